What follows belongs to an exercise in optimizing a design on an open flow for small area; a production flow would make more cautious choices.
RTL that was checked went through simulation tests only; none was proved equivalent to the original.
Order is by start time. A run may have started before the one above it ended, and the first run may already hold edits.
Not every run is shown, and edits may drop behaviour that the tests do not exercise.
Function not checked in runs 3 to 7: the RTL went through the layout flow alone.

File: run.sh
#!/bin/bash
# synth_recipe.tcl (not shown) runs the flow's synth.tcl, then flattens the netlist and writes it again
# the make line also repeats each setting of config.mk as NAME=value (left out here)
make -C /OpenROAD-flow-scripts/flow DESIGN_CONFIG=/design/flow/config.mk WORK_HOME=/design/flow/orfs CLKGATE_MAP_FILE= SYNTH_SCRIPT=/design/flow/synth_recipe.tcl finish
File: config.mk
export PLATFORM = sky130hd
export DESIGN_NAME = ecc_dec
export DESIGN_NICKNAME = ecc_dec
export VERILOG_FILES = /design/flow/design.v
export SDC_FILE = /design/flow/constraint.sdc
export NUM_CORES = 4
export LEC_CHECK = 0
export CAP_MARGIN = 20
export CORE_MARGIN = 2
export CORE_UTILIZATION = 65
export GPL_TIMING_DRIVEN = 0
export PLACE_DENSITY = 0.75
export SLEW_MARGIN = 20
File: constraint.sdc
create_clock -name core_clock -period 6.0 [get_ports {clk}]
set_input_delay 1.2000 -clock core_clock [delete_from_list [all_inputs] [get_ports {clk}]]
set_output_delay 1.2000 -clock core_clock [all_outputs]
set_load 0.01 [all_outputs]
File: design.v
module ecc_dec (
    input  wire         clk,
    input  wire         rst,
    input  wire         in_valid,
    input  wire [639:0] line_in,
    input  wire [45:0]  addr,
    output reg          out_valid,
    output reg  [511:0] data_out,
    output reg          err,
    output reg  [2:0]   kind,
    output reg  [3:0]   device,
    output reg  [7:0]   syn0,
    output reg  [7:0]   syn1,
    output reg  [7:0]   swmask
);
    function [7:0] xtime;
        input [7:0] b;
        xtime = {b[6:0], 1'b0} ^ (b[7] ? 8'h1D : 8'h00);
    endfunction
    wire [63:0] ad = {18'd0, addr};
    reg [63:0]  s0, s1;
    reg [7:0]   acc, u;
    reg [79:0]  nz;         
    reg [7:0]   clean;
    reg [9:0]   rest_name;  
    reg [9:0]   all_name;   
    reg         all_clean, is_ce, mark0, is_mark;
    reg [3:0]   dev_c;
    reg [2:0]   kind_c;
    reg [7:0]   syn0_c, syn1_c;
    reg         found;
    reg         en;
    reg [511:0] data_c;
    integer j, k;
    always @(*) begin
        for (j = 0; j < 8; j = j + 1) begin
            s0[8*j +: 8] = ad[8*j +: 8];
            acc = 8'h00;
            for (k = 9; k >= 0; k = k - 1) begin
                s0[8*j +: 8] = s0[8*j +: 8] ^ line_in[8*(10*j+k) +: 8];
                acc = xtime(acc) ^ line_in[8*(10*j+k) +: 8];
            end
            s1[8*j +: 8] = acc;
            clean[j] = ~|{s0[8*j +: 8], s1[8*j +: 8]};
            u = s0[8*j +: 8];
            for (k = 0; k < 10; k = k + 1) begin
                nz[10*j+k] = |(s1[8*j +: 8] ^ u);
                u = xtime(u);
            end
        end
        for (k = 0; k < 10; k = k + 1) begin
            rest_name[k] = 1'b1;
            for (j = 1; j < 8; j = j + 1)
                rest_name[k] = rest_name[k] & ~nz[10*j+k];
            all_name[k] = rest_name[k] & ~nz[k];
        end
        all_clean = &clean;
        is_ce     = !all_clean && (|all_name);
        mark0     = (s0[7:0] == 8'h00) && (s1[7:0] >= 8'd1) && (s1[7:0] <= 8'd5);
        is_mark   = mark0 && (|rest_name);
        dev_c = 4'd0;
        if (!all_clean)
            for (k = 0; k < 10; k = k + 1)
                if (all_name[k]) dev_c = dev_c | k[3:0];
        if (all_clean || is_ce) kind_c = 3'd0;
        else if (is_mark)       kind_c = s1[2:0] + 3'd1;
        else                    kind_c = 3'd1;
        syn0_c = 8'h00;
        syn1_c = 8'h00;
        found  = 1'b0;
        for (j = 0; j < 8; j = j + 1) begin
            if (!found) begin
                syn0_c = s0[8*j +: 8];
                syn1_c = s1[8*j +: 8];
            end
            found = found | !clean[j];
        end
        for (j = 0; j < 8; j = j + 1)
            for (k = 0; k < 8; k = k + 1) begin
                if (j == 0) en = all_name[k];
                else        en = rest_name[k] & (~nz[k] | mark0);
                data_c[8*(8*j+k) +: 8] = line_in[8*(10*j+k) +: 8] ^ (en ? s0[8*j +: 8] : 8'h00);
            end
    end
    always @(posedge clk) begin
        if (rst) out_valid <= 1'b0;
        else     out_valid <= in_valid;
        data_out <= data_c;
        err      <= !all_clean;
        kind     <= kind_c;
        device   <= dev_c;
        syn0     <= syn0_c;
        syn1     <= syn1_c;
        swmask   <= ~clean;
    end
endmodule
==> results of run 1 <==
==> synthesized netlist by cell type (13+ instances only) <==
library cell / n
nor4_1: 73
xnor2_1: 1629
nor2_2: 40
buf_1: 25
and3_1: 16
xor2_1: 484
nand2b_1: 48
nand3_1: 45
nor3_1: 40
mux2_2: 60
buf_2: 44
xnor3_1: 325
nand4_1: 72
inv_1: 32
a21oi_1: 29
clkbuf_1: 92
nor2_1: 182
nand2_1: 256
mux2i_1: 13
o21ai_0: 38
dfxtp_1: 545
xnor2_2: 39
or3_1: 61
xor3_1: 69
==> cell families after synthesis <==
| logic type | count (synthesis) | synth area share [%] |
|---|---|---|
| buffers and inverters | 218 | 2.06 |
| adders and majority gates | 3 | 0.0795 |
| DFF | 545 | 23.1 |
| AOI/OAI and AO/OA | 166 | 2.44 |
| and+or+nand+nor | 910 | 9.92 |
| muxes | 73 | 1.71 |
| xor gates and xnor gates | 2570 | 60.7 |
==> qor.txt, run 1 <==
Status - stopped before the end
Halt Stage - I/O pin placement (3_2_place_iop)
Tool Error - [ERROR PPL-0024] Number of IO pins (1234) exceeds maximum number of available positions (984). Increase the die perimeter from 1093.90um to 1678.24um.
Synth cell types - 82
Yosys top cell area share - 30.2%
Post-Synthesis Cells - 4485
Top post-synthesis cells by area - xnor2_1 (30%), dfxtp_1 (23%), xnor3_1 (16%), xor2_1 (9.0%), xor3_1 (3.5%)
Yosys warning total - 1
Register area share after synthesis - 23.1%
Initial core utilization - 65.8%
EDFF count, synth - 0
Avg Inst Size Synth - 10.5 sq um
Area leader, netlist - xnor2_1
Rows - 98
Asr flop ratio synth - 0%
Seq cells post-synth - 545
Top_reg_cell synth - dfxtp_1
Die W - 273 um
Synth Cell Area - 47200 sq um
Post-Syn Nets - 5177
Die outline height - 273 um
==> run 2, diff against run 1 <==
==> config.mk (replaced) <==
export PLATFORM = sky130hd
export DESIGN_NAME = ecc_dec
export DESIGN_NICKNAME = ecc_dec
export VERILOG_FILES = /design/flow/design.v
export SDC_FILE = /design/flow/constraint.sdc
export NUM_CORES = 4
export LEC_CHECK = 0
export CAP_MARGIN = 0
export CORE_MARGIN = 2
export CORE_UTILIZATION = 65
export CTS_BUF_LIST = sky130_fd_sc_hd__clkbuf_4 sky130_fd_sc_hd__clkbuf_8
export PLACE_DENSITY = 0.75
export SLEW_MARGIN = 0
==> qor.txt, run 2 <==
Asr flop ratio synth - 0% (unchanged)
Yosys warning total - 1 (unchanged)
EDFF count, synth - 0 (unchanged)
Synth cell types - 82 (unchanged)
Post-Syn Nets - 5177 (unchanged)
Post-Synthesis Cells - 4485 (unchanged)
Tool Error - [ERROR PPL-0024] Number of IO pins (1234) exceeds maximum number of available positions (984). Increase the die perimeter from 1093.90um to 1678.24um.
Register area share after synthesis - 23.1% (unchanged)
Rows - 98 (unchanged)
Initial core utilization - 65.8% (unchanged)
Area leader, netlist - xnor2_1
Status - stopped before the end
Halt Stage - I/O pin placement (3_2_place_iop)
Top cells by count, synth - xnor2_1 (1629), dfxtp_1 (545), xor2_1 (484)
Top post-synthesis cells by area - xnor2_1 (30%), dfxtp_1 (23%), xnor3_1 (16%), xor2_1 (9.0%), xor3_1 (3.5%)
Avg Inst Size Synth - 10.5 sq um (unchanged)
Seq cells post-synth - 545 (unchanged)
Die outline height - 273 um (unchanged)
Yosys top cell area share - 30.2% (unchanged)
Die W - 273 um (unchanged)
Most common cell in the netlist - xnor2_1
Synth Cell Area - 47200 sq um (unchanged)
Top_reg_cell synth - dfxtp_1
run 2: cell counts after synthesis:
Identical to the previous run, type by type.
run 2: cell families after synthesis:
group           after synthesis  share of synthesized area, %
xor+xnor                   2570                          60.7
simple gates                910                          9.92
flops                       545                          23.1
buf+inv                     218                          2.06
compound gates              166                          2.44
mux                          73                          1.71
fa+ha+maj                     3                        0.0795
==> run 3, diff against run 2 <==
--- a/design.v
+++ b/design.v
@@ -25,11 +25,10 @@
     reg [9:0]   rest_name;  
     reg [9:0]   all_name;   
     reg         all_clean, is_ce, mark0, is_mark;
-    reg [3:0]   dev_c;
+    reg [3:0]   ce_dev, rest_dev, cdev_c;
     reg [2:0]   kind_c;
     reg [7:0]   syn0_c, syn1_c;
     reg         found;
-    reg         en;
     reg [511:0] data_c;
     integer j, k;
     always @(*) begin
@@ -47,6 +46,8 @@
                 nz[10*j+k] = |(s1[8*j +: 8] ^ u);
                 u = xtime(u);
             end
+            for (k = 0; k < 8; k = k + 1)
+                data_c[8*(8*j+k) +: 8] = line_in[8*(10*j+k) +: 8];
         end
         for (k = 0; k < 10; k = k + 1) begin
             rest_name[k] = 1'b1;
@@ -58,10 +59,13 @@
         is_ce     = !all_clean && (|all_name);
         mark0     = (s0[7:0] == 8'h00) && (s1[7:0] >= 8'd1) && (s1[7:0] <= 8'd5);
         is_mark   = mark0 && (|rest_name);
-        dev_c = 4'd0;
-        if (!all_clean)
-            for (k = 0; k < 10; k = k + 1)
-                if (all_name[k]) dev_c = dev_c | k[3:0];
+        ce_dev   = 4'd0;
+        rest_dev = 4'd0;
+        for (k = 0; k < 10; k = k + 1) begin
+            if (all_name[k])  ce_dev   = ce_dev   | k[3:0];
+            if (rest_name[k]) rest_dev = rest_dev | k[3:0];
+        end
+        cdev_c = is_ce ? ce_dev : rest_dev;
         if (all_clean || is_ce) kind_c = 3'd0;
         else if (is_mark)       kind_c = s1[2:0] + 3'd1;
         else                    kind_c = 3'd1;
@@ -75,22 +79,38 @@
             end
             found = found | !clean[j];
         end
-        for (j = 0; j < 8; j = j + 1)
-            for (k = 0; k < 8; k = k + 1) begin
-                if (j == 0) en = all_name[k];
-                else        en = rest_name[k] & (~nz[k] | mark0);
-                data_c[8*(8*j+k) +: 8] = line_in[8*(10*j+k) +: 8] ^ (en ? s0[8*j +: 8] : 8'h00);
-            end
     end
+    reg [511:0] data_r;
+    reg [63:0]  s0_r;
+    reg [3:0]   cdev_r;    
+    reg [2:0]   kind_r;
+    reg [7:0]   swmask_r, syn0_r, syn1_r;
     always @(posedge clk) begin
         if (rst) out_valid <= 1'b0;
         else     out_valid <= in_valid;
-        data_out <= data_c;
-        err      <= !all_clean;
-        kind     <= kind_c;
-        device   <= dev_c;
-        syn0     <= syn0_c;
-        syn1     <= syn1_c;
-        swmask   <= ~clean;
+        data_r   <= data_c;
+        s0_r     <= s0;
+        cdev_r   <= cdev_c;
+        kind_r   <= kind_c;
+        swmask_r <= ~clean;
+        syn0_r   <= syn0_c;
+        syn1_r   <= syn1_c;
+    end
+    reg       fix, ce_r;
+    reg [7:0] en;
+    always @(*) begin
+        fix = (kind_r != 3'd1);                
+        for (k = 0; k < 8; k = k + 1)
+            en[k] = fix && (cdev_r == k);
+        for (j = 0; j < 8; j = j + 1)
+            for (k = 0; k < 8; k = k + 1)
+                data_out[8*(8*j+k) +: 8] = data_r[8*(8*j+k) +: 8] ^ (en[k] ? s0_r[8*j +: 8] : 8'h00);
+        err    = |swmask_r;
+        ce_r   = err && (kind_r == 3'd0);
+        device = ce_r ? cdev_r : 4'd0;
+        kind   = kind_r;
+        syn0   = syn0_r;
+        syn1   = syn1_r;
+        swmask = swmask_r;
     end
 endmodule
==> flow/run.sh (new file) <==
#!/bin/bash
# Standard layout with two changes: the port buffers are buf_1 cells (the
# resizer upsizes those on critical paths), and the 3-input xor/xnor cells
# are left out (two 2-input cells are smaller).
export BUFFER_PORTS_ARGS="-buffer_cell sky130_fd_sc_hd__buf_1"
bash standard.sh "DONT_USE_CELLS=sky130_fd_sc_hd__probe_p_8 sky130_fd_sc_hd__probec_p_8 sky130_fd_sc_hd__lpflow_bleeder_1 sky130_fd_sc_hd__lpflow_clkbufkapwr_1 sky130_fd_sc_hd__lpflow_clkbufkapwr_16 sky130_fd_sc_hd__lpflow_clkbufkapwr_2 sky130_fd_sc_hd__lpflow_clkbufkapwr_4 sky130_fd_sc_hd__lpflow_clkbufkapwr_8 sky130_fd_sc_hd__lpflow_clkinvkapwr_1 sky130_fd_sc_hd__lpflow_clkinvkapwr_16 sky130_fd_sc_hd__lpflow_clkinvkapwr_2 sky130_fd_sc_hd__lpflow_clkinvkapwr_4 sky130_fd_sc_hd__lpflow_clkinvkapwr_8 sky130_fd_sc_hd__lpflow_decapkapwr_12 sky130_fd_sc_hd__lpflow_decapkapwr_3 sky130_fd_sc_hd__lpflow_decapkapwr_4 sky130_fd_sc_hd__lpflow_decapkapwr_6 sky130_fd_sc_hd__lpflow_decapkapwr_8 sky130_fd_sc_hd__lpflow_inputiso0n_1 sky130_fd_sc_hd__lpflow_inputiso0p_1 sky130_fd_sc_hd__lpflow_inputiso1n_1 sky130_fd_sc_hd__lpflow_inputiso1p_1 sky130_fd_sc_hd__lpflow_inputisolatch_1 sky130_fd_sc_hd__lpflow_isobufsrc_1 sky130_fd_sc_hd__lpflow_isobufsrc_16 sky130_fd_sc_hd__lpflow_isobufsrc_2 sky130_fd_sc_hd__lpflow_isobufsrc_4 sky130_fd_sc_hd__lpflow_isobufsrc_8 sky130_fd_sc_hd__lpflow_isobufsrckapwr_16 sky130_fd_sc_hd__lpflow_lsbuf_lh_hl_isowell_tap_1 sky130_fd_sc_hd__lpflow_lsbuf_lh_hl_isowell_tap_2 sky130_fd_sc_hd__lpflow_lsbuf_lh_hl_isowell_tap_4 sky130_fd_sc_hd__lpflow_lsbuf_lh_isowell_4 sky130_fd_sc_hd__lpflow_lsbuf_lh_isowell_tap_1 sky130_fd_sc_hd__lpflow_lsbuf_lh_isowell_tap_2 sky130_fd_sc_hd__lpflow_lsbuf_lh_isowell_tap_4 sky130_fd_sc_hd__xor3_1 sky130_fd_sc_hd__xor3_2 sky130_fd_sc_hd__xor3_4 sky130_fd_sc_hd__xnor3_1 sky130_fd_sc_hd__xnor3_2 sky130_fd_sc_hd__xnor3_4" finish > standard.log 2>&1
==> standard.sh (new file) <==
#!/bin/bash
# synth_recipe.tcl (not shown) runs the flow's synth.tcl, then flattens the netlist and writes it again
# the make line also repeats each setting of config.mk as NAME=value (left out here)
make -C /OpenROAD-flow-scripts/flow DESIGN_CONFIG=/design/flow/config.mk WORK_HOME=/design/flow/orfs CLKGATE_MAP_FILE= SYNTH_SCRIPT=/design/flow/synth_recipe.tcl "${@:-finish}"
==> config.mk (replaced) <==
export PLATFORM = sky130hd
export DESIGN_NAME = ecc_dec
export DESIGN_NICKNAME = ecc_dec
export VERILOG_FILES = /design/flow/design.v
export SDC_FILE = /design/flow/constraint.sdc
export NUM_CORES = 4
export LEC_CHECK = 0
export CAP_MARGIN = 20
export CORE_MARGIN = 2
export CORE_UTILIZATION = 40
export PLACE_DENSITY = 0.6
export SLEW_MARGIN = 20
removed: run.sh
==> qor.txt, run 3 <==
Status - stopped before the end
Halt Stage - I/O pin placement (3_2_place_iop)
Tool Error - [ERROR PPL-0024] Number of IO pins (1234) exceeds maximum number of available positions (1212). Increase the die perimeter from 1340.96um to 1678.24um.
Register area share after synthesis - 27.7% (+4.6 points)
Yosys warning total - 1 (unchanged)
Avg Inst Size Synth - 9.17 sq um (-13%)
Top cells by count, synth - xnor2_1 (2255), dfxtp_1 (608), nand2_1 (547)
Post-Synthesis Cells - 4788 (+6.8%)
Synth cell types - 74 (-9.8%)
Asr flop ratio synth - 0% (unchanged)
Synth Cell Area - 43900 sq um (-7.0%)
Area leader, netlist - xnor2_1
Post-Syn Nets - 5480 (+5.9%)
Yosys top cell area share - 45.0% (+15 points)
Most common cell in the netlist - xnor2_1
Seq cells post-synth - 608 (+12%)
Initial core utilization - 40.3% (-25 points)
Top_reg_cell synth - dfxtp_1
Rows - 121 (+23%)
Die outline height - 335 um (+23%)
Top post-synthesis cells by area - xnor2_1 (45%), dfxtp_1 (28%), xor2_1 (9.0%), nand2_1 (4.7%), xnor2_2 (1.8%)
EDFF count, synth - 0 (unchanged)
Die W - 335 um (+23%)
## run 3: kinds of logic after synthesis
logic type | synth area share (%)
AOI/OAI and AO/OA | 2.67
xor gates and xnor gates | 56.5
adders and majority gates | 0.0855
buffers and inverters | 2.31
DFF | 27.7
muxes | 0.413
and+or+nand+nor | 10.3
==> run 4, diff against run 3 <==
--- a/config.mk
+++ b/config.mk
@@ -8,5 +8,7 @@
 export CAP_MARGIN = 20
 export CORE_MARGIN = 2
 export CORE_UTILIZATION = 40
+export CTS_BUF_LIST = sky130_fd_sc_hd__clkbuf_4 sky130_fd_sc_hd__clkbuf_8
+export GPL_TIMING_DRIVEN = 0
 export PLACE_DENSITY = 0.6
 export SLEW_MARGIN = 20
==> qor.txt, run 4 <==
Status - stopped before the end
Halt Stage - I/O pin placement (3_2_place_iop)
Tool Error - [ERROR PPL-0024] Number of IO pins (1234) exceeds maximum number of available positions (1212). Increase the die perimeter from 1340.96um to 1678.24um.
Die outline height - 335 um (unchanged)
Seq cells post-synth - 608 (unchanged)
Die W - 335 um (unchanged)
Synth cell types - 74 (unchanged)
EDFF count, synth - 0 (unchanged)
Post-Syn Nets - 5480 (unchanged)
Initial core utilization - 40.3% (unchanged)
Avg Inst Size Synth - 9.17 sq um (unchanged)
Post-Synthesis Cells - 4788 (unchanged)
Top post-synthesis cells by area - xnor2_1 (45%), dfxtp_1 (28%), xor2_1 (9.0%), nand2_1 (4.7%), xnor2_2 (1.8%)
Area leader, netlist - xnor2_1
Register area share after synthesis - 27.7% (unchanged)
Top_reg_cell synth - dfxtp_1
Rows - 121 (unchanged)
Top cells by count, synth - xnor2_1 (2255), dfxtp_1 (608), nand2_1 (547)
Yosys warning total - 1 (unchanged)
Synth Cell Area - 43900 sq um (unchanged)
Asr flop ratio synth - 0% (unchanged)
Most common cell in the netlist - xnor2_1
Yosys top cell area share - 45.0% (unchanged)
==> run 4: cell counts after synthesis <==
No cell type changed its count.
==> run 4: cell families after synthesis <==
logic type      after synthesis  synth area share, %
flops                       608                 27.7
xor+xnor                   2767                 56.5
compound gates              169                 2.67
mux                          18                0.413
simple gates                978                 10.3
buf+inv                     245                 2.31
fa+ha+maj                     3               0.0855
==> run 5, diff against run 4 <==
==> config.mk (replaced) <==
export PLATFORM = sky130hd
export DESIGN_NAME = ecc_dec
export DESIGN_NICKNAME = ecc_dec
export VERILOG_FILES = /design/flow/design.v
export SDC_FILE = /design/flow/constraint.sdc
export NUM_CORES = 4
export LEC_CHECK = 0
export CAP_MARGIN = 20
export CORE_AREA = 2 2 348 348
export DIE_AREA = 0 0 350 350
export PLACE_DENSITY = 0.6
export SLEW_MARGIN = 20
==> qor.txt, run 5 <==
Rows - 126 (+4.1%)
Period utilization - 92.4%
Non-filler instance count after layout - 8162
Startpoint types - primary input
Die outline height - 350 um (+4.4%)
Worst min path class - primary input to register
Largest register by flop count - data_r
GRT Residual Overflow - 0
Setup CP Type - primary input to register
TritonCTS Buffers - 74
Fin. max-slew vios - 0
Top_reg_cell synth - dfxtp_1
Post-Synthesis Cells - 4788 (unchanged)
CP max FO - 4
CTS max path bufs - 3
Met1 WL - 92.3 mm
Register area share after synthesis - 27.7% (unchanged)
Yosys warning total - 1 (unchanged)
Biggest regs - data_r x512, s0_r x64
Top post-synthesis cells by area - xnor2_1 (45%), dfxtp_1 (28%), xor2_1 (9.0%), nand2_1 (4.7%), xnor2_2 (1.8%)
DP HPWL - 188 mm
Top cells by count, synth - xnor2_1 (2255), dfxtp_1 (608), nand2_1 (547)
H-tree depth - 3
Commonest non-fill, non-tap cell in the layout - xnor2_1
Area leader, netlist - xnor2_1
Core ar. - 118000 sq um
Total Routing Usage GR - 35.6%
Reg clk slew, reported paths - 0.06 ns
Min Tclk post-route - 5.54 ns
Share of layout cells above drive strength 1 - 13.3%
Uppermost layer routed - met5
Residual DRC count - 0
Die W - 350 um (+4.4%)
Resize count post-CTS - 0
Vias per cell - 5.02
First-pass GRT wire length - 310 mm
Most common cell in the netlist - xnor2_1
Clock Sinks - 608
Placer Congestion - 1.10
CTS tree - done
Most frequent cells in the layout - xnor2_1 (2197), buf_1 (1233), dfxtp_1 (608)
Detailed Routing Iterations Pass 1 - 5
# placed instances - 8021
Seq cells post-synth - 608 (unchanged)
Status - finished clean
DRT iter0 DRCs - 3874
I/O Pins - 1234
Max-Slew Margin vs Limit - 27.4%
Die ar. - 123000 sq um
Unrepaired setup endpoints after global routing - no
Setup TNS - 0 ns
Post-CTS Setup Inserts - 0
Utilization after layout - 48.7%
Routed len/inst - 27.8 um
Routed wire length - 227 mm
Max Fclk - 180 MHz
Hold Buf Count CTS - 0
Vias in the first global route - 40800
CP Data Arrival Time - 6.12 ns
Slew at the pin closest to its max-slew limit - 1.08 ns
# port buffers - 1233
Critical Path End Type - register
Layout area overhead - 31.4%
Hold depth - 1
Max reg flops - 512
Post-Syn Nets - 5480 (unchanged)
Maxcap violations - 0
Initial core utilization - 37.1% (-3.2 points)
Initial antenna violation count - 16
Root Buffer Master - clkbuf_16
Worst EP required - 6.58 ns
Largest net degree at the start of global routing - 65
Met2 Wirelength - 105 mm
Synth Cell Area - 43900 sq um (unchanged)
DRT antenna net count - 0
DR vias - 41000
Avg Inst Size Synth - 9.17 sq um (unchanged)
EDFF count, synth - 0 (unchanged)
Hold Vio Cnt, Final - 0
Asr flop ratio synth - 0% (unchanged)
Met3 WL - 16.8 mm
Yosys top cell area share - 45.0% (unchanged)
Final setup viols - 0
Net count, final - 7189
Synth cell types - 74 (unchanged)
==> run 5: cell counts after synthesis <==
No cell type changed its count.
==> run 5: final timing paths <==
check,startpoint,endpoint,slack [ns]
setup / recovery,line_in[479],kind_r[2],0.46
hold / removal,line_in[335],data_r[271],0.68
==> run 5: kinds of logic (layout without fill, tap and decap cells) <==
| kind of cell | Yosys count | in the layout | share of synthesized area (%) |
|---|---|---|---|
| muxes | 18 | 18 | 0.413 |
| buffers and inverters | 245 | 2007 | 2.31 |
| other | 0 | 12 | 0 |
| and+or+nand+nor | 978 | 978 | 10.3 |
| adders and majority gates | 3 | 3 | 0.0855 |
| xor gates and xnor gates | 2767 | 2767 | 56.5 |
| AOI/OAI and AO/OA | 169 | 169 | 2.67 |
| DFF | 608 | 608 | 27.7 |
==> run 5: worst max-delay path: stages <==
cell and delay (ns):
buf_1 0.16, xnor2_1 0.35, xnor2_1 0.14, xnor2_1 0.15
xnor2_1 0.42, xnor2_1 0.18, buf_4 0.16, xor2_2 0.19
buf_4 0.15, xor2_1 0.34, nand4_1 0.30, nor4_1 0.65
buf_4 0.22, o2111ai_1 0.12, buf_4 0.18, or4b_2 0.66
nand4_1 0.15, o311ai_1 0.16, nor3_1 0.23
==> run 5: cell type report <==
class,count,area (sq um)
Inverter,38,143
Timing Repair Buffer,1840,9470
Antenna cell,12,30.0
Sequential cell,608,12200
Fill cell,11600,60700
Tap cell,1600,2000
Clock buffer,100,2140
Multi-Input combinational cell,3935,31300
Clock inverter,29,407
==> run 5: routing by layer <==
layer | GRT usage [%] | up-vias
li1 | - | 18500
met1 | 45.1 | 19900
met2 | 58.3 | 2075
met3 | 6.28 | 420
met4 | 17.6 | 4
met5 | 0 | -
==> run 5: metrics by stage <==
step	setup WS, ns	hold WS, ns	instance area (sq um)
floorplan	0.727	1.23	43900
global placement	-0.234	1.34	55100
detailed placement	-0.161	1.35	55100
CTS	0.537	0.621	57600
global route	0.243	0.639	57700
finish	0.457	0.680	57700
Power of run 5 is not shown: the default activity estimate is doubtful for this run.
==> run 6, diff against run 5 <==
--- a/config.mk
+++ b/config.mk
@@ -7,6 +7,8 @@
 export LEC_CHECK = 0
 export CAP_MARGIN = 20
 export CORE_AREA = 2 2 348 348
+export CTS_BUF_LIST = sky130_fd_sc_hd__clkbuf_4 sky130_fd_sc_hd__clkbuf_8
 export DIE_AREA = 0 0 350 350
+export GPL_TIMING_DRIVEN = 0
 export PLACE_DENSITY = 0.6
 export SLEW_MARGIN = 20
==> qor.txt, run 6 <==
Area leader, netlist - xnor2_1
Unrepaired setup endpoints after global routing - yes
Biggest regs - data_r x512, s0_r x64
Violated checks - setup timing
Post-Synthesis Cells - 4788 (unchanged)
Top post-synthesis cells by area - xnor2_1 (45%), dfxtp_1 (28%), xor2_1 (9.0%), nand2_1 (4.7%), xnor2_2 (1.8%)
CP bufs+invs - 3 (-2)
CP Data Arrival Time - 6.91 ns (+0.79 ns)
DRT antenna net count - 0 (unchanged)
Worst min path class - primary input to register
Met2 Wirelength - 107 mm (+1.4%)
Synth Cell Area - 43900 sq um (unchanged)
Final setup viols - 2 (+2)
Most frequent cells in the layout - xnor2_1 (2208), buf_1 (1244), dfxtp_1 (608)
Synthesized-area fraction occupied by and/or/nand/nor cells - 10.3% (unchanged)
Root Buffer Master - clkbuf_8
FF+latch area - 12200 sq um (unchanged)
Routed len/inst - 29.2 um (+5.1%)
Period utilization - 103% (+10 points)
Worst EP required - 6.75 ns (+0.17 ns)
Slew at the pin closest to its max-slew limit - 1.29 ns (+0.209 ns)
GRT Residual Overflow - 0 (unchanged)
Total Routing Usage GR - 35.9% (+0.29 points)
Top cells by count, synth - xnor2_1 (2255), dfxtp_1 (608), nand2_1 (547)
Rows - 126 (unchanged)
Met3 WL - 17.9 mm (+6.8%)
Uppermost layer routed - met5
DR vias - 39700 (-3.1%)
Vias per cell - 5.04 (+0.42%)
Critical Path, Cell by Cell - buf_1, xnor2_1, xnor2_1, xnor2_1, xnor2_1, buf_2, clkinv_1, xnor2_1, nor4_1, nand3_1, or4_1, nor4_1, a2111oi_2, a31oi_2, mux2i_1
Detailed Routing Iterations Pass 1 - 6 (+1)
Yosys warning total - 1 (unchanged)
Largest register by flop count - data_r
Post-Syn Nets - 5480 (unchanged)
Seq cells post-synth - 608 (unchanged)
Initial core utilization - 37.1% (unchanged)
Hold Vio Cnt, Final - 0 (unchanged)
Share of layout cells above drive strength 1 - 8.00% (-5.3 points)
Post-Layout Inst Area - 54200 sq um (-6.0%)
DP HPWL - 189 mm (+0.77%)
CTS tree - done
Net count, final - 6866 (-4.5%)
Status - failed layout checks
TritonCTS Buffers - 109 (+47%)
Startpoint types - primary input
Die outline height - 350 um (unchanged)
Die W - 350 um (unchanged)
First-pass GRT wire length - 307 mm (-0.90%)
Max Fclk - 163 MHz (-9.9%)
Initial antenna violation count - 26 (+10)
Clock Sinks - 608 (unchanged)
Min Tclk post-route - 6.15 ns (+0.609 ns)
Critical Path End Type - register
Hold depth - 1 (unchanged)
Die ar. - 123000 sq um (unchanged)
Yosys top cell area share - 45.0% (unchanged)
Commonest non-fill, non-tap cell in the layout - xnor2_1
Residual DRC count - 0 (unchanged)
Area occupied by multi-input gates - 31400 sq um (+0.36%)
WP depth - 15 (-4)
Adder-Cell Fraction of Synth Area - 0.0855% (unchanged)
Layout area overhead - 23.6%
Fin. max-slew vios - 0 (unchanged)
Mux cell area share after synthesis - 0.413% (unchanged)
Avg Inst Size Synth - 9.17 sq um (unchanged)
Post-synthesis compound-gate area fraction - 2.67% (unchanged)
Core ar. - 118000 sq um (unchanged)
Top_reg_cell synth - dfxtp_1
Synth cell types - 74 (unchanged)
CP max FO - 10 (+6)
Register area share after synthesis - 27.7% (unchanged)
Placer Congestion - 1.04 (-4.8%)
Vias in the first global route - 39000 (-4.4%)
Max reg flops - 512 (unchanged)
CTS max path bufs - 3 (unchanged)
# port buffers - 1230 (-0.24%)
XOR/XNOR share of the synthesized area - 56.5% (unchanged)
Slowest CP cell - nor4_1
Post-route setup slack - -0.151 ns (-0.609 ns)
Reg clk slew, reported paths - 0.06 ns (about the same)
CP delay by family, top - simple AND/OR/NAND/NOR gates
I/O Pins - 1234 (unchanged)
Met1 WL - 92.3 mm (about the same)
Layout fillers - 12000 (+2.9%)
Asr flop ratio synth - 0% (unchanged)
Largest net degree at the start of global routing - 17 (-74%)
H-tree depth - 3 (unchanged)
Maxcap violations - 0 (unchanged)
Placed instance area - 51200 sq um (-7.1%)
Max incr delay on CP - 1.10 ns (+0.44 ns)
Setup CP Type - primary input to register
EDFF count, synth - 0 (unchanged)
DRT iter0 DRCs - 3529 (-8.9%)
Most frequent CP cell - xnor2_1
Main combinational cell family by area after synthesis - XOR/XNOR gates
Most common cell in the netlist - xnor2_1
Routed wire length - 230 mm (+1.5%)
Max-Slew Margin vs Limit - 13.1% (-14 points)
-- run 6: cell counts after synthesis --
No cell type changed its count.
-- run 6: metrics by stage --
stage	setup WS, ns	std cells	util (%)	setup TNS (ns)	hold WS [ns]
floorplan	0.727	4788	-	0	1.23
global placement	-2.73	7618	42.7	-567.23	1.35
detailed placement	-1.68	7655	43.2	-24.16	1.35
CTS	0.00291	7856	45.5	0	0.412
global route	-0.00328	7874	45.8	-0.00366	0.464
finish	-0.151	7877	45.8	-0.282	0.478
-- run 6: worst paths after layout --
kind                      from         end  slack, ns
setup / recovery  line_in[356]   cdev_r[0]      -0.15
hold / removal     line_in[37]  data_r[37]       0.48
-- run 6: cells by family (layout without fill, tap and decap cells) --
logic type,count (synthesis),count (layout)
XOR/XNOR,2767,2767
AO/OA/AOI/OAI,169,169
other,0,13
multiplexers,18,18
flip-flops,608,608
AND/OR/NAND/NOR,978,978
adder cells (fa/ha/maj),3,3
buffers and inverters,245,1721
-- run 6: layout make-up --
class | instances | share of cell area (%)
inverter | 38 | 0.265
timing repair buffer | 1276 | 9.28
antenna | 13 | 0.0600
clock inverter | 31 | 0.623
clock buffer | 170 | 4.03
tap | 1600 | 3.69
sequential | 608 | 22.4
buffer | 206 | 1.69
multi-input combinational | 3935 | 57.9
-- run 6: per-layer routing --
layer / track usage, % / vias up
li1: - / 17900
met1: 44.4 / 19100
met2: 59.3 / 2133
met3: 6.94 / 528
met4: 18.4 / 16
met5: 0 / -
-- run 6: timing repair --
action	in CTS	in global routing
resized for setup	28	52
hold endpoints to repair	0	0
hold buffers	0	0
setup buffers	1	5
endpoints found under the setup margin	12	17
pin swaps	1	4
Power of run 6 is not shown: the default activity estimate is doubtful for this run.
==> run 7, diff against run 6 <==
--- a/design.v
+++ b/design.v
@@ -27,7 +27,7 @@
     reg         all_clean, is_ce, mark0, is_mark;
     reg [3:0]   ce_dev, rest_dev, cdev_c;
     reg [2:0]   kind_c;
-    reg [7:0]   syn0_c, syn1_c;
+    reg [7:0]   syn1_c;
     reg         found;
     reg [511:0] data_c;
     integer j, k;
@@ -69,14 +69,10 @@
         if (all_clean || is_ce) kind_c = 3'd0;
         else if (is_mark)       kind_c = s1[2:0] + 3'd1;
         else                    kind_c = 3'd1;
-        syn0_c = 8'h00;
         syn1_c = 8'h00;
         found  = 1'b0;
         for (j = 0; j < 8; j = j + 1) begin
-            if (!found) begin
-                syn0_c = s0[8*j +: 8];
-                syn1_c = s1[8*j +: 8];
-            end
+            if (!found) syn1_c = s1[8*j +: 8];
             found = found | !clean[j];
         end
     end
@@ -84,7 +80,7 @@
     reg [63:0]  s0_r;
     reg [3:0]   cdev_r;    
     reg [2:0]   kind_r;
-    reg [7:0]   swmask_r, syn0_r, syn1_r;
+    reg [7:0]   swmask_r, syn1_r;
     always @(posedge clk) begin
         if (rst) out_valid <= 1'b0;
         else     out_valid <= in_valid;
@@ -93,10 +89,9 @@
         cdev_r   <= cdev_c;
         kind_r   <= kind_c;
         swmask_r <= ~clean;
-        syn0_r   <= syn0_c;
         syn1_r   <= syn1_c;
     end
-    reg       fix, ce_r;
+    reg       fix, ce_r, found_r;
     reg [7:0] en;
     always @(*) begin
         fix = (kind_r != 3'd1);                
@@ -109,7 +104,12 @@
         ce_r   = err && (kind_r == 3'd0);
         device = ce_r ? cdev_r : 4'd0;
         kind   = kind_r;
-        syn0   = syn0_r;
+        syn0    = 8'h00;
+        found_r = 1'b0;
+        for (j = 0; j < 8; j = j + 1) begin
+            if (!found_r) syn0 = s0_r[8*j +: 8];
+            found_r = found_r | swmask_r[j];
+        end
         syn1   = syn1_r;
         swmask = swmask_r;
     end
--- a/config.mk
+++ b/config.mk
@@ -7,8 +7,6 @@
 export LEC_CHECK = 0
 export CAP_MARGIN = 20
 export CORE_AREA = 2 2 348 348
-export CTS_BUF_LIST = sky130_fd_sc_hd__clkbuf_4 sky130_fd_sc_hd__clkbuf_8
 export DIE_AREA = 0 0 350 350
-export GPL_TIMING_DRIVEN = 0
 export PLACE_DENSITY = 0.6
 export SLEW_MARGIN = 20
==> qor.txt, run 7 <==
Startpoint types - primary input
Status - finished clean
Final setup viols - 0 (-2)
Yosys top cell area share - 42.5% (-2.5 points)
Die ar. - 123000 sq um (unchanged)
CP max FO - 5 (-5)
I/O Pins - 1234 (unchanged)
Routed len/inst - 30.5 um (+4.4%)
Routed wire length - 255 mm (+11%)
Avg Inst Size Synth - 9.34 sq um (+1.8%)
Initial antenna violation count - 59 (+130%)
Initial core utilization - 38.0% (+0.98 points)
Rows - 126 (unchanged)
Fin. max-slew vios - 0 (unchanged)
Min Tclk post-route - 5.79 ns (-0.364 ns)
# placed instances - 8204 (+7.2%)
Max reg flops - 512 (unchanged)
Max Fclk - 173 MHz (+6.3%)
Seq cells post-synth - 600 (-1.3%)
Core ar. - 118000 sq um (unchanged)
Top post-synthesis cells by area - xnor2_1 (43%), dfxtp_1 (27%), xor2_1 (8.6%), nand2_1 (4.7%), xnor2_2 (3.4%)
Largest net degree at the start of global routing - 65 (+48)
Area occupied by multi-input gates - 32600 sq um (+3.7%)
Detailed Routing Iterations Pass 1 - 7 (+1)
Setup CP Type - primary input to register
Hold Buf Count CTS - 0 (unchanged)
Top cells by count, synth - xnor2_1 (2186), dfxtp_1 (600), nand2_1 (565)
Placer Congestion - 1.11 (+6.4%)
CP Data Arrival Time - 6.35 ns (-0.56 ns)
Synth Cell Area - 45000 sq um (+2.6%)
First-pass GRT wire length - 339 mm (+10%)
Critical Path End Type - register
DRT antenna net count - 0 (unchanged)
Non-filler instance count after layout - 8361 (+6.1%)
Layout fillers - 11500 (-4.2%)
Layout area overhead - 33.2%
Clock Sinks - 600 (-1.3%)
GRT Residual Overflow - 0 (unchanged)
Reg clk slew, reported paths - 0.06 ns (about the same)
Net count, final - 7374 (+7.4%)
EDFF count, synth - 0 (unchanged)
DRT iter0 DRCs - 4344 (+23%)
DR vias - 42200 (+6.4%)
TritonCTS Buffers - 76 (-30%)
Commonest non-fill, non-tap cell in the layout - xnor2_1
Asr flop ratio synth - 0% (unchanged)
Top_reg_cell synth - dfxtp_1
H-tree depth - 3 (unchanged)
Period utilization - 96.5% (-6.1 points)
Residual DRC count - 0 (unchanged)
DP HPWL - 214 mm (+13%)
Total Routing Usage GR - 40.0% (+4.1 points)
Largest register by flop count - data_r
Worst min path class - primary input to register
Die outline height - 350 um (unchanged)
Maxcap violations - 0 (unchanged)
Area leader, netlist - xnor2_1
Most common cell in the netlist - xnor2_1
Die W - 350 um (unchanged)
CTS tree - done
Post-Syn Nets - 5517 (+0.68%)
Vias per cell - 5.05 (+0.24%)
Biggest regs - data_r x512, s0_r x64
Yosys warning total - 1 (unchanged)
Max-Slew Margin vs Limit - 24.1% (+11 points)
Post-Synthesis Cells - 4825 (+0.77%)
Vias in the first global route - 41300 (+5.9%)
Synth cell types - 85 (+15%)
# port buffers - 1233 (+0.24%)
Final Hold Slack - 0.665 ns (+0.187 ns)
FF+latch area - 12000 sq um (-1.3%)
Share of layout cells above drive strength 1 - 16.4% (+8.4 points)
CTS max path bufs - 3 (unchanged)
Hold Vio Cnt, Final - 0 (unchanged)
Resize count post-CTS - 0 (-100%)
Worst EP required - 6.56 ns (-0.19 ns)
Unrepaired setup endpoints after global routing - no
Post-CTS Setup Inserts - 0 (-1)
Slew at the pin closest to its max-slew limit - 1.13 ns (-0.166 ns)
Register area share after synthesis - 26.7% (-1.1 points)
Root Buffer Master - clkbuf_16
Most frequent cells in the layout - xnor2_1 (2140), buf_1 (1233), buf_4 (717)
-- run 7: changes by cell type in the layout (fill, tap and decap cells not counted), sizes merged, moves of 6 or more --
cell    previous run  this run
buf             1304      1977
clkbuf           345       102
a21oi             41        63
nor2              64        84
nand2            547       565
xor2             459       471
nor4              87        77
o21bai            12         3
dfxtp            608       600
nor3              54        46
clkinv            25        18
diode             13        20
and4               1         7
-- run 7: through the flow --
step / cell area (sq um) / TNS [ns] / utilization [%] / setup WS (ns)
2_1_floorplan: 45000 / 0 / - / 0.936
3_3_place_gp: 57200 / -0.966 / 48.3 / -0.302
3_5_place_dp: 57200 / -1.24 / 48.3 / -0.358
4_1_cts: 59900 / 0 / 50.6 / 0.333
5_1_grt: 59900 / 0 / 50.6 / 0.174
6_report: 60000 / 0 / 50.7 / 0.213
-- run 7: cell families after synthesis --
logic type      share of synthesized area, %
xor+xnor                                57.7
buf+inv                                 2.01
flops                                   26.7
fa+ha+maj                             0.0833
compound gates                          2.66
mux                                    0.383
simple gates                            10.5
-- run 7: metal layers --
metal  up-vias  global-route usage (%)  part of all wire [%]
met5         -                       0                  0.12
met4        42                    15.0                   4.1
met3       407                    9.22                   9.0
met2      2143                    62.1                    44
met1     20700                    53.8                    43
li1      19000                       -                     -
-- run 7: worst paths after layout --
check / start / cells after the start / end / slack [ns]
setup / recovery: line_in[302] / 22 / cdev_r[0] / 0.21
hold / removal: line_in[494] / 1 / data_r[398] / 0.67
-- run 7: final cells by class --
class | instances | area share (%)
clock inverter | 35 | 0.895
inverter | 29 | 0.181
sequential | 600 | 20.0
tap | 1600 | 3.34
clock buffer | 102 | 3.60
antenna | 20 | 0.0834
timing repair buffer | 1977 | 17.6
multi-input combinational | 3998 | 54.3
-- run 7: critical path, cell delays in order --
cell and delay, ns:
buf_1 0.15, xor2_1 0.32, buf_4 0.18, xnor2_1 0.21, buf_4 0.18, xor2_1 0.21
xnor2_1 0.17, xnor2_1 0.14, buf_4 0.17, buf_4 0.15, xnor2_1 0.11, nor4_1 0.52
buf_4 0.25, nand4_1 0.10, buf_4 0.18, nor3_1 0.44, nand4_1 0.20, nor4_1 0.58
a2111o_2 0.22, nor4bb_4 0.06, or2_1 0.22, o41a_1 0.39
Power of run 7 is not shown: the default activity estimate is doubtful for this run.
==> run 8, diff against run 7 <==
==> design.v (replaced) <==
module ecc_dec (
    input  wire         clk,
    input  wire         rst,
    input  wire         in_valid,
    input  wire [639:0] line_in,
    input  wire [45:0]  addr,
    output reg          out_valid,
    output reg  [511:0] data_out,
    output reg          err,
    output reg  [2:0]   kind,
    output reg  [3:0]   device,
    output reg  [7:0]   syn0,
    output reg  [7:0]   syn1,
    output reg  [7:0]   swmask
);
    function [7:0] xtime;
        input [7:0] b;
        xtime = {b[6:0], 1'b0} ^ (b[7] ? 8'h1D : 8'h00);
    endfunction
    wire [63:0] ad = {18'd0, addr};
    reg [63:0]  s0, s1;
    reg [7:0]   acc, u;
    reg [79:0]  z;          
    reg [7:0]   clean;
    reg [9:0]   rest_name;  
    reg [9:0]   dc_c;
    reg         mark0, mk_c;
    reg [7:0]   syn1_c;
    reg         found;
    reg [511:0] data_c;
    integer j, k;
    always @(*) begin
        for (j = 0; j < 8; j = j + 1) begin
            s0[8*j +: 8] = ad[8*j +: 8];
            acc = 8'h00;
            for (k = 9; k >= 0; k = k - 1) begin
                s0[8*j +: 8] = s0[8*j +: 8] ^ line_in[8*(10*j+k) +: 8];
                acc = xtime(acc) ^ line_in[8*(10*j+k) +: 8];
            end
            s1[8*j +: 8] = acc;
            clean[j] = ~|{s0[8*j +: 8], s1[8*j +: 8]};
            u = s0[8*j +: 8];
            for (k = 0; k < 10; k = k + 1) begin
                z[10*j+k] = ~|(s1[8*j +: 8] ^ u);
                u = xtime(u);
            end
            for (k = 0; k < 8; k = k + 1)
                data_c[8*(8*j+k) +: 8] = line_in[8*(10*j+k) +: 8];
        end
        mark0 = (s0[7:0] == 8'h00) && (s1[7:0] >= 8'd1) && (s1[7:0] <= 8'd5);
        for (k = 0; k < 10; k = k + 1) begin
            rest_name[k] = 1'b1;
            for (j = 1; j < 8; j = j + 1)
                rest_name[k] = rest_name[k] & z[10*j+k];
            dc_c[k] = rest_name[k] & (z[k] | mark0);
        end
        mk_c = mark0 && (|rest_name);
        syn1_c = 8'h00;
        found  = 1'b0;
        for (j = 0; j < 8; j = j + 1) begin
            if (!found) syn1_c = s1[8*j +: 8];
            found = found | !clean[j];
        end
    end
    reg [511:0] data_r;
    reg [63:0]  s0_r;
    reg [9:0]   dc_r;
    reg         mk_r;
    reg [7:0]   swmask_r, syn1_r;
    always @(posedge clk) begin
        if (rst) out_valid <= 1'b0;
        else     out_valid <= in_valid;
        data_r   <= data_c;
        s0_r     <= s0;
        dc_r     <= dc_c;
        mk_r     <= mk_c;
        swmask_r <= ~clean;
        syn1_r   <= syn1_c;
    end
    reg       found_r;
    reg [3:0] dev_enc;
    always @(*) begin
        for (j = 0; j < 8; j = j + 1)
            for (k = 0; k < 8; k = k + 1)
                data_out[8*(8*j+k) +: 8] = data_r[8*(8*j+k) +: 8] ^ (dc_r[k] ? s0_r[8*j +: 8] : 8'h00);
        err = |swmask_r;
        dev_enc = 4'd0;
        for (k = 0; k < 10; k = k + 1)
            if (dc_r[k]) dev_enc = dev_enc | k[3:0];
        device = (err && !mk_r) ? dev_enc : 4'd0;
        if (mk_r)                    kind = syn1_r[2:0] + 3'd1;
        else if (err && ~|dc_r)      kind = 3'd1;
        else                         kind = 3'd0;
        syn0    = 8'h00;
        found_r = 1'b0;
        for (j = 0; j < 8; j = j + 1) begin
            if (!found_r) syn0 = s0_r[8*j +: 8];
            found_r = found_r | swmask_r[j];
        end
        syn1   = syn1_r;
        swmask = swmask_r;
    end
endmodule
--- a/config.mk
+++ b/config.mk
@@ -8,5 +8,7 @@
 export CAP_MARGIN = 20
 export CORE_AREA = 2 2 348 348
 export DIE_AREA = 0 0 350 350
+export GPL_TIMING_DRIVEN = 0
 export PLACE_DENSITY = 0.6
+export SETUP_SLACK_MARGIN = 0.3
 export SLEW_MARGIN = 20
==> qor.txt, run 8 <==
Status - failed layout checks
Violated checks - setup timing
Layout fillers - 12100 (+5.4%)
DRT antenna net count - 0 (unchanged)
Min Tclk post-route - 6.04 ns (+0.253 ns)
Register area share after synthesis - 28.1% (+1.4 points)
Rows - 126 (unchanged)
Reg clk slew, reported paths - 0.06 ns (about the same)
Utilization after layout - 45.1% (-5.6 points)
Die outline height - 350 um (unchanged)
Vias in the first global route - 38000 (-7.9%)
CTS max path bufs - 3 (unchanged)
Routed wire length - 228 mm (-11%)
Initial core utilization - 36.4% (-1.7 points)
Seq cells post-synth - 604 (+0.67%)
Slowest CP cell - clkdlybuf4s15_2
Hold Vio Cnt, Final - 0 (unchanged)
FF+latch area - 12100 sq um (+0.67%)
Most common cell in the netlist - xnor2_1
Maxcap violations - 0 (unchanged)
Area occupied by multi-input gates - 30600 sq um (-6.0%)
TritonCTS Buffers - 77 (+1.3%)
# port buffers - 1231 (-0.16%)
Top_reg_cell synth - dfxtp_1
Core ar. - 118000 sq um (unchanged)
Most frequent CP cell - xnor2_1
Initial antenna violation count - 60 (+1.7%)
Unrepaired setup endpoints after global routing - yes
Top post-synthesis cells by area - xnor2_1 (44%), dfxtp_1 (28%), xor2_1 (9.3%), nand2_1 (4.7%), xnor2_2 (2.5%)
Fin. max-slew vios - 0 (unchanged)
Die ar. - 123000 sq um (unchanged)
Biggest regs - data_r x512, s0_r x64, dc_r x10
Worst min path class - primary input to register
DRT iter0 DRCs - 3724 (-14%)
First-pass GRT wire length - 303 mm (-11%)
CP delay by family, top - simple AND/OR/NAND/NOR gates
Routed len/inst - 29.6 um (-2.7%)
Largest register by flop count - data_r
Worst EP required - 6.52 ns (-0.04 ns)
Post-Synthesis Cells - 4666 (-3.3%)
Placer Congestion - 1.05 (-5.2%)
Setup CP Type - primary input to register
Max-Slew Margin vs Limit - 18.5% (-5.6 points)
Commonest non-fill, non-tap cell in the layout - xnor2_1
CP Data Arrival Time - 6.56 ns (+0.21 ns)
Top cells by count, synth - xnor2_1 (2171), dfxtp_1 (604), nand2_1 (542)
Critical Path, Cell by Cell - buf_1, xor2_1, xnor2_1, xnor2_1, xnor2_1, xnor2_1, xnor2_2, clkdlybuf4s15_2, xnor2_1, nor4_1, nand3_1, nor4_2, nand4_1, nor4_2, nor3_1, a41oi_1
Clock Sinks - 604 (+0.67%)
DR vias - 38900 (-7.8%)
EDFF count, synth - 0 (unchanged)
Startpoint types - primary input
Largest net degree at the start of global routing - 13 (-80%)
Yosys warning total - 1 (unchanged)
Asr flop ratio synth - 0% (unchanged)
Avg Inst Size Synth - 9.23 sq um (-1.2%)
Slew at the pin closest to its max-slew limit - 1.22 ns (+0.0956 ns)
Layout area overhead - 24.0%
Vias per cell - 5.07 (+0.30%)
Period utilization - 101% (+4.2 points)
Post-route setup slack - -0.0406 ns (-0.253 ns)
Setup TNS - -0.0406 ns (-0.0406 ns)
Residual DRC count - 0 (unchanged)
Max reg flops - 512 (unchanged)
I/O Pins - 1234 (unchanged)
Detailed Routing Iterations Pass 1 - 6 (-1)
CTS tree - done
Critical Path End Type - register
Area leader, netlist - xnor2_1
Synth Cell Area - 43100 sq um (-4.4%)
Die W - 350 um (unchanged)
H-tree depth - 3 (unchanged)
CP max FO - 10 (+5)
CP bufs+invs - 2 (-5)
Most frequent cells in the layout - xnor2_1 (2134), buf_1 (1293), dfxtp_1 (604)
Post-Syn Nets - 5356 (-2.9%)
Synth cell types - 68 (-20%)
Max Fclk - 166 MHz (-4.2%)
Final Hold Slack - 0.670 ns (+0.00478 ns)
Yosys top cell area share - 44.2% (+1.7 points)
Net count, final - 6691 (-9.3%)
Root Buffer Master - clkbuf_16
Final setup viols - 1 (+1)
Total Routing Usage GR - 35.6% (-4.4 points)
GRT Residual Overflow - 0 (unchanged)
Share of layout cells above drive strength 1 - 5.78% (-11 points)
Max incr delay on CP - 0.64 ns (+0.06 ns)
DP HPWL - 188 mm (-12%)
==> run 8: changes by cell type after synthesis, moves of 9 or more <==
| cell | before | now |
|---|---|---|
| buf_1 | 12 | 66 |
| clkbuf_1 | 156 | 117 |
| xnor2_2 | 94 | 67 |
| nand2_1 | 565 | 542 |
| xnor2_4 | 32 | 11 |
| or3_1 | 24 | 7 |
| xnor2_1 | 2186 | 2171 |
| xor2_1 | 444 | 456 |
| xor2_2 | 19 | 7 |
| nor4_1 | 74 | 84 |
| and2_1 | 13 | 4 |
==> run 8: repair_timing <==
item / in CTS / in global routing
setup endpoints to repair: 12 / 13
pin swaps: 1 / 1
setup buffers: 0 / 4
hold buffers: 0 / 0
resized for setup: 42 / 23
==> run 8: path summary, 6_finish.rpt <==
| path | from | depth (start not counted) | to | slack, ns |
|---|---|---|---|---|
| worst max-delay path | line_in[619] | 16 | mk_r | -0.04 |
| worst min-delay path | line_in[103] | 1 | data_r[87] | 0.67 |
==> run 8: area by class of cell <==
| class | count | share of cell area, % |
|---|---|---|
| sequential | 604 | 22.6 |
| multi-input combinational | 3832 | 57.4 |
| clock buffer | 109 | 4.14 |
| tap | 1600 | 3.75 |
| buffer | 204 | 1.60 |
| clock inverter | 26 | 0.738 |
| inverter | 26 | 0.183 |
| timing repair buffer | 1256 | 9.46 |
| antenna | 27 | 0.127 |
==> run 8: stage by stage <==
| stage | std cells | setup slack [ns] | cell area (sq um) |
|---|---|---|---|
| 6_report | 7684 | -0.0406 | 53400 |
| 5_1_grt | 7681 | 0.0693 | 53400 |
| 4_1_cts | 7652 | 0.246 | 53200 |
| 3_5_place_dp | 7517 | -1.60 | 50300 |
| 3_3_place_gp | 7497 | -1.68 | 49700 |
| 2_1_floorplan | 4666 | 1.33 | 43100 |
==> run 8: logic make-up (layout without fill, tap and decap cells) <==
group                      Yosys count  after routing  synth area share [%]
adders and majority gates            1              1                0.0291
muxes                               13             13                 0.311
buffers and inverters              230           1621                  2.08
xor gates and xnor gates          2713           2713                  57.0
other                                0             27                     0
DFF                                604            604                  28.1
and+or+nand+nor                    948            948                  10.2
AOI/OAI and AO/OA                  157            157                  2.32
==> run 8: per-layer routing <==
metal	global-route usage [%]	up-vias	part of all wire, %
li1	-	17400	-
met1	43.2	18900	39
met2	58.5	2118	47
met3	7.90	500	8.6
met4	19.3	12	5.8
met5	0	-	0.033
Power of run 8 is not shown: the default activity estimate is doubtful for this run.
==> run 9, diff against run 8 <==
--- a/config.mk
+++ b/config.mk
@@ -8,7 +8,5 @@
 export CAP_MARGIN = 20
 export CORE_AREA = 2 2 348 348
 export DIE_AREA = 0 0 350 350
-export GPL_TIMING_DRIVEN = 0
 export PLACE_DENSITY = 0.6
-export SETUP_SLACK_MARGIN = 0.3
 export SLEW_MARGIN = 20
==> qor.txt, run 9 <==
Slew at the pin closest to its max-slew limit - 1.17 ns (-0.0488 ns)
Post-CTS Setup Inserts - 0 (unchanged)
Placer Congestion - 1.08 (+2.4%)
Layout area overhead - 25.5%
Max-Slew Margin vs Limit - 21.2% (+2.7 points)
Asr flop ratio synth - 0% (unchanged)
Critical Path End Type - output port
DP HPWL - 185 mm (-1.8%)
Synth Cell Area - 43100 sq um (unchanged)
Largest net degree at the start of global routing - 46 (+33)
Slowest CP cell - dfxtp_1
GRT Residual Overflow - 0 (unchanged)
Most frequent CP cell - a21oi_1
Worst min path class - primary input to register
Biggest regs - data_r x512, s0_r x64, dc_r x10
Unrepaired setup endpoints after global routing - no
Startpoint types - register
DRT iter0 DRCs - 3644 (-2.1%)
Root Buffer Master - clkbuf_16
# port buffers - 1233 (+0.16%)
Core ar. - 118000 sq um (unchanged)
Final setup viols - 0 (-1)
Min Tclk post-route - 5.50 ns (-0.537 ns)
Seq cells post-synth - 604 (unchanged)
Largest register by flop count - data_r
First-pass GRT wire length - 304 mm (+0.21%)
Synth cell types - 68 (unchanged)
Yosys top cell area share - 44.2% (unchanged)
Area leader, netlist - xnor2_1
Initial antenna violation count - 48 (-20%)
CTS max path bufs - 3 (unchanged)
Net count, final - 6716 (+0.37%)
Resize count post-CTS - 0 (-100%)
Critical Path, Cell by Cell - nor2b_1, a22oi_1, nor2_1, a21oi_1, nor2_1, a21oi_1, nor2_1, a21oi_1, nor2_1, a21oi_1, a21oi_1, buf_1
Setup TNS - 0 ns (+0.0406 ns)
Initial core utilization - 36.4% (unchanged)
Max Fclk - 182 MHz (+9.7%)
Detailed Routing Iterations Pass 1 - 6 (unchanged)
Vias per cell - 5.00 (-1.2%)
Vias in the first global route - 38500 (+1.1%)
Period utilization - 91.7% (-8.9 points)
Setup CP Type - register to output port
Reg clk slew, reported paths - 0.06 ns (about the same)
Residual DRC count - 0 (unchanged)
Max incr delay on CP - 0.86 ns (+0.22 ns)
Status - finished clean
Commonest non-fill, non-tap cell in the layout - xnor2_1
Total Routing Usage GR - 35.3% (-0.27 points)
Die W - 350 um (unchanged)
I/O Pins - 1234 (unchanged)
Post-Syn Nets - 5356 (unchanged)
Die ar. - 123000 sq um (unchanged)
Top cells by count, synth - xnor2_1 (2171), dfxtp_1 (604), nand2_1 (542)
EDFF count, synth - 0 (unchanged)
Utilization after layout - 45.7% (+0.56 points)
Routed len/inst - 29.3 um (-1.0%)
CP max FO - 11 (+1)
Die outline height - 350 um (unchanged)
DRT antenna net count - 0 (unchanged)
Worst EP required - 4.80 ns (-1.72 ns)
Most frequent cells in the layout - xnor2_1 (2116), buf_1 (1233), dfxtp_1 (596)
Hold Vio Cnt, Final - 0 (unchanged)
CP Data Arrival Time - 4.30 ns (-2.26 ns)
Register area share after synthesis - 28.1% (unchanged)
Rows - 126 (unchanged)
H-tree depth - 3 (unchanged)
Maxcap violations - 0 (unchanged)
DR vias - 38600 (-0.89%)
Fin. max-slew vios - 0 (unchanged)
CTS tree - done
Most common cell in the netlist - xnor2_1
Clock Sinks - 604 (unchanged)
Yosys warning total - 1 (unchanged)
Max reg flops - 512 (unchanged)
Post-Synthesis Cells - 4666 (unchanged)
Top_reg_cell synth - dfxtp_1
Hold Buf Count CTS - 0 (unchanged)
Top post-synthesis cells by area - xnor2_1 (44%), dfxtp_1 (28%), xor2_1 (9.3%), nand2_1 (4.7%), xnor2_2 (2.5%)
Share of layout cells above drive strength 1 - 9.05% (+3.3 points)
TritonCTS Buffers - 75 (-2.6%)
Avg Inst Size Synth - 9.23 sq um (unchanged)
Routed wire length - 226 mm (-0.72%)
==> run 9: cell counts after synthesis <==
No cell type changed its count.
==> run 9: cells by family (layout without fill, tap and decap cells) <==
kind of cell,after synthesis,after routing,synth area share [%]
adders and majority gates,1,1,0.0291
DFF,604,604,28.1
AOI/OAI and AO/OA,157,157,2.32
other,0,21,0
xor gates and xnor gates,2713,2713,57.0
and+or+nand+nor,948,948,10.2
buffers and inverters,230,1651,2.08
muxes,13,13,0.311
==> run 9: final cells by class <==
type	count	area, sq um
tap	1600	2000
timing repair buffer	1487	6560
clock inverter	40	576
clock buffer	98	2140
inverter	26	97.6
fill	11700	64300
multi-input combinational	3832	30500
antenna	21	52.6
sequential	604	12100
==> run 9: critical path: cells and delay by family, from the launching register on <==
family                 cells  cell delay [ns]
AO/OA/AOI/OAI              6             1.91
buffers and inverters      1             0.21
AND/OR/NAND/NOR            5             0.64
flip-flops                 1             0.86
==> run 9: worst paths after layout <==
kind	startpoint	endpoint	cells after the start
hold / removal	line_in[30]	data_r[30]	1
setup / recovery	swmask_r[4]	syn0[2]	12
==> run 9: stage by stage <==
| step | instance area [sq um] | setup WS (ns) | hold WS (ns) | instances |
|---|---|---|---|---|
| 2_1_floorplan | 43100 | 1.33 | 1.23 | 4666 |
| 3_3_place_gp | 51300 | 0.0964 | 1.35 | 7549 |
| 3_5_place_dp | 51300 | 0.0538 | 1.35 | 7549 |
| 4_1_cts | 54000 | 0.565 | 0.626 | 7687 |
| 5_1_grt | 54000 | 0.342 | 0.665 | 7706 |
| 6_report | 54100 | 0.496 | 0.678 | 7708 |
==> run 9: layer usage <==
layer  vias to the layer above  GRT usage (%)  wire length (um)
met5                         -              0                46
met4                         8           19.2             12900
met3                       482           5.86             16000
met2                      1972           59.4            108000
met1                     18700           42.9             89400
li1                      17400              -                 -
Power of run 9 is not shown: the default activity estimate is doubtful for this run.
==> run 10, diff against run 9 <==
--- a/config.mk
+++ b/config.mk
@@ -7,6 +7,7 @@
 export LEC_CHECK = 0
 export CAP_MARGIN = 20
 export CORE_AREA = 2 2 348 348
+export CTS_CLUSTER_SIZE = 30
 export DIE_AREA = 0 0 350 350
 export PLACE_DENSITY = 0.6
 export SLEW_MARGIN = 20
==> qor.txt, run 10 <==
Max-Slew Margin vs Limit - 21.2% (unchanged)
Residual DRC count - 0 (unchanged)
Critical Path, Cell by Cell - nor2b_1, a22oi_1, nor2_1, a21oi_1, nor2_1, a21oi_1, nor2_1, a21oi_1, nor2_1, a21oi_1, a21oi_1, buf_1
Met3 GRT Util - 5.86% (unchanged)
Initial core utilization - 36.4% (unchanged)
Min Tclk post-route - 5.50 ns (unchanged)
Placer Congestion - 1.08 (unchanged)
Hold Vio Cnt, Final - 0 (unchanged)
Max incr delay on CP - 0.86 ns (about the same)
Routed len/inst - 29.3 um (unchanged)
Vias in the first global route - 38500 (unchanged)
Asr flop ratio synth - 0% (unchanged)
CP max FO - 11 (unchanged)
Largest register by flop count - data_r
Core ar. - 118000 sq um (unchanged)
DRT iter0 DRCs - 3644 (unchanged)
Net count, final - 6716 (unchanged)
Period utilization - 91.7% (unchanged)
Reg clk slew, reported paths - 0.06 ns (about the same)
Synth cell types - 68 (unchanged)
Rows - 126 (unchanged)
Synth Cell Area - 43100 sq um (unchanged)
DR vias - 38600 (unchanged)
Critical Path End Type - output port
Register area share after synthesis - 28.1% (unchanged)
Share of layout cells above drive strength 1 - 9.05% (unchanged)
Initial antenna violation count - 48 (unchanged)
Vias per cell - 5.00 (unchanged)
Worst min path class - primary input to register
Status - finished clean
Routed wire length - 226 mm (unchanged)
Met2 Use GR - 59.4% (unchanged)
Max Fclk - 182 MHz (unchanged)
GR peak layer - met2
CTS max path bufs - 3 (unchanged)
Layout fillers - 11700 (unchanged)
H-tree depth - 3 (unchanged)
Seq cells post-synth - 604 (unchanged)
Maxcap violations - 0 (unchanged)
Commonest non-fill, non-tap cell in the layout - xnor2_1
First-pass GRT wire length - 304 mm (unchanged)
Area leader, netlist - xnor2_1
CP bufs+invs - 1 (unchanged)
Setup CP Type - register to output port
Resize count post-CTS - 0 (unchanged)
I/O Pins - 1234 (unchanged)
Most frequent cells in the layout - xnor2_1 (2116), buf_1 (1233), dfxtp_1 (596)
Die W - 350 um (unchanged)
Avg Inst Size Synth - 9.23 sq um (unchanged)
Post-Syn Nets - 5356 (unchanged)
Post-CTS Setup Inserts - 0 (unchanged)
M1 GR Usage - 42.9% (unchanged)
EDFF count, synth - 0 (unchanged)
Die outline height - 350 um (unchanged)
CTS tree - done
Top post-synthesis cells by area - xnor2_1 (44%), dfxtp_1 (28%), xor2_1 (9.3%), nand2_1 (4.7%), xnor2_2 (2.5%)
Yosys warning total - 1 (unchanged)
Unrepaired setup endpoints after global routing - no
Yosys top cell area share - 44.2% (unchanged)
Largest net degree at the start of global routing - 46 (unchanged)
Post-Synthesis Cells - 4666 (unchanged)
Fin. max-slew vios - 0 (unchanged)
Worst EP required - 4.80 ns (about the same)
Total Routing Usage GR - 35.3% (unchanged)
Utilization after layout - 45.7% (unchanged)
CP delay by family, top - compound AO/OA/AOI/OAI gates
Layout area overhead - 25.5% (unchanged)
DP HPWL - 185 mm (unchanged)
Slowest CP cell - dfxtp_1
Hold Buf Count CTS - 0 (unchanged)
CP Data Arrival Time - 4.30 ns (about the same)
Max reg flops - 512 (unchanged)
Detailed Routing Iterations Pass 1 - 6 (unchanged)
Startpoint types - register
Biggest regs - data_r x512, s0_r x64, dc_r x10
DRT antenna net count - 0 (unchanged)
Most common cell in the netlist - xnor2_1
Final setup viols - 0 (unchanged)
# port buffers - 1233 (unchanged)
Clock Sinks - 604 (unchanged)
Slew at the pin closest to its max-slew limit - 1.17 ns (unchanged)
Top_reg_cell synth - dfxtp_1
Most frequent CP cell - a21oi_1
Top cells by count, synth - xnor2_1 (2171), dfxtp_1 (604), nand2_1 (542)
Root Buffer Master - clkbuf_16
Setup TNS - 0 ns (unchanged)
Die ar. - 123000 sq um (unchanged)
GRT Residual Overflow - 0 (unchanged)
TritonCTS Buffers - 75 (unchanged)
-- run 10: cell counts in the layout (fill, tap and decap cells not counted) --
Identical to the previous run, type by type.
-- run 10: cells by family after synthesis --
family	Yosys count	share of synthesized area, %
XOR/XNOR	2713	57.0
AND/OR/NAND/NOR	948	10.2
flip-flops	604	28.1
buffers and inverters	230	2.08
AO/OA/AOI/OAI	157	2.32
multiplexers	13	0.311
adder cells (fa/ha/maj)	1	0.0291
-- run 10: worst paths after layout --
| check | end | depth (start not counted) | startpoint | slack [ns] |
|---|---|---|---|---|
| setup / recovery | syn0[2] | 12 | swmask_r[4] | 0.50 |
| hold / removal | data_r[30] | 1 | line_in[30] | 0.68 |
-- run 10: cell type report --
cell class / instances / area (sq um) / area share [%]
multi-input combinational: 3832 / 30500 / 56.4
sequential: 604 / 12100 / 22.4
timing repair buffer: 1487 / 6560 / 12.1
clock buffer: 98 / 2140 / 3.95
tap: 1600 / 2000 / 3.70
clock inverter: 40 / 576 / 1.06
inverter: 26 / 97.6 / 0.181
antenna: 21 / 52.6 / 0.0972
-- run 10: per-stage QoR --
step / hold slack, ns / cell area [sq um] / std cells / worst slack, ns
2_1_floorplan: 1.23 / 43100 / 4666 / 1.33
3_5_place_dp: 1.35 / 51300 / 7549 / 0.0538
4_1_cts: 0.626 / 54000 / 7687 / 0.565
3_3_place_gp: 1.35 / 51300 / 7549 / 0.0964
6_report: 0.678 / 54100 / 7708 / 0.496
5_1_grt: 0.665 / 54000 / 7706 / 0.342
-- run 10: per-layer routing --
| layer | vias up | wire length, um |
|---|---|---|
| met5 | - | 46 |
| met4 | 8 | 12900 |
| met3 | 482 | 16000 |
| met2 | 1972 | 108000 |
| met1 | 18700 | 89400 |
| li1 | 17400 | - |
Power of run 10 is not shown: the default activity estimate is doubtful for this run.
==> run 11, diff against run 10 <==
--- a/flow/run.sh
+++ b/flow/run.sh
@@ -3,4 +3,5 @@
 # resizer upsizes those on critical paths), and the 3-input xor/xnor cells
 # are left out (two 2-input cells are smaller).
 export BUFFER_PORTS_ARGS="-buffer_cell sky130_fd_sc_hd__buf_1"
+export PLACE_PINS_ARGS="-min_distance 1 -min_distance_in_tracks"
 bash standard.sh "DONT_USE_CELLS=sky130_fd_sc_hd__probe_p_8 sky130_fd_sc_hd__probec_p_8 sky130_fd_sc_hd__lpflow_bleeder_1 sky130_fd_sc_hd__lpflow_clkbufkapwr_1 sky130_fd_sc_hd__lpflow_clkbufkapwr_16 sky130_fd_sc_hd__lpflow_clkbufkapwr_2 sky130_fd_sc_hd__lpflow_clkbufkapwr_4 sky130_fd_sc_hd__lpflow_clkbufkapwr_8 sky130_fd_sc_hd__lpflow_clkinvkapwr_1 sky130_fd_sc_hd__lpflow_clkinvkapwr_16 sky130_fd_sc_hd__lpflow_clkinvkapwr_2 sky130_fd_sc_hd__lpflow_clkinvkapwr_4 sky130_fd_sc_hd__lpflow_clkinvkapwr_8 sky130_fd_sc_hd__lpflow_decapkapwr_12 sky130_fd_sc_hd__lpflow_decapkapwr_3 sky130_fd_sc_hd__lpflow_decapkapwr_4 sky130_fd_sc_hd__lpflow_decapkapwr_6 sky130_fd_sc_hd__lpflow_decapkapwr_8 sky130_fd_sc_hd__lpflow_inputiso0n_1 sky130_fd_sc_hd__lpflow_inputiso0p_1 sky130_fd_sc_hd__lpflow_inputiso1n_1 sky130_fd_sc_hd__lpflow_inputiso1p_1 sky130_fd_sc_hd__lpflow_inputisolatch_1 sky130_fd_sc_hd__lpflow_isobufsrc_1 sky130_fd_sc_hd__lpflow_isobufsrc_16 sky130_fd_sc_hd__lpflow_isobufsrc_2 sky130_fd_sc_hd__lpflow_isobufsrc_4 sky130_fd_sc_hd__lpflow_isobufsrc_8 sky130_fd_sc_hd__lpflow_isobufsrckapwr_16 sky130_fd_sc_hd__lpflow_lsbuf_lh_hl_isowell_tap_1 sky130_fd_sc_hd__lpflow_lsbuf_lh_hl_isowell_tap_2 sky130_fd_sc_hd__lpflow_lsbuf_lh_hl_isowell_tap_4 sky130_fd_sc_hd__lpflow_lsbuf_lh_isowell_4 sky130_fd_sc_hd__lpflow_lsbuf_lh_isowell_tap_1 sky130_fd_sc_hd__lpflow_lsbuf_lh_isowell_tap_2 sky130_fd_sc_hd__lpflow_lsbuf_lh_isowell_tap_4 sky130_fd_sc_hd__xor3_1 sky130_fd_sc_hd__xor3_2 sky130_fd_sc_hd__xor3_4 sky130_fd_sc_hd__xnor3_1 sky130_fd_sc_hd__xnor3_2 sky130_fd_sc_hd__xnor3_4" finish > standard.log 2>&1
--- a/config.mk
+++ b/config.mk
@@ -6,8 +6,7 @@
 export NUM_CORES = 4
 export LEC_CHECK = 0
 export CAP_MARGIN = 20
-export CORE_AREA = 2 2 348 348
-export CTS_CLUSTER_SIZE = 30
-export DIE_AREA = 0 0 350 350
-export PLACE_DENSITY = 0.6
+export CORE_AREA = 2 2 288 288
+export DIE_AREA = 0 0 290 290
+export PLACE_DENSITY = 0.7
 export SLEW_MARGIN = 20
==> qor.txt, run 11 <==
Worst min path class - primary input to register
Root Buffer Master - clkbuf_16
Largest net degree at the start of global routing - 63 (+37%)
Setup TNS - 0 ns (unchanged)
DP HPWL - 155 mm (-16%)
H-tree depth - 3 (unchanged)
Initial core utilization - 53.3% (+17 points)
Seq cells post-synth - 604 (unchanged)
Routed wire length - 197 mm (-13%)
Asr flop ratio synth - 0% (unchanged)
Placer Congestion - 1.07 (-0.38%)
Rows - 104 (-17%)
Final setup viols - 0 (unchanged)
# port buffers - 1233 (unchanged)
# placed instances - 6995 (-7.3%)
Startpoint types - register
Max reg flops - 512 (unchanged)
First-pass GRT wire length - 279 mm (-8.1%)
Most frequent cells in the layout - xnor2_1 (2135), buf_1 (1233), dfxtp_1 (596)
CP max FO - 12 (+1)
Slew at the pin closest to its max-slew limit - 1.21 ns (+0.0410 ns)
Post-Synthesis Cells - 4666 (unchanged)
Max Fclk - 190 MHz (+4.7%)
Yosys warning total - 1 (unchanged)
Status - finished clean
Synth Cell Area - 43100 sq um (unchanged)
Resize count post-CTS - 0 (unchanged)
DR vias - 39800 (+3.3%)
CTS max path bufs - 3 (unchanged)
Setup CP Type - register to output port
DRT antenna net count - 0 (unchanged)
Hold Buf Count CTS - 0 (unchanged)
Net count, final - 6697 (-0.28%)
Fin. max-slew vios - 0 (unchanged)
Total Routing Usage GR - 45.1% (+9.7 points)
Synth cell types - 68 (unchanged)
Residual DRC count - 0 (unchanged)
Top cells by count, synth - xnor2_1 (2171), dfxtp_1 (604), nand2_1 (542)
Most frequent CP cell - a21oi_1
Max incr delay on CP - 0.73 ns (-0.13 ns)
Biggest regs - data_r x512, s0_r x64, dc_r x10
Unrepaired setup endpoints after global routing - no
Top post-synthesis cells by area - xnor2_1 (44%), dfxtp_1 (28%), xor2_1 (9.3%), nand2_1 (4.7%), xnor2_2 (2.5%)
Min Tclk post-route - 5.25 ns (-0.249 ns)
Routed len/inst - 27.6 um (-5.9%)
Post-CTS Setup Inserts - 0 (unchanged)
Most common cell in the netlist - xnor2_1
Die outline height - 290 um (-17%)
Layout area overhead - 22.4%
Largest register by flop count - data_r
Clock Sinks - 604 (unchanged)
Yosys top cell area share - 44.2% (unchanged)
Reg clk slew, reported paths - 0.06 ns (about the same)
Post-Syn Nets - 5356 (unchanged)
Vias per cell - 5.60 (+12%)
Detailed Routing Iterations Pass 1 - 8 (+2)
CP Data Arrival Time - 4.05 ns (-0.25 ns)
Hold_sp - rst
Initial antenna violation count - 10 (-79%)
Commonest non-fill, non-tap cell in the layout - xnor2_1
Vias in the first global route - 40900 (+6.2%)
Hold depth - 2 (+1)
Avg Inst Size Synth - 9.23 sq um (unchanged)
Area leader, netlist - xnor2_1
Core ar. - 80800 sq um (-32%)
Period utilization - 87.6% (-4.2 points)
Maxcap violations - 0 (unchanged)
Critical Path End Type - output port
CTS tree - done
DRT iter0 DRCs - 3769 (+3.4%)
Share of layout cells above drive strength 1 - 8.13% (-0.93 points)
Hold Vio Cnt, Final - 0 (unchanged)
GRT Residual Overflow - 0 (unchanged)
Critical Path, Cell by Cell - nor2b_1, a22oi_1, nor2_1, a21oi_1, nor2_1, a21oi_1, nor2_1, a21oi_1, nor2_1, a21oi_1, a21oi_1, buf_1
Slowest CP cell - dfxtp_1
Die W - 290 um (-17%)
Hold EP - out_valid
Max-Slew Margin vs Limit - 18.5% (-2.8 points)
Register area share after synthesis - 28.1% (unchanged)
EDFF count, synth - 0 (unchanged)
Top_reg_cell synth - dfxtp_1
Non-filler instance count after layout - 7120 (-7.6%)
TritonCTS Buffers - 69 (-8.0%)
Worst EP required - 4.80 ns (about the same)
I/O Pins - 1234 (unchanged)
Die ar. - 84100 sq um (-31%)
run 11: cell types whose count changed in the layout (fill, tap and decap cells not counted), moves of 6 or more:
cell,change
xnor2_2,-19
diode_2,-16
clkbuf_1,+6
clkbuf_16,-9
buf_4,-14
xnor2_1,+19
run 11: layout make-up:
type                    instances  area [sq um]
multi-input cells            3832         30300
flip-flops and latches        604         12100
clock inverters                20           330
clock buffers                  99          1990
well taps                    1060          1330
inverters                      26          97.6
repair buffers               1474          6480
fillers                      6814         28100
diodes                          5          12.5
run 11: stage by stage:
stage / instance area, sq um / util [%] / hold slack, ns / setup WS (ns)
finish: 52700 / 65.2 / 0.688 / 0.745
global route: 52700 / 65.2 / 0.692 / 0.573
CTS: 52700 / 65.2 / 0.671 / 0.936
detailed placement: 50300 / 62.3 / 1.35 / 0.301
global placement: 50300 / 62.3 / 1.35 / 0.331
floorplan: 43100 / - / 1.23 / 1.33
run 11: how the worst max path moves through the flow:
stage	start	end	slack [ns]	cells after the start
floorplan	line_in[79]	syn1_r[6]	1.33	17
global placement	line_in[557]	mk_r	0.33	16
detailed placement	line_in[557]	mk_r	0.30	16
CTS	line_in[557]	dc_r[9]	0.94	16
global route	line_in[557]	mk_r	0.57	16
finish	swmask_r[4]	syn0[2]	0.75	12
run 11: per-layer routing:
metal	GRT usage (%)	vias to the layer above	wire, um
met3	15.1	788	23500
met2	69.8	2824	85200
met1	53.6	18900	73600
met4	28.5	18	14200
li1	-	17300	-
met5	0.113	-	121
run 11: logic make-up (layout without fill, tap and decap cells):
| logic type | Yosys count | count (layout) | share of synthesized area, % |
|---|---|---|---|
| xor gates and xnor gates | 2713 | 2713 | 57.0 |
| and+or+nand+nor | 948 | 948 | 10.2 |
| muxes | 13 | 13 | 0.311 |
| AOI/OAI and AO/OA | 157 | 157 | 2.32 |
| DFF | 604 | 604 | 28.1 |
| other | 0 | 5 | 0 |
| adders and majority gates | 1 | 1 | 0.0291 |
| buffers and inverters | 230 | 1619 | 2.08 |
run 11: critical path: cells and delay by family, from the launching register on:
kind / cells / cell delay (ns)
buffers and inverters: 1 / 0.20
AO/OA/AOI/OAI: 6 / 1.89
flip-flops: 1 / 0.73
AND/OR/NAND/NOR: 5 / 0.58
Power of run 11 is not shown: the default activity estimate is doubtful for this run.
==> run 12, diff against run 11 <==
--- a/config.mk
+++ b/config.mk
@@ -7,6 +7,8 @@
 export LEC_CHECK = 0
 export CAP_MARGIN = 20
 export CORE_AREA = 2 2 288 288
+export CTS_CLUSTER_DIAMETER = 150
+export CTS_CLUSTER_SIZE = 25
 export DIE_AREA = 0 0 290 290
 export PLACE_DENSITY = 0.7
 export SLEW_MARGIN = 20
==> qor.txt, run 12 <==
Placer Congestion - 1.07 (unchanged)
Largest register by flop count - data_r
Total Routing Usage GR - 44.2% (-0.85 points)
Setup CP Type - register to output port
Seq cells post-synth - 604 (unchanged)
Register area share after synthesis - 28.1% (unchanged)
Mux cell area share after synthesis - 0.311% (unchanged)
Area leader, netlist - xnor2_1
Resize count post-CTS - 0 (unchanged)
Core ar. - 80800 sq um (unchanged)
# port buffers - 1233 (unchanged)
Hold Buf Count CTS - 0 (unchanged)
Min Tclk post-route - 5.29 ns (+0.0393 ns)
Avg Inst Size Synth - 9.23 sq um (unchanged)
Post-synthesis compound-gate area fraction - 2.32% (unchanged)
Yosys warning total - 1 (unchanged)
Hold Vio Cnt, Final - 0 (unchanged)
Root Buffer Master - clkbuf_16
Status - finished clean
Max incr delay on CP - 0.80 ns (+0.07 ns)
GRT Residual Overflow - 0 (unchanged)
Top_reg_cell synth - dfxtp_1
Critical Path End Type - output port
Die ar. - 84100 sq um (unchanged)
First-pass GRT wire length - 274 mm (-1.6%)
Vias in the first global route - 39900 (-2.4%)
Biggest regs - data_r x512, s0_r x64, dc_r x10
DR vias - 39300 (-1.5%)
Synth Cell Area - 43100 sq um (unchanged)
Die outline height - 290 um (unchanged)
Worst min path class - primary input to register
DRT iter0 DRCs - 3784 (+0.40%)
Unrepaired setup endpoints after global routing - no
Max reg flops - 512 (unchanged)
Post-Syn Nets - 5356 (unchanged)
Net count, final - 6655 (-0.63%)
Slew at the pin closest to its max-slew limit - 1.25 ns (+0.0311 ns)
Top post-synthesis cells by area - xnor2_1 (44%), dfxtp_1 (28%), xor2_1 (9.3%), nand2_1 (4.7%), xnor2_2 (2.5%)
Residual DRC count - 0 (unchanged)
Synthesized-area fraction occupied by and/or/nand/nor cells - 10.2% (unchanged)
Non-filler instance count after layout - 7029 (-1.3%)
Rows - 104 (unchanged)
Pre-CTS setup slack - 0.301 ns (unchanged)
Asr flop ratio synth - 0% (unchanged)
Main combinational cell family by area after synthesis - XOR/XNOR gates
CTS tree - done
Post-Synthesis Cells - 4666 (unchanged)
Layout area overhead - 18.7%
TritonCTS Buffers - 28 (-59%)
Post-route setup slack - 0.706 ns (-0.0393 ns)
Largest net degree at the start of global routing - 63 (unchanged)
Detailed Routing Iterations Pass 1 - 5 (-3)
Most frequent cells in the layout - xnor2_1 (2134), buf_1 (1233), dfxtp_1 (596)
Hold_sp - line_in[95]
Post-CTS Setup Inserts - 0 (unchanged)
Worst EP required - 4.80 ns (about the same)
Initial antenna violation count - 10 (unchanged)
CP Data Arrival Time - 4.09 ns (+0.04 ns)
I/O Pins - 1234 (unchanged)
Fin. max-slew vios - 0 (unchanged)
Most common cell in the netlist - xnor2_1
Hold depth - 1 (-1)
Synth cell types - 68 (unchanged)
Final setup viols - 0 (unchanged)
Clock Sinks - 604 (unchanged)
Top cells by count, synth - xnor2_1 (2171), dfxtp_1 (604), nand2_1 (542)
Max Fclk - 189 MHz (-0.74%)
Max-Slew Margin vs Limit - 17.0% (-1.5 points)
Setup TNS - 0 ns (unchanged)
Routed len/inst - 27.6 um (-0.11%)
Adder-Cell Fraction of Synth Area - 0.0291% (unchanged)
CTS max path bufs - 3 (unchanged)
Reg clk slew, reported paths - 0.12 ns (+0.06 ns)
Critical Path, Cell by Cell - nor2b_1, a22oi_1, nor2_1, a21oi_1, nor2_1, a21oi_1, nor2_1, a21oi_1, nor2_1, a21oi_1, a21oi_1, buf_1
Commonest non-fill, non-tap cell in the layout - xnor2_1
Setup crit end - syn0[3]
EDFF count, synth - 0 (unchanged)
Routed wire length - 194 mm (-1.4%)
# placed instances - 6995 (unchanged)
CP max FO - 11 (-1)
Die W - 290 um (unchanged)
Most frequent CP cell - a21oi_1
Share of layout cells above drive strength 1 - 7.01% (-1.1 points)
Period utilization - 88.2% (+0.65 points)
Vias per cell - 5.59 (-0.20%)
Slowest CP cell - dfxtp_1
Yosys top cell area share - 44.2% (unchanged)
Origin of the worst setup path - swmask_r[4]
XOR/XNOR share of the synthesized area - 57.0% (unchanged)
Initial core utilization - 53.3% (unchanged)
Maxcap violations - 0 (unchanged)
Startpoint types - register
DP HPWL - 155 mm (unchanged)
DRT antenna net count - 0 (unchanged)
H-tree depth - 1 (-2)
-- run 12: cell type report --
cell class / count / area, sq um
tap: 1060 / 1330
clock buffer: 30 / 708
inverter: 26 / 97.6
timing repair buffer: 1473 / 6450
clock inverter: 2 / 46.3
antenna: 2 / 5.00
multi-input combinational: 3832 / 30400
sequential: 604 / 12100
fill: 7006 / 29700
-- run 12: through the flow --
stage	area (sq um)	hold slack (ns)	util, %
after floorplan	43100	1.23	-
after global placement	50300	1.35	62.3
after detailed placement	50300	1.35	62.3
after CTS	51100	0.651	63.2
after global routing	51100	0.660	63.2
final	51100	0.671	63.3
-- run 12: how the worst min path moves through the flow --
stage / to / slack, ns
after floorplan: data_r[0] / 1.23
after global placement: data_r[30] / 1.35
after detailed placement: data_r[79] / 1.35
after CTS: data_r[79] / 0.65
after global routing: data_r[94] / 0.66
final: data_r[79] / 0.67
-- run 12: layer usage --
metal	up-vias	track usage [%]	share of wire [%]
li1	17200	-	-
met1	18700	53.7	38
met2	2612	69.5	44
met3	690	13.4	11
met4	10	25.4	6.8
met5	-	0	0.034
-- run 12: kinds of logic (layout without fill, tap and decap cells) --
group | after synthesis | in the layout
compound gates | 157 | 157
xor+xnor | 2713 | 2713
fa+ha+maj | 1 | 1
buf+inv | 230 | 1531
flops | 604 | 604
mux | 13 | 13
other cells | 0 | 2
simple gates | 948 | 948
-- run 12: worst max-delay path, delay by kind of cell (launching register included) --
kind / cells / cell delay, ns
simple gates: 5 / 0.58
compound gates: 6 / 1.83
buf+inv: 1 / 0.19
flops: 1 / 0.80
Power of run 12 is not shown: the default activity estimate is doubtful for this run.
==> run 13, diff against run 12 <==
==> config.mk (replaced) <==
export PLATFORM = sky130hd
export DESIGN_NAME = ecc_dec
export DESIGN_NICKNAME = ecc_dec
export VERILOG_FILES = /design/flow/design.v
export SDC_FILE = /design/flow/constraint.sdc
export NUM_CORES = 4
export LEC_CHECK = 0
export CAP_MARGIN = 20
export CORE_AREA = 2 2 258 258
export DIE_AREA = 0 0 260 260
export PLACE_DENSITY = 0.8
export SLEW_MARGIN = 20
==> qor.txt, run 13 <==
Rows - 93 (-11%)
Tool Error - [ERROR GRT-0116] Global routing finished with congestion. Check the congestion regions in the DRC Viewer.
Synthesized-area fraction occupied by and/or/nand/nor cells - 10.2% (unchanged)
Adder-Cell Fraction of Synth Area - 0.0291% (unchanged)
Vias in the first global route - 46400
Yosys top cell area share - 44.2% (unchanged)
First-pass GRT wire length - 303 mm
Die outline height - 260 um (-10%)
DP HPWL - 149 mm (-4.1%)
Mux cell area share after synthesis - 0.311% (unchanged)
Status - stopped before the end
Most common cell in the netlist - xnor2_1
XOR/XNOR share of the synthesized area - 57.0% (unchanged)
Post-Synthesis Cells - 4666 (unchanged)
Top cells by count, synth - xnor2_1 (2171), dfxtp_1 (604), nand2_1 (542)
Placer Congestion - 1.20 (+12%)
CTS max path bufs - 3 (unchanged)
Register area share after synthesis - 28.1% (unchanged)
GRT Residual Overflow - 7
Seq cells post-synth - 604 (unchanged)
EDFF count, synth - 0 (unchanged)
Root Buffer Master - clkbuf_16
H-tree depth - 3 (+2)
Post-Syn Nets - 5356 (unchanged)
Post-CTS Setup Inserts - 0 (unchanged)
Asr flop ratio synth - 0% (unchanged)
Yosys warning total - 1 (unchanged)
Largest net degree at the start of global routing - 67
Main combinational cell family by area after synthesis - XOR/XNOR gates
Top post-synthesis cells by area - xnor2_1 (44%), dfxtp_1 (28%), xor2_1 (9.3%), nand2_1 (4.7%), xnor2_2 (2.5%)
Post-synthesis compound-gate area fraction - 2.32% (unchanged)
Synth Cell Area - 43100 sq um (unchanged)
# port buffers - 1233 (unchanged)
Clock Sinks - 604 (unchanged)
Avg Inst Size Synth - 9.23 sq um (unchanged)
Synth cell types - 68 (unchanged)
Resize count post-CTS - 0 (unchanged)
Total Routing Usage GR - 61.8%
Area leader, netlist - xnor2_1
Halt Stage - global routing (5_1_grt)
I/O Pins - 1234 (unchanged)
Die W - 260 um (-10%)
Initial core utilization - 66.7% (+13 points)
TritonCTS Buffers - 67 (+140%)
Hold Buf Count CTS - 0 (unchanged)
Top_reg_cell synth - dfxtp_1
==> run 13: kinds of logic after synthesis <==
family	count (synthesis)
muxes	13
AOI/OAI and AO/OA	157
adders and majority gates	1
xor gates and xnor gates	2713
DFF	604
buffers and inverters	230
and+or+nand+nor	948
==> run 13: how the worst max path moves through the flow <==
stage / slack, ns / start / end / cells after the start
2_1_floorplan: 1.33 / line_in[79] / syn1_r[6] / 17
3_3_place_gp: 0.06 / line_in[519] / mk_r / 14
3_5_place_dp: -0.03 / line_in[519] / mk_r / 14
4_1_cts: 0.47 / line_in[391] / mk_r / 14
==> run 13: layer usage <==
metal,GRT usage [%],overflow
met1,64.1,0
met2,86.1,1
met3,37.4,3
met4,56.2,3
met5,5.06,0
==> run 13: through the flow <==
stage / cell area (sq um) / instances / hold slack, ns / setup WS (ns) / utilization, %
global placement: 49800 / 6764 / 1.35 / 0.0618 / 77.1
floorplan: 43100 / 4666 / 1.23 / 1.33 / -
CTS: 52100 / 6885 / 0.706 / 0.472 / 80.7
detailed placement: 49800 / 6764 / 1.35 / -0.0320 / 77.1
==> run 14, diff against run 13 <==
--- a/design.v
+++ b/design.v
@@ -17,9 +17,116 @@
         input [7:0] b;
         xtime = {b[6:0], 1'b0} ^ (b[7] ? 8'h1D : 8'h00);
     endfunction
+    function [79:0] checks;
+        input [7:0] x, y;
+        reg [103:0] w;
+        begin
+            w[7:0]  = x;
+            w[15:8] = y;
+            w[16] = w[7] ^ w[15];
+            w[17] = w[4] ^ w[14];
+            w[18] = w[5] ^ w[9];
+            w[19] = w[7] ^ w[9];
+            w[20] = w[3] ^ w[19];
+            w[21] = w[5] ^ w[14];
+            w[22] = w[4] ^ w[13];
+            w[23] = w[6] ^ w[8];
+            w[24] = w[4] ^ w[12];
+            w[25] = w[0] ^ w[9];
+            w[26] = w[6] ^ w[14];
+            w[27] = w[5] ^ w[8];
+            w[28] = w[5] ^ w[15];
+            w[29] = w[7] ^ w[8];
+            w[30] = w[4] ^ w[8];
+            w[31] = w[3] ^ w[11];
+            w[32] = w[2] ^ w[10];
+            w[33] = w[6] ^ w[9];
+            w[34] = w[5] ^ w[13];
+            w[35] = w[4] ^ w[15];
+            w[36] = w[26] ^ w[28];
+            w[37] = w[10] ^ w[29];
+            w[38] = w[4] ^ w[9];
+            w[39] = w[0] ^ w[8];
+            w[40] = w[10] ^ w[30];
+            w[41] = w[1] ^ w[9];
+            w[42] = w[10] ^ w[39];
+            w[43] = w[10] ^ w[27];
+            w[44] = w[3] ^ w[16];
+            w[45] = w[10] ^ w[23];
+            w[46] = w[3] ^ w[29];
+            w[47] = w[34] ^ w[44];
+            w[48] = w[3] ^ w[37];
+            w[49] = w[21] ^ w[46];
+            w[50] = w[36] ^ w[40];
+            w[51] = w[41] ^ w[42];
+            w[52] = w[36] ^ w[37];
+            w[53] = w[25] ^ w[47];
+            w[54] = w[51] ^ w[52];
+            w[55] = w[42] ^ w[49];
+            w[56] = w[8] ^ w[11];
+            w[57] = w[25] ^ w[56];
+            w[58] = w[51] ^ w[56];
+            w[59] = w[33] ^ w[56];
+            w[60] = w[20] ^ w[56];
+            w[61] = w[19] ^ w[56];
+            w[62] = w[38] ^ w[56];
+            w[63] = w[2] ^ w[56];
+            w[64] = w[18] ^ w[56];
+            w[65] = w[10] ^ w[12];
+            w[66] = w[18] ^ w[65];
+            w[67] = w[33] ^ w[65];
+            w[68] = w[19] ^ w[65];
+            w[69] = w[38] ^ w[65];
+            w[70] = w[41] ^ w[65];
+            w[71] = w[25] ^ w[65];
+            w[72] = w[32] ^ w[67];
+            w[73] = w[20] ^ w[65];
+            w[74] = w[52] ^ w[71];
+            w[75] = w[2] ^ w[6];
+            w[76] = w[29] ^ w[75];
+            w[77] = w[19] ^ w[75];
+            w[78] = w[16] ^ w[75];
+            w[79] = w[61] ^ w[75];
+            w[80] = w[22] ^ w[78];
+            w[81] = w[17] ^ w[76];
+            w[82] = w[37] ^ w[75];
+            w[83] = w[37] ^ w[81];
+            w[84] = w[19] ^ w[80];
+            w[85] = w[72] ^ w[81];
+            w[86] = w[13] ^ w[43];
+            w[87] = w[3] ^ w[86];
+            w[88] = w[20] ^ w[86];
+            w[89] = w[31] ^ w[86];
+            w[90] = w[6] ^ w[57];
+            w[91] = w[86] ^ w[90];
+            w[92] = w[81] ^ w[90];
+            w[93] = w[1] ^ w[16];
+            w[94] = w[59] ^ w[93];
+            w[95] = w[36] ^ w[94];
+            w[96] = w[17] ^ w[93];
+            w[97] = w[0] ^ w[70];
+            w[98] = w[31] ^ w[97];
+            w[99] = w[3] ^ w[97];
+            w[100] = w[1] ^ w[34];
+            w[101] = w[31] ^ w[100];
+            w[102] = w[97] ^ w[101];
+            w[103] = w[37] ^ w[100];
+            checks[0 +: 8] = {w[41], w[39], w[34], w[32], w[31], w[26], w[24], w[16]};
+            checks[8 +: 8] = {w[99], w[63], w[51], w[36], w[29], w[25], w[22], w[21]};
+            checks[16 +: 8] = {w[72], w[58], w[47], w[42], w[28], w[23], w[19], w[17]};
+            checks[24 +: 8] = {w[80], w[70], w[57], w[49], w[37], w[35], w[33], w[27]};
+            checks[32 +: 8] = {w[103], w[81], w[71], w[61], w[45], w[44], w[30], w[18]};
+            checks[40 +: 8] = {w[102], w[95], w[78], w[68], w[59], w[46], w[43], w[38]};
+            checks[48 +: 8] = {w[94], w[92], w[87], w[76], w[67], w[64], w[40], w[20]};
+            checks[56 +: 8] = {w[101], w[85], w[77], w[74], w[66], w[62], w[53], w[48]};
+            checks[64 +: 8] = {w[98], w[88], w[84], w[82], w[69], w[60], w[55], w[52]};
+            checks[72 +: 8] = {w[96], w[91], w[89], w[83], w[79], w[73], w[54], w[50]};
+        end
+    endfunction
     wire [63:0] ad = {18'd0, addr};
     reg [63:0]  s0, s1;
-    reg [7:0]   acc, u;
+    reg [7:0]   acc;
+    reg [79:0]  chk;
     reg [79:0]  z;          
     reg [7:0]   clean;
     reg [9:0]   rest_name;  
@@ -39,11 +146,9 @@
             end
             s1[8*j +: 8] = acc;
             clean[j] = ~|{s0[8*j +: 8], s1[8*j +: 8]};
-            u = s0[8*j +: 8];
-            for (k = 0; k < 10; k = k + 1) begin
-                z[10*j+k] = ~|(s1[8*j +: 8] ^ u);
-                u = xtime(u);
-            end
+            chk = checks(s0[8*j +: 8], s1[8*j +: 8]);
+            for (k = 0; k < 10; k = k + 1)
+                z[10*j+k] = ~|chk[8*k +: 8];
             for (k = 0; k < 8; k = k + 1)
                 data_c[8*(8*j+k) +: 8] = line_in[8*(10*j+k) +: 8];
         end
--- a/config.mk
+++ b/config.mk
@@ -6,7 +6,9 @@
 export NUM_CORES = 4
 export LEC_CHECK = 0
 export CAP_MARGIN = 20
-export CORE_AREA = 2 2 258 258
-export DIE_AREA = 0 0 260 260
-export PLACE_DENSITY = 0.8
+export CORE_AREA = 2 2 288 288
+export CTS_CLUSTER_DIAMETER = 150
+export CTS_CLUSTER_SIZE = 25
+export DIE_AREA = 0 0 290 290
+export PLACE_DENSITY = 0.7
 export SLEW_MARGIN = 20
==> qor.txt, run 14 <==
Avg Inst Size Synth - 9.15 sq um (-0.80%)
Slew at the pin closest to its max-slew limit - 1.22 ns
Non-filler instance count after layout - 7093
Final setup viols - 0
Commonest non-fill, non-tap cell in the layout - xnor2_1
Routed len/inst - 28.2 um
Initial antenna violation count - 14
TritonCTS Buffers - 28 (-58%)
Pre-CTS setup slack - 0.0649 ns (+0.0969 ns)
Core ar. - 80800 sq um
Max reg flops - 512
Vias in the first global route - 40300
EDFF count, synth - 0 (unchanged)
Hold Buf Count CTS - 0 (unchanged)
Maxcap violations - 0
CP delay by family, top - XOR/XNOR gates
Unrepaired setup endpoints after global routing - no
Most frequent cells in the layout - xnor2_1 (2150), buf_1 (1233), dfxtp_1 (596)
Post-Synthesis Cells - 4637 (-0.62%)
Yosys top cell area share - 44.6% (+0.41 points)
Hold depth - 1
Die W - 290 um (+12%)
DRT iter0 DRCs - 4234
CTS max path bufs - 3 (unchanged)
Die outline height - 290 um (+12%)
I/O Pins - 1234 (unchanged)
DRT antenna net count - 0
Seq cells post-synth - 604 (unchanged)
Top post-synthesis cells by area - xnor2_1 (45%), dfxtp_1 (28%), xor2_1 (9.5%), nand2_1 (5.1%), xnor2_2 (2.0%)
Max incr delay on CP - 0.68 ns
Clock Sinks - 604 (unchanged)
Critical Path End Type - register
Reg clk slew, reported paths - 0.12 ns
Detailed Routing Iterations Pass 1 - 7
Critical Path, Cell by Cell - buf_1, xor2_1, xor2_1, xnor2_1, xnor2_1, xnor2_1, xnor2_1, xnor2_1, xor2_1, nand4b_1, buf_4, nor4_1, buf_4, nand4_1, buf_4, nand2_1, nor4_1, a31oi_1
Hold Vio Cnt, Final - 0
Placer Congestion - 1.09 (-9.7%)
Layout fillers - 6799
CP max FO - 4
Resize count post-CTS - 0 (unchanged)
Top cells by count, synth - xnor2_1 (2160), dfxtp_1 (604), nand2_1 (576)
Worst EP required - 6.59 ns
Yosys warning total - 1 (unchanged)
Startpoint types - primary input
CP Data Arrival Time - 6.18 ns
CP bufs+invs - 4
GRT Residual Overflow - 0
Net count, final - 6715
M1 GR Usage - 56.8%
Synth cell types - 65 (-4.4%)
Top_reg_cell synth - dfxtp_1
H-tree depth - 1 (-2)
Routed wire length - 200 mm
Max-Slew Margin vs Limit - 18.4%
Post-route setup slack - 0.411 ns
DP HPWL - 167 mm (+12%)
First-pass GRT wire length - 282 mm
Die ar. - 84100 sq um
Hold_sp - line_in[415]
Asr flop ratio synth - 0% (unchanged)
Max Fclk - 179 MHz
# port buffers - 1233 (unchanged)
GR peak layer - met2
Most common cell in the netlist - xnor2_1
Hold EP - data_r[335]
Synth Cell Area - 42400 sq um (-1.4%)
DR vias - 40200
Residual DRC count - 0
Setup TNS - 0 ns
Most frequent CP cell - xnor2_1
Initial core utilization - 52.5% (-14 points)
Met3 GRT Util - 11.9%
Area leader, netlist - xnor2_1
Layout area overhead - 19.7%
Total Routing Usage GR - 45.5%
Slowest CP cell - xnor2_1
Largest register by flop count - data_r
Met2 Use GR - 70.8%
Status - finished clean
Vias per cell - 5.67
Worst min path class - primary input to register
Largest net degree at the start of global routing - 42
# placed instances - 7055 (+4.3%)
CTS tree - done
Post-Syn Nets - 5327 (-0.54%)
Rows - 104 (+12%)
Biggest regs - data_r x512, s0_r x64, dc_r x10
Fin. max-slew vios - 0
Share of layout cells above drive strength 1 - 6.57%
Root Buffer Master - clkbuf_16
Period utilization - 93.1%
Setup CP Type - primary input to register
Post-CTS Setup Inserts - 0 (unchanged)
Min Tclk post-route - 5.59 ns
Register area share after synthesis - 28.5% (+0.40 points)
run 14: cell count changes after synthesis, moves of 11 or more:
cell      previous run  this run
nand4_1             87        67
xnor2_1           2171      2160
nor4_1              84        65
clkbuf_1           117        95
nor2_1              76        93
nand2_1            542       576
xnor2_2             67        52
buf_2               20         2
run 14: cell families after synthesis:
kind of cell,Yosys count,synth area share [%]
xor gates and xnor gates,2682,56.5
and+or+nand+nor,995,10.7
DFF,604,28.5
buffers and inverters,180,1.60
AOI/OAI and AO/OA,169,2.51
muxes,6,0.147
adders and majority gates,1,0.0295
run 14: worst max path at each step:
stage | from | end | cells past startpoint
final | line_in[238] | mk_r | 18
after global routing | line_in[238] | mk_r | 18
after floorplan | line_in[614] | mk_r | 14
after CTS | swmask_r[4] | syn0[7] | 12
after global placement | line_in[238] | mk_r | 18
after detailed placement | line_in[238] | mk_r | 18
run 14: area by class of cell:
| type | instances | area, sq um | area share (%) |
|---|---|---|---|
| multi-input combinational | 3853 | 29800 | 58.6 |
| sequential | 604 | 12100 | 23.9 |
| timing repair buffer | 1512 | 6740 | 13.3 |
| tap | 1060 | 1330 | 2.61 |
| clock buffer | 30 | 729 | 1.44 |
| inverter | 26 | 97.6 | 0.192 |
| clock inverter | 1 | 30.0 | 0.0591 |
| antenna | 7 | 17.5 | 0.0345 |
run 14: per-stage QoR:
stage	hold slack [ns]	util [%]	instance area (sq um)
after floorplan	1.23	-	42400
after global placement	1.35	61.9	50000
after detailed placement	1.35	61.9	50000
after CTS	0.659	62.9	50800
after global routing	0.677	62.9	50800
final	0.684	62.9	50800
run 14: layer usage:
metal | vias to the layer above | wire, um | part of all wire [%]
li1 | 17300 | - | -
met3 | 721 | 22900 | 11
met2 | 2976 | 87000 | 43
met1 | 19200 | 76400 | 38
met5 | - | 76 | 0.038
met4 | 12 | 13700 | 6.8
Power of run 14 is not shown: default switching activity piles up to over one toggle a cycle in this logic, so the estimate is an artifact.
==> run 15, diff against run 14 <==
==> flow/run.sh (replaced) <==
#!/bin/bash
# The standard layout (standard.sh) with these changes:
# - synthesis: the standard script, but abc maps with flow/map.abc (an
#   area-oriented mapping that keeps the design's xor structure) instead of
#   ORFS's speed script; flip-flops are mapped as in the standard synthesis
# - the 3-input xor/xnor cells are left out (two 2-input cells are smaller)
# - the port buffers are buf_1 cells (the resizer upsizes those on critical
#   paths) and the pins may sit one track apart, for a smaller die
export BUFFER_PORTS_ARGS="-buffer_cell sky130_fd_sc_hd__buf_1"
export PLACE_PINS_ARGS="-min_distance 1 -min_distance_in_tracks"
export ABC_SCRIPT_FILE=$PWD/flow/map.abc
bash standard.sh "DONT_USE_CELLS=sky130_fd_sc_hd__probe_p_8 sky130_fd_sc_hd__probec_p_8 sky130_fd_sc_hd__lpflow_bleeder_1 sky130_fd_sc_hd__lpflow_clkbufkapwr_1 sky130_fd_sc_hd__lpflow_clkbufkapwr_16 sky130_fd_sc_hd__lpflow_clkbufkapwr_2 sky130_fd_sc_hd__lpflow_clkbufkapwr_4 sky130_fd_sc_hd__lpflow_clkbufkapwr_8 sky130_fd_sc_hd__lpflow_clkinvkapwr_1 sky130_fd_sc_hd__lpflow_clkinvkapwr_16 sky130_fd_sc_hd__lpflow_clkinvkapwr_2 sky130_fd_sc_hd__lpflow_clkinvkapwr_4 sky130_fd_sc_hd__lpflow_clkinvkapwr_8 sky130_fd_sc_hd__lpflow_decapkapwr_12 sky130_fd_sc_hd__lpflow_decapkapwr_3 sky130_fd_sc_hd__lpflow_decapkapwr_4 sky130_fd_sc_hd__lpflow_decapkapwr_6 sky130_fd_sc_hd__lpflow_decapkapwr_8 sky130_fd_sc_hd__lpflow_inputiso0n_1 sky130_fd_sc_hd__lpflow_inputiso0p_1 sky130_fd_sc_hd__lpflow_inputiso1n_1 sky130_fd_sc_hd__lpflow_inputiso1p_1 sky130_fd_sc_hd__lpflow_inputisolatch_1 sky130_fd_sc_hd__lpflow_isobufsrc_1 sky130_fd_sc_hd__lpflow_isobufsrc_16 sky130_fd_sc_hd__lpflow_isobufsrc_2 sky130_fd_sc_hd__lpflow_isobufsrc_4 sky130_fd_sc_hd__lpflow_isobufsrc_8 sky130_fd_sc_hd__lpflow_isobufsrckapwr_16 sky130_fd_sc_hd__lpflow_lsbuf_lh_hl_isowell_tap_1 sky130_fd_sc_hd__lpflow_lsbuf_lh_hl_isowell_tap_2 sky130_fd_sc_hd__lpflow_lsbuf_lh_hl_isowell_tap_4 sky130_fd_sc_hd__lpflow_lsbuf_lh_isowell_4 sky130_fd_sc_hd__lpflow_lsbuf_lh_isowell_tap_1 sky130_fd_sc_hd__lpflow_lsbuf_lh_isowell_tap_2 sky130_fd_sc_hd__lpflow_lsbuf_lh_isowell_tap_4 sky130_fd_sc_hd__xor3_1 sky130_fd_sc_hd__xor3_2 sky130_fd_sc_hd__xor3_4 sky130_fd_sc_hd__xnor3_1 sky130_fd_sc_hd__xnor3_2 sky130_fd_sc_hd__xnor3_4" SYNTH_SCRIPT=$PWD/flow/synth.tcl finish > standard.log 2>&1
==> flow/map.abc (new file) <==
strash
&get -n
&st
&dch
&nf
&put
==> flow/synth.tcl (new file) <==
proc synth {args} { yosys synth -nofsm -noshare {*}$args }
# The standard synthesis with one change: abc maps with the script in
# ABC_SCRIPT_FILE instead of ORFS's speed script.
proc abc {args} {
  set i [lsearch -exact $args -script]
  if {$i >= 0} { lset args [expr {$i + 1}] $::env(ABC_SCRIPT_FILE) }
  yosys abc {*}$args
}
source $::env(SCRIPTS_DIR)/synth.tcl
# left out here: clear keep_hierarchy, flatten, clean up, hide names made inside functions, write 1_2_yosys.v
==> qor.txt, run 15 <==
Max-Slew Margin vs Limit - 14.1% (-4.3 points)
Initial core utilization - 49.6% (-2.9 points)
Core ar. - 80800 sq um (unchanged)
Maxcap violations - 0 (unchanged)
Top post-synthesis cells by area - xnor2_1 (43%), dfxtp_1 (30%), xor2_1 (13%), nand2_1 (5.3%), nor4_1 (1.1%)
DRT iter0 DRCs - 3318 (-22%)
Most frequent cells in the layout - xnor2_1 (1976), buf_1 (1233), dfxtp_1 (596)
Hold EP - out_valid
Slowest CP cell - xor2_1
Non-filler instance count after layout - 6959 (-1.9%)
Die ar. - 84100 sq um (unchanged)
Post-route setup slack - 0.251 ns (-0.160 ns)
Layout fillers - 7319 (+7.6%)
Setup CP Type - primary input to register
DRT antenna net count - 0 (unchanged)
Detailed Routing Iterations Pass 1 - 7 (unchanged)
Max reg flops - 512 (unchanged)
Pre-CTS setup slack - -0.241 ns (-0.306 ns)
Seq cells post-synth - 604 (unchanged)
Placer Congestion - 1.08 (-0.43%)
CTS tree - done
Reg clk slew, reported paths - 0.11 ns (about the same)
Net count, final - 6586 (-1.9%)
Most common cell in the netlist - xnor2_1
Largest register by flop count - data_r
Die W - 290 um (unchanged)
Rows - 104 (unchanged)
Fin. max-slew vios - 0 (unchanged)
Placed instance area - 48700 sq um (-2.6%)
Yosys top cell area share - 43.2% (-1.3 points)
CP max FO - 4 (unchanged)
# placed instances - 6926 (-1.8%)
Residual DRC count - 0 (unchanged)
I/O Pins - 1234 (unchanged)
GRT Residual Overflow - 0 (unchanged)
Min Tclk post-route - 5.75 ns (+0.160 ns)
Area leader, netlist - xnor2_1
Commonest non-fill, non-tap cell in the layout - xnor2_1
Startpoint types - primary input
Period utilization - 95.8% (+2.7 points)
Critical Path, Cell by Cell - buf_1, xnor2_1, xnor2_1, xnor2_1, xnor2_1, xnor2_1, xnor2_1, xnor2_1, xor2_1, xor2_1, buf_4, xor2_1, nor4_1, nand4_1, or4_1, nor4_1, buf_4, a2111oi_0, a31oi_1
Hold Vio Cnt, Final - 0 (unchanged)
Hold_sp - rst
CTS max path bufs - 3 (unchanged)
Max Fclk - 174 MHz (-2.8%)
Register area share after synthesis - 30.2% (+1.7 points)
Max incr delay on CP - 0.58 ns (-0.10 ns)
Root Buffer Master - clkbuf_16
Worst EP required - 6.59 ns (about the same)
Utilization after layout - 61.3% (-1.6 points)
Post-Syn Nets - 4978 (-6.6%)
Worst min path class - primary input to register
Layout area overhead - 23.5%
Avg Inst Size Synth - 9.35 sq um (+2.2%)
Share of layout cells above drive strength 1 - 6.58% (+0.0070 points)
Vias per cell - 5.45 (-3.8%)
Final setup viols - 0 (unchanged)
Synth Cell Area - 40100 sq um (-5.5%)
Asr flop ratio synth - 0% (unchanged)
Total Routing Usage GR - 41.6% (-3.9 points)
# port buffers - 1233 (unchanged)
Routed len/inst - 26.3 um (-6.8%)
Critical Path End Type - register
CP Data Arrival Time - 6.34 ns (+0.16 ns)
Status - finished clean
Die outline height - 290 um (unchanged)
Unrepaired setup endpoints after global routing - no
Largest net degree at the start of global routing - 43 (+2.4%)
Yosys warning total - 1 (unchanged)
Synth cell types - 54 (-17%)
Routed wire length - 183 mm (-8.6%)
EDFF count, synth - 0 (unchanged)
Most frequent CP cell - xnor2_1
Clock Sinks - 604 (unchanged)
Slew at the pin closest to its max-slew limit - 1.28 ns (+0.0642 ns)
DR vias - 38000 (-5.6%)
Top_reg_cell synth - dfxtp_1
Vias in the first global route - 37700 (-6.4%)
TritonCTS Buffers - 28 (unchanged)
Post-Layout Inst Area - 49500 sq um (-2.6%)
Post-Synthesis Cells - 4288 (-7.5%)
H-tree depth - 1 (unchanged)
DP HPWL - 152 mm (-8.9%)
Biggest regs - data_r x512, s0_r x64, dc_r x10
Hold Buf Count CTS - 0 (unchanged)
Initial antenna violation count - 3 (-11)
Top cells by count, synth - xnor2_1 (1980), dfxtp_1 (604), xor2_1 (593)
First-pass GRT wire length - 260 mm (-8.0%)
Hold depth - 2 (+1)
==> run 15: cell count changes after synthesis, moves of 33 or more <==
| cell | previous run | this run |
|---|---|---|
| clkinv_1 | 4 | 37 |
| a21oi_1 | 67 | 29 |
| buf_1 | 57 | 0 |
| xnor2_1 | 2160 | 1980 |
| xor2_1 | 462 | 593 |
| xnor2_2 | 52 | 0 |
| clkbuf_1 | 95 | 0 |
==> run 15: how the worst max path moves through the flow <==
stage | start | slack [ns] | to | cells past startpoint
2_1_floorplan | line_in[79] | 0.08 | syn1_r[4] | 15
3_3_place_gp | line_in[476] | -0.28 | mk_r | 18
3_5_place_dp | line_in[62] | -0.24 | syn1_r[6] | 16
4_1_cts | line_in[62] | 0.45 | syn1_r[6] | 16
5_1_grt | line_in[559] | 0.04 | mk_r | 19
6_report | line_in[615] | 0.25 | mk_r | 19
==> run 15: logic make-up after synthesis <==
kind of cell	count (synthesis)	synth area share, %
xor gates and xnor gates	2573	56.2
and+or+nand+nor	920	10.5
DFF	604	30.2
AOI/OAI and AO/OA	143	2.48
buffers and inverters	37	0.346
muxes	10	0.250
adders and majority gates	1	0.0312
==> run 15: layer usage <==
layer | vias up | GRT usage, % | part of all wire (%)
met2 | 2416 | 64.2 | 43
met5 | - | 0 | 0.015
met4 | 4 | 19.1 | 5.3
met1 | 18200 | 54.7 | 41
li1 | 16800 | - | -
met3 | 483 | 10.2 | 11
==> run 15: critical path: cells and delay by family <==
kind | cells | cell delay [ns]
AOI/OAI and AO/OA | 2 | 0.24
xor gates and xnor gates | 10 | 2.82
and+or+nand+nor | 4 | 1.45
buffers and inverters | 3 | 0.60
==> run 15: area by class of cell <==
type / count / area (sq um) / area share, %
well taps: 1060 / 1330 / 2.68
repair buffers: 1578 / 7260 / 14.7
multi-input cells: 3647 / 27900 / 56.4
clock inverters: 1 / 30.0 / 0.0606
diodes: 1 / 2.50 / 0.00505
inverters: 37 / 139 / 0.281
clock buffers: 31 / 733 / 1.48
flip-flops and latches: 604 / 12100 / 24.5
==> run 15: stage by stage <==
step	hold slack, ns	TNS [ns]
after CTS	0.673	0
after global placement	1.35	-0.621
after floorplan	1.23	0
after global routing	0.684	0
final	0.691	0
after detailed placement	1.36	-1.42
==> run 15: what timing repair did <==
item                                    CTS  global route
endpoints found under the setup margin    0             1
gates resized for setup                   0             1
setup buffers                             0             0
endpoints found under the hold margin     0             0
Power of run 15 is left out for the same reason.
==> run 16, diff against run 15 <==
--- a/design.v
+++ b/design.v
@@ -131,7 +131,7 @@
     reg [7:0]   clean;
     reg [9:0]   rest_name;  
     reg [9:0]   dc_c;
-    reg         mark0, mk_c;
+    reg         mark0;
     reg [7:0]   syn1_c;
     reg         found;
     reg [511:0] data_c;
@@ -159,7 +159,6 @@
                 rest_name[k] = rest_name[k] & z[10*j+k];
             dc_c[k] = rest_name[k] & (z[k] | mark0);
         end
-        mk_c = mark0 && (|rest_name);
         syn1_c = 8'h00;
         found  = 1'b0;
         for (j = 0; j < 8; j = j + 1) begin
@@ -170,7 +169,7 @@
     reg [511:0] data_r;
     reg [63:0]  s0_r;
     reg [9:0]   dc_r;
-    reg         mk_r;
+    reg         mark0_r;
     reg [7:0]   swmask_r, syn1_r;
     always @(posedge clk) begin
         if (rst) out_valid <= 1'b0;
@@ -178,22 +177,23 @@
         data_r   <= data_c;
         s0_r     <= s0;
         dc_r     <= dc_c;
-        mk_r     <= mk_c;
+        mark0_r  <= mark0;
         swmask_r <= ~clean;
         syn1_r   <= syn1_c;
     end
-    reg       found_r;
+    reg       found_r, mk;
     reg [3:0] dev_enc;
     always @(*) begin
         for (j = 0; j < 8; j = j + 1)
             for (k = 0; k < 8; k = k + 1)
                 data_out[8*(8*j+k) +: 8] = data_r[8*(8*j+k) +: 8] ^ (dc_r[k] ? s0_r[8*j +: 8] : 8'h00);
         err = |swmask_r;
+        mk = mark0_r && (|dc_r);
         dev_enc = 4'd0;
         for (k = 0; k < 10; k = k + 1)
             if (dc_r[k]) dev_enc = dev_enc | k[3:0];
-        device = (err && !mk_r) ? dev_enc : 4'd0;
-        if (mk_r)                    kind = syn1_r[2:0] + 3'd1;
+        device = (err && !mk) ? dev_enc : 4'd0;
+        if (mk)                      kind = syn1_r[2:0] + 3'd1;
         else if (err && ~|dc_r)      kind = 3'd1;
         else                         kind = 3'd0;
         syn0    = 8'h00;
==> qor.txt, run 16 <==
Status - finished clean
Post-Synthesis Cells - 4291 (+0.070%)
Largest net degree at the start of global routing - 46 (+7.0%)
Critical Path End Type - register
Max Fclk - 183 MHz (+5.1%)
CTS max path bufs - 3 (unchanged)
Setup CP Type - primary input to register
FF+latch area - 12100 sq um (unchanged)
Fin. max-slew vios - 0 (unchanged)
Register area share after synthesis - 30.2% (about the same)
Reg clk slew, reported paths - 0.12 ns (about the same)
Die ar. - 84100 sq um (unchanged)
CP Data Arrival Time - 6.06 ns (-0.28 ns)
Initial core utilization - 49.6% (about the same)
Period utilization - 91.2% (-4.6 points)
Hold Vio Cnt, Final - 0 (unchanged)
Core ar. - 80800 sq um (unchanged)
Max reg flops - 512 (unchanged)
DP HPWL - 163 mm (+7.1%)
Startpoint types - primary input
Yosys warning total - 1 (unchanged)
Asr flop ratio synth - 0% (unchanged)
Top post-synthesis cells by area - xnor2_1 (43%), dfxtp_1 (30%), xor2_1 (13%), nand2_1 (5.4%), nor4_1 (1.1%)
Min Tclk post-route - 5.47 ns (-0.277 ns)
Pre-CTS setup slack - 0.0789 ns (+0.320 ns)
EDFF count, synth - 0 (unchanged)
Placer Congestion - 1.14 (+5.1%)
Layout area overhead - 23.7%
Detailed Routing Iterations Pass 1 - 7 (unchanged)
DR vias - 38700 (+2.0%)
Avg Inst Size Synth - 9.35 sq um (about the same)
Vias in the first global route - 39400 (+4.4%)
Max-Slew Margin vs Limit - 14.3% (+0.17 points)
Largest register by flop count - data_r
Net count, final - 6599 (+0.20%)
Most frequent cells in the layout - xnor2_1 (1949), buf_1 (1233), dfxtp_1 (596)
Clock Sinks - 604 (unchanged)
Top cells by count, synth - xnor2_1 (1952), dfxtp_1 (604), xor2_1 (584)
Routed len/inst - 28.0 um (+6.6%)
Total Routing Usage GR - 44.6% (+3.0 points)
Layout fillers - 7087 (-3.2%)
Die W - 290 um (unchanged)
DRT iter0 DRCs - 3657 (+10%)
Seq cells post-synth - 604 (unchanged)
Post-Syn Nets - 4981 (+0.060%)
Routed wire length - 196 mm (+6.9%)
Maxcap violations - 0 (unchanged)
Share of layout cells above drive strength 1 - 6.71% (+0.14 points)
Resize count post-CTS - 0 (unchanged)
Worst min path class - primary input to register
Post-route setup slack - 0.527 ns (+0.277 ns)
CTS tree - done
Synth Cell Area - 40100 sq um (about the same)
Setup TNS - 0 ns (unchanged)
Most common cell in the netlist - xnor2_1
Worst EP required - 6.59 ns (about the same)
Vias per cell - 5.55 (+1.7%)
DRT antenna net count - 0 (unchanged)
GRT Residual Overflow - 0 (unchanged)
# port buffers - 1233 (unchanged)
Initial antenna violation count - 11 (+8)
Biggest regs - data_r x512, s0_r x64, dc_r x10
Area occupied by multi-input gates - 27900 sq um (about the same)
Rows - 104 (unchanged)
Residual DRC count - 0 (unchanged)
Setup crit end - dc_r[1]
Top_reg_cell synth - dfxtp_1
Origin of the worst setup path - line_in[639]
I/O Pins - 1234 (unchanged)
Hold Buf Count CTS - 0 (unchanged)
Unrepaired setup endpoints after global routing - no
Area leader, netlist - xnor2_1
Synth cell types - 50 (-7.4%)
CP max FO - 6 (+2)
Final Hold Slack - 0.678 ns (-0.0128 ns)
First-pass GRT wire length - 277 mm (+6.5%)
Commonest non-fill, non-tap cell in the layout - xnor2_1
Utilization after layout - 61.4% (+0.13 points)
TritonCTS Buffers - 28 (unchanged)
Post-CTS Setup Inserts - 0 (unchanged)
Final setup viols - 0 (unchanged)
Yosys top cell area share - 42.6% (-0.62 points)
H-tree depth - 1 (unchanged)
Slew at the pin closest to its max-slew limit - 1.28 ns (-0.00254 ns)
Root Buffer Master - clkbuf_16
Die outline height - 290 um (unchanged)
[run 16: cell types whose count changed in the layout (fill, tap and decap cells not counted), sizes merged, moves of 9 or more]
cell,change
nand4,-10
xnor2,-28
buf,+10
nor2,-10
xor2,-9
o22ai,+9
nand4b,+9
[run 16: layer usage]
metal	wire [um]	part of all wire, %	up-vias	GRT usage [%]
met5	84	0.043	-	0
met4	13200	6.7	10	26.3
met3	22400	11	608	13.9
met2	84100	43	2640	68.5
met1	75800	39	18500	54.8
li1	-	-	17000	-
[run 16: layout make-up]
type	count	area share, %
Sequential cell	604	24.4
Multi-Input combinational cell	3645	56.2
Inverter	42	0.318
Clock inverter	1	0.0605
Tap cell	1060	2.67
Timing Repair Buffer	1588	14.8
Clock buffer	33	1.49
Antenna cell	6	0.0303
[run 16: critical path, cell delays in order]
cell and delay (ns):
buf_1 0.27, xor2_1 0.24, xnor2_1 0.20, xnor2_1 0.21
xnor2_1 0.13, xnor2_1 0.52, xnor2_1 0.18, xnor2_1 0.70
xnor2_1 0.23, xnor2_1 0.54, nor4bb_1 0.58, buf_4 0.22
nand4b_1 0.09, nor4_1 0.34, nand4_1 0.14, nor4_1 0.28
[run 16: worst min path at each step]
stage	slack (ns)	startpoint	end	depth (start not counted)
3_5_place_dp	1.36	rst	out_valid	2
4_1_cts	0.65	rst	out_valid	2
5_1_grt	0.67	rst	out_valid	2
3_3_place_gp	1.36	rst	out_valid	2
6_report	0.68	rst	out_valid	2
2_1_floorplan	1.23	line_in[0]	data_r[0]	0
[run 16: per-stage QoR]
step / instance area [sq um] / cells
3_5_place_dp: 48800 / 6939
3_3_place_gp: 48800 / 6939
4_1_cts: 49600 / 6973
2_1_floorplan: 40100 / 4291
5_1_grt: 49600 / 6975
6_report: 49600 / 6979
[run 16: logic make-up after synthesis]
logic type / after synthesis / synth area share, %
AOI/OAI and AO/OA: 187 / 3.28
xor gates and xnor gates: 2536 / 55.4
adders and majority gates: 1 / 0.0312
buffers and inverters: 42 / 0.393
DFF: 604 / 30.2
muxes: 13 / 0.328
and+or+nand+nor: 908 / 10.4
Power of run 16 is left out for the same reason.
==> run 17, diff against run 16 <==
--- a/design.v
+++ b/design.v
@@ -131,7 +131,7 @@
     reg [7:0]   clean;
     reg [9:0]   rest_name;  
     reg [9:0]   dc_c;
-    reg         mark0;
+    reg         mark0, mk_c;
     reg [7:0]   syn1_c;
     reg         found;
     reg [511:0] data_c;
@@ -159,6 +159,7 @@
                 rest_name[k] = rest_name[k] & z[10*j+k];
             dc_c[k] = rest_name[k] & (z[k] | mark0);
         end
+        mk_c = mark0 && (|rest_name);
         syn1_c = 8'h00;
         found  = 1'b0;
         for (j = 0; j < 8; j = j + 1) begin
@@ -169,7 +170,7 @@
     reg [511:0] data_r;
     reg [63:0]  s0_r;
     reg [9:0]   dc_r;
-    reg         mark0_r;
+    reg         mk_r;
     reg [7:0]   swmask_r, syn1_r;
     always @(posedge clk) begin
         if (rst) out_valid <= 1'b0;
@@ -177,23 +178,22 @@
         data_r   <= data_c;
         s0_r     <= s0;
         dc_r     <= dc_c;
-        mark0_r  <= mark0;
+        mk_r     <= mk_c;
         swmask_r <= ~clean;
         syn1_r   <= syn1_c;
     end
-    reg       found_r, mk;
+    reg       found_r;
     reg [3:0] dev_enc;
     always @(*) begin
         for (j = 0; j < 8; j = j + 1)
             for (k = 0; k < 8; k = k + 1)
                 data_out[8*(8*j+k) +: 8] = data_r[8*(8*j+k) +: 8] ^ (dc_r[k] ? s0_r[8*j +: 8] : 8'h00);
         err = |swmask_r;
-        mk = mark0_r && (|dc_r);
         dev_enc = 4'd0;
         for (k = 0; k < 10; k = k + 1)
             if (dc_r[k]) dev_enc = dev_enc | k[3:0];
-        device = (err && !mk) ? dev_enc : 4'd0;
-        if (mk)                      kind = syn1_r[2:0] + 3'd1;
+        device = (err && !mk_r) ? dev_enc : 4'd0;
+        if (mk_r)                    kind = syn1_r[2:0] + 3'd1;
         else if (err && ~|dc_r)      kind = 3'd1;
         else                         kind = 3'd0;
         syn0    = 8'h00;
--- a/config.mk
+++ b/config.mk
@@ -10,5 +10,7 @@
 export CTS_CLUSTER_DIAMETER = 150
 export CTS_CLUSTER_SIZE = 25
 export DIE_AREA = 0 0 290 290
+export GPL_TIMING_DRIVEN = 0
 export PLACE_DENSITY = 0.7
+export SETUP_SLACK_MARGIN = 0.3
 export SLEW_MARGIN = 20
==> qor.txt, run 17 <==
Pre-CTS setup slack - -2.41 ns (-2.49 ns)
Layout area overhead - 27.6%
Die W - 290 um (unchanged)
Die outline height - 290 um (unchanged)
Clock Sinks - 604 (unchanged)
Register area share after synthesis - 30.2% (about the same)
Max reg flops - 512 (unchanged)
Residual DRC count - 0 (unchanged)
Largest register by flop count - data_r
Root Buffer Master - clkbuf_16
Maxcap violations - 0 (unchanged)
Detailed Routing Iterations Pass 1 - 5 (-2)
Die ar. - 84100 sq um (unchanged)
I/O Pins - 1234 (unchanged)
H-tree depth - 1 (unchanged)
Top_reg_cell synth - dfxtp_1
CP Data Arrival Time - 6.22 ns (+0.16 ns)
CTS max path bufs - 3 (unchanged)
Asr flop ratio synth - 0% (unchanged)
EDFF count, synth - 0 (unchanged)
Rows - 104 (unchanged)
Startpoint types - primary input
Met2 Use GR - 62.5% (-6.0 points)
Met3 GRT Util - 12.9% (-0.93 points)
CTS tree - done
Seq cells post-synth - 604 (unchanged)
Hold Buf Count CTS - 0 (unchanged)
Fin. max-slew vios - 0 (unchanged)
Most frequent cells in the layout - xnor2_1 (1765), buf_1 (1230), dfxtp_1 (596)
Setup CP Type - primary input to register
Routed wire length - 180 mm (-8.2%)
Avg Inst Size Synth - 9.35 sq um (about the same)
Placer Congestion - 1.03 (-9.3%)
Most common cell in the netlist - xnor2_1
M1 GR Usage - 51.7% (-3.1 points)
Biggest regs - data_r x512, s0_r x64, dc_r x10
GRT Residual Overflow - 0 (unchanged)
Unrepaired setup endpoints after global routing - yes
TritonCTS Buffers - 28 (unchanged)
Period utilization - 94.8% (+3.6 points)
Largest net degree at the start of global routing - 42 (-8.7%)
First-pass GRT wire length - 253 mm (-8.7%)
DR vias - 36900 (-4.6%)
Vias in the first global route - 36500 (-7.3%)
Top post-synthesis cells by area - xnor2_1 (43%), dfxtp_1 (30%), xor2_1 (13%), nand2_1 (5.3%), nor4_1 (1.1%)
Synth cell types - 54 (+8.0%)
Origin of the worst setup path - line_in[549]
Worst min path class - primary input to register
Share of layout cells above drive strength 1 - 8.42% (+1.7 points)
# port buffers - 1233 (unchanged)
Yosys top cell area share - 43.2% (+0.62 points)
Slew at the pin closest to its max-slew limit - 1.31 ns (+0.0295 ns)
Status - finished clean
DRT iter0 DRCs - 3273 (-11%)
Top cells by count, synth - xnor2_1 (1980), dfxtp_1 (604), xor2_1 (593)
Critical Path End Type - register
Routed len/inst - 26.5 um (-5.2%)
Vias per cell - 5.46 (-1.5%)
Yosys warning total - 1 (unchanged)
Synth Cell Area - 40100 sq um (about the same)
Min Tclk post-route - 5.69 ns (+0.217 ns)
Max Fclk - 176 MHz (-3.8%)
DP HPWL - 144 mm (-11%)
Post-Syn Nets - 4978 (-0.060%)
Initial antenna violation count - 10 (-1)
Hold Vio Cnt, Final - 0 (unchanged)
Layout fillers - 7044 (-0.61%)
Antenna diodes - 0 (-6)
Core ar. - 80800 sq um (unchanged)
Post-route setup slack - 0.311 ns (-0.217 ns)
Setup crit end - mk_r
Area leader, netlist - xnor2_1
GR peak layer - met2
Max-Slew Margin vs Limit - 12.3% (-2.0 points)
CP max FO - 5 (-1)
Worst EP required - 6.54 ns (-0.05 ns)
Final setup viols - 0 (unchanged)
Total Routing Usage GR - 40.5% (-4.0 points)
Reg clk slew, reported paths - 0.10 ns (-0.02 ns)
Commonest non-fill, non-tap cell in the layout - xnor2_1
Net count, final - 6391 (-3.2%)
Post-Synthesis Cells - 4288 (-0.070%)
Initial core utilization - 49.6% (about the same)
DRT antenna net count - 0 (unchanged)
-- run 17: changes by cell type after synthesis, moves of 7 or more --
cell,before,now
a2bb2oi_1,11,3
o22ai_1,19,10
nand2_1,572,564
xor2_1,584,593
nor2_1,56,66
xnor2_1,1952,1980
a22oi_1,8,1
nand4_1,56,66
nand4b_1,15,6
-- run 17: how the worst min path moves through the flow --
stage          startpoint        end  slack [ns]  depth (start not counted)
5_1_grt               rst  out_valid        0.68                          2
4_1_cts               rst  out_valid        0.66                          2
3_3_place_gp          rst  out_valid        1.35                          2
3_5_place_dp          rst  out_valid        1.36                          2
2_1_floorplan  line_in[0]  data_r[0]        1.23                          0
6_report              rst  out_valid        0.69                          2
-- run 17: worst max-delay path: stages --
cell	delay, ns
buf_1	0.20
xnor2_1	0.15
xnor2_2	0.43
xnor2_1	0.17
xnor2_1	0.24
xnor2_1	0.19
xnor2_4	0.39
xnor2_1	0.18
xnor2_2	0.40
xnor2_4	0.23
xor2_1	0.57
xor2_1	0.31
xnor2_1	0.19
nand4b_1	0.29
nor4_4	0.52
a31oi_1	0.20
a31oi_1	0.35
-- run 17: logic make-up after synthesis --
kind of cell / synth area share [%]
XOR/XNOR: 56.2
AND/OR/NAND/NOR: 10.5
flip-flops: 30.2
AO/OA/AOI/OAI: 2.48
buffers and inverters: 0.346
multiplexers: 0.250
adder cells (fa/ha/maj): 0.0312
-- run 17: timing repair --
| item | CTS | global route |
|---|---|---|
| setup buffers | 53 | 74 |
| setup endpoints to repair | 19 | 15 |
| pin swaps | 20 | 48 |
| resized for setup | 207 | 109 |
-- run 17: routing by layer --
metal / up-vias / share of wire, %
met5: - / 0.028
met1: 17600 / 39
li1: 16400 / -
met2: 2366 / 43
met3: 517 / 12
met4: 10 / 5.3
-- run 17: area by class of cell --
class	count	area (sq um)	area share (%)
Clock inverter	1	30.0	0.0587
Clock buffer	30	729	1.43
Multi-Input combinational cell	3647	30700	60.1
Sequential cell	604	12100	23.7
Inverter	37	139	0.272
Timing Repair Buffer	1383	6070	11.9
Tap cell	1060	1330	2.59
-- run 17: per-stage QoR --
stage	hold slack [ns]	utilization, %	area (sq um)	setup TNS, ns	instances
after CTS	0.662	61.4	49600	0	6688
after global routing	0.678	63.3	51200	0	6762
after global placement	1.35	57.0	46100	-33.08	6581
final	0.693	63.3	51200	0	6762
after floorplan	1.23	-	40100	0	4288
after detailed placement	1.36	57.9	46800	-30.11	6604
Power of run 17 is left out for the same reason.
==> run 18, diff against run 17 <==
--- a/design.v
+++ b/design.v
@@ -131,7 +131,7 @@
     reg [7:0]   clean;
     reg [9:0]   rest_name;  
     reg [9:0]   dc_c;
-    reg         mark0, mk_c;
+    reg         mark0;
     reg [7:0]   syn1_c;
     reg         found;
     reg [511:0] data_c;
@@ -159,7 +159,6 @@
                 rest_name[k] = rest_name[k] & z[10*j+k];
             dc_c[k] = rest_name[k] & (z[k] | mark0);
         end
-        mk_c = mark0 && (|rest_name);
         syn1_c = 8'h00;
         found  = 1'b0;
         for (j = 0; j < 8; j = j + 1) begin
@@ -170,7 +169,7 @@
     reg [511:0] data_r;
     reg [63:0]  s0_r;
     reg [9:0]   dc_r;
-    reg         mk_r;
+    reg         mark0_r;
     reg [7:0]   swmask_r, syn1_r;
     always @(posedge clk) begin
         if (rst) out_valid <= 1'b0;
@@ -178,22 +177,23 @@
         data_r   <= data_c;
         s0_r     <= s0;
         dc_r     <= dc_c;
-        mk_r     <= mk_c;
+        mark0_r  <= mark0;
         swmask_r <= ~clean;
         syn1_r   <= syn1_c;
     end
-    reg       found_r;
+    reg       found_r, mk;
     reg [3:0] dev_enc;
     always @(*) begin
         for (j = 0; j < 8; j = j + 1)
             for (k = 0; k < 8; k = k + 1)
                 data_out[8*(8*j+k) +: 8] = data_r[8*(8*j+k) +: 8] ^ (dc_r[k] ? s0_r[8*j +: 8] : 8'h00);
         err = |swmask_r;
+        mk = mark0_r && (|dc_r);
         dev_enc = 4'd0;
         for (k = 0; k < 10; k = k + 1)
             if (dc_r[k]) dev_enc = dev_enc | k[3:0];
-        device = (err && !mk_r) ? dev_enc : 4'd0;
-        if (mk_r)                    kind = syn1_r[2:0] + 3'd1;
+        device = (err && !mk) ? dev_enc : 4'd0;
+        if (mk)                      kind = syn1_r[2:0] + 3'd1;
         else if (err && ~|dc_r)      kind = 3'd1;
         else                         kind = 3'd0;
         syn0    = 8'h00;
==> flow/run.sh (replaced) <==
#!/bin/bash
# The standard layout (standard.sh) with these changes:
# - synthesis: the standard script, but abc maps with flow/map.abc (an
#   area-oriented mapping that keeps the design's xor structure) instead of
#   ORFS's speed script; flip-flops are mapped as in the standard synthesis
# - the 3-input xor/xnor cells are left out (two 2-input cells are smaller)
# - the port buffers are buf_1 cells (the resizer upsizes those on critical
#   paths) and the pins may sit one track apart, for a smaller die
export BUFFER_PORTS_ARGS="-buffer_cell sky130_fd_sc_hd__buf_1"
export PLACE_PINS_ARGS="-min_distance 1 -min_distance_in_tracks"
export ABC_SCRIPT_FILE=$PWD/flow/map.abc
bash standard.sh "DONT_USE_CELLS=sky130_fd_sc_hd__probe_p_8 sky130_fd_sc_hd__probec_p_8 sky130_fd_sc_hd__lpflow_bleeder_1 sky130_fd_sc_hd__lpflow_clkbufkapwr_1 sky130_fd_sc_hd__lpflow_clkbufkapwr_16 sky130_fd_sc_hd__lpflow_clkbufkapwr_2 sky130_fd_sc_hd__lpflow_clkbufkapwr_4 sky130_fd_sc_hd__lpflow_clkbufkapwr_8 sky130_fd_sc_hd__lpflow_clkinvkapwr_1 sky130_fd_sc_hd__lpflow_clkinvkapwr_16 sky130_fd_sc_hd__lpflow_clkinvkapwr_2 sky130_fd_sc_hd__lpflow_clkinvkapwr_4 sky130_fd_sc_hd__lpflow_clkinvkapwr_8 sky130_fd_sc_hd__lpflow_decapkapwr_12 sky130_fd_sc_hd__lpflow_decapkapwr_3 sky130_fd_sc_hd__lpflow_decapkapwr_4 sky130_fd_sc_hd__lpflow_decapkapwr_6 sky130_fd_sc_hd__lpflow_decapkapwr_8 sky130_fd_sc_hd__lpflow_inputiso0n_1 sky130_fd_sc_hd__lpflow_inputiso0p_1 sky130_fd_sc_hd__lpflow_inputiso1n_1 sky130_fd_sc_hd__lpflow_inputiso1p_1 sky130_fd_sc_hd__lpflow_inputisolatch_1 sky130_fd_sc_hd__lpflow_isobufsrc_1 sky130_fd_sc_hd__lpflow_isobufsrc_16 sky130_fd_sc_hd__lpflow_isobufsrc_2 sky130_fd_sc_hd__lpflow_isobufsrc_4 sky130_fd_sc_hd__lpflow_isobufsrc_8 sky130_fd_sc_hd__lpflow_isobufsrckapwr_16 sky130_fd_sc_hd__lpflow_lsbuf_lh_hl_isowell_tap_1 sky130_fd_sc_hd__lpflow_lsbuf_lh_hl_isowell_tap_2 sky130_fd_sc_hd__lpflow_lsbuf_lh_hl_isowell_tap_4 sky130_fd_sc_hd__lpflow_lsbuf_lh_isowell_4 sky130_fd_sc_hd__lpflow_lsbuf_lh_isowell_tap_1 sky130_fd_sc_hd__lpflow_lsbuf_lh_isowell_tap_2 sky130_fd_sc_hd__lpflow_lsbuf_lh_isowell_tap_4 sky130_fd_sc_hd__xor3_1 sky130_fd_sc_hd__xor3_2 sky130_fd_sc_hd__xor3_4 sky130_fd_sc_hd__xnor3_1 sky130_fd_sc_hd__xnor3_2 sky130_fd_sc_hd__xnor3_4" SYNTH_SCRIPT=$PWD/flow/synth.tcl GPL_KEEP_OVERFLOW=0 finish > standard.log 2>&1
--- a/config.mk
+++ b/config.mk
@@ -10,7 +10,5 @@
 export CTS_CLUSTER_DIAMETER = 150
 export CTS_CLUSTER_SIZE = 25
 export DIE_AREA = 0 0 290 290
-export GPL_TIMING_DRIVEN = 0
 export PLACE_DENSITY = 0.7
-export SETUP_SLACK_MARGIN = 0.3
 export SLEW_MARGIN = 20
==> qor.txt, run 18 <==
Status - failed layout checks
Violated checks - setup timing
Layout area overhead - 21.3%
GRT Residual Overflow - 0 (unchanged)
Post-CTS Setup Inserts - 0 (-100%)
Detailed Routing Iterations Pass 1 - 6 (+1)
Die ar. - 84100 sq um (unchanged)
Biggest regs - data_r x512, s0_r x64, dc_r x10
Top cells by count, synth - xnor2_1 (1952), dfxtp_1 (604), xor2_1 (584)
EDFF count, synth - 0 (unchanged)
H-tree depth - 1 (unchanged)
Reg clk slew, reported paths - 0.12 ns (+0.02 ns)
Initial antenna violation count - 14 (+4)
Utilization after layout - 60.2% (-3.1 points)
CP max FO - 5 (unchanged)
# port buffers - 1233 (unchanged)
Core ar. - 80800 sq um (unchanged)
Yosys top cell area share - 42.6% (-0.62 points)
Hold Vio Cnt, Final - 0 (unchanged)
CTS tree - done
Max-Slew Margin vs Limit - 12.6% (+0.26 points)
Top post-synthesis cells by area - xnor2_1 (43%), dfxtp_1 (30%), xor2_1 (13%), nand2_1 (5.4%), nor4_1 (1.1%)
Largest net degree at the start of global routing - 37 (-12%)
Total Routing Usage GR - 44.1% (+3.6 points)
Hold Buf Count CTS - 0 (unchanged)
Maxcap violations - 0 (unchanged)
I/O Pins - 1234 (unchanged)
Clock Sinks - 604 (unchanged)
Synth Cell Area - 40100 sq um (about the same)
Final setup viols - 3 (+3)
Slowest CP cell - xnor2_1
Avg Inst Size Synth - 9.35 sq um (about the same)
Routed wire length - 194 mm (+8.0%)
Fin. max-slew vios - 0 (unchanged)
Initial core utilization - 49.6% (about the same)
Worst min path class - primary input to register
Placer Congestion - 1.10 (+6.5%)
Critical Path, Cell by Cell - buf_1, xnor2_1, xnor2_1, xnor2_1, xnor2_1, xnor2_1, xnor2_1, xnor2_1, xnor2_1, xnor2_1, xnor2_1, nand4_1, nor4_1, o2111ai_1, nor3_1
Pre-CTS setup slack - -1.71 ns (+0.706 ns)
Max reg flops - 512 (unchanged)
Setup crit end - dc_r[7]
Rows - 104 (unchanged)
Largest register by flop count - data_r
Post-Syn Nets - 4981 (+0.060%)
Share of layout cells above drive strength 1 - 4.02% (-4.4 points)
CP Data Arrival Time - 6.68 ns (+0.46 ns)
Top_reg_cell synth - dfxtp_1
Slew at the pin closest to its max-slew limit - 1.31 ns (+0.00108 ns)
First-pass GRT wire length - 272 mm (+7.6%)
Period utilization - 101% (+6.6 points)
Die W - 290 um (unchanged)
Origin of the worst setup path - line_in[463]
Register area share after synthesis - 30.2% (about the same)
Final Hold Slack - 0.675 ns (-0.0184 ns)
DP HPWL - 160 mm (+11%)
Residual DRC count - 0 (unchanged)
Max Fclk - 164 MHz (-6.5%)
DRT antenna net count - 0 (unchanged)
Worst EP required - 6.59 ns (+0.05 ns)
Asr flop ratio synth - 0% (unchanged)
DR vias - 37900 (+2.5%)
Area leader, netlist - xnor2_1
CTS max path bufs - 3 (unchanged)
Routed len/inst - 29.1 um (+9.5%)
Yosys warning total - 1 (unchanged)
Max incr delay on CP - 0.85 ns (+0.28 ns)
DRT iter0 DRCs - 3869 (+18%)
Commonest non-fill, non-tap cell in the layout - xnor2_1
Unrepaired setup endpoints after global routing - no
Die outline height - 290 um (unchanged)
Root Buffer Master - clkbuf_16
Vias per cell - 5.68 (+3.9%)
Most frequent CP cell - xnor2_1
Setup CP Type - primary input to register
Min Tclk post-route - 6.08 ns (+0.394 ns)
TritonCTS Buffers - 28 (unchanged)
Post-Synthesis Cells - 4291 (+0.070%)
Net count, final - 6289 (-1.6%)
Critical Path End Type - register
Vias in the first global route - 37900 (+3.9%)
Most frequent cells in the layout - xnor2_1 (1837), buf_1 (1233), dfxtp_1 (596)
Startpoint types - primary input
Post-route setup slack - -0.0834 ns (-0.394 ns)
Synth cell types - 50 (-7.4%)
Most common cell in the netlist - xnor2_1
Seq cells post-synth - 604 (unchanged)
run 18: cell count changes in the layout (fill, tap and decap cells not counted), moves of 12 or more:
cell and delta:
buf_4 -116, buf_6 +18, xnor2_1 +72, xnor2_2 -63
xnor2_4 -37, xor2_1 +26, xor2_2 -23, xor2_4 -12
run 18: cell type report:
type / count / area (sq um)
Fill cell: 7088 / 32200
Timing Repair Buffer: 1278 / 5220
Antenna cell: 7 / 17.5
Inverter: 42 / 158
Multi-Input combinational cell: 3645 / 29000
Clock buffer: 32 / 737
Clock inverter: 1 / 20.0
Tap cell: 1060 / 1330
Sequential cell: 604 / 12100
run 18: logic make-up after synthesis:
group | after synthesis | share of synthesized area (%)
compound gates | 187 | 3.28
fa+ha+maj | 1 | 0.0312
simple gates | 908 | 10.4
xor+xnor | 2536 | 55.4
flops | 604 | 30.2
mux | 13 | 0.328
buf+inv | 42 | 0.393
run 18: worst max-delay path, delay by kind of cell:
kind,cells,cell delay (ns)
xor gates and xnor gates,10,4.00
and+or+nand+nor,3,1.10
AOI/OAI and AO/OA,1,0.24
buffers and inverters,1,0.12
run 18: timing repair:
| action | 4_1_cts | 5_1_grt |
|---|---|---|
| resized for setup | 29 | 38 |
| endpoints found under the setup margin | 17 | 17 |
| pin swaps | 0 | 0 |
run 18: metrics by stage:
stage | instance area (sq um) | setup TNS, ns | std cells
after floorplan | 40100 | 0 | 4291
after global placement | 46100 | -23.14 | 6584
after detailed placement | 47300 | -18.60 | 6629
after CTS | 48200 | 0 | 6662
after global routing | 48600 | 0 | 6663
final | 48600 | -0.166 | 6669
run 18: worst min-delay path by stage:
stage | slack, ns | depth (start not counted) | end | from
after floorplan | 1.23 | 0 | data_r[0] | line_in[0]
after global placement | 1.36 | 2 | out_valid | rst
after detailed placement | 1.36 | 2 | out_valid | rst
after CTS | 0.65 | 2 | out_valid | rst
after global routing | 0.67 | 2 | out_valid | rst
final | 0.67 | 2 | out_valid | rst
run 18: per-layer routing:
layer / GRT usage [%] / vias to the layer above / wire, um
li1: - / 16300 / -
met1: 54.1 / 18100 / 73900
met2: 68.4 / 2717 / 83400
met3: 13.9 / 669 / 23000
met4: 25.1 / 14 / 13400
met5: 0 / - / 125
Power of run 18 is left out for the same reason.
==> run 19, diff against run 18 <==
==> flow/run.sh (replaced) <==
#!/bin/bash
# The standard layout (standard.sh) with these changes:
# - synthesis: the standard script, but abc maps with flow/map.abc (an
#   area-oriented mapping that keeps the design's xor structure) instead of
#   ORFS's speed script; flip-flops are mapped as in the standard synthesis
# - the 3-input xor/xnor cells are left out (two 2-input cells are smaller)
# - the port buffers are buf_1 cells (the resizer upsizes those on critical
#   paths) and the pins may sit one track apart, for a smaller die
export BUFFER_PORTS_ARGS="-buffer_cell sky130_fd_sc_hd__buf_1"
export PLACE_PINS_ARGS="-min_distance 1 -min_distance_in_tracks"
export ABC_SCRIPT_FILE=$PWD/flow/map.abc
bash standard.sh "DONT_USE_CELLS=sky130_fd_sc_hd__probe_p_8 sky130_fd_sc_hd__probec_p_8 sky130_fd_sc_hd__lpflow_bleeder_1 sky130_fd_sc_hd__lpflow_clkbufkapwr_1 sky130_fd_sc_hd__lpflow_clkbufkapwr_16 sky130_fd_sc_hd__lpflow_clkbufkapwr_2 sky130_fd_sc_hd__lpflow_clkbufkapwr_4 sky130_fd_sc_hd__lpflow_clkbufkapwr_8 sky130_fd_sc_hd__lpflow_clkinvkapwr_1 sky130_fd_sc_hd__lpflow_clkinvkapwr_16 sky130_fd_sc_hd__lpflow_clkinvkapwr_2 sky130_fd_sc_hd__lpflow_clkinvkapwr_4 sky130_fd_sc_hd__lpflow_clkinvkapwr_8 sky130_fd_sc_hd__lpflow_decapkapwr_12 sky130_fd_sc_hd__lpflow_decapkapwr_3 sky130_fd_sc_hd__lpflow_decapkapwr_4 sky130_fd_sc_hd__lpflow_decapkapwr_6 sky130_fd_sc_hd__lpflow_decapkapwr_8 sky130_fd_sc_hd__lpflow_inputiso0n_1 sky130_fd_sc_hd__lpflow_inputiso0p_1 sky130_fd_sc_hd__lpflow_inputiso1n_1 sky130_fd_sc_hd__lpflow_inputiso1p_1 sky130_fd_sc_hd__lpflow_inputisolatch_1 sky130_fd_sc_hd__lpflow_isobufsrc_1 sky130_fd_sc_hd__lpflow_isobufsrc_16 sky130_fd_sc_hd__lpflow_isobufsrc_2 sky130_fd_sc_hd__lpflow_isobufsrc_4 sky130_fd_sc_hd__lpflow_isobufsrc_8 sky130_fd_sc_hd__lpflow_isobufsrckapwr_16 sky130_fd_sc_hd__lpflow_lsbuf_lh_hl_isowell_tap_1 sky130_fd_sc_hd__lpflow_lsbuf_lh_hl_isowell_tap_2 sky130_fd_sc_hd__lpflow_lsbuf_lh_hl_isowell_tap_4 sky130_fd_sc_hd__lpflow_lsbuf_lh_isowell_4 sky130_fd_sc_hd__lpflow_lsbuf_lh_isowell_tap_1 sky130_fd_sc_hd__lpflow_lsbuf_lh_isowell_tap_2 sky130_fd_sc_hd__lpflow_lsbuf_lh_isowell_tap_4 sky130_fd_sc_hd__xor3_1 sky130_fd_sc_hd__xor3_2 sky130_fd_sc_hd__xor3_4 sky130_fd_sc_hd__xnor3_1 sky130_fd_sc_hd__xnor3_2 sky130_fd_sc_hd__xnor3_4" SYNTH_SCRIPT=$PWD/flow/synth.tcl finish > standard.log 2>&1
==> flow/map.abc (replaced) <==
strash
&get -n
&st
&b
&dch
&nf
&put
==> qor.txt, run 19 <==
CTS max path bufs - 3 (unchanged)
Yosys top cell area share - 41.3% (-1.3 points)
Slew at the pin closest to its max-slew limit - 1.19 ns (-0.121 ns)
Clock Sinks - 604 (unchanged)
Avg Inst Size Synth - 9.41 sq um (+0.73%)
Post-Syn Nets - 4920 (-1.2%)
Worst min path class - primary input to register
TritonCTS Buffers - 28 (unchanged)
Top post-synthesis cells by area - xnor2_1 (41%), dfxtp_1 (30%), xor2_1 (16%), nand2_1 (5.3%), nor4_1 (1.3%)
Initial antenna violation count - 10 (-4)
Min Tclk post-route - 5.48 ns (-0.601 ns)
CTS tree - done
Residual DRC count - 0 (unchanged)
First-pass GRT wire length - 260 mm (-4.5%)
CP max FO - 5 (unchanged)
Unrepaired setup endpoints after global routing - no
Layout fillers - 7395 (+4.3%)
Fin. max-slew vios - 0 (unchanged)
Worst EP required - 6.52 ns (-0.07 ns)
Net count, final - 6450 (+2.6%)
Post-CTS Setup Inserts - 0 (unchanged)
Maxcap violations - 0 (unchanged)
Detailed Routing Iterations Pass 1 - 7 (+1)
Die ar. - 84100 sq um (unchanged)
Core ar. - 80800 sq um (unchanged)
Max Fclk - 182 MHz (+11%)
Reg clk slew, reported paths - 0.11 ns (about the same)
Most frequent CP cell - xnor2_1
Setup CP Type - primary input to register
Placed instance area - 47800 sq um (+1.2%)
# placed instances - 6790 (+2.4%)
Register area share after synthesis - 30.4% (+0.21 points)
Slowest CP cell - xnor2_1
Initial core utilization - 49.3% (-0.35 points)
Max-Slew Margin vs Limit - 20.3% (+7.8 points)
Utilization after layout - 60.1% (about the same)
Die W - 290 um (unchanged)
Resize count post-CTS - 0 (-100%)
Biggest regs - data_r x512, s0_r x64, dc_r x10
DRT antenna net count - 0 (unchanged)
Startpoint types - primary input
Hold Buf Count CTS - 0 (unchanged)
Synth Cell Area - 39800 sq um (-0.70%)
Vias per cell - 5.40 (-4.9%)
DP HPWL - 152 mm (-5.0%)
Most frequent cells in the layout - xnor2_1 (1880), buf_1 (1233), xor2_1 (726)
# port buffers - 1233 (unchanged)
Top cells by count, synth - xnor2_1 (1880), xor2_1 (726), dfxtp_1 (604)
Seq cells post-synth - 604 (unchanged)
Root Buffer Master - clkbuf_16
EDFF count, synth - 0 (unchanged)
Critical Path End Type - register
Hold Vio Cnt, Final - 0 (unchanged)
Period utilization - 91.4% (-10 points)
FF+latch area - 12100 sq um (unchanged)
Max incr delay on CP - 0.90 ns (+0.05 ns)
Total Routing Usage GR - 41.8% (-2.4 points)
Post-Layout Inst Area - 48600 sq um (about the same)
H-tree depth - 1 (unchanged)
Origin of the worst setup path - line_in[319]
Routed wire length - 183 mm (-5.4%)
Area occupied by multi-input gates - 27700 sq um (-4.6%)
CP Data Arrival Time - 6.01 ns (-0.67 ns)
Synth cell types - 43 (-14%)
Top_reg_cell synth - dfxtp_1
Area leader, netlist - xnor2_1
Non-filler instance count after layout - 6825 (+2.3%)
Die outline height - 290 um (unchanged)
Post-Synthesis Cells - 4230 (-1.4%)
I/O Pins - 1234 (unchanged)
Final Hold Slack - 0.685 ns (+0.00969 ns)
DRT iter0 DRCs - 3442 (-11%)
Largest register by flop count - data_r
Yosys warning total - 1 (unchanged)
Placer Congestion - 1.11 (+0.53%)
Layout area overhead - 22.0%
GRT Residual Overflow - 0 (unchanged)
Critical Path, Cell by Cell - buf_1, xor2_1, xnor2_1, xnor2_1, xnor2_1, xnor2_1, xnor2_1, xnor2_1, xor2_1, xnor2_1, nand4_1, nor4_1, nand4_1, nor4_1
Vias in the first global route - 37500 (-1.2%)
Status - finished clean
Asr flop ratio synth - 0% (unchanged)
Share of layout cells above drive strength 1 - 5.29% (+1.3 points)
Max reg flops - 512 (unchanged)
DR vias - 36800 (-2.7%)
Final setup viols - 0 (-3)
Setup crit end - dc_r[8]
Rows - 104 (unchanged)
Most common cell in the netlist - xnor2_1
Routed len/inst - 26.9 um (-7.5%)
Commonest non-fill, non-tap cell in the layout - xnor2_1
Largest net degree at the start of global routing - 42 (+14%)
## run 19: changes by cell type after synthesis, moves of 11 or more
cell | previous run | this run
nand4_1 | 56 | 75
nand3_1 | 33 | 21
o22ai_1 | 19 | 3
a2bb2oi_1 | 11 | 0
nor4_1 | 71 | 82
clkinv_1 | 42 | 12
xor2_1 | 584 | 726
a21oi_1 | 34 | 60
xnor2_1 | 1952 | 1880
nor2_1 | 56 | 35
## run 19: area by class of cell
class / instances / area share (%)
inverters: 12 / 0.0927
well taps: 1060 / 2.73
clock buffers: 31 / 1.51
flip-flops and latches: 604 / 24.9
clock inverters: 1 / 0.0618
repair buffers: 1500 / 13.7
diodes: 3 / 0.0155
multi-input cells: 3614 / 57.0
## run 19: critical path: cells and delay by family
| kind | cells | cell delay (ns) |
|---|---|---|
| xor+xnor | 9 | 3.19 |
| buf+inv | 1 | 0.23 |
| simple gates | 4 | 1.38 |
## run 19: cells by family (layout without fill, tap and decap cells)
logic type,Yosys count,count (layout),synth area share (%)
simple gates,882,882,10.2
buf+inv,12,1544,0.113
compound gates,112,112,1.62
fa+ha+maj,1,1,0.0314
mux,13,13,0.330
xor+xnor,2606,2606,57.3
flops,604,604,30.4
other cells,0,3,0
## run 19: metal layers
layer | global-route usage (%) | wire length [um] | vias up
met1 | 52.6 | 73300 | 17600
li1 | - | - | 16400
met4 | 22.1 | 10900 | 6
met3 | 12.7 | 20700 | 523
met2 | 64.0 | 78600 | 2304
met5 | 0.284 | 52 | -
## run 19: how the worst min path moves through the flow
stage / startpoint / endpoint / slack, ns / depth (start not counted)
6_report: line_in[575] / data_r[463] / 0.68 / 1
2_1_floorplan: line_in[0] / data_r[0] / 1.23 / 0
4_1_cts: line_in[575] / data_r[463] / 0.66 / 1
5_1_grt: line_in[495] / data_r[399] / 0.68 / 1
3_5_place_dp: line_in[575] / data_r[463] / 1.35 / 1
3_3_place_gp: line_in[575] / data_r[463] / 1.35 / 1
## run 19: through the flow
stage / setup TNS, ns / worst slack (ns)
2_1_floorplan: 0 / 0.634
5_1_grt: 0 / 0.472
4_1_cts: 0 / 0.751
3_3_place_gp: -0.0981 / -0.0981
3_5_place_dp: 0 / 0.0443
6_report: 0 / 0.517
Power of run 19 is left out for the same reason.
==> run 20, diff against run 19 <==
==> config.mk (replaced) <==
export PLATFORM = sky130hd
export DESIGN_NAME = ecc_dec
export DESIGN_NICKNAME = ecc_dec
export VERILOG_FILES = /design/flow/design.v
export SDC_FILE = /design/flow/constraint.sdc
export NUM_CORES = 4
export LEC_CHECK = 0
export CAP_MARGIN = 10
export CORE_AREA = 2 2 288 288
export CTS_CLUSTER_DIAMETER = 120
export CTS_CLUSTER_SIZE = 20
export DIE_AREA = 0 0 290 290
export PLACE_DENSITY = 0.7
export SLEW_MARGIN = 10
==> qor.txt, run 20 <==
Status - finished clean
Die outline height - 290 um (unchanged)
GRT Residual Overflow - 0 (unchanged)
Post-Synthesis Cells - 4230 (unchanged)
Yosys top cell area share - 41.3% (unchanged)
Layout area overhead - 22.6%
Final setup viols - 0 (unchanged)
Placer Congestion - 1.11 (unchanged)
TritonCTS Buffers - 37 (+32%)
I/O Pins - 1234 (unchanged)
Hold Vio Cnt, Final - 0 (unchanged)
# port buffers - 1233 (unchanged)
Max-Slew Margin vs Limit - 17.8% (-2.6 points)
Initial antenna violation count - 9 (-1)
DRT iter0 DRCs - 3344 (-2.8%)
Root Buffer Master - clkbuf_16
Adder-Cell Fraction of Synth Area - 0.0314% (unchanged)
Reg clk slew, reported paths - 0.09 ns (-0.02 ns)
Worst min path class - primary input to register
H-tree depth - 2 (+1)
Resize count post-CTS - 0 (unchanged)
Worst EP required - 6.49 ns (-0.03 ns)
Seq cells post-synth - 604 (unchanged)
FF+latch area - 12100 sq um (unchanged)
Layout fillers - 7409 (+0.19%)
Routed wire length - 184 mm (about the same)
Post-Syn Nets - 4920 (unchanged)
Hold_sp - rst
CP Data Arrival Time - 6.14 ns (+0.13 ns)
Startpoint types - primary input
Yosys warning total - 1 (unchanged)
Detailed Routing Iterations Pass 1 - 5 (-2)
Core ar. - 80800 sq um (unchanged)
Post-CTS Setup Inserts - 0 (unchanged)
Share of layout cells above drive strength 1 - 5.49% (+0.20 points)
DR vias - 37000 (+0.42%)
Largest net degree at the start of global routing - 42 (unchanged)
Utilization after layout - 60.4% (+0.30 points)
Synthesized-area fraction occupied by and/or/nand/nor cells - 10.2% (unchanged)
Total Routing Usage GR - 42.0% (+0.19 points)
Final Hold Slack - 0.741 ns (+0.0561 ns)
Synth cell types - 43 (unchanged)
CP max FO - 8 (+3)
Routed len/inst - 26.9 um (about the same)
Asr flop ratio synth - 0% (unchanged)
Commonest non-fill, non-tap cell in the layout - xnor2_1
Placed instance area - 47800 sq um (about the same)
Min Tclk post-route - 5.65 ns (+0.166 ns)
Largest register by flop count - data_r
Residual DRC count - 0 (unchanged)
Unrepaired setup endpoints after global routing - no
XOR/XNOR share of the synthesized area - 57.3% (unchanged)
Most common cell in the netlist - xnor2_1
Setup CP Type - primary input to register
Area occupied by multi-input gates - 27700 sq um (about the same)
Rows - 104 (unchanged)
Post-Layout Inst Area - 48800 sq um (+0.49%)
Top post-synthesis cells by area - xnor2_1 (41%), dfxtp_1 (30%), xor2_1 (16%), nand2_1 (5.3%), nor4_1 (1.3%)
Origin of the worst setup path - line_in[143]
Synth Cell Area - 39800 sq um (unchanged)
DP HPWL - 152 mm (about the same)
Post-synthesis compound-gate area fraction - 1.62% (unchanged)
Biggest regs - data_r x512, s0_r x64, dc_r x10
DRT antenna net count - 0 (unchanged)
Top cells by count, synth - xnor2_1 (1880), xor2_1 (726), dfxtp_1 (604)
Most frequent cells in the layout - xnor2_1 (1880), buf_1 (1233), xor2_1 (726)
EDFF count, synth - 0 (unchanged)
Max Fclk - 177 MHz (-2.9%)
Hold depth - 2 (+1)
First-pass GRT wire length - 260 mm (+0.23%)
CTS max path bufs - 3 (unchanged)
Critical Path End Type - register
Maxcap violations - 0 (unchanged)
Vias in the first global route - 37500 (+0.15%)
Max reg flops - 512 (unchanged)
Mux cell area share after synthesis - 0.330% (unchanged)
Net count, final - 6459 (+0.14%)
CTS tree - done
Clock Sinks - 604 (unchanged)
Die ar. - 84100 sq um (unchanged)
Initial core utilization - 49.3% (unchanged)
Avg Inst Size Synth - 9.41 sq um (unchanged)
Main combinational cell family by area after synthesis - XOR/XNOR gates
Vias per cell - 5.41 (+0.24%)
Hold Buf Count CTS - 0 (unchanged)
Fin. max-slew vios - 0 (unchanged)
Slew at the pin closest to its max-slew limit - 1.20 ns (+0.0160 ns)
Register area share after synthesis - 30.4% (unchanged)
Top_reg_cell synth - dfxtp_1
Area leader, netlist - xnor2_1
Die W - 290 um (unchanged)
Period utilization - 94.1% (+2.8 points)
## run 20: cell counts after synthesis
No cell type changed its count.
## run 20: stage by stage
step | worst slack [ns] | TNS [ns] | cells
floorplan | 0.634 | 0 | 4230
global placement | -0.0981 | -0.0981 | 6790
detailed placement | -0.162 | -0.162 | 6790
CTS | 0.441 | 0 | 6833
global route | 0.208 | 0 | 6836
finish | 0.352 | 0 | 6837
## run 20: final cells by class
class / instances / share of cell area [%]
Antenna cell: 4 / 0.0205
Multi-Input combinational cell: 3614 / 56.7
Tap cell: 1060 / 2.72
Inverter: 12 / 0.0923
Sequential cell: 604 / 24.8
Clock inverter: 5 / 0.149
Timing Repair Buffer: 1500 / 13.6
Clock buffer: 38 / 1.90
## run 20: worst paths after layout
check              endpoint
setup / recovery  syn1_r[2]
hold / removal    out_valid
## run 20: cell families (layout without fill, tap and decap cells)
logic type	after synthesis	count (layout)
xor+xnor	2606	2606
simple gates	882	882
flops	604	604
compound gates	112	112
mux	13	13
buf+inv	12	1555
fa+ha+maj	1	1
other cells	0	4
## run 20: worst max-delay path, stage by stage
cell	delay [ns]
buf_1	0.18
xnor2_1	0.11
xnor2_1	0.41
xnor2_1	0.20
xor2_1	0.20
xnor2_1	0.40
xor2_1	0.18
xnor2_1	0.67
nor4_1	0.13
buf_4	0.20
nand2_1	0.09
buf_4	0.15
nor3_1	0.07
buf_4	0.15
a2111oi_0	1.02
o22ai_1	0.16
buf_4	0.20
o21a_1	0.17
a221o_1	0.25
## run 20: metal layers
| metal | vias to the layer above | track usage (%) | wire, um |
|---|---|---|---|
| li1 | 16500 | - | - |
| met1 | 17700 | 52.8 | 73100 |
| met5 | - | 0.284 | 57 |
| met3 | 543 | 12.8 | 20700 |
| met4 | 6 | 22.2 | 10900 |
| met2 | 2301 | 64.4 | 79000 |
Power of run 20 is left out for the same reason.
==> run 21, diff against run 20 <==
==> config.mk (replaced) <==
export PLATFORM = sky130hd
export DESIGN_NAME = ecc_dec
export DESIGN_NICKNAME = ecc_dec
export VERILOG_FILES = /design/flow/design.v
export SDC_FILE = /design/flow/constraint.sdc
export NUM_CORES = 4
export LEC_CHECK = 0
export CAP_MARGIN = 20
export CORE_AREA = 2 2 288 288
export CTS_CLUSTER_DIAMETER = 120
export CTS_CLUSTER_SIZE = 20
export DIE_AREA = 0 0 290 290
export PLACE_DENSITY = 0.8
export SLEW_MARGIN = 20
==> qor.txt, run 21 <==
Status - finished clean
Initial antenna violation count - 25 (+16)
# port buffers - 1233 (unchanged)
Maxcap violations - 0 (unchanged)
Min Tclk post-route - 5.56 ns (-0.0920 ns)
Unrepaired setup endpoints after global routing - no
EDFF count, synth - 0 (unchanged)
Max-Slew Margin vs Limit - 19.2% (+1.4 points)
Setup CP Type - register to output port
DR vias - 38000 (+2.7%)
CP Data Arrival Time - 4.36 ns (-1.78 ns)
Fin. max-slew vios - 0 (unchanged)
Hold depth - 1 (-1)
Share of layout cells above drive strength 1 - 5.80% (+0.31 points)
Mux cell area share after synthesis - 0.330% (unchanged)
Adder-Cell Fraction of Synth Area - 0.0314% (unchanged)
Startpoint types - register
CTS max path bufs - 3 (unchanged)
Top_reg_cell synth - dfxtp_1
Core ar. - 80800 sq um (unchanged)
GRT Residual Overflow - 0 (unchanged)
Synth Cell Area - 39800 sq um (unchanged)
Setup TNS - 0 ns (unchanged)
Most frequent cells in the layout - xnor2_1 (1880), buf_1 (1233), xor2_1 (726)
Resize count post-CTS - 0 (unchanged)
Hold EP - data_r[143]
Layout area overhead - 23.2%
Hold Vio Cnt, Final - 0 (unchanged)
Area leader, netlist - xnor2_1
Slew at the pin closest to its max-slew limit - 1.20 ns (+0.00114 ns)
Post-Synthesis Cells - 4230 (unchanged)
Largest register by flop count - data_r
Residual DRC count - 0 (unchanged)
Worst min path class - primary input to register
Vias in the first global route - 38200 (+1.8%)
Total Routing Usage GR - 43.7% (+1.8 points)
Hold_sp - line_in[175]
Rows - 104 (unchanged)
DRT iter0 DRCs - 3759 (+12%)
DRT antenna net count - 0 (unchanged)
Max Fclk - 180 MHz (+1.7%)
Largest net degree at the start of global routing - 46 (+9.5%)
CTS tree - done
Final setup viols - 0 (unchanged)
H-tree depth - 2 (unchanged)
I/O Pins - 1234 (unchanged)
Net count, final - 6476 (+0.26%)
Period utilization - 92.6% (-1.5 points)
Yosys top cell area share - 41.3% (unchanged)
Detailed Routing Iterations Pass 1 - 8 (+3)
Top cells by count, synth - xnor2_1 (1880), xor2_1 (726), dfxtp_1 (604)
Non-filler instance count after layout - 6870 (+0.48%)
TritonCTS Buffers - 37 (unchanged)
Post-synthesis compound-gate area fraction - 1.62% (unchanged)
First-pass GRT wire length - 269 mm (+3.3%)
Register area share after synthesis - 30.4% (unchanged)
Most common cell in the netlist - xnor2_1
Synth cell types - 43 (unchanged)
Post-CTS Setup Inserts - 0 (unchanged)
Clock Sinks - 604 (unchanged)
Hold Buf Count CTS - 0 (unchanged)
Critical Path End Type - output port
Vias per cell - 5.53 (+2.2%)
Initial core utilization - 49.3% (unchanged)
Synthesized-area fraction occupied by and/or/nand/nor cells - 10.2% (unchanged)
DP HPWL - 156 mm (+2.7%)
Seq cells post-synth - 604 (unchanged)
Root Buffer Master - clkbuf_16
Placer Congestion - 1.06 (-4.4%)
Die W - 290 um (unchanged)
Main combinational cell family by area after synthesis - XOR/XNOR gates
CP max FO - 19 (+11)
Reg clk slew, reported paths - 0.09 ns (about the same)
Top post-synthesis cells by area - xnor2_1 (41%), dfxtp_1 (30%), xor2_1 (16%), nand2_1 (5.3%), nor4_1 (1.3%)
Post-Syn Nets - 4920 (unchanged)
Die outline height - 290 um (unchanged)
Max reg flops - 512 (unchanged)
XOR/XNOR share of the synthesized area - 57.3% (unchanged)
Commonest non-fill, non-tap cell in the layout - xnor2_1
Die ar. - 84100 sq um (unchanged)
Routed len/inst - 27.8 um (+3.6%)
Routed wire length - 191 mm (+4.1%)
Biggest regs - data_r x512, s0_r x64, dc_r x10
Final Hold Slack - 0.730 ns (-0.0106 ns)
Asr flop ratio synth - 0% (unchanged)
Avg Inst Size Synth - 9.41 sq um (unchanged)
# placed instances - 6807 (+0.25%)
Worst EP required - 4.80 ns (-1.69 ns)
Yosys warning total - 1 (unchanged)
## run 21: cell counts after synthesis
Identical to the previous run, type by type.
## run 21: cell type report
class | count | area (sq um)
antenna | 18 | 45.0
clock buffer | 40 | 980
clock inverter | 5 | 78.8
fill | 7174 | 31800
inverter | 12 | 45.0
multi-input combinational | 3614 | 27700
sequential | 604 | 12100
tap | 1060 | 1330
timing repair buffer | 1517 | 6760
## run 21: worst max-delay path by stage
stage                  from        end  depth (start not counted)
2_1_floorplan   line_in[78]  syn1_r[6]                         14
3_3_place_gp   line_in[398]    dc_r[8]                         16
3_5_place_dp    line_in[63]  syn1_r[2]                         16
4_1_cts         swmask_r[0]    syn0[2]                          8
5_1_grt         swmask_r[0]    syn0[2]                          8
6_report        swmask_r[0]    syn0[2]                          8
## run 21: metal layers
metal	vias to the layer above	track usage (%)	part of all wire, %
met5	-	0.908	0.072
li1	16500	-	-
met1	18100	54.6	39
met4	14	22.6	5.8
met3	637	15.3	13
met2	2733	66.3	43
## run 21: logic make-up after synthesis
kind of cell / Yosys count
compound gates: 112
xor+xnor: 2606
fa+ha+maj: 1
buf+inv: 12
flops: 604
mux: 13
simple gates: 882
## run 21: worst max-delay path: stages (launching register included)
cell and delay, ns:
dfxtp_1 0.50, or2_0 0.28, buf_4 0.19, or3_1 0.63, or3_1 0.66, nor2_1 0.63, a21oi_1 0.38, o21ai_0 0.16
buf_1 0.29
## run 21: per-stage QoR
step / area [sq um] / worst slack (ns) / utilization, %
after floorplan: 39800 / 0.634 / -
final: 49000 / 0.443 / 60.7
after CTS: 49000 / 0.629 / 60.6
after global placement: 47900 / 0.205 / 59.3
after global routing: 49000 / 0.373 / 60.7
after detailed placement: 47900 / 0.196 / 59.3
Power of run 21 is left out for the same reason.
==> run 22, diff against run 21 <==
--- a/config.mk
+++ b/config.mk
@@ -10,5 +10,5 @@
 export CTS_CLUSTER_DIAMETER = 120
 export CTS_CLUSTER_SIZE = 20
 export DIE_AREA = 0 0 290 290
-export PLACE_DENSITY = 0.8
+export PLACE_DENSITY = 0.7
 export SLEW_MARGIN = 20
==> qor.txt, run 22 <==
Maxcap violations - 0 (unchanged)
CP delay by family, top - XOR/XNOR gates
Largest net degree at the start of global routing - 42 (-8.7%)
Initial core utilization - 49.3% (unchanged)
Yosys warning total - 1 (unchanged)
Worst EP required - 6.45 ns (+1.65 ns)
Root Buffer Master - clkbuf_16
First-pass GRT wire length - 260 mm (-3.1%)
Post-Synthesis Cells - 4230 (unchanged)
H-tree depth - 2 (unchanged)
Total Routing Usage GR - 42.0% (-1.7 points)
Max reg flops - 512 (unchanged)
Unrepaired setup endpoints after global routing - no
Slowest CP cell - xnor2_1
CTS tree - done
CP bufs+invs - 2 (unchanged)
Layout area overhead - 22.5%
Asr flop ratio synth - 0% (unchanged)
Hold Buf Count CTS - 0 (unchanged)
Share of layout cells above drive strength 1 - 5.46% (-0.34 points)
Critical Path End Type - register
Register area share after synthesis - 30.4% (unchanged)
Fin. max-slew vios - 0 (unchanged)
Rows - 104 (unchanged)
Hold Vio Cnt, Final - 0 (unchanged)
Routed wire length - 184 mm (-3.8%)
Worst min path class - primary input to register
Resize count post-CTS - 0 (unchanged)
Most common cell in the netlist - xnor2_1
Status - finished clean
Final setup viols - 0 (unchanged)
Seq cells post-synth - 604 (unchanged)
Top post-synthesis cells by area - xnor2_1 (41%), dfxtp_1 (30%), xor2_1 (16%), nand2_1 (5.3%), nor4_1 (1.3%)
DRT antenna net count - 0 (unchanged)
Synth cell types - 43 (unchanged)
TritonCTS Buffers - 36 (-2.7%)
Commonest non-fill, non-tap cell in the layout - xnor2_1
Post-CTS Setup Inserts - 0 (unchanged)
Setup CP Type - primary input to register
Residual DRC count - 0 (unchanged)
Final Hold Slack - 0.746 ns (+0.0159 ns)
Die W - 290 um (unchanged)
Avg Inst Size Synth - 9.41 sq um (unchanged)
Initial antenna violation count - 11 (-56%)
Max Fclk - 180 MHz (+0.27%)
Synth Cell Area - 39800 sq um (unchanged)
Die outline height - 290 um (unchanged)
Vias in the first global route - 37500 (-1.8%)
Core ar. - 80800 sq um (unchanged)
Slew at the pin closest to its max-slew limit - 1.17 ns (-0.0354 ns)
EDFF count, synth - 0 (unchanged)
Max-Slew Margin vs Limit - 21.6% (+2.4 points)
Placer Congestion - 1.11 (+4.6%)
Vias per cell - 5.40 (-2.4%)
DP HPWL - 152 mm (-2.7%)
GRT Residual Overflow - 0 (unchanged)
CTS max path bufs - 3 (unchanged)
I/O Pins - 1234 (unchanged)
Layout fillers - 7372 (+2.8%)
Clock Sinks - 604 (unchanged)
Post-Syn Nets - 4920 (unchanged)
Routed len/inst - 26.9 um (-3.3%)
Top_reg_cell synth - dfxtp_1
Top cells by count, synth - xnor2_1 (1880), xor2_1 (726), dfxtp_1 (604)
Reg clk slew, reported paths - 0.09 ns (about the same)
Area leader, netlist - xnor2_1
Detailed Routing Iterations Pass 1 - 5 (-3)
CP Data Arrival Time - 6.00 ns (+1.64 ns)
Max incr delay on CP - 0.65 ns (about the same)
Biggest regs - data_r x512, s0_r x64, dc_r x10
DR vias - 36900 (-2.8%)
DRT iter0 DRCs - 3529 (-6.1%)
Setup TNS - 0 ns (unchanged)
Period utilization - 92.4% (-0.24 points)
Most frequent CP cell - xnor2_1
Most frequent cells in the layout - xnor2_1 (1880), buf_1 (1233), xor2_1 (726)
Startpoint types - primary input
Post-route setup slack - 0.458 ns (+0.0147 ns)
Net count, final - 6458 (-0.28%)
Min Tclk post-route - 5.54 ns (-0.0147 ns)
CP max FO - 4 (-15)
Yosys top cell area share - 41.3% (unchanged)
Largest register by flop count - data_r
Pre-CTS setup slack - 0.0443 ns (-0.152 ns)
# port buffers - 1233 (unchanged)
Critical Path, Cell by Cell - buf_1, xor2_1, xnor2_1, xnor2_1, xnor2_1, xnor2_1, xor2_1, xor2_1, xnor2_1, xnor2_1, nand4b_1, nor4_1, buf_4, nand4_1, nor4_1
Die ar. - 84100 sq um (unchanged)
## run 22: cell counts after synthesis
No cell type changed its count.
## run 22: cell families after synthesis
| logic type | synth area share [%] |
|---|---|
| AOI/OAI and AO/OA | 1.62 |
| xor gates and xnor gates | 57.3 |
| adders and majority gates | 0.0314 |
| buffers and inverters | 0.113 |
| DFF | 30.4 |
| muxes | 0.330 |
| and+or+nand+nor | 10.2 |
## run 22: routing by layer
layer	global-route usage (%)	vias to the layer above	share of wire (%)
met3	13.2	518	11
met1	52.6	17600	40
met4	22.5	6	5.9
met2	64.3	2339	43
li1	-	16500	-
met5	0	-	0.023
## run 22: path summary, 6_finish.rpt
check	to	from	slack, ns	cells past startpoint
setup / recovery	dc_r[8]	line_in[621]	0.46	15
hold / removal	data_r[463]	line_in[575]	0.75	1
## run 22: layout make-up
cell class                      instances  area [sq um]  share of cell area, %
Antenna cell                            5          12.5                 0.0256
Clock buffer                           41           951                   1.95
Clock inverter                          2          16.3                 0.0333
Tap cell                             1060          1330                   2.72
Timing Repair Buffer                 1500          6630                   13.6
Inverter                               12          45.0                 0.0923
Multi-Input combinational cell       3614         27700                   56.7
Sequential cell                       604         12100                   24.8
## run 22: stage by stage
step / area, sq um / utilization (%) / std cells
2_1_floorplan: 39800 / - / 4230
3_3_place_gp: 47800 / 59.2 / 6790
3_5_place_dp: 47800 / 59.2 / 6790
4_1_cts: 48800 / 60.4 / 6833
5_1_grt: 48800 / 60.4 / 6836
6_report: 48800 / 60.4 / 6838
Power of run 22 is left out for the same reason.
==> run 23, diff against run 22 <==
--- a/config.mk
+++ b/config.mk
@@ -6,9 +6,9 @@
 export NUM_CORES = 4
 export LEC_CHECK = 0
 export CAP_MARGIN = 20
-export CORE_AREA = 2 2 288 288
+export CORE_AREA = 2 2 273 273
 export CTS_CLUSTER_DIAMETER = 120
 export CTS_CLUSTER_SIZE = 20
-export DIE_AREA = 0 0 290 290
-export PLACE_DENSITY = 0.7
+export DIE_AREA = 0 0 275 275
+export PLACE_DENSITY = 0.75
 export SLEW_MARGIN = 20
==> qor.txt, run 23 <==
First-pass GRT wire length - 268 mm
Root Buffer Master - clkbuf_16
Rows - 99 (-4.8%)
Clock Sinks - 604 (unchanged)
Tool Error - [ERROR GRT-0116] Global routing finished with congestion. Check the congestion regions in the DRC Viewer.
Register area share after synthesis - 30.4% (unchanged)
Top post-synthesis cells by area - xnor2_1 (41%), dfxtp_1 (30%), xor2_1 (16%), nand2_1 (5.3%), nor4_1 (1.3%)
Placer Congestion - 1.11 (+0.13%)
# port buffers - 1233 (unchanged)
Post-Synthesis Cells - 4230 (unchanged)
Seq cells post-synth - 604 (unchanged)
Resize count post-CTS - 0 (unchanged)
Die W - 275 um (-5.2%)
Yosys warning total - 1 (unchanged)
Die outline height - 275 um (-5.2%)
Synth Cell Area - 39800 sq um (unchanged)
H-tree depth - 2 (unchanged)
Top_reg_cell synth - dfxtp_1
Largest net degree at the start of global routing - 46
Vias in the first global route - 41000
Total Routing Usage GR - 49.1%
CTS max path bufs - 3 (unchanged)
Most common cell in the netlist - xnor2_1
I/O Pins - 1234 (unchanged)
GRT Residual Overflow - 2
EDFF count, synth - 0 (unchanged)
Post-CTS Setup Inserts - 0 (unchanged)
TritonCTS Buffers - 37 (+2.8%)
Halt Stage - global routing (5_1_grt)
Post-Syn Nets - 4920 (unchanged)
Avg Inst Size Synth - 9.41 sq um (unchanged)
Top cells by count, synth - xnor2_1 (1880), xor2_1 (726), dfxtp_1 (604)
Pre-CTS setup slack - 0.251 ns (+0.207 ns)
Initial core utilization - 54.7% (+5.4 points)
Status - stopped before the end
Yosys top cell area share - 41.3% (unchanged)
Hold Buf Count CTS - 0 (unchanged)
Area leader, netlist - xnor2_1
DP HPWL - 153 mm (+0.93%)
Asr flop ratio synth - 0% (unchanged)
Synth cell types - 43 (unchanged)
run 23: cell counts after synthesis:
No cell type changed its count.
run 23: layer usage:
layer | overflow | track usage, %
met5 | 0 | 0.752
met4 | 0 | 29.3
met3 | 0 | 20.9
met2 | 1 | 74.1
met1 | 1 | 57.8
run 23: how the worst min path moves through the flow:
stage	start	to
2_1_floorplan	line_in[0]	data_r[0]
3_3_place_gp	line_in[575]	data_r[463]
3_5_place_dp	line_in[255]	data_r[207]
4_1_cts	line_in[415]	data_r[335]
run 23: metrics by stage:
stage	hold slack [ns]	cells	cell area, sq um
floorplan	1.23	4230	39800
global placement	1.35	6712	47900
detailed placement	1.36	6712	47900
CTS	0.729	6757	48900
run 23: logic make-up after synthesis:
group	share of synthesized area (%)
flip-flops	30.4
AND/OR/NAND/NOR	10.2
buffers and inverters	0.113
AO/OA/AOI/OAI	1.62
multiplexers	0.330
XOR/XNOR	57.3
adder cells (fa/ha/maj)	0.0314
==> run 24, diff against run 23 <==
==> design.v (replaced) <==
module ecc_dec (
    input  wire         clk,
    input  wire         rst,
    input  wire         in_valid,
    input  wire [639:0] line_in,
    input  wire [45:0]  addr,
    output reg          out_valid,
    output reg  [511:0] data_out,
    output reg          err,
    output reg  [2:0]   kind,
    output reg  [3:0]   device,
    output reg  [7:0]   syn0,
    output reg  [7:0]   syn1,
    output reg  [7:0]   swmask
);
    function [7:0] xtime;
        input [7:0] b;
        xtime = {b[6:0], 1'b0} ^ (b[7] ? 8'h1D : 8'h00);
    endfunction
    function [79:0] checks;
        input [7:0] x, y;
        reg [106:0] w;
        begin
            w[7:0]  = x;
            w[15:8] = y;
            w[16] = w[4] ^ w[14];
            w[17] = w[1] ^ w[9];
            w[18] = w[6] ^ w[14];
            w[19] = w[7] ^ w[8];
            w[20] = w[6] ^ w[8];
            w[21] = w[4] ^ w[12];
            w[22] = w[0] ^ w[9];
            w[23] = w[4] ^ w[13];
            w[24] = w[5] ^ w[13];
            w[25] = w[4] ^ w[8];
            w[26] = w[5] ^ w[9];
            w[27] = w[3] ^ w[11];
            w[28] = w[4] ^ w[9];
            w[29] = w[16] ^ w[24];
            w[30] = w[5] ^ w[15];
            w[31] = w[6] ^ w[15];
            w[32] = w[6] ^ w[9];
            w[33] = w[4] ^ w[15];
            w[34] = w[29] ^ w[32];
            w[35] = w[2] ^ w[10];
            w[36] = w[0] ^ w[8];
            w[37] = w[10] ^ w[25];
            w[38] = w[5] ^ w[8];
            w[39] = w[7] ^ w[9];
            w[40] = w[7] ^ w[15];
            w[41] = w[10] ^ w[36];
            w[42] = w[17] ^ w[41];
            w[43] = w[10] ^ w[38];
            w[44] = w[19] ^ w[43];
            w[45] = w[10] ^ w[20];
            w[46] = w[3] ^ w[19];
            w[47] = w[3] ^ w[40];
            w[48] = w[3] ^ w[39];
            w[49] = w[29] ^ w[48];
            w[50] = w[16] ^ w[47];
            w[51] = w[24] ^ w[47];
            w[52] = w[10] ^ w[46];
            w[53] = w[10] ^ w[12];
            w[54] = w[26] ^ w[53];
            w[55] = w[17] ^ w[53];
            w[56] = w[32] ^ w[53];
            w[57] = w[28] ^ w[53];
            w[58] = w[22] ^ w[53];
            w[59] = w[39] ^ w[53];
            w[60] = w[29] ^ w[53];
            w[61] = w[2] ^ w[58];
            w[62] = w[8] ^ w[11];
            w[63] = w[17] ^ w[62];
            w[64] = w[28] ^ w[62];
            w[65] = w[32] ^ w[62];
            w[66] = w[2] ^ w[62];
            w[67] = w[39] ^ w[62];
            w[68] = w[26] ^ w[62];
            w[69] = w[22] ^ w[62];
            w[70] = w[48] ^ w[62];
            w[71] = w[2] ^ w[7];
            w[72] = w[20] ^ w[71];
            w[73] = w[31] ^ w[71];
            w[74] = w[32] ^ w[71];
            w[75] = w[18] ^ w[71];
            w[76] = w[10] ^ w[72];
            w[77] = w[24] ^ w[72];
            w[78] = w[62] ^ w[74];
            w[79] = w[13] ^ w[62];
            w[80] = w[43] ^ w[79];
            w[81] = w[45] ^ w[79];
            w[82] = w[41] ^ w[79];
            w[83] = w[37] ^ w[79];
            w[84] = w[3] ^ w[5];
            w[85] = w[16] ^ w[84];
            w[86] = w[23] ^ w[84];
            w[87] = w[33] ^ w[84];
            w[88] = w[25] ^ w[84];
            w[89] = w[0] ^ w[27];
            w[90] = w[65] ^ w[89];
            w[91] = w[55] ^ w[89];
            w[92] = w[1] ^ w[40];
            w[93] = w[65] ^ w[92];
            w[94] = w[16] ^ w[92];
            w[95] = w[12] ^ w[27];
            w[96] = w[62] ^ w[95];
            w[97] = w[0] ^ w[16];
            w[98] = w[65] ^ w[97];
            w[99] = w[18] ^ w[30];
            w[100] = w[92] ^ w[99];
            w[101] = w[79] ^ w[99];
            w[102] = w[97] ^ w[99];
            w[103] = w[13] ^ w[17];
            w[104] = w[65] ^ w[103];
            w[105] = w[66] ^ w[103];
            w[106] = w[88] ^ w[103];
            checks[0 +: 8] = {w[40], w[36], w[35], w[27], w[24], w[21], w[18], w[17]};
            checks[8 +: 8] = {w[96], w[66], w[42], w[31], w[29], w[23], w[22], w[19]};
            checks[16 +: 8] = {w[63], w[61], w[51], w[41], w[39], w[30], w[20], w[16]};
            checks[24 +: 8] = {w[77], w[69], w[55], w[50], w[44], w[38], w[33], w[32]};
            checks[32 +: 8] = {w[104], w[75], w[67], w[58], w[47], w[45], w[26], w[25]};
            checks[40 +: 8] = {w[100], w[82], w[73], w[65], w[59], w[46], w[43], w[28]};
            checks[48 +: 8] = {w[98], w[93], w[86], w[72], w[68], w[56], w[48], w[37]};
            checks[56 +: 8] = {w[106], w[102], w[85], w[81], w[74], w[64], w[54], w[52]};
            checks[64 +: 8] = {w[105], w[91], w[87], w[80], w[76], w[70], w[57], w[34]};
            checks[72 +: 8] = {w[101], w[94], w[90], w[88], w[83], w[78], w[60], w[49]};
        end
    endfunction
    wire [63:0] ad = {18'd0, addr};
    reg [63:0]  s0, s1;
    reg [7:0]   acc;
    reg [79:0]  chk;
    reg [79:0]  z;          
    reg [7:0]   clean;
    reg [9:0]   rest_name;  
    reg [9:0]   dc_c;
    reg         mark0;
    reg [7:0]   syn1_c;
    reg         found;
    reg [511:0] data_c;
    integer j, k;
    always @(*) begin
        for (j = 0; j < 8; j = j + 1) begin
            s0[8*j +: 8] = ad[8*j +: 8];
            acc = 8'h00;
            for (k = 9; k >= 0; k = k - 1) begin
                s0[8*j +: 8] = s0[8*j +: 8] ^ line_in[8*(10*j+k) +: 8];
                acc = xtime(acc) ^ line_in[8*(10*j+k) +: 8];
            end
            s1[8*j +: 8] = acc;
            clean[j] = ~|{s0[8*j +: 8], s1[8*j +: 8]};
            chk = checks(s0[8*j +: 8], s1[8*j +: 8]);
            for (k = 0; k < 10; k = k + 1)
                z[10*j+k] = ~|chk[8*k +: 8];
            for (k = 0; k < 8; k = k + 1)
                data_c[8*(8*j+k) +: 8] = line_in[8*(10*j+k) +: 8];
        end
        mark0 = (s0[7:0] == 8'h00) && (s1[7:0] >= 8'd1) && (s1[7:0] <= 8'd5);
        for (k = 0; k < 10; k = k + 1) begin
            rest_name[k] = 1'b1;
            for (j = 1; j < 8; j = j + 1)
                rest_name[k] = rest_name[k] & z[10*j+k];
            dc_c[k] = rest_name[k] & (z[k] | mark0);
        end
        syn1_c = 8'h00;
        found  = 1'b0;
        for (j = 0; j < 8; j = j + 1) begin
            if (!found) syn1_c = s1[8*j +: 8];
            found = found | !clean[j];
        end
    end
    reg [511:0] data_r;
    reg [63:0]  s0_r;
    reg [9:0]   dc_r;
    reg         mark0_r;
    reg [7:0]   swmask_r, syn1_r;
    always @(posedge clk) begin
        if (rst) out_valid <= 1'b0;
        else     out_valid <= in_valid;
        data_r   <= data_c;
        s0_r     <= s0;
        dc_r     <= dc_c;
        mark0_r  <= mark0;
        swmask_r <= ~clean;
        syn1_r   <= syn1_c;
    end
    reg       found_r, mk;
    reg [3:0] dev_enc;
    always @(*) begin
        for (j = 0; j < 8; j = j + 1)
            for (k = 0; k < 8; k = k + 1)
                data_out[8*(8*j+k) +: 8] = data_r[8*(8*j+k) +: 8] ^ (dc_r[k] ? s0_r[8*j +: 8] : 8'h00);
        err = |swmask_r;
        mk = mark0_r && (|dc_r);
        dev_enc = 4'd0;
        for (k = 0; k < 10; k = k + 1)
            if (dc_r[k]) dev_enc = dev_enc | k[3:0];
        device = (err && !mk) ? dev_enc : 4'd0;
        if (mk)                      kind = syn1_r[2:0] + 3'd1;
        else if (err && ~|dc_r)      kind = 3'd1;
        else                         kind = 3'd0;
        syn0    = 8'h00;
        found_r = 1'b0;
        for (j = 0; j < 8; j = j + 1) begin
            if (!found_r) syn0 = s0_r[8*j +: 8];
            found_r = found_r | swmask_r[j];
        end
        syn1   = syn1_r;
        swmask = swmask_r;
    end
endmodule
==> flow/run.sh (replaced) <==
#!/bin/bash
# The standard layout (standard.sh) with these changes:
# - synthesis: the standard script, but abc maps with flow/map.abc (an
#   area-oriented mapping that keeps the design's xor structure) instead of
#   ORFS's speed script; flip-flops are mapped as in the standard synthesis
# - the 3-input xor/xnor cells are left out (two 2-input cells are smaller)
# - the port buffers are buf_1 cells (the resizer upsizes those on critical
#   paths) and the pins may sit one track apart, for a smaller die
export BUFFER_PORTS_ARGS="-buffer_cell sky130_fd_sc_hd__buf_1"
export PLACE_PINS_ARGS="-min_distance 1 -min_distance_in_tracks"
export ABC_SCRIPT_FILE=$PWD/flow/map.abc
bash standard.sh "DONT_USE_CELLS=sky130_fd_sc_hd__probe_p_8 sky130_fd_sc_hd__probec_p_8 sky130_fd_sc_hd__lpflow_bleeder_1 sky130_fd_sc_hd__lpflow_clkbufkapwr_1 sky130_fd_sc_hd__lpflow_clkbufkapwr_16 sky130_fd_sc_hd__lpflow_clkbufkapwr_2 sky130_fd_sc_hd__lpflow_clkbufkapwr_4 sky130_fd_sc_hd__lpflow_clkbufkapwr_8 sky130_fd_sc_hd__lpflow_clkinvkapwr_1 sky130_fd_sc_hd__lpflow_clkinvkapwr_16 sky130_fd_sc_hd__lpflow_clkinvkapwr_2 sky130_fd_sc_hd__lpflow_clkinvkapwr_4 sky130_fd_sc_hd__lpflow_clkinvkapwr_8 sky130_fd_sc_hd__lpflow_decapkapwr_12 sky130_fd_sc_hd__lpflow_decapkapwr_3 sky130_fd_sc_hd__lpflow_decapkapwr_4 sky130_fd_sc_hd__lpflow_decapkapwr_6 sky130_fd_sc_hd__lpflow_decapkapwr_8 sky130_fd_sc_hd__lpflow_inputiso0n_1 sky130_fd_sc_hd__lpflow_inputiso0p_1 sky130_fd_sc_hd__lpflow_inputiso1n_1 sky130_fd_sc_hd__lpflow_inputiso1p_1 sky130_fd_sc_hd__lpflow_inputisolatch_1 sky130_fd_sc_hd__lpflow_isobufsrc_1 sky130_fd_sc_hd__lpflow_isobufsrc_16 sky130_fd_sc_hd__lpflow_isobufsrc_2 sky130_fd_sc_hd__lpflow_isobufsrc_4 sky130_fd_sc_hd__lpflow_isobufsrc_8 sky130_fd_sc_hd__lpflow_isobufsrckapwr_16 sky130_fd_sc_hd__lpflow_lsbuf_lh_hl_isowell_tap_1 sky130_fd_sc_hd__lpflow_lsbuf_lh_hl_isowell_tap_2 sky130_fd_sc_hd__lpflow_lsbuf_lh_hl_isowell_tap_4 sky130_fd_sc_hd__lpflow_lsbuf_lh_isowell_4 sky130_fd_sc_hd__lpflow_lsbuf_lh_isowell_tap_1 sky130_fd_sc_hd__lpflow_lsbuf_lh_isowell_tap_2 sky130_fd_sc_hd__lpflow_lsbuf_lh_isowell_tap_4 sky130_fd_sc_hd__xor3_1 sky130_fd_sc_hd__xor3_2 sky130_fd_sc_hd__xor3_4 sky130_fd_sc_hd__xnor3_1 sky130_fd_sc_hd__xnor3_2 sky130_fd_sc_hd__xnor3_4" SYNTH_SCRIPT=$PWD/flow/synth.tcl GPL_KEEP_OVERFLOW=0 finish > standard.log 2>&1
--- a/config.mk
+++ b/config.mk
@@ -6,9 +6,9 @@
 export NUM_CORES = 4
 export LEC_CHECK = 0
 export CAP_MARGIN = 20
-export CORE_AREA = 2 2 273 273
+export CORE_AREA = 2 2 288 288
 export CTS_CLUSTER_DIAMETER = 120
 export CTS_CLUSTER_SIZE = 20
-export DIE_AREA = 0 0 275 275
-export PLACE_DENSITY = 0.75
+export DIE_AREA = 0 0 290 290
+export PLACE_DENSITY = 0.7
 export SLEW_MARGIN = 20
==> qor.txt, run 24 <==
CP Data Arrival Time - 6.59 ns
I/O Pins - 1234 (unchanged)
Asr flop ratio synth - 0% (unchanged)
Residual DRC count - 0
# placed instances - 6561 (-2.2%)
Setup TNS - -0.0687 ns
Layout area overhead - 19.9%
Post-route setup slack - -0.0606 ns
Largest net degree at the start of global routing - 39
Min Tclk post-route - 6.06 ns
Synth Cell Area - 39900 sq um (+0.17%)
Synth cell types - 50 (+16%)
GRT Residual Overflow - 0
Non-filler instance count after layout - 6628
Yosys top cell area share - 42.0% (+0.61 points)
Hold Buf Count CTS - 0 (unchanged)
Initial antenna violation count - 22
Critical Path End Type - register
Violated checks - setup timing
Setup CP Type - primary input to register
Period utilization - 101%
Yosys warning total - 1 (unchanged)
Rows - 104 (+5.1%)
Placer Congestion - 1.06 (-4.2%)
Final setup viols - 2
Top post-synthesis cells by area - xnor2_1 (42%), dfxtp_1 (30%), xor2_1 (15%), nand2_1 (5.2%), nor4_1 (1.4%)
Max reg flops - 512
Area leader, netlist - xnor2_1
Commonest non-fill, non-tap cell in the layout - xnor2_1
Startpoint types - primary input
Register area share after synthesis - 30.3% (-0.051 points)
DR vias - 36100
Max Fclk - 165 MHz
Core ar. - 80800 sq um
Slew at the pin closest to its max-slew limit - 1.22 ns
Most common cell in the netlist - xnor2_1
DP HPWL - 149 mm (-2.9%)
Avg Inst Size Synth - 9.41 sq um (about the same)
TritonCTS Buffers - 36 (-2.7%)
Clock Sinks - 604 (unchanged)
Post-Synthesis Cells - 4241 (+0.26%)
Worst min path class - primary input to register
DRT iter0 DRCs - 3167
Biggest regs - data_r x512, s0_r x64, dc_r x10
EDFF count, synth - 0 (unchanged)
DRT antenna net count - 0
CP max FO - 8
Top cells by count, synth - xnor2_1 (1911), xor2_1 (686), dfxtp_1 (604)
First-pass GRT wire length - 257 mm
Fin. max-slew vios - 0
Vias per cell - 5.45
Root Buffer Master - clkbuf_16
Post-Syn Nets - 4931 (+0.22%)
CTS tree - done
Total Routing Usage GR - 41.5%
Routed len/inst - 27.4 um
Detailed Routing Iterations Pass 1 - 8
Vias in the first global route - 36600
Die W - 290 um (+5.5%)
Maxcap violations - 0
Largest register by flop count - data_r
Utilization after layout - 59.2%
Uppermost layer routed - met5
Unrepaired setup endpoints after global routing - no
Final Hold Slack - 0.741 ns
Routed wire length - 182 mm
CTS max path bufs - 3 (unchanged)
Max-Slew Margin vs Limit - 18.1%
Met2 Wirelength - 79.9 mm
Die ar. - 84100 sq um
# port buffers - 1233 (unchanged)
Top_reg_cell synth - dfxtp_1
Initial core utilization - 49.4% (-5.3 points)
H-tree depth - 2 (unchanged)
Met1 WL - 71.4 mm
Reg clk slew, reported paths - 0.10 ns
Net count, final - 6231
Met3 WL - 20.5 mm
Status - failed layout checks
Worst EP required - 6.53 ns
Die outline height - 290 um (+5.5%)
Most frequent cells in the layout - xnor2_1 (1856), buf_1 (1233), xor2_1 (681)
Hold Vio Cnt, Final - 0
Seq cells post-synth - 604 (unchanged)
Share of layout cells above drive strength 1 - 2.54%
## run 24: final timing paths
path	start	cells past startpoint	slack, ns	endpoint
worst max-delay path	line_in[222]	15	-0.06	dc_r[3]
worst min-delay path	line_in[175]	1	0.74	data_r[143]
## run 24: metrics by stage
step,area [sq um],setup WS [ns]
after floorplan,39900,0.0933
after global placement,45800,-2.09
after detailed placement,46700,-0.947
after CTS,47700,0.0637
after global routing,47800,0.00880
final,47800,-0.0606
## run 24: area by class of cell
class                           count  area (sq um)
Clock buffer                       41           951
Sequential cell                   604         12100
Timing Repair Buffer             1262          5070
Clock inverter                      2          17.5
Antenna cell                       22          55.1
Multi-Input combinational cell   3618         28200
Tap cell                         1060          1330
Fill cell                        7482         33000
Inverter                           19          71.3
## run 24: repair_timing
action / in CTS / in global routing
pin swaps: 1 / 0
gates cloned: 0 / 0
endpoints found under the setup margin: 10 / 14
setup buffers: 1 / 0
resized for setup: 3 / 8
## run 24: cell families (layout without fill, tap and decap cells)
group / after synthesis / after routing / synth area share [%]
other cells: 0 / 22 / 0
fa+ha+maj: 1 / 1 / 0.0314
compound gates: 128 / 128 / 1.94
flops: 604 / 604 / 30.3
buf+inv: 19 / 1324 / 0.179
simple gates: 876 / 876 / 10.1
mux: 16 / 16 / 0.405
xor+xnor: 2597 / 2597 / 57.0
## run 24: worst max-delay path, stage by stage
cell and delay, ns:
buf_1 0.12, xor2_1 0.19, xnor2_1 0.51, xor2_1 0.31, xnor2_1 0.18, xnor2_1 0.19, xnor2_2 0.62, xnor2_1 0.48
nor4b_1 0.92, nand3_1 0.23, nor4_1 0.28, nand3_1 0.30, nor4_1 0.61, nand4_1 0.26, nor3_1 0.18
## run 24: metal layers
layer	track usage, %	up-vias
met4	20.6	12
met2	65.4	2238
li1	-	16100
met1	50.8	17300
met3	13.4	503
met5	0.567	-
Power of run 24 is left out for the same reason.
==> run 25, diff against run 24 <==
--- a/config.mk
+++ b/config.mk
@@ -11,4 +11,5 @@
 export CTS_CLUSTER_SIZE = 20
 export DIE_AREA = 0 0 290 290
 export PLACE_DENSITY = 0.7
+export SETUP_SLACK_MARGIN = 0.15
 export SLEW_MARGIN = 20
==> qor.txt, run 25 <==
Max Fclk - 165 MHz (about the same)
Net count, final - 6229 (-0.032%)
Detailed Routing Iterations Pass 1 - 8 (unchanged)
Seq cells post-synth - 604 (unchanged)
Rows - 104 (unchanged)
Status - failed layout checks
Synth Cell Area - 39900 sq um (unchanged)
Most frequent cells in the layout - xnor2_1 (1842), buf_1 (1233), xor2_1 (679)
DRT iter0 DRCs - 3317 (+4.7%)
Vias in the first global route - 36300 (-0.82%)
TritonCTS Buffers - 36 (unchanged)
Maxcap violations - 0 (unchanged)
Violated checks - setup timing
DR vias - 36100 (-0.12%)
Die outline height - 290 um (unchanged)
Final setup viols - 1 (-1)
FF+latch area - 12100 sq um (unchanged)
Setup CP Type - primary input to register
Largest register by flop count - data_r
GRT Residual Overflow - 0 (unchanged)
H-tree depth - 2 (unchanged)
CTS max path bufs - 3 (unchanged)
Post-route setup slack - -0.0566 ns (+0.00396 ns)
Fin. max-slew vios - 0 (unchanged)
Top post-synthesis cells by area - xnor2_1 (42%), dfxtp_1 (30%), xor2_1 (15%), nand2_1 (5.2%), nor4_1 (1.4%)
Layout fillers - 7492 (+0.13%)
I/O Pins - 1234 (unchanged)
Utilization after layout - 59.4% (+0.17 points)
Die W - 290 um (unchanged)
Top_reg_cell synth - dfxtp_1
Startpoint types - primary input
CTS tree - done
CP Data Arrival Time - 6.58 ns (about the same)
Worst min path class - primary input to register
Largest net degree at the start of global routing - 45 (+15%)
Biggest regs - data_r x512, s0_r x64, dc_r x10
Initial core utilization - 49.4% (unchanged)
Top cells by count, synth - xnor2_1 (1911), xor2_1 (686), dfxtp_1 (604)
Slew at the pin closest to its max-slew limit - 1.20 ns (-0.0238 ns)
Yosys warning total - 1 (unchanged)
Synth cell types - 50 (unchanged)
CP bufs+invs - 1 (unchanged)
Max incr delay on CP - 0.75 ns (-0.17 ns)
Die ar. - 84100 sq um (unchanged)
Vias per cell - 5.45 (about the same)
Pre-CTS setup slack - -1.41 ns (-0.463 ns)
Max reg flops - 512 (unchanged)
Post-Synthesis Cells - 4241 (unchanged)
Reg clk slew, reported paths - 0.10 ns (about the same)
Register area share after synthesis - 30.3% (unchanged)
# placed instances - 6556 (-0.076%)
Core ar. - 80800 sq um (unchanged)
Root Buffer Master - clkbuf_16
First-pass GRT wire length - 257 mm (about the same)
CP delay by family, top - simple AND/OR/NAND/NOR gates
Initial antenna violation count - 20 (-9.1%)
Area occupied by multi-input gates - 28400 sq um (+0.65%)
Asr flop ratio synth - 0% (unchanged)
Clock Sinks - 604 (unchanged)
Unrepaired setup endpoints after global routing - yes
Slowest CP cell - xnor2_2
Routed len/inst - 27.5 um (+0.11%)
DRT antenna net count - 0 (unchanged)
Area leader, netlist - xnor2_1
Avg Inst Size Synth - 9.41 sq um (unchanged)
Layout area overhead - 20.2%
Final Hold Slack - 0.731 ns (-0.00966 ns)
Yosys top cell area share - 42.0% (unchanged)
Residual DRC count - 0 (unchanged)
Min Tclk post-route - 6.06 ns (-0.00396 ns)
Critical Path, Cell by Cell - buf_1, xor2_1, xnor2_1, xor2_1, xnor2_1, xnor2_1, xnor2_2, xor2_1, nor4_1, nand3_1, nor4_1, nand3_1, nor4_1, nand4_1, nor3_1
Critical Path End Type - register
Hold Vio Cnt, Final - 0 (unchanged)
Placer Congestion - 1.08 (+2.1%)
Max-Slew Margin vs Limit - 19.7% (+1.6 points)
Share of layout cells above drive strength 1 - 2.89% (+0.34 points)
Non-filler instance count after layout - 6616 (-0.18%)
# port buffers - 1233 (unchanged)
Post-Syn Nets - 4931 (unchanged)
Worst EP required - 6.52 ns (about the same)
Commonest non-fill, non-tap cell in the layout - xnor2_1
Period utilization - 101% (about the same)
CP max FO - 8 (unchanged)
Routed wire length - 182 mm (about the same)
DP HPWL - 148 mm (-0.50%)
Total Routing Usage GR - 41.5% (+0.058 points)
Most common cell in the netlist - xnor2_1
EDFF count, synth - 0 (unchanged)
## run 25: cell counts after synthesis
Identical to the previous run, type by type.
## run 25: routing by layer
layer / global-route usage (%) / vias up / routed length (um)
met3: 13.1 / 546 / 20100
met4: 20.1 / 12 / 10100
met2: 64.6 / 2211 / 79100
met5: 0.227 / - / 78
li1: - / 16100 / -
met1: 52.1 / 17200 / 72500
## run 25: area by class of cell
type                       instances  share of cell area [%]
timing repair buffer            1260                    10.5
antenna                           11                  0.0574
clock inverter                     3                  0.0391
tap                             1060                    2.77
sequential                       604                    25.3
multi-input combinational       3618                    59.2
clock buffer                      41                    1.98
inverter                          19                   0.149
## run 25: worst paths after layout
| check | slack (ns) | endpoint | startpoint | cells after the start |
|---|---|---|---|---|
| worst max-delay path | -0.06 | dc_r[3] | line_in[462] | 15 |
| worst min-delay path | 0.73 | data_r[271] | line_in[335] | 1 |
## run 25: repair_timing
item | in CTS | in global routing
pin swaps | 2 | 0
endpoints found under the setup margin | 12 | 15
endpoints found under the hold margin | 0 | 0
gates resized for setup | 13 | 24
setup buffers | 3 | 2
hold buffers | 0 | 0
## run 25: kinds of logic (layout without fill, tap and decap cells)
family / count (synthesis) / after routing / synth area share [%]
flops: 604 / 604 / 30.3
mux: 16 / 16 / 0.405
buf+inv: 19 / 1323 / 0.179
fa+ha+maj: 1 / 1 / 0.0314
simple gates: 876 / 876 / 10.1
xor+xnor: 2597 / 2597 / 57.0
other cells: 0 / 11 / 0
compound gates: 128 / 128 / 1.94
## run 25: through the flow
step / cell area [sq um] / TNS (ns)
finish: 48000 / -0.0566
global route: 48000 / 0
CTS: 47700 / 0
detailed placement: 46600 / -14.89
global placement: 45900 / -22.40
floorplan: 39900 / 0
Power of run 25 is left out for the same reason.
==> run 26, diff against run 25 <==
==> flow/run.sh (replaced) <==
#!/bin/bash
# The standard layout (standard.sh) with these changes:
# - synthesis: the standard script, but abc maps with flow/map.abc (an
#   area-oriented mapping that keeps the design's xor structure) instead of
#   ORFS's speed script; flip-flops are mapped as in the standard synthesis
# - the 3-input xor/xnor cells are left out (two 2-input cells are smaller)
# - the port buffers are buf_1 cells (the resizer upsizes those on critical
#   paths) and the pins may sit one track apart, for a smaller die
export BUFFER_PORTS_ARGS="-buffer_cell sky130_fd_sc_hd__buf_1"
export PLACE_PINS_ARGS="-min_distance 1 -min_distance_in_tracks"
export ABC_SCRIPT_FILE=$PWD/flow/map.abc
bash standard.sh "DONT_USE_CELLS=sky130_fd_sc_hd__probe_p_8 sky130_fd_sc_hd__probec_p_8 sky130_fd_sc_hd__lpflow_bleeder_1 sky130_fd_sc_hd__lpflow_clkbufkapwr_1 sky130_fd_sc_hd__lpflow_clkbufkapwr_16 sky130_fd_sc_hd__lpflow_clkbufkapwr_2 sky130_fd_sc_hd__lpflow_clkbufkapwr_4 sky130_fd_sc_hd__lpflow_clkbufkapwr_8 sky130_fd_sc_hd__lpflow_clkinvkapwr_1 sky130_fd_sc_hd__lpflow_clkinvkapwr_16 sky130_fd_sc_hd__lpflow_clkinvkapwr_2 sky130_fd_sc_hd__lpflow_clkinvkapwr_4 sky130_fd_sc_hd__lpflow_clkinvkapwr_8 sky130_fd_sc_hd__lpflow_decapkapwr_12 sky130_fd_sc_hd__lpflow_decapkapwr_3 sky130_fd_sc_hd__lpflow_decapkapwr_4 sky130_fd_sc_hd__lpflow_decapkapwr_6 sky130_fd_sc_hd__lpflow_decapkapwr_8 sky130_fd_sc_hd__lpflow_inputiso0n_1 sky130_fd_sc_hd__lpflow_inputiso0p_1 sky130_fd_sc_hd__lpflow_inputiso1n_1 sky130_fd_sc_hd__lpflow_inputiso1p_1 sky130_fd_sc_hd__lpflow_inputisolatch_1 sky130_fd_sc_hd__lpflow_isobufsrc_1 sky130_fd_sc_hd__lpflow_isobufsrc_16 sky130_fd_sc_hd__lpflow_isobufsrc_2 sky130_fd_sc_hd__lpflow_isobufsrc_4 sky130_fd_sc_hd__lpflow_isobufsrc_8 sky130_fd_sc_hd__lpflow_isobufsrckapwr_16 sky130_fd_sc_hd__lpflow_lsbuf_lh_hl_isowell_tap_1 sky130_fd_sc_hd__lpflow_lsbuf_lh_hl_isowell_tap_2 sky130_fd_sc_hd__lpflow_lsbuf_lh_hl_isowell_tap_4 sky130_fd_sc_hd__lpflow_lsbuf_lh_isowell_4 sky130_fd_sc_hd__lpflow_lsbuf_lh_isowell_tap_1 sky130_fd_sc_hd__lpflow_lsbuf_lh_isowell_tap_2 sky130_fd_sc_hd__lpflow_lsbuf_lh_isowell_tap_4 sky130_fd_sc_hd__xor3_1 sky130_fd_sc_hd__xor3_2 sky130_fd_sc_hd__xor3_4 sky130_fd_sc_hd__xnor3_1 sky130_fd_sc_hd__xnor3_2 sky130_fd_sc_hd__xnor3_4" SYNTH_SCRIPT=$PWD/flow/synth.tcl finish > standard.log 2>&1
--- a/config.mk
+++ b/config.mk
@@ -11,5 +11,4 @@
 export CTS_CLUSTER_SIZE = 20
 export DIE_AREA = 0 0 290 290
 export PLACE_DENSITY = 0.7
-export SETUP_SLACK_MARGIN = 0.15
 export SLEW_MARGIN = 20
==> qor.txt, run 26 <==
Unrepaired setup endpoints after global routing - no
Placer Congestion - 1.06 (-2.0%)
Post-synthesis compound-gate area fraction - 1.94% (unchanged)
Seq cells post-synth - 604 (unchanged)
Synthesized-area fraction occupied by and/or/nand/nor cells - 10.1% (unchanged)
Worst EP required - 6.53 ns (about the same)
Slew at the pin closest to its max-slew limit - 1.11 ns (-0.0902 ns)
Worst min path class - primary input to register
Hold_sp - line_in[175]
Layout area overhead - 22.0%
Die W - 290 um (unchanged)
Rows - 104 (unchanged)
Synth cell types - 50 (unchanged)
Area leader, netlist - xnor2_1
Most frequent CP cell - xnor2_1
FF+latch area - 12100 sq um (unchanged)
Max incr delay on CP - 0.72 ns (-0.03 ns)
DRT antenna net count - 0 (unchanged)
Resize count post-CTS - 0 (-13)
Vias in the first global route - 36900 (+1.6%)
Min Tclk post-route - 5.38 ns (-0.679 ns)
Main combinational cell family by area after synthesis - XOR/XNOR gates
Avg Inst Size Synth - 9.41 sq um (unchanged)
Die ar. - 84100 sq um (unchanged)
Net count, final - 6433 (+3.3%)
# port buffers - 1233 (unchanged)
DP HPWL - 146 mm (-1.5%)
Max reg flops - 512 (unchanged)
CTS max path bufs - 3 (unchanged)
Mux cell area share after synthesis - 0.405% (unchanged)
Reg clk slew, reported paths - 0.10 ns (about the same)
Share of layout cells above drive strength 1 - 4.89% (+2.0 points)
Vias per cell - 5.38 (-1.3%)
Area occupied by multi-input gates - 27700 sq um (-2.4%)
Largest register by flop count - data_r
Top cells by count, synth - xnor2_1 (1911), xor2_1 (686), dfxtp_1 (604)
Fin. max-slew vios - 0 (unchanged)
Asr flop ratio synth - 0% (unchanged)
Hold Vio Cnt, Final - 0 (unchanged)
Layout fillers - 7318 (-2.3%)
Yosys warning total - 1 (unchanged)
Largest net degree at the start of global routing - 47 (+4.4%)
Setup CP Type - primary input to register
Post-Syn Nets - 4931 (unchanged)
Commonest non-fill, non-tap cell in the layout - xnor2_1
Top_reg_cell synth - dfxtp_1
Initial antenna violation count - 16 (-20%)
Met1 WL - 71.0 mm (-2.0%)
CP Data Arrival Time - 5.91 ns (-0.67 ns)
Register area share after synthesis - 30.3% (unchanged)
Met2 Wirelength - 78.4 mm (-0.82%)
Yosys top cell area share - 42.0% (unchanged)
Origin of the worst setup path - line_in[222]
EDFF count, synth - 0 (unchanged)
Max Fclk - 186 MHz (+13%)
Maxcap violations - 0 (unchanged)
XOR/XNOR share of the synthesized area - 57.0% (unchanged)
Routed len/inst - 26.3 um (-4.3%)
CP max FO - 5 (-3)
Period utilization - 89.6% (-11 points)
Die outline height - 290 um (unchanged)
CTS tree - done
Synth Cell Area - 39900 sq um (unchanged)
Post-Synthesis Cells - 4241 (unchanged)
I/O Pins - 1234 (unchanged)
Residual DRC count - 0 (unchanged)
Biggest regs - data_r x512, s0_r x64, dc_r x10
Startpoint types - primary input
First-pass GRT wire length - 256 mm (-0.40%)
Critical Path, Cell by Cell - buf_1, xor2_1, xnor2_1, xor2_1, xnor2_1, xnor2_1, xnor2_1, xnor2_1, nor4b_1, buf_4, nand3_1, nor4_1, nand3_1, nor4_1, nand4_1, nor3_1
Final setup viols - 0 (-1)
Detailed Routing Iterations Pass 1 - 6 (-2)
H-tree depth - 2 (unchanged)
DRT iter0 DRCs - 3517 (+6.0%)
Status - finished clean
GRT Residual Overflow - 0 (unchanged)
DR vias - 36700 (+1.8%)
Setup TNS - 0 ns (+0.0566 ns)
Top post-synthesis cells by area - xnor2_1 (42%), dfxtp_1 (30%), xor2_1 (15%), nand2_1 (5.2%), nor4_1 (1.4%)
Routed wire length - 179 mm (-1.3%)
Most frequent cells in the layout - xnor2_1 (1911), buf_1 (1233), xor2_1 (686)
Most common cell in the netlist - xnor2_1
Adder-Cell Fraction of Synth Area - 0.0314% (unchanged)
Max-Slew Margin vs Limit - 25.8% (+6.1 points)
Total Routing Usage GR - 41.0% (-0.53 points)
Initial core utilization - 49.4% (unchanged)
Critical Path End Type - register
Met3 WL - 20.6 mm (+2.3%)
Clock Sinks - 604 (unchanged)
Hold Buf Count CTS - 0 (unchanged)
Uppermost layer routed - met5
Core ar. - 80800 sq um (unchanged)
Root Buffer Master - clkbuf_16
Slowest CP cell - nor4b_1
Post-CTS Setup Inserts - 0 (-3)
TritonCTS Buffers - 37 (+2.8%)
run 26: worst paths after layout:
path | depth (start not counted) | slack (ns) | to
max | 16 | 0.62 | dc_r[3]
min | 1 | 0.74 | data_r[143]
run 26: cells by family (layout without fill, tap and decap cells):
logic type / after synthesis / after routing
DFF: 604 / 604
xor gates and xnor gates: 2597 / 2597
adders and majority gates: 1 / 1
and+or+nand+nor: 876 / 876
other: 0 / 15
buffers and inverters: 19 / 1526
muxes: 16 / 16
AOI/OAI and AO/OA: 128 / 128
run 26: per-stage QoR:
stage | instances | setup slack, ns | util, % | instance area [sq um] | hold slack (ns)
after global routing | 6817 | 0.503 | 60.2 | 48700 | 0.734
after detailed placement | 6764 | 0.274 | 58.9 | 47600 | 1.35
after floorplan | 4241 | 0.0933 | - | 39900 | 1.23
final | 6823 | 0.622 | 60.2 | 48700 | 0.742
after CTS | 6808 | 0.896 | 60.2 | 48600 | 0.719
after global placement | 6764 | 0.386 | 58.9 | 47600 | 1.35
run 26: final cells by class:
type / count / area share, %
repair buffers: 1463 / 13.1
clock inverters: 4 / 0.111
flip-flops and latches: 604 / 24.9
diodes: 15 / 0.0771
multi-input cells: 3618 / 57.0
well taps: 1060 / 2.72
inverters: 19 / 0.147
clock buffers: 40 / 2.01
run 26: metal layers:
layer  GRT usage [%]  up-vias
li1                -    16500
met1            51.0    17500
met2            63.9     2214
met3            13.8      498
met4            19.1        6
met5           0.624        -
run 26: worst max-delay path: cells and delay by family:
kind,cells,cell delay [ns]
xor+xnor,7,2.09
buf+inv,2,0.38
simple gates,7,2.23
Power of run 26 is left out for the same reason.
==> run 27, diff against run 26 <==
==> flow/run.sh (replaced) <==
#!/bin/bash
# The standard layout (standard.sh) with these changes:
# - synthesis: the standard script, but abc maps with flow/map.abc (an
#   area-oriented mapping that keeps the design's xor structure) instead of
#   ORFS's speed script; flip-flops are mapped as in the standard synthesis
# - the 3-input xor/xnor cells are left out (two 2-input cells are smaller)
# - the port buffers are buf_1 cells (the resizer upsizes those on critical
#   paths) and the pins may sit one track apart, for a smaller die
export BUFFER_PORTS_ARGS="-buffer_cell sky130_fd_sc_hd__buf_1"
export PLACE_PINS_ARGS="-min_distance 1 -min_distance_in_tracks"
export ABC_SCRIPT_FILE=$PWD/flow/map.abc
bash standard.sh "DONT_USE_CELLS=sky130_fd_sc_hd__probe_p_8 sky130_fd_sc_hd__probec_p_8 sky130_fd_sc_hd__lpflow_bleeder_1 sky130_fd_sc_hd__lpflow_clkbufkapwr_1 sky130_fd_sc_hd__lpflow_clkbufkapwr_16 sky130_fd_sc_hd__lpflow_clkbufkapwr_2 sky130_fd_sc_hd__lpflow_clkbufkapwr_4 sky130_fd_sc_hd__lpflow_clkbufkapwr_8 sky130_fd_sc_hd__lpflow_clkinvkapwr_1 sky130_fd_sc_hd__lpflow_clkinvkapwr_16 sky130_fd_sc_hd__lpflow_clkinvkapwr_2 sky130_fd_sc_hd__lpflow_clkinvkapwr_4 sky130_fd_sc_hd__lpflow_clkinvkapwr_8 sky130_fd_sc_hd__lpflow_decapkapwr_12 sky130_fd_sc_hd__lpflow_decapkapwr_3 sky130_fd_sc_hd__lpflow_decapkapwr_4 sky130_fd_sc_hd__lpflow_decapkapwr_6 sky130_fd_sc_hd__lpflow_decapkapwr_8 sky130_fd_sc_hd__lpflow_inputiso0n_1 sky130_fd_sc_hd__lpflow_inputiso0p_1 sky130_fd_sc_hd__lpflow_inputiso1n_1 sky130_fd_sc_hd__lpflow_inputiso1p_1 sky130_fd_sc_hd__lpflow_inputisolatch_1 sky130_fd_sc_hd__lpflow_isobufsrc_1 sky130_fd_sc_hd__lpflow_isobufsrc_16 sky130_fd_sc_hd__lpflow_isobufsrc_2 sky130_fd_sc_hd__lpflow_isobufsrc_4 sky130_fd_sc_hd__lpflow_isobufsrc_8 sky130_fd_sc_hd__lpflow_isobufsrckapwr_16 sky130_fd_sc_hd__lpflow_lsbuf_lh_hl_isowell_tap_1 sky130_fd_sc_hd__lpflow_lsbuf_lh_hl_isowell_tap_2 sky130_fd_sc_hd__lpflow_lsbuf_lh_hl_isowell_tap_4 sky130_fd_sc_hd__lpflow_lsbuf_lh_isowell_4 sky130_fd_sc_hd__lpflow_lsbuf_lh_isowell_tap_1 sky130_fd_sc_hd__lpflow_lsbuf_lh_isowell_tap_2 sky130_fd_sc_hd__lpflow_lsbuf_lh_isowell_tap_4 sky130_fd_sc_hd__xor3_1 sky130_fd_sc_hd__xor3_2 sky130_fd_sc_hd__xor3_4 sky130_fd_sc_hd__xnor3_1 sky130_fd_sc_hd__xnor3_2 sky130_fd_sc_hd__xnor3_4" SYNTH_SCRIPT=$PWD/flow/synth.tcl GPL_KEEP_OVERFLOW=0 finish > standard.log 2>&1
--- a/config.mk
+++ b/config.mk
@@ -11,4 +11,5 @@
 export CTS_CLUSTER_SIZE = 20
 export DIE_AREA = 0 0 290 290
 export PLACE_DENSITY = 0.7
+export SETUP_SLACK_MARGIN = 0.45
 export SLEW_MARGIN = 20
==> qor.txt, run 27 <==
Routed wire length - 179 mm (about the same)
Placed instance area - 46500 sq um (-2.2%)
Clock Sinks - 604 (unchanged)
DRT antenna net count - 0 (unchanged)
Share of layout cells above drive strength 1 - 2.92% (-2.0 points)
# placed instances - 6551 (-3.1%)
Period utilization - 93.7% (+4.0 points)
Critical Path End Type - register
Seq cells post-synth - 604 (unchanged)
Max reg flops - 512 (unchanged)
Largest register by flop count - data_r
Status - finished clean
Vias per cell - 5.45 (+1.2%)
CP delay by family, top - XOR/XNOR gates
Yosys top cell area share - 42.0% (unchanged)
Synth cell types - 50 (unchanged)
Avg Inst Size Synth - 9.41 sq um (unchanged)
H-tree depth - 2 (unchanged)
Largest net degree at the start of global routing - 39 (-17%)
DRT iter0 DRCs - 3238 (-7.9%)
CTS tree - done
CP Data Arrival Time - 6.14 ns (+0.23 ns)
Initial core utilization - 49.4% (unchanged)
Fin. max-slew vios - 0 (unchanged)
Hold EP - data_r[143]
Worst min path class - primary input to register
Die outline height - 290 um (unchanged)
Non-filler instance count after layout - 6625 (-2.9%)
EDFF count, synth - 0 (unchanged)
Total Routing Usage GR - 40.9% (-0.081 points)
Most frequent cells in the layout - xnor2_1 (1838), buf_1 (1233), xor2_1 (680)
Final setup viols - 0 (unchanged)
Post-Syn Nets - 4931 (unchanged)
Slowest CP cell - xnor2_1
Min Tclk post-route - 5.62 ns (+0.243 ns)
DP HPWL - 147 mm (+0.54%)
Commonest non-fill, non-tap cell in the layout - xnor2_1
Maxcap violations - 0 (unchanged)
CP bufs+invs - 1 (-1)
Slew at the pin closest to its max-slew limit - 1.29 ns (+0.188 ns)
Root Buffer Master - clkbuf_16
Hold_sp - line_in[175]
Setup CP Type - primary input to register
Biggest regs - data_r x512, s0_r x64, dc_r x10
Register area share after synthesis - 30.3% (unchanged)
Top post-synthesis cells by area - xnor2_1 (42%), dfxtp_1 (30%), xor2_1 (15%), nand2_1 (5.2%), nor4_1 (1.4%)
Yosys warning total - 1 (unchanged)
Hold Vio Cnt, Final - 0 (unchanged)
Max incr delay on CP - 0.99 ns (+0.27 ns)
CTS max path bufs - 3 (unchanged)
Critical Path, Cell by Cell - buf_1, xnor2_1, xnor2_1, xnor2_1, xnor2_1, xnor2_1, xnor2_2, xnor2_1, nand4b_1, nor4_1, nand4_1, nor4_1, nand4_1, nor3_1
Residual DRC count - 0 (unchanged)
Synth Cell Area - 39900 sq um (unchanged)
Startpoint types - primary input
# port buffers - 1233 (unchanged)
Post-Synthesis Cells - 4241 (unchanged)
Net count, final - 6229 (-3.2%)
Area leader, netlist - xnor2_1
Unrepaired setup endpoints after global routing - yes
Top cells by count, synth - xnor2_1 (1911), xor2_1 (686), dfxtp_1 (604)
Most common cell in the netlist - xnor2_1
Core ar. - 80800 sq um (unchanged)
Asr flop ratio synth - 0% (unchanged)
Vias in the first global route - 36600 (-0.85%)
Max Fclk - 178 MHz (-4.3%)
Rows - 104 (unchanged)
Detailed Routing Iterations Pass 1 - 8 (+2)
Reg clk slew, reported paths - 0.10 ns (about the same)
Hold Buf Count CTS - 0 (unchanged)
Placer Congestion - 1.05 (-1.7%)
DR vias - 36100 (-1.8%)
TritonCTS Buffers - 36 (-2.7%)
Worst EP required - 6.52 ns (about the same)
GRT Residual Overflow - 0 (unchanged)
Max-Slew Margin vs Limit - 13.1% (-13 points)
Die ar. - 84100 sq um (unchanged)
Routed len/inst - 27.1 um (+3.0%)
Die W - 290 um (unchanged)
I/O Pins - 1234 (unchanged)
Post-Layout Inst Area - 48000 sq um (-1.4%)
CP max FO - 8 (+3)
Most frequent CP cell - xnor2_1
Initial antenna violation count - 30 (+14)
Hold depth - 1 (unchanged)
Layout area overhead - 20.4%
First-pass GRT wire length - 254 mm (-0.80%)
Top_reg_cell synth - dfxtp_1
## run 27: cell types whose count changed in the layout (fill, tap and decap cells not counted), sizes merged
cell,previous run,this run
buf,1463,1259
clkbuf,40,41
clkinv,20,19
diode,15,22
inv,3,2
## run 27: layer usage
layer  up-vias  share of wire (%)  track usage [%]
met2      2118                 44             64.0
met5         -              0.060                0
met1     17300                 40             50.1
met3       521                 11             13.8
li1      16100                  -                -
met4        16                5.7             20.8
## run 27: worst max-delay path by stage
| stage | startpoint | slack [ns] | cells after the start | end |
|---|---|---|---|---|
| global placement | line_in[55] | -1.73 | 15 | syn1_r[4] |
| floorplan | line_in[143] | 0.52 | 14 | syn1_r[4] |
| CTS | line_in[143] | 0.47 | 17 | syn1_r[4] |
| finish | line_in[298] | 0.38 | 14 | dc_r[2] |
| detailed placement | line_in[55] | -1.76 | 15 | syn1_r[4] |
| global route | line_in[383] | 0.19 | 15 | dc_r[9] |
## run 27: kinds of logic after synthesis
group | count (synthesis) | synth area share [%]
AND/OR/NAND/NOR | 876 | 10.1
buffers and inverters | 19 | 0.179
multiplexers | 16 | 0.405
flip-flops | 604 | 30.3
adder cells (fa/ha/maj) | 1 | 0.0314
AO/OA/AOI/OAI | 128 | 1.94
XOR/XNOR | 2597 | 57.0
## run 27: through the flow
stage | util [%] | TNS [ns] | hold slack (ns) | setup WS (ns)
floorplan | - | 0 | 1.23 | 0.522
global placement | 56.8 | -18.73 | 1.34 | -1.73
detailed placement | 57.6 | -16.84 | 1.35 | -1.76
CTS | 59.0 | 0 | 0.724 | 0.472
global route | 59.4 | 0 | 0.735 | 0.187
finish | 59.4 | 0 | 0.740 | 0.379
## run 27: timing repair
action | CTS | global route
setup buffers | 4 | 5
setup endpoints to repair | 16 | 27
gates cloned | 0 | 0
pin swaps | 2 | 1
gates resized for setup | 17 | 27
## run 27: layout make-up
cell class / instances / area (sq um)
antenna: 22 / 55.1
clock buffer: 40 / 947
clock inverter: 2 / 17.5
fill: 7465 / 32800
inverter: 19 / 71.3
multi-input combinational: 3618 / 28400
sequential: 604 / 12100
tap: 1060 / 1330
timing repair buffer: 1260 / 5030
Power of run 27 is left out for the same reason.
==> run 28, diff against run 27 <==
--- a/config.mk
+++ b/config.mk
@@ -11,5 +11,5 @@
 export CTS_CLUSTER_SIZE = 20
 export DIE_AREA = 0 0 290 290
 export PLACE_DENSITY = 0.7
-export SETUP_SLACK_MARGIN = 0.45
+export SETUP_SLACK_MARGIN = 0.6
 export SLEW_MARGIN = 20
==> qor.txt, run 28 <==
Die outline height - 290 um (unchanged)
Initial core utilization - 49.4% (unchanged)
Maxcap violations - 0 (unchanged)
Reg clk slew, reported paths - 0.10 ns (about the same)
Worst EP required - 6.53 ns (about the same)
Yosys top cell area share - 42.0% (unchanged)
Total Routing Usage GR - 40.8% (-0.073 points)
Final setup viols - 0 (unchanged)
Routed wire length - 178 mm (-0.53%)
EDFF count, synth - 0 (unchanged)
Commonest non-fill, non-tap cell in the layout - xnor2_1
Top cells by count, synth - xnor2_1 (1911), xor2_1 (686), dfxtp_1 (604)
Worst min path class - primary input to register
DRT antenna net count - 0 (unchanged)
GRT Residual Overflow - 0 (unchanged)
Hold EP - data_r[143]
Max reg flops - 512 (unchanged)
Status - finished clean
Min Tclk post-route - 5.62 ns (-0.00366 ns)
Core ar. - 80800 sq um (unchanged)
Period utilization - 93.6% (about the same)
Largest net degree at the start of global routing - 39 (unchanged)
Max-Slew Margin vs Limit - 18.4% (+5.3 points)
Hold Vio Cnt, Final - 0 (unchanged)
Startpoint types - primary input
CTS max path bufs - 3 (unchanged)
Fin. max-slew vios - 0 (unchanged)
Top post-synthesis cells by area - xnor2_1 (42%), dfxtp_1 (30%), xor2_1 (15%), nand2_1 (5.2%), nor4_1 (1.4%)
Setup TNS - 0 ns (unchanged)
Most frequent cells in the layout - xnor2_1 (1800), buf_1 (1233), xor2_1 (673)
Synth cell types - 50 (unchanged)
Most frequent CP cell - xnor2_1
I/O Pins - 1234 (unchanged)
Root Buffer Master - clkbuf_16
CTS tree - done
CP max FO - 8 (unchanged)
Residual DRC count - 0 (unchanged)
Setup CP Type - primary input to register
CP bufs+invs - 1 (unchanged)
Synth Cell Area - 39900 sq um (unchanged)
Area leader, netlist - xnor2_1
Max incr delay on CP - 0.72 ns (-0.27 ns)
TritonCTS Buffers - 37 (+2.8%)
# port buffers - 1233 (unchanged)
Avg Inst Size Synth - 9.41 sq um (unchanged)
Largest register by flop count - data_r
Hold_sp - line_in[175]
Biggest regs - data_r x512, s0_r x64, dc_r x10
Placer Congestion - 1.05 (+0.42%)
Routed len/inst - 26.9 um (-0.67%)
Detailed Routing Iterations Pass 1 - 8 (unchanged)
CP delay by family, top - XOR/XNOR gates
Vias in the first global route - 36500 (-0.31%)
Most common cell in the netlist - xnor2_1
Top_reg_cell synth - dfxtp_1
Asr flop ratio synth - 0% (unchanged)
H-tree depth - 2 (unchanged)
Max Fclk - 178 MHz (about the same)
First-pass GRT wire length - 254 mm (about the same)
Hold Buf Count CTS - 0 (unchanged)
Slew at the pin closest to its max-slew limit - 1.22 ns (-0.0782 ns)
Layout area overhead - 21.9%
Die ar. - 84100 sq um (unchanged)
DR vias - 36000 (-0.35%)
Net count, final - 6241 (+0.19%)
Slowest CP cell - xor2_2
Rows - 104 (unchanged)
Critical Path, Cell by Cell - buf_1, xor2_1, xnor2_1, xnor2_1, xnor2_1, xnor2_1, xor2_2, xnor2_1, xnor2_2, nor4bb_1, nand4_1, nor4_2, nand3_1, nor3_1
Share of layout cells above drive strength 1 - 4.03% (+1.1 points)
Post-Synthesis Cells - 4241 (unchanged)
DRT iter0 DRCs - 3362 (+3.8%)
Post-Syn Nets - 4931 (unchanged)
Yosys warning total - 1 (unchanged)
DP HPWL - 145 mm (-0.84%)
Clock Sinks - 604 (unchanged)
Critical Path End Type - register
Vias per cell - 5.42 (-0.49%)
Unrepaired setup endpoints after global routing - yes
Seq cells post-synth - 604 (unchanged)
CP Data Arrival Time - 6.15 ns (about the same)
Register area share after synthesis - 30.3% (unchanged)
Die W - 290 um (unchanged)
Hold depth - 1 (unchanged)
Initial antenna violation count - 26 (-13%)
==> run 28: cell counts after synthesis <==
Identical to the previous run, type by type.
==> run 28: area by class of cell <==
class / count / area [sq um]
diodes: 18 / 45.0
clock buffers: 40 / 958
clock inverters: 4 / 65.1
fillers: 7286 / 32200
inverters: 19 / 75.1
multi-input cells: 3618 / 28900
flip-flops and latches: 604 / 12100
well taps: 1060 / 1330
repair buffers: 1271 / 5100
==> run 28: stage by stage <==
| step | hold slack (ns) | area (sq um) | util (%) | std cells | setup slack [ns] |
|---|---|---|---|---|---|
| floorplan | 1.23 | 39900 | - | 4241 | 0.641 |
| global placement | 1.34 | 45900 | 56.8 | 6534 | -1.39 |
| detailed placement | 1.34 | 46600 | 57.6 | 6552 | -1.48 |
| CTS | 0.711 | 48000 | 59.4 | 6601 | 0.605 |
| global route | 0.725 | 48600 | 60.2 | 6631 | 0.484 |
| finish | 0.728 | 48600 | 60.2 | 6634 | 0.383 |
==> run 28: kinds of logic after synthesis <==
family,share of synthesized area [%]
AO/OA/AOI/OAI,1.94
XOR/XNOR,57.0
adder cells (fa/ha/maj),0.0314
buffers and inverters,0.179
flip-flops,30.3
multiplexers,0.405
AND/OR/NAND/NOR,10.1
==> run 28: metal layers <==
layer / part of all wire, % / vias to the layer above / track usage [%] / wire length [um]
met3: 11 / 531 / 14.5 / 20300
li1: - / 16100 / - / -
met5: 0.035 / - / 0.113 / 62
met2: 43 / 2188 / 62.8 / 77100
met1: 39 / 17100 / 49.5 / 69800
met4: 6.3 / 10 / 23.0 / 11300
==> run 28: worst max-delay path by stage <==
stage                            start  cells past startpoint   endpoint
after floorplan           line_in[143]                     14  syn1_r[4]
after global placement     line_in[63]                     15  syn1_r[4]
after detailed placement   line_in[62]                     15  syn1_r[4]
after CTS                 line_in[462]                     14    dc_r[8]
after global routing      line_in[303]                     14    dc_r[9]
final                     line_in[622]                     14    dc_r[9]
==> run 28: timing repair <==
item	CTS	global route
endpoints found under the hold margin	0	0
endpoints found under the setup margin	22	29
resized for setup	49	53
pin swaps	4	7
setup buffers	5	14
cloned	0	0
Power of run 28 is left out for the same reason.
==> run 29, diff against run 28 <==
--- a/flow/run.sh
+++ b/flow/run.sh
@@ -6,6 +6,9 @@
 # - the 3-input xor/xnor cells are left out (two 2-input cells are smaller)
 # - the port buffers are buf_1 cells (the resizer upsizes those on critical
 #   paths) and the pins may sit one track apart, for a smaller die
+# - timing-driven global placement keeps none of its trial buffering
+#   (GPL_KEEP_OVERFLOW=0); timing is repaired after CTS and global routing
+#   instead, aiming at the setup margin set in config.mk
 export BUFFER_PORTS_ARGS="-buffer_cell sky130_fd_sc_hd__buf_1"
 export PLACE_PINS_ARGS="-min_distance 1 -min_distance_in_tracks"
 export ABC_SCRIPT_FILE=$PWD/flow/map.abc
--- a/config.mk
+++ b/config.mk
@@ -11,5 +11,5 @@
 export CTS_CLUSTER_SIZE = 20
 export DIE_AREA = 0 0 290 290
 export PLACE_DENSITY = 0.7
-export SETUP_SLACK_MARGIN = 0.6
+export SETUP_SLACK_MARGIN = 0.45
 export SLEW_MARGIN = 20
==> qor.txt, run 29 <==
Die outline height - 290 um (unchanged)
Die ar. - 84100 sq um (unchanged)
Clock Sinks - 604 (unchanged)
Maxcap violations - 0 (unchanged)
Rows - 104 (unchanged)
Slew at the pin closest to its max-slew limit - 1.29 ns (+0.0782 ns)
CTS tree - done
Synth cell types - 50 (unchanged)
Worst min path class - primary input to register
Synth Cell Area - 39900 sq um (unchanged)
Seq cells post-synth - 604 (unchanged)
Pre-CTS setup slack - -1.76 ns (-0.282 ns)
Detailed Routing Iterations Pass 1 - 8 (unchanged)
TritonCTS Buffers - 36 (-2.7%)
Commonest non-fill, non-tap cell in the layout - xnor2_1
Unrepaired setup endpoints after global routing - yes
I/O Pins - 1234 (unchanged)
Avg Inst Size Synth - 9.41 sq um (unchanged)
Routed len/inst - 27.1 um (+0.67%)
Placer Congestion - 1.05 (-0.42%)
Status - finished clean
Yosys warning total - 1 (unchanged)
Die W - 290 um (unchanged)
Most common cell in the netlist - xnor2_1
Hold depth - 1 (unchanged)
Hold_sp - line_in[175]
Placed instance area - 46500 sq um (about the same)
Max-Slew Margin vs Limit - 13.1% (-5.3 points)
CTS max path bufs - 3 (unchanged)
H-tree depth - 2 (unchanged)
DR vias - 36100 (+0.36%)
Utilization after layout - 59.4% (-0.74 points)
Hold Vio Cnt, Final - 0 (unchanged)
Period utilization - 93.7% (about the same)
Initial antenna violation count - 30 (+15%)
Post-Synthesis Cells - 4241 (unchanged)
Max Fclk - 178 MHz (about the same)
Largest register by flop count - data_r
Layout area overhead - 20.4%
CP Data Arrival Time - 6.14 ns (about the same)
Worst EP required - 6.52 ns (about the same)
Core ar. - 80800 sq um (unchanged)
Post-Layout Inst Area - 48000 sq um (-1.2%)
Asr flop ratio synth - 0% (unchanged)
DRT antenna net count - 0 (unchanged)
EDFF count, synth - 0 (unchanged)
Root Buffer Master - clkbuf_16
Top_reg_cell synth - dfxtp_1
Largest net degree at the start of global routing - 39 (unchanged)
Residual DRC count - 0 (unchanged)
Biggest regs - data_r x512, s0_r x64, dc_r x10
DRT iter0 DRCs - 3238 (-3.7%)
Yosys top cell area share - 42.0% (unchanged)
Routed wire length - 179 mm (+0.54%)
Vias per cell - 5.45 (+0.49%)
Max reg flops - 512 (unchanged)
Fin. max-slew vios - 0 (unchanged)
Total Routing Usage GR - 40.9% (+0.073 points)
Register area share after synthesis - 30.3% (unchanged)
Share of layout cells above drive strength 1 - 2.92% (-1.1 points)
DP HPWL - 147 mm (+0.84%)
GRT Residual Overflow - 0 (unchanged)
Vias in the first global route - 36600 (+0.31%)
Top cells by count, synth - xnor2_1 (1911), xor2_1 (686), dfxtp_1 (604)
Hold EP - data_r[143]
Initial core utilization - 49.4% (unchanged)
Area leader, netlist - xnor2_1
Startpoint types - primary input
Reg clk slew, reported paths - 0.10 ns (about the same)
Final setup viols - 0 (unchanged)
Net count, final - 6229 (-0.19%)
First-pass GRT wire length - 254 mm (about the same)
Hold Buf Count CTS - 0 (unchanged)
# port buffers - 1233 (unchanged)
Critical Path End Type - register
CP max FO - 8 (unchanged)
Most frequent cells in the layout - xnor2_1 (1838), buf_1 (1233), xor2_1 (680)
Post-route setup slack - 0.379 ns (-0.00366 ns)
Post-Syn Nets - 4931 (unchanged)
Setup CP Type - primary input to register
Min Tclk post-route - 5.62 ns (+0.00366 ns)
Top post-synthesis cells by area - xnor2_1 (42%), dfxtp_1 (30%), xor2_1 (15%), nand2_1 (5.2%), nor4_1 (1.4%)
-- run 29: worst max-delay path: stages --
cell      delay, ns
buf_1          0.32
xnor2_1        0.15
xnor2_1        0.30
xnor2_1        0.14
xnor2_1        0.15
xnor2_1        0.47
xnor2_2        0.33
xnor2_1        0.99
nand4b_1       0.51
nor4_1         0.65
nand4_1        0.18
nor4_1         0.34
nand4_1        0.22
nor3_1         0.20
-- run 29: repair_timing --
item,in CTS,in global routing
endpoints found under the setup margin,16,27
resized for setup,17,27
pin swaps,2,1
setup buffers,4,5
-- run 29: worst max path at each step --
stage	start	endpoint	cells after the start
after floorplan	line_in[143]	syn1_r[4]	14
after detailed placement	line_in[55]	syn1_r[4]	15
after CTS	line_in[143]	syn1_r[4]	17
after global placement	line_in[55]	syn1_r[4]	15
after global routing	line_in[383]	dc_r[9]	15
final	line_in[298]	dc_r[2]	14
-- run 29: cell families after synthesis --
| logic type | after synthesis | synth area share [%] |
|---|---|---|
| AO/OA/AOI/OAI | 128 | 1.94 |
| XOR/XNOR | 2597 | 57.0 |
| adder cells (fa/ha/maj) | 1 | 0.0314 |
| buffers and inverters | 19 | 0.179 |
| flip-flops | 604 | 30.3 |
| multiplexers | 16 | 0.405 |
| AND/OR/NAND/NOR | 876 | 10.1 |
-- run 29: per-stage QoR --
stage / setup TNS [ns] / cells / hold slack [ns]
after floorplan: 0 / 4241 / 1.23
after global placement: -18.73 / 6534 / 1.34
after detailed placement: -16.84 / 6551 / 1.35
after CTS: 0 / 6597 / 0.724
after global routing: 0 / 6618 / 0.735
final: 0 / 6625 / 0.740
-- run 29: area by class of cell --
class | instances | area (sq um)
Multi-Input combinational cell | 3618 | 28400
Sequential cell | 604 | 12100
Inverter | 19 | 71.3
Tap cell | 1060 | 1330
Timing Repair Buffer | 1260 | 5030
Antenna cell | 22 | 55.1
Clock buffer | 40 | 947
Fill cell | 7465 | 32800
Clock inverter | 2 | 17.5
-- run 29: per-layer routing --
| metal | part of all wire (%) | track usage [%] | vias to the layer above |
|---|---|---|---|
| li1 | - | - | 16100 |
| met1 | 40 | 50.1 | 17300 |
| met2 | 44 | 64.0 | 2118 |
| met3 | 11 | 13.8 | 521 |
| met4 | 5.7 | 20.8 | 16 |
| met5 | 0.060 | 0 | - |
Power of run 29 is left out for the same reason.
==> run 30, diff against run 29 <==
--- a/config.mk
+++ b/config.mk
@@ -7,8 +7,8 @@
 export LEC_CHECK = 0
 export CAP_MARGIN = 20
 export CORE_AREA = 2 2 288 288
-export CTS_CLUSTER_DIAMETER = 120
-export CTS_CLUSTER_SIZE = 20
+export CTS_CLUSTER_DIAMETER = 130
+export CTS_CLUSTER_SIZE = 25
 export DIE_AREA = 0 0 290 290
 export PLACE_DENSITY = 0.7
 export SETUP_SLACK_MARGIN = 0.45
==> qor.txt, run 30 <==
Share of layout cells above drive strength 1 - 2.62% (-0.30 points)
DP HPWL - 147 mm (unchanged)
Rows - 104 (unchanged)
Initial antenna violation count - 26 (-13%)
Setup TNS - 0 ns (unchanged)
Most frequent cells in the layout - xnor2_1 (1841), buf_1 (1233), xor2_1 (681)
Vias in the first global route - 36400 (-0.52%)
Pre-CTS setup slack - -1.76 ns (unchanged)
Clock Sinks - 604 (unchanged)
Final setup viols - 0 (unchanged)
CP Data Arrival Time - 6.35 ns (+0.21 ns)
Avg Inst Size Synth - 9.41 sq um (unchanged)
Initial core utilization - 49.4% (unchanged)
Startpoint types - primary input
EDFF count, synth - 0 (unchanged)
Slew at the pin closest to its max-slew limit - 1.25 ns (-0.0414 ns)
I/O Pins - 1234 (unchanged)
Critical Path, Cell by Cell - buf_1, xnor2_1, xnor2_1, xor2_1, xnor2_1, xnor2_2, xnor2_2, xor2_1, nor4_1, nand4_1, nor4_1, nand3_1, o21ba_1
Largest register by flop count - data_r
Synth Cell Area - 39900 sq um (unchanged)
Register area share after synthesis - 30.3% (unchanged)
Top post-synthesis cells by area - xnor2_1 (42%), dfxtp_1 (30%), xor2_1 (15%), nand2_1 (5.2%), nor4_1 (1.4%)
Top_reg_cell synth - dfxtp_1
DR vias - 35700 (-0.95%)
# placed instances - 6551 (unchanged)
Met3 GRT Util - 13.3% (-0.50 points)
DRT antenna net count - 0 (unchanged)
Unrepaired setup endpoints after global routing - yes
Root Buffer Master - clkbuf_16
Yosys top cell area share - 42.0% (unchanged)
FF+latch area - 12100 sq um (unchanged)
Slowest CP cell - nor4_1
M1 GR Usage - 50.2% (+0.081 points)
Layout area overhead - 19.7%
Top cells by count, synth - xnor2_1 (1911), xor2_1 (686), dfxtp_1 (604)
Max reg flops - 512 (unchanged)
Asr flop ratio synth - 0% (unchanged)
Hold Buf Count CTS - 0 (unchanged)
Die ar. - 84100 sq um (unchanged)
Max incr delay on CP - 0.84 ns (-0.15 ns)
Vias per cell - 5.40 (-0.80%)
Biggest regs - data_r x512, s0_r x64, dc_r x10
Reg clk slew, reported paths - 0.11 ns (about the same)
Utilization after layout - 59.1% (-0.31 points)
Worst min path class - primary input to register
CP delay by family, top - XOR/XNOR gates
Met2 Use GR - 64.0% (about the same)
Critical Path End Type - register
Residual DRC count - 0 (unchanged)
CTS tree - done
Detailed Routing Iterations Pass 1 - 5 (-3)
Area occupied by multi-input gates - 28400 sq um (-0.14%)
GRT Residual Overflow - 0 (unchanged)
Hold Vio Cnt, Final - 0 (unchanged)
CP bufs+invs - 1 (unchanged)
Post-route setup slack - 0.241 ns (-0.138 ns)
Area leader, netlist - xnor2_1
Post-Synthesis Cells - 4241 (unchanged)
TritonCTS Buffers - 28 (-22%)
Total Routing Usage GR - 40.7% (-0.21 points)
Non-filler instance count after layout - 6615 (-0.15%)
Die outline height - 290 um (unchanged)
Net count, final - 6220 (-0.14%)
Post-Syn Nets - 4931 (unchanged)
Placer Congestion - 1.05 (unchanged)
Commonest non-fill, non-tap cell in the layout - xnor2_1
First-pass GRT wire length - 253 mm (-0.23%)
Routed wire length - 179 mm (-0.53%)
Status - finished clean
Yosys warning total - 1 (unchanged)
Core ar. - 80800 sq um (unchanged)
Synth cell types - 50 (unchanged)
CP max FO - 8 (unchanged)
Die W - 290 um (unchanged)
Largest net degree at the start of global routing - 39 (unchanged)
Worst EP required - 6.59 ns (+0.07 ns)
CTS max path bufs - 3 (unchanged)
Routed len/inst - 27.0 um (-0.38%)
Maxcap violations - 0 (unchanged)
Max-Slew Margin vs Limit - 15.9% (+2.8 points)
Fin. max-slew vios - 0 (unchanged)
Setup CP Type - primary input to register
Most frequent CP cell - xnor2_1
DRT iter0 DRCs - 3146 (-2.8%)
Period utilization - 96.0% (+2.3 points)
Seq cells post-synth - 604 (unchanged)
Max Fclk - 174 MHz (-2.4%)
Most common cell in the netlist - xnor2_1
Layout fillers - 7497 (+0.43%)
GR peak layer - met2
Min Tclk post-route - 5.76 ns (+0.138 ns)
# port buffers - 1233 (unchanged)
H-tree depth - 1 (-1)
[run 30: per-layer routing]
metal / share of wire (%) / routed length, um / up-vias
li1: - / - / 16000
met1: 39 / 70100 / 17100
met2: 44 / 78400 / 2136
met3: 11 / 20000 / 485
met4: 5.5 / 9880 / 14
met5: 0.055 / 99 / -
[run 30: logic make-up (layout without fill, tap and decap cells)]
kind of cell	Yosys count	count (layout)	share of synthesized area [%]
DFF	604	604	30.3
other	0	22	0
AOI/OAI and AO/OA	128	128	1.94
muxes	16	16	0.405
adders and majority gates	1	1	0.0314
buffers and inverters	19	1311	0.179
xor gates and xnor gates	2597	2597	57.0
and+or+nand+nor	876	876	10.1
[run 30: worst paths after layout]
kind	start	cells after the start	slack [ns]	endpoint
worst min-delay path	line_in[95]	1	0.69	data_r[79]
worst max-delay path	line_in[543]	13	0.24	dc_r[6]
[run 30: cell type report]
type | count | area share (%)
Multi-Input combinational cell | 3618 | 59.5
Sequential cell | 604 | 25.4
Timing Repair Buffer | 1259 | 10.5
Tap cell | 1060 | 2.78
Clock buffer | 31 | 1.54
Inverter | 19 | 0.149
Antenna cell | 22 | 0.115
Clock inverter | 2 | 0.0524
[run 30: per-stage QoR]
stage                     hold WS [ns]  cell area, sq um
after floorplan                   1.23             39900
after global placement            1.34             45900
after detailed placement          1.35             46500
after CTS                        0.657             47400
after global routing             0.682             47700
final                            0.688             47800
[run 30: what timing repair did]
action,in CTS,in global routing
setup buffers,4,5
gates resized for setup,14,24
pin swaps,2,1
endpoints found under the setup margin,16,28
Power of run 30 is left out for the same reason.
==> run 31, diff against run 30 <==
==> design.v: back to that of run 16 <==
==> qor.txt, run 31 <==
Status - finished clean
Synth cell types - 43 (-14%)
Maxcap violations - 0 (unchanged)
Die outline height - 290 um (unchanged)
GRT Residual Overflow - 0 (unchanged)
Post-Syn Nets - 4920 (-0.22%)
Total Routing Usage GR - 41.5% (+0.77 points)
Die W - 290 um (unchanged)
Worst EP required - 6.57 ns (-0.02 ns)
Clock Sinks - 604 (unchanged)
Area leader, netlist - xnor2_1
Largest register by flop count - data_r
Commonest non-fill, non-tap cell in the layout - xnor2_1
Setup crit end - dc_r[8]
Max reg flops - 512 (unchanged)
Net count, final - 6214 (-0.096%)
Startpoint types - primary input
Worst min path class - primary input to register
Residual DRC count - 0 (unchanged)
Seq cells post-synth - 604 (unchanged)
Post-Synthesis Cells - 4230 (-0.26%)
Yosys top cell area share - 41.3% (-0.61 points)
Top post-synthesis cells by area - xnor2_1 (41%), dfxtp_1 (30%), xor2_1 (16%), nand2_1 (5.3%), nor4_1 (1.3%)
Biggest regs - data_r x512, s0_r x64, dc_r x10
Met3 GRT Util - 12.5% (-0.75 points)
DRT antenna net count - 0 (unchanged)
Most frequent cells in the layout - xnor2_1 (1773), buf_1 (1233), xor2_1 (708)
Synth Cell Area - 39800 sq um (-0.17%)
Reg clk slew, reported paths - 0.11 ns (about the same)
Yosys warning total - 1 (unchanged)
Placed instance area - 46500 sq um (about the same)
Placer Congestion - 1.03 (-0.98%)
Rows - 104 (unchanged)
Setup CP Type - primary input to register
Die ar. - 84100 sq um (unchanged)
CP max FO - 6 (-2)
Vias in the first global route - 36400 (-0.15%)
Asr flop ratio synth - 0% (unchanged)
Min Tclk post-route - 5.72 ns (-0.0364 ns)
Final Hold Slack - 0.676 ns (-0.0112 ns)
Layout area overhead - 21.2%
Root Buffer Master - clkbuf_16
Top cells by count, synth - xnor2_1 (1880), xor2_1 (726), dfxtp_1 (604)
I/O Pins - 1234 (unchanged)
EDFF count, synth - 0 (unchanged)
CTS tree - done
Fin. max-slew vios - 0 (unchanged)
Final setup viols - 0 (unchanged)
Critical Path End Type - register
Post-Layout Inst Area - 48300 sq um (+1.1%)
Avg Inst Size Synth - 9.41 sq um (about the same)
First-pass GRT wire length - 258 mm (+1.7%)
Met2 Use GR - 64.7% (+0.64 points)
Largest net degree at the start of global routing - 42 (+7.7%)
GR peak layer - met2
Share of layout cells above drive strength 1 - 3.74% (+1.1 points)
Hold Vio Cnt, Final - 0 (unchanged)
DRT iter0 DRCs - 3533 (+12%)
Max-Slew Margin vs Limit - 11.1% (-4.8 points)
Top_reg_cell synth - dfxtp_1
Vias per cell - 5.47 (+1.3%)
DP HPWL - 150 mm (+2.0%)
Initial core utilization - 49.3% (-0.084 points)
Origin of the worst setup path - line_in[358]
CTS max path bufs - 3 (unchanged)
Register area share after synthesis - 30.4% (+0.051 points)
Hold depth - 1 (unchanged)
Routed len/inst - 27.7 um (+2.5%)
H-tree depth - 1 (unchanged)
CP Data Arrival Time - 6.29 ns (-0.06 ns)
Routed wire length - 182 mm (+2.2%)
DR vias - 36100 (+0.95%)
M1 GR Usage - 52.4% (+2.2 points)
Core ar. - 80800 sq um (unchanged)
Slew at the pin closest to its max-slew limit - 1.32 ns (+0.0718 ns)
Utilization after layout - 59.7% (+0.62 points)
Detailed Routing Iterations Pass 1 - 5 (unchanged)
TritonCTS Buffers - 28 (unchanged)
Initial antenna violation count - 7 (-73%)
# port buffers - 1233 (unchanged)
Most common cell in the netlist - xnor2_1
Period utilization - 95.4% (-0.61 points)
Max Fclk - 175 MHz (+0.64%)
Unrepaired setup endpoints after global routing - yes
==> run 31: cell types whose count changed in the layout (fill, tap and decap cells not counted), moves of 7 or more <==
cell / before / now
xor2_1: 681 / 708
nor2_1: 45 / 34
nor4_1: 87 / 78
xor2_2: 3 / 13
nand2_1: 550 / 564
xnor2_2: 66 / 96
clkinv_1: 19 / 12
xnor2_1: 1841 / 1773
diode_2: 22 / 7
xnor2_4: 4 / 11
buf_6: 6 / 14
==> run 31: layer usage <==
layer / vias to the layer above / part of all wire [%] / wire length [um]
met2: 2212 / 44 / 80200
met4: 2 / 5.3 / 9740
met3: 483 / 11 / 19800
li1: 16000 / - / -
met5: - / 0.0088 / 16
met1: 17400 / 40 / 72800
==> run 31: final cells by class <==
cell class / count / area (sq um)
fill: 7357 / 32500
multi-input combinational: 3614 / 28900
sequential: 604 / 12100
timing repair buffer: 1264 / 5070
tap: 1060 / 1330
clock buffer: 33 / 762
inverter: 12 / 45.0
antenna: 7 / 17.5
clock inverter: 1 / 16.3
==> run 31: repair_timing <==
action | 4_1_cts | 5_1_grt
endpoints found under the setup margin | 18 | 17
setup buffers | 0 | 8
resized for setup | 48 | 61
pin swaps | 0 | 6
hold buffers | 0 | 0
==> run 31: worst min path at each step <==
stage	start	to	slack [ns]
after floorplan	line_in[0]	data_r[0]	1.23
after global placement	line_in[175]	data_r[143]	1.35
after detailed placement	line_in[495]	data_r[399]	1.35
after CTS	line_in[495]	data_r[399]	0.65
after global routing	line_in[495]	data_r[399]	0.66
final	line_in[495]	data_r[399]	0.68
==> run 31: logic make-up after synthesis <==
group                    share of synthesized area [%]
flip-flops                                        30.4
XOR/XNOR                                          57.3
multiplexers                                     0.330
buffers and inverters                            0.113
AND/OR/NAND/NOR                                   10.2
adder cells (fa/ha/maj)                         0.0314
AO/OA/AOI/OAI                                     1.62
==> run 31: critical path, cell delays in order <==
cell and delay (ns):
buf_1 0.16, xnor2_1 0.31, xnor2_1 0.13, xnor2_1 0.17
xnor2_1 0.97, clkinv_1 0.56, xnor2_1 0.30, xnor2_2 0.58
xnor2_1 0.30, nand4b_1 0.34, nor4_1 0.44, nand4_1 0.47
nor4_1 0.35
==> run 31: per-stage QoR <==
step / std cells / setup slack (ns) / TNS (ns)
finish: 6595 / 0.277 / 0
floorplan: 4230 / 0.634 / 0
CTS: 6580 / 0.462 / 0
global placement: 6523 / -1.52 / -14.33
global route: 6592 / 0.322 / 0
detailed placement: 6546 / -1.40 / -13.15
Power of run 31 is left out for the same reason.

## static timing again, ports no longer ideal
No port has a modelled driver above. Below, the same layouts with a new extraction and two added sets of constraints.
Step 1 (the two cells are an assumption about what drives the block):
set clk [get_ports {clk}]
set_driving_cell -lib_cell sky130_fd_sc_hd__clkbuf_16 $clk
set_driving_cell -lib_cell sky130_fd_sc_hd__buf_2 [delete_from_list [all_inputs] $clk]
Step 2, shift: input delay + t, output delay - t, t = (earliest + latest rising clock arrival at the registers) / 2. This alone moves slack from input paths to output paths.
Three values: no drivers, after step 1, after step 2; two values: the first two.
| run | t (ns) | setup slack, ns | worst setup path after step 2 | worst slew at a driven data input, ns | cell pins on the clock port's net |
|---|---|---|---|---|---|
| run 5 | 0.744 | 0.457 / 0.505 / -0.238 | input to register | 0.16 | 1 |
| run 6 | 0.917 | -0.151 / -0.131 / -1.048 | input to register | 0.17 | 1 |
| run 7 | 0.760 | 0.213 / 0.161 / -0.599 | input to register | 0.35 | 1 |
| run 8 | 0.741 | -0.041 / -0.016 / -0.757 | input to register | 0.28 | 1 |
| run 9 | 0.751 | 0.496 / 0.414 / -0.116 | input to register | 0.28 | 1 |
| run 10 | 0.751 | 0.496 / 0.414 / -0.116 | input to register | 0.28 | 1 |
| run 11 | 0.713 | 0.745 / 0.671 / 0.085 | input to register | 0.13 | 1 |
| run 12 | 0.721 | 0.706 / 0.635 / 0.044 | input to register | 0.14 | 1 |
| run 14 | 0.722 | 0.411 / 0.393 / -0.267 | input to register | 0.14 | 1 |
| run 15 | 0.716 | 0.251 / 0.294 / -0.422 | input to register | 0.16 | 1 |
| run 16 | 0.731 | 0.527 / 0.547 / -0.184 | input to register | 0.11 | 1 |
| run 17 | 0.712 | 0.311 / 0.355 / -0.357 | input to register | 0.13 | 1 |
| run 18 | 0.722 | -0.083 / -0.030 / -0.752 | input to register | 0.14 | 1 |
| run 19 | 0.714 | 0.517 / 0.563 / -0.150 | input to register | 0.09 | 1 |
| run 20 | 0.669 | 0.352 / 0.401 / -0.267 | input to register | 0.09 | 1 |
| run 21 | 0.669 | 0.443 / 0.375 / 0.088 | input to register | 0.21 | 1 |
| run 22 | 0.665 | 0.458 / 0.507 / -0.158 | input to register | 0.09 | 1 |
| run 24 | 0.661 | -0.061 / -0.011 / -0.673 | input to register | 0.16 | 1 |
| run 25 | 0.667 | -0.057 / -0.007 / -0.674 | input to register | 0.16 | 1 |
| run 26 | 0.661 | 0.622 / 0.666 / 0.005 | input to register | 0.16 | 1 |
| run 27 | 0.663 | 0.379 / 0.410 / -0.253 | input to register | 0.17 | 1 |
| run 28 | 0.665 | 0.383 / 0.433 / -0.233 | input to register | 0.14 | 1 |
| run 29 | 0.663 | 0.379 / 0.410 / -0.253 | input to register | 0.17 | 1 |
| run 30 | 0.710 | 0.241 / 0.290 / -0.420 | input to register | 0.16 | 1 |
| run 31 | 0.727 | 0.277 / 0.321 / -0.406 | input to register | 0.14 | 1 |
Met with ideal ports but missed after step 2: setup timing in 16 of these runs. The setup slack of run 6, which loses most, moves by +0.020 ns with the drivers and by -0.897 ns with both steps.
